Context: an optimization exercise on an open-source flow, tuned for small area, a short achievable clock period and few clock cycles per item. The choices shown serve that exercise and are no tape-out recipe. Where RTL was checked, it was by simulation tests only, not by an equivalence proof against the original. The runs stand in the order in which they began. Some may have run side by side, so a run need not build on the results above it, and the first need not be the original design. Some runs may be left out. An edit can pass the tests and still lose a function that they never use. For runs 2 and 3, only the layout was checked, not whether the RTL still works. No activity file was given, so power comes from the tool's default toggle rates.

### flow/config.mk
export PLATFORM = sky130hd
export DESIGN_NAME = slot_decoder
export DESIGN_NICKNAME = slot_decoder
export VERILOG_FILES = /design/flow/design.v
export SDC_FILE = /design/flow/constraint.sdc
export NUM_CORES = 4
export LEC_CHECK = 0
export CAP_MARGIN = 20
export CORE_MARGIN = 2
export CORE_UTILIZATION = 30
export PLACE_DENSITY = 0.5
export SLEW_MARGIN = 20
### flow/constraint.sdc
create_clock -name core_clock -period 10.0 [get_ports {clk}]
set_input_delay 2.0000 -clock core_clock [delete_from_list [all_inputs] [get_ports {clk}]]
set_output_delay 2.0000 -clock core_clock [all_outputs]
set_load 0.01 [all_outputs]
### flow/run.sh
#!/bin/bash
# synth_recipe.tcl (not shown) runs the flow's synth.tcl, then flattens the netlist and writes it again
# the make line also repeats each setting of config.mk as NAME=value (left out here)
make -C /OpenROAD-flow-scripts/flow DESIGN_CONFIG=/design/flow/config.mk WORK_HOME=/design/flow/orfs CLKGATE_MAP_FILE= SYNTH_SCRIPT=/design/flow/synth_recipe.tcl finish
### flow/design.v
module slot_decoder (
    input  wire        clk,
    input  wire        rst,
    input  wire [31:0] ovf_cap,
    input  wire        in_valid,
    output wire        in_ready,
    input  wire [63:0] in_data,
    output reg         out_valid,
    input  wire        out_ready,
    output reg         out_last,
    output reg  [2:0]  out_kind,
    output reg  [1:0]  out_row,
    output reg  [3:0]  out_col,
    output reg  [31:0] out_data
);
    localparam [2:0] S_LOAD = 3'd0,
                     S_HDR  = 3'd1,
                     S_DEC  = 3'd2,
                     S_PAD  = 3'd3,
                     S_RAW  = 3'd4,
                     S_STAT = 3'd5;
    localparam [2:0] K_OK      = 3'd0,
                     K_HEADER  = 3'd1,
                     K_OVERRUN = 3'd2,
                     K_PADDING = 3'd3,
                     K_RANGE   = 3'd4,
                     K_RAW_CRC = 3'd5,
                     K_RAW_IDX = 3'd6;
    reg [2:0]   state;
    reg [511:0] sbuf;        
    reg [4:0]   beat;        
    reg [2:0]   kind;
    reg [1:0]   pred;
    reg [7:0]   seed;
    reg [47:0]  kword;
    reg [9:0]   pos;         
    reg [3:0]   sb;          
    reg [3:0]   t;           
    reg [7:0]   cur [0:15];  
    reg [15:0]  crc;
    reg [15:0]  crc_ref;
    reg [63:0]  hold;
    reg         have_word;
    reg         half;
    wire advance = !out_valid || out_ready;
    assign in_ready = (state == S_LOAD) || (state == S_RAW && !have_word);
    function [15:0] crc16_8bytes;
        input [15:0] c_in;
        input [63:0] d;
        integer b, i;
        reg [15:0] c;
        begin
            c = c_in;
            for (b = 0; b < 8; b = b + 1) begin
                c = c ^ {d[8*b +: 8], 8'h00};
                for (i = 0; i < 8; i = i + 1)
                    c = c[15] ? ((c << 1) ^ 16'h1021) : (c << 1);
            end
            crc16_8bytes = c;
        end
    endfunction
    wire [1:0] py = t[3:2];
    wire [1:0] px = t[1:0];
    wire [2:0] k  = kword[3*sb +: 3];
    wire [23:0] w = sbuf[23:0];
    wire is_seed  = (sb == 4'd0) && (t == 4'd0);
    reg  [3:0]  n_ones;
    integer     q_i;
    always @* begin
        n_ones = 4'd15;
        for (q_i = 14; q_i >= 0; q_i = q_i - 1)
            if (!w[q_i]) n_ones = q_i[3:0];
    end
    wire        escape = (n_ones == 4'd15);
    wire [23:0] w_rem  = w >> (n_ones + 4'd1);
    wire [5:0]  rem    = w_rem[5:0] & ((6'd1 << k) - 6'd1);
    reg  [9:0]  m;
    reg  [4:0]  len;
    always @* begin
        if (is_seed || k == 3'd7) begin
            m   = 10'd0;
            len = 5'd0;
        end else if (escape) begin
            m   = {1'b0, w[23:15]};
            len = 5'd24;
        end else begin
            m   = ({6'd0, n_ones} << k) | {4'd0, rem};
            len = {1'b0, n_ones} + 5'd1 + {2'd0, k};
        end
    end
    wire [10:0] end_pos = {1'b0, pos} + {6'd0, len};
    wire        overrun = end_pos > 11'd512;
    wire        bad_esc = escape && !is_seed && k != 3'd7 && m == 10'd511;
    wire [7:0] left = cur[{py, px - 2'd1}];   
    wire [7:0] up   = cur[{py - 2'd1, px}];
    wire [8:0] lu   = {1'b0, left} + {1'b0, up};
    reg [7:0] q;
    always @* begin
        if (pred == 2'd3)                    q = seed;
        else if (py == 2'd0)                 q = left;
        else if (sb == 4'd0 && px == 2'd0)   q = up;
        else if (pred == 2'd0)               q = left;
        else if (pred == 2'd1)               q = up;
        else                                 q = lu[8:1];
    end
    wire signed [10:0] r = m[0] ? -$signed({1'b0, m} + 11'd1) >>> 1
                                : $signed({1'b0, m}) >>> 1;
    wire signed [10:0] v = $signed({3'd0, q}) + r;
    wire        v_bad = (v < 0) || (v > 11'sd255);
    wire [7:0]  pix   = is_seed ? seed : v[7:0];
    integer c_i;
    always @(posedge clk) begin
        if (rst) begin
            state     <= S_LOAD;
            beat      <= 5'd0;
            out_valid <= 1'b0;
            out_last  <= 1'b0;
            out_kind  <= 3'd0;
            out_row   <= 2'd0;
            out_col   <= 4'd0;
            out_data  <= 32'd0;
            have_word <= 1'b0;
            half      <= 1'b0;
        end else begin
            if (advance)
                out_valid <= 1'b0;
            case (state)
            S_LOAD: begin
                if (in_valid) begin
                    sbuf <= {in_data, sbuf[511:64]};
                    beat <= beat + 5'd1;
                    if (beat == 5'd7) begin
                        beat  <= 5'd0;
                        state <= S_HDR;
                    end
                end
            end
            S_HDR: begin
                if (sbuf[4:0] != 5'd0) begin
                    kind  <= K_HEADER;
                    state <= S_STAT;
                end else if (sbuf[7]) begin
                    if (sbuf[6:5] != 2'd0 || sbuf[511:56] != 456'd0) begin
                        kind  <= K_HEADER;
                        state <= S_STAT;
                    end else if (sbuf[39:8] >= ovf_cap) begin
                        kind  <= K_RAW_IDX;
                        state <= S_STAT;
                    end else begin
                        crc       <= 16'hFFFF;
                        crc_ref   <= sbuf[55:40];
                        have_word <= 1'b0;
                        half      <= 1'b0;
                        beat      <= 5'd0;
                        state     <= S_RAW;
                    end
                end else begin
                    pred  <= sbuf[6:5];
                    seed  <= sbuf[15:8];
                    kword <= sbuf[63:16];
                    sbuf  <= sbuf >> 64;
                    pos   <= 10'd64;
                    sb    <= 4'd0;
                    t     <= 4'd0;
                    state <= S_DEC;
                end
            end
            S_DEC: begin
                if (advance) begin
                    if (overrun) begin
                        kind  <= K_OVERRUN;
                        state <= S_STAT;
                    end else if (bad_esc || (!is_seed && v_bad)) begin
                        kind  <= K_RANGE;
                        state <= S_STAT;
                    end else begin
                        cur[t] <= pix;
                        sbuf   <= sbuf >> len;
                        pos    <= end_pos[9:0];
                        t      <= t + 4'd1;
                        if (px == 2'd3) begin
                            out_valid <= 1'b1;
                            out_last  <= 1'b0;
                            out_kind  <= 3'd0;
                            out_row   <= py;
                            out_col   <= sb;
                            out_data  <= {pix, cur[{py, 2'd2}], cur[{py, 2'd1}], cur[{py, 2'd0}]};
                        end
                        if (t == 4'd15) begin
                            sb <= sb + 4'd1;
                            if (sb == 4'd15)
                                state <= S_PAD;
                        end
                    end
                end
            end
            S_PAD: begin
                kind  <= (sbuf != 512'd0) ? K_PADDING : K_OK;
                state <= S_STAT;
            end
            S_RAW: begin
                if (!have_word) begin
                    if (in_valid) begin
                        hold      <= in_data;
                        crc       <= crc16_8bytes(crc, in_data);
                        have_word <= 1'b1;
                        half      <= 1'b0;
                    end
                end else if (advance) begin
                    out_valid <= 1'b1;
                    out_last  <= 1'b0;
                    out_kind  <= 3'd0;
                    out_row   <= beat[4:3];
                    out_col   <= {beat[2:0], half};
                    out_data  <= half ? hold[63:32] : hold[31:0];
                    half      <= !half;
                    if (half) begin
                        have_word <= 1'b0;
                        beat      <= beat + 5'd1;
                        if (beat == 5'd31) begin
                            beat  <= 5'd0;
                            kind  <= (crc == crc_ref) ? K_OK : K_RAW_CRC;
                            state <= S_STAT;
                        end
                    end
                end
            end
            S_STAT: begin
                if (advance) begin
                    out_valid <= 1'b1;
                    out_last  <= 1'b1;
                    out_kind  <= kind;
                    out_row   <= 2'd0;
                    out_col   <= 4'd0;
                    out_data  <= 32'd0;
                    state     <= S_LOAD;
                end
            end
            default: state <= S_LOAD;
            endcase
        end
    end
endmodule
==> results of run 1 <==
[stage by stage]
step	instance area [µm²]	util, %	worst slack (ns)	TNS [ns]
floorplan	69600	-	-12.29	-6281.32
global placement	73700	32.1	1.14	0
detailed placement	73700	32.1	1.23	0
CTS	77400	33.7	1.14	0
global route	77400	33.7	0.470	0
finish	77500	33.7	1.15	0
[critical path: cells and delay by family, from the launching register on]
| kind | cells | cell delay (ns) |
|---|---|---|
| flops | 1 | 0.66 |
| fa+ha+maj | 4 | 1.04 |
| mux | 2 | 0.77 |
| simple gates | 6 | 1.51 |
| xor+xnor | 1 | 0.27 |
| compound gates | 17 | 3.08 |
| buf+inv | 3 | 1.00 |
[cells by family after synthesis]
kind of cell	share of synthesized area (%)
simple gates	7.10
compound gates	7.06
mux	40.5
xor+xnor	3.76
flops	37.0
buf+inv	3.17
fa+ha+maj	1.42
[cell usage after synthesis (all sizes together), types with 3 or more instances]
library cell | number | area share, %
or2 | 3 | 0.027
nand2 | 593 | 3.2
dfxtp | 55 | 1.6
nor4 | 139 | 1.3
nand3 | 32 | 0.23
and2 | 15 | 0.14
mux2i | 2516 | 36
xnor2 | 154 | 2.3
o21bai | 7 | 0.076
and3 | 34 | 0.31
xor2 | 72 | 0.95
a211oi | 68 | 0.74
o22ai | 11 | 0.099
nand2b | 17 | 0.15
ha | 72 | 1.3
mux2 | 6 | 0.098
a22oi | 4 | 0.043
fa | 4 | 0.12
o21a | 7 | 0.076
clkbuf | 283 | 1.5
mux4 | 124 | 4.0
a311oi | 4 | 0.051
or3 | 9 | 0.081
buf | 204 | 1.2
xor3 | 4 | 0.14
nor3 | 22 | 0.16
a21boi | 3 | 0.033
o311ai | 3 | 0.038
edfxtp | 815 | 35
inv | 75 | 0.41
a222oi | 3 | 0.043
xnor3 | 11 | 0.36
o22a | 5 | 0.063
nand4 | 42 | 0.38
o21ai | 545 | 3.9
a31oi | 15 | 0.14
nor2b | 9 | 0.081
a22o | 12 | 0.15
a21oi | 128 | 0.93
nor2 | 177 | 0.96
a21o | 19 | 0.21
a221o | 7 | 0.10
o211ai | 7 | 0.076
[worst paths after layout]
kind	startpoint	to	slack, ns	depth (start not counted)
max	sbuf[12]$_DFFE_PP_	sbuf[356]$_DFFE_PP_	1.15	33
max reg2reg	sbuf[12]$_DFFE_PP_	sbuf[356]$_DFFE_PP_	1.15	33
min reg2reg	out_kind[1]$_SDFFE_PP0P_	out_kind[1]$_SDFFE_PP0P_	0.47	2
min	out_kind[1]$_SDFFE_PP0P_	out_kind[1]$_SDFFE_PP0P_	0.47	2
[registers in the layout (all words and copies together), names as in the netlist, 4 cells and up, named ones only]
name	count
sbuf	512
cur	128
hold	64
kword	48
out_data	32
crc	16
crc_ref	16
pos	10
seed	8
beat	5
out_col	4
sb	4
t	4
[layout make-up]
| class | count | area (µm²) |
|---|---|---|
| Clock inverter | 75 | 880 |
| Clock buffer | 131 | 2850 |
| Inverter | 77 | 303 |
| Tap cell | 3026 | 3790 |
| Fill cell | 23008 | 152000 |
| Antenna cell | 2 | 5.00 |
| Timing Repair Buffer | 240 | 2300 |
| Multi-Input combinational cell | 4930 | 41700 |
| Sequential cell | 870 | 25600 |
[routing by layer]
| metal | up-vias | routed length (µm) | share of wire [%] |
|---|---|---|---|
| li1 | 23974 | - | - |
| met1 | 27490 | 126000 | 44 |
| met2 | 2553 | 128000 | 45 |
| met3 | 497 | 21900 | 7.7 |
| met4 | 8 | 8920 | 3.1 |
| met5 | - | 57 | 0.020 |
==> key figures, run 1 <==
Detailed routing
  – Vias/cell: around 5.8
  – Average routed wire per standard cell: 30.5 µm
  – Drt pass-1 iters: 5
  – DR vias: about 55,000
  – Final WL: 285,000 µm
  – Violation count after the first detailed-routing iteration: 6,060
  – DRC Markers: 0
  – Antenna violation net count after detailed routing: 0

Clocking
  – Worst-Skew Late Latency: 0.83 ns
  – CTS tree: done
  – Clk sinks: 870
  – Clk buf depth: 3
  – Hold_buf cts: 0
  – Cts bufs inserted: between 100 and 150
  – Clock-pin slew on the worst setup and hold paths: about 0.060 ns
  – Root buffer cell: clkbuf_16
  – Post-CTS setup buffer count: 0
  – Post-cts sizing count: 0
  – # H-tree levels: 3

Timing
  – Final min period: around 8.9 ns
  – Final period utilization: 88.5%
  – Slew headroom: 20.8%
  – Unrepaired setup endpoints after global routing: no
  – Setup Viol. Count Final: 0
  – Worst clock skew: 0.0859 ns
  – Hold Fails Final Rpt: 0
  – Least-Margin Pin Slew: 1.18 ns
  – Fmax achieved: 113 MHz
  – Slew Limit Fails: 0
  – WHS: approximately 0.47 ns

Finish
  – Final net count: between 6,000 and 7,000
  – Fin cells: 9,351
  – Share of cells above drive strength 1: under 10%
  – Most common cell after layout, fill and taps aside: mux2i_1
  – Commonest non-fill, non-tap cells in the layout: mux2i_1 (2,516), edfxtp_1 (815), nand2_1 (589), o21ai_0 (533), nor2_1 (174)
  – Area Growth Syn to Fin: 11.9%

Place
  – Post-DP HPWL: ~210,000 µm
  – Placed cells: 9,143
  – Final RePlAce weighted congestion: 0.922
  – Port Buffers: 143

Worst setup path
  – Worst EP required: 10.40 ns
  – Max stage delay on crit path: roughly 0.66 ns
  – Worst path arrival time: 9.25 ns
  – CP endpoint kind: flip-flop
  – Critical path type: flip-flop to flip-flop
  – Slowest stage cell, crit path: edfxtp_1
  – CP startpoint kind: flip-flop
  – Crit-path max FO: 67

Logic synthesis
  – Avg Inst Size Synth: 10.9 µm²
  – Ys async rst share: 0%
  – Post-synth EDFFs: 815
  – Synth Warn #: 1
  – Sequential fraction of the synthesis area: 37.0%
  – Prevailing post-synth register cell: edfxtp_1
  – Synth Register Bits: 870
  – Syn nets: approximately 6,500
  – Post-Synthesis Cells: 6,364
  – Cell area after synthesis: ~0.069 mm²
  – Netlist cell types: 74

Die
  – Starting Density: 30.1%
  – Core area: 0.230 mm²
  – # rows: 176
  – Die area: ~0.23 mm²
  – Top-level port count: about 140
  – Die Span Y: about 480 µm
  – DIE WIDTH: 484 µm

Global route
  – Antenna violations before repair: 11
  – First-pass GRT wire length: between 400,000 and 500,000 µm
  – GRT met2 Usage: 36.2%
  – Pin count of the biggest net entering global routing: 229
  – Grt met1 use: ~33%
  – GR peak layer: met2
  – Vias in the first global route: ~53,000
  – Tot GR Track Use: 23.2%
  – GRT Residual Overflow: 0
  – Routing usage on met3: 4.04%

Run status
  – Status: finished clean

Hold path
  – Worst hold path class: flip-flop to flip-flop

Flow run
  – Max Cap Viol: 0
Testbench counts, summed over its fixed seeds: cycles 540,022, slots 2,400.
Power of run 1 is not shown: default switching activity piles up to over one toggle a cycle in this logic, so the estimate is an artifact.
==> inputs of run 2 (changes only) <==
==> flow/design.v (replaced) <==
module slot_decoder (
    input  wire        clk,
    input  wire        rst,
    input  wire [31:0] ovf_cap,
    input  wire        in_valid,
    output wire        in_ready,
    input  wire [63:0] in_data,
    output reg         out_valid,
    input  wire        out_ready,
    output reg         out_last,
    output reg  [2:0]  out_kind,
    output reg  [1:0]  out_row,
    output reg  [3:0]  out_col,
    output reg  [31:0] out_data
);
    localparam [2:0] K_OK      = 3'd0,
                     K_HEADER  = 3'd1,
                     K_OVERRUN = 3'd2,
                     K_PADDING = 3'd3,
                     K_RANGE   = 3'd4,
                     K_RAW_CRC = 3'd5,
                     K_RAW_IDX = 3'd6;
    localparam [2:0] S_IDLE = 3'd0,
                     S_DEC  = 3'd1,
                     S_PAD  = 3'd2,
                     S_RCHK = 3'd3,
                     S_RAW  = 3'd4,
                     S_STAT = 3'd5;
    reg [63:0] hdr;          
    reg        hdr_v;        
    reg [5:0]  in_rem;       
    reg        in_ovf;       
    reg        zacc;         
    reg [63:0] w0, w1;       
    reg [1:0]  qn;           
    wire hdr_bad   = (hdr[4:0] != 5'd0) || (hdr[7] && hdr[6:5] != 2'd0);
    wire to_queue  = in_ovf || (!hdr[7] && hdr[4:0] == 5'd0);
    assign in_ready = (in_rem == 6'd0) ? !hdr_v
                                       : (!to_queue || !qn[1]);
    wire take     = in_valid && in_ready;
    wire take_hdr = take && (in_rem == 6'd0);
    wire take_dat = take && (in_rem != 6'd0);
    wire push     = take_dat && to_queue;
    wire in_data_zero = (in_data == 64'd0);
    wire last_slot_beat = !in_ovf && (in_rem == 6'd1);
    wire raw_ok = (hdr[7:0] == 8'h80) && zacc && in_data_zero &&
                  (hdr[39:8] < ovf_cap);
    reg [2:0]  st;
    reg [5:0]  ptr;          
    reg [2:0]  wrem;         
    reg [5:0]  cnt;          
    reg [1:0]  ri;           
    reg        perr;         
    reg        pbad;         
    reg [15:0] crc;
    reg        rr_v;
    reg [1:0]  rr_t;         
    reg [9:0]  rm0, rm1, rm2, rm3;
    reg [5:0]  rr_c;
    reg [2:0]  rr_ek;        
    reg [1:0]  rr_ei;        
    reg [2:0]  rr_k;         
    wire advance = !out_valid || out_ready;
    wire rr_free = !rr_v || advance;
    wire [1:0] cy = cnt[1:0];
    wire [3:0] cj = cnt[5:2];
    wire [2:0] k  = hdr[16 + 3*cj +: 3];
    wire [63:0] lo  = (wrem != 3'd0) ? w0 : 64'd0;
    wire [63:0] hi  = (wrem[2:1] != 2'd0) ? w1 : 64'd0;
    wire [87:0] span = {hi[23:0], lo};
    wire [23:0] win = span[ptr +: 24];
    wire win_ok = (wrem == 3'd0) ||
                  (qn != 2'd0 && (wrem == 3'd1 || qn[1] || ptr <= 6'd40));
    function [4:0] sdec;     
        input [2:0] b;
        input [2:0] kk;
        input       zero;
        begin
            if (zero || kk == 3'd7)             sdec = {1'b1, 2'd0, 2'd0};
            else if (kk == 3'd0) begin
                if (!b[0])                      sdec = {1'b1, 2'd1, 2'd0};
                else if (!b[1])                 sdec = {1'b1, 2'd2, 2'd1};
                else if (!b[2])                 sdec = {1'b1, 2'd3, 2'd2};
                else                            sdec = 5'd0;
            end else if (kk == 3'd1) begin
                if (!b[0])                      sdec = {1'b1, 2'd2, 1'b0, b[1]};
                else if (!b[1])                 sdec = {1'b1, 2'd3, 1'b1, b[2]};
                else                            sdec = 5'd0;
            end else if (kk == 3'd2) begin
                if (!b[0])                      sdec = {1'b1, 2'd3, b[2], b[1]};
                else                            sdec = 5'd0;
            end else                            sdec = 5'd0;
        end
    endfunction
    wire first_cw = (cnt == 6'd0);       
    wire [4:0] d0 = sdec(win[2:0], k, first_cw);
    wire [3:0] o1 = {2'd0, d0[3:2]};
    wire [4:0] d1 = sdec(win[o1 +: 3], k, 1'b0);
    wire [3:0] o2 = o1 + {2'd0, d1[3:2]};
    wire [4:0] d2 = sdec(win[o2 +: 3], k, 1'b0);
    wire [3:0] o3 = o2 + {2'd0, d2[3:2]};
    wire [4:0] d3 = sdec(win[o3 +: 3], k, 1'b0);
    wire [3:0] fl = o3 + {2'd0, d3[3:2]};
    wire [6:0] f_end = {1'b0, ptr} + {3'd0, fl};
    wire f_over = (wrem == 3'd0) ? (fl != 4'd0) : (wrem == 3'd1 && f_end > 7'd64);
    wire fast = (ri == 2'd0) && d0[4] && d1[4] && d2[4] && d3[4] && !f_over;
    wire is_seed = first_cw && (ri == 2'd0);
    reg  [3:0] n_ones;
    integer q_i;
    always @* begin
        n_ones = 4'd15;
        for (q_i = 14; q_i >= 0; q_i = q_i - 1)
            if (!win[q_i]) n_ones = q_i[3:0];
    end
    wire        escape = (n_ones == 4'd15);
    wire [23:0] w_rem  = win >> (n_ones + 4'd1);
    wire [5:0]  rem    = w_rem[5:0] & ((6'd1 << k) - 6'd1);
    reg  [9:0]  m;
    reg  [4:0]  len;
    always @* begin
        if (is_seed || k == 3'd7) begin
            m   = 10'd0;
            len = 5'd0;
        end else if (escape) begin
            m   = {1'b0, win[23:15]};
            len = 5'd24;
        end else begin
            m   = ({6'd0, n_ones} << k) | {4'd0, rem};
            len = {1'b0, n_ones} + 5'd1 + {2'd0, k};
        end
    end
    wire [6:0] s_end  = {1'b0, ptr} + {2'd0, len};
    wire s_over  = (wrem == 3'd0) ? (len != 5'd0) : (wrem == 3'd1 && s_end > 7'd64);
    wire bad_esc = escape && !is_seed && k != 3'd7 && m == 10'd511;
    wire [63:0] pmask = ~((64'd1 << ptr) - 64'd1);
    wire        pnz   = (w0 & pmask) != 64'd0;
    function [15:0] crc16_4bytes;
        input [15:0] c_in;
        input [31:0] d;
        integer b, i;
        reg [15:0] c;
        begin
            c = c_in;
            for (b = 0; b < 4; b = b + 1) begin
                c = c ^ {d[8*b +: 8], 8'h00};
                for (i = 0; i < 8; i = i + 1)
                    c = c[15] ? ((c << 1) ^ 16'h1021) : (c << 1);
            end
            crc16_4bytes = c;
        end
    endfunction
    wire [31:0] raw_half = cnt[0] ? w0[63:32] : w0[31:0];
    wire [15:0] crc_nx   = crc16_4bytes(crc, raw_half);
    reg        p_push;       
    reg [1:0]  p_t;
    reg [2:0]  p_ek, p_k;
    reg [1:0]  p_pop;        
    reg [6:0]  p_end;        
    always @* begin
        p_push = 1'b0;
        p_t    = 2'd0;
        p_ek   = 3'd0;
        p_k    = 3'd0;
        p_pop  = 2'd0;
        p_end  = {1'b0, ptr};
        case (st)
        S_DEC: if (win_ok && rr_free) begin
            if (fast) begin
                p_push = 1'b1;
                p_end  = f_end;
            end else if (s_over) begin
                p_push = 1'b1;
                p_ek   = K_OVERRUN;
            end else if (bad_esc) begin
                p_push = 1'b1;
                p_ek   = K_RANGE;
            end else begin
                p_push = (ri == 2'd3);
                p_end  = s_end;
            end
            if (p_end[6] && wrem != 3'd0) p_pop = 2'd1;
        end
        S_PAD: if (wrem != 3'd0 && qn != 2'd0) p_pop = 2'd1;
        S_RAW: if (qn != 2'd0 && rr_free) begin
            p_push = 1'b1;
            p_t    = 2'd1;
            p_pop  = {1'b0, cnt[0]};
        end
        S_STAT: if (rr_free) begin
            p_push = 1'b1;
            p_t    = 2'd2;
        end
        default: ;
        endcase
    end
    reg [7:0]  pcol [0:3];   
    reg [2:0]  rk;           
    wire [1:0] pred = hdr[6:5];
    wire [7:0] seed = hdr[15:8];
    wire [1:0] ry   = rr_c[1:0];
    wire       rj0  = (rr_c[5:2] == 4'd0);
    function [9:0] resid;     
        input [9:0] mm;
        resid = mm[0] ? ~{1'b0, mm[9:1]} : {1'b0, mm[9:1]};
    endfunction
    wire [9:0] r0 = resid(rm0), r1 = resid(rm1), r2 = resid(rm2), r3 = resid(rm3);
    wire [7:0] u0 = out_data[7:0],   u1 = out_data[15:8],
               u2 = out_data[23:16], u3 = out_data[31:24];
    function [8:0] pix;       
        input [7:0] left;
        input [7:0] up;
        input [9:0] r;
        input [1:0] pr;
        input [7:0] sd;
        input       use_up;   
        input       use_left; 
        reg   [8:0] s;
        reg   [7:0] q;
        reg  [10:0] v;
        begin
            s = {1'b0, left} + {1'b0, up};
            if (pr == 2'd3)      q = sd;
            else if (use_left)   q = left;
            else if (use_up)     q = up;
            else if (pr == 2'd0) q = left;
            else if (pr == 2'd1) q = up;
            else                 q = s[8:1];
            v = {3'd0, q} + {r[9], r};
            pix = {v[10] | v[9] | v[8], v[7:0]};
        end
    endfunction
    wire [8:0] x0 = (rj0 && ry == 2'd0) ? {1'b0, seed}
                                        : pix(pcol[ry], u0, r0, pred, seed, rj0, ry == 2'd0);
    wire [8:0] x1 = pix(x0[7:0], u1, r1, pred, seed, 1'b0, ry == 2'd0);
    wire [8:0] x2 = pix(x1[7:0], u2, r2, pred, seed, 1'b0, ry == 2'd0);
    wire [8:0] x3 = pix(x2[7:0], u3, r3, pred, seed, 1'b0, ry == 2'd0);
    wire [3:0] bad = {x3[8], x2[8], x1[8], x0[8]};
    wire [3:0] bmask = (rr_ek == 3'd0) ? 4'b1111 : ((4'd1 << rr_ei) - 4'd1);
    wire       row_range = (bad & bmask) != 4'd0;
    integer i;
    always @(posedge clk) begin
        if (rst) begin
            hdr_v     <= 1'b0;
            in_rem    <= 6'd0;
            in_ovf    <= 1'b0;
            qn        <= 2'd0;
            st        <= S_IDLE;
            rr_v      <= 1'b0;
            rk        <= 3'd0;
            out_valid <= 1'b0;
        end else begin
            if (take_hdr) begin
                hdr    <= in_data;
                hdr_v  <= 1'b1;
                in_rem <= 6'd7;
                in_ovf <= 1'b0;
                zacc   <= (in_data[63:56] == 8'd0);
            end
            if (take_dat) begin
                in_rem <= in_rem - 6'd1;
                if (!in_data_zero) zacc <= 1'b0;
                if (last_slot_beat) begin
                    if (raw_ok) begin
                        in_rem <= 6'd32;
                        in_ovf <= 1'b1;
                    end
                end
            end
            if (p_pop[0]) begin
                w0 <= w1;
                if (push) begin
                    if (qn == 2'd1) w0 <= in_data;
                    else            w1 <= in_data;
                end
                qn <= qn - 2'd1 + {1'b0, push};
            end else if (push) begin
                if (qn == 2'd0) w0 <= in_data;
                else            w1 <= in_data;
                qn <= qn + 2'd1;
            end
            case (st)
            S_IDLE: if (hdr_v) begin
                ptr  <= 6'd0;
                wrem <= 3'd7;
                cnt  <= 6'd0;
                ri   <= 2'd0;
                perr <= 1'b0;
                pbad <= 1'b0;
                crc  <= 16'hFFFF;
                if (hdr_bad) begin
                    rr_k <= K_HEADER;
                    st   <= S_STAT;
                end else if (hdr[7]) begin
                    st   <= S_RCHK;
                end else begin
                    st   <= S_DEC;
                end
            end
            S_DEC: if (win_ok && rr_free) begin
                ptr <= p_end[5:0];
                if (p_pop[0]) wrem <= wrem - 3'd1;
                if (fast) begin
                    cnt <= cnt + 6'd1;
                    if (cnt == 6'd63) st <= S_PAD;
                end else if (s_over || bad_esc) begin
                    perr <= 1'b1;
                    st   <= S_PAD;
                end else begin
                    ri <= ri + 2'd1;
                    if (ri == 2'd3) begin
                        cnt <= cnt + 6'd1;
                        if (cnt == 6'd63) st <= S_PAD;
                    end
                end
            end
            S_PAD: begin
                if (wrem == 3'd0) begin
                    rr_k <= pbad ? K_PADDING : K_OK;
                    st   <= S_STAT;
                end else if (qn != 2'd0) begin
                    if (!perr && pnz) pbad <= 1'b1;
                    ptr  <= 6'd0;
                    wrem <= wrem - 3'd1;
                end
            end
            S_RCHK: begin
                if (in_ovf) begin
                    st <= S_RAW;
                end else if (in_rem == 6'd0) begin
                    rr_k <= zacc ? K_RAW_IDX : K_HEADER;
                    st   <= S_STAT;
                end
            end
            S_RAW: if (qn != 2'd0 && rr_free) begin
                crc <= crc_nx;
                cnt <= cnt + 6'd1;
                if (cnt == 6'd63) begin
                    rr_k <= (crc_nx == hdr[55:40]) ? K_OK : K_RAW_CRC;
                    st   <= S_STAT;
                end
            end
            S_STAT: if (rr_free) begin
                hdr_v <= 1'b0;
                st    <= S_IDLE;
            end
            default: st <= S_IDLE;
            endcase
            if (rr_v && advance) rr_v <= 1'b0;
            if (st == S_DEC && win_ok && rr_free && !fast) begin
                case (ri)
                2'd0: rm0 <= m;
                2'd1: rm1 <= m;
                2'd2: rm2 <= m;
                default: rm3 <= m;
                endcase
            end
            if (p_push) begin
                rr_v  <= 1'b1;
                rr_t  <= p_t;
                rr_c  <= cnt;
                rr_ek <= p_ek;
                rr_ei <= ri;
                if (p_t == 2'd2) rr_ek <= rr_k;
                if (st == S_DEC && fast) begin
                    rm0 <= {8'd0, d0[1:0]};
                    rm1 <= {8'd0, d1[1:0]};
                    rm2 <= {8'd0, d2[1:0]};
                    rm3 <= {8'd0, d3[1:0]};
                end
                if (p_t == 2'd1) begin
                    rm0 <= {2'd0, raw_half[7:0]};
                    rm1 <= {2'd0, raw_half[15:8]};
                    rm2 <= {2'd0, raw_half[23:16]};
                    rm3 <= {2'd0, raw_half[31:24]};
                end
            end
            if (advance) begin
                out_valid <= rr_v;
                if (rr_v) begin
                    out_last <= (rr_t == 2'd2);
                    case (rr_t)
                    2'd0: begin
                        out_row  <= ry;
                        out_col  <= rr_c[5:2];
                        out_data <= {x3[7:0], x2[7:0], x1[7:0], x0[7:0]};
                        pcol[ry] <= x3[7:0];
                        if (rk == 3'd0) begin
                            if (row_range)            rk <= K_RANGE;
                            else if (rr_ek != 3'd0)   rk <= rr_ek;
                        end
                    end
                    2'd1: begin
                        out_row  <= rr_c[5:4];
                        out_col  <= rr_c[3:0];
                        out_data <= {rm3[7:0], rm2[7:0], rm1[7:0], rm0[7:0]};
                    end
                    default: begin
                        out_kind <= (rk != 3'd0) ? rk : rr_ek;
                        rk       <= 3'd0;
                    end
                    endcase
                end
            end
        end
    end
endmodule
==> key figures, run 2 <==
Worst setup path
  – Slowest stage cell, crit path: edfxtp_1
  – R2R cell count: 60
  – Worst Setup EP: w0[54]$_DFFE_PP_
  – R2r endpoint: w0[54]$_DFFE_PP_
  – CP endpoint kind: flip-flop
  – Worst EP required: 10.33 ns
  – CP startpoint kind: flip-flop
  – RR Startpoint: ptr[1]$_SDFFCE_PN0P_
  – Crit-path max FO: 17
  – Worst path arrival time: 12.92 ns
  – Critical path origin: ptr[1]$_SDFFCE_PN0P_
  – Worst reg-to-reg setup slack: -2.59 ns
  – Max stage delay on crit path: roughly 0.63 ns
  – Cell mode on critical path: buf_4
  – Critical path type: flip-flop to flip-flop

Die
  – Die Span Y: 328 µm
  – Starting Density: 30.3%
  – # rows: 118
  – Core area: ~0.10 mm²
  – Top-level port count: 144
  – Die area: 0.108 mm²
  – DIE WIDTH: 328 µm

Logic synthesis
  – Simple-gate share of the synthesized area: 15.6%
  – Mux contribution to synthesized area: a little over an eighth
  – Synth top area share: 34.1%
  – Synth Register Bits: 378
  – Ys async rst share: 0%
  – Syn nets: 3,550
  – Combinational family with the most area after synthesis: compound AO/OA/AOI/OAI gates
  – Adder-Cell Fraction of Synth Area: 6.10%
  – Post-synth EDFFs: 358
  – Synth Warn #: 1
  – Sequential fraction of the synthesis area: 35.4%
  – Area leader, netlist: edfxtp_1
  – Xor/xnor cell area share of the yosys netlist: under 10%
  – Cell area after synthesis: 0.0315 mm²
  – Post-synth top cells: edfxtp_1 (358), nand2_1 (294), nor2_1 (292)
  – Netlist cell types: ~110
  – Prevailing post-synth register cell: edfxtp_1
  – Post-synthesis compound-gate area fraction: approximately a fifth
  – Count leader, synth: edfxtp_1
  – Synth top area cells: edfxtp_1 (34%), mux2i_1 (5.9%), ha_1 (5.2%), mux4_2 (4.1%), xnor2_1 (3.9%)
  – Post-Synthesis Cells: 3,305
  – Avg Inst Size Synth: 9.53 µm²

Detailed routing
  – Drt pass-1 iters: 5
  – Antenna violation net count after detailed routing: 0
  – DR vias: 31,591
  – Violation count after the first detailed-routing iteration: approximately 3,600
  – Average routed wire per standard cell: ~27 µm
  – Vias/cell: 5.64
  – DRC Markers: 0
  – Final WL: 152,000 µm

Timing
  – Slew headroom: 26.8%
  – Slew Limit Fails: 0
  – Least-Margin Pin Slew: 1.09 ns
  – Final period utilization: 126%
  – Hold Fails Final Rpt: 0
  – PnR worst setup slack: -2.59 ns
  – Final min period: about 13 ns
  – Unrepaired setup endpoints after global routing: yes
  – Worst clock skew: 0.0388 ns
  – Fmax achieved: approximately 80 MHz
  – Setup Viol. Count Final: 296

Clocking
  – Clock-pin slew on the worst setup and hold paths: 0.07 ns
  – Hold_buf cts: 0
  – # H-tree levels: 2
  – Root buffer cell: clkbuf_16
  – Clk sinks: 378
  – Cts bufs inserted: 41
  – Worst-Skew Late Latency: 0.61 ns
  – Clk buf depth: 3
  – CTS tree: done

Global route
  – Tot GR Track Use: between 20 and 30%
  – Antenna violations before repair: 2
  – Pin count of the biggest net entering global routing: 56
  – Vias in the first global route: about 31,000
  – GRT Residual Overflow: 0
  – First-pass GRT wire length: 216,000 µm

Run status
  – Failing Checks: negative setup slack
  – Status: finished with violations

Hold path
  – Hold path depth: 2
  – Worst hold path class: flip-flop to flip-flop

Finish
  – Most common cell after layout, fill and taps aside: buf_4
  – FILL cells: roughly 10,000
  – Commonest non-fill, non-tap cells in the layout: buf_4 (826), edfxtp_1 (358), nand2_1 (286), nor2_1 (281), a21oi_1 (181)
  – Regs by FF count: hdr: 64 flops, w0: 64 flops, w1: 64 flops
  – Final net count: 4,435
  – Share of cells above drive strength 1: 30.8%
  – Area Growth Syn to Fin: 37.8%
  – Util after Layout: 41.8%
  – # diodes: 0

Place
  – Final RePlAce weighted congestion: approximately 1.0
  – Port Buffers: 143
  – Pre-CTS WS: -3.22 ns
  – Post-DP HPWL: roughly 120,000 µm

Flow run
  – Max Cap Viol: 0
==> run 2: cell types whose count changed after synthesis, sizes merged, moves of 123 or more <==
cell	before	now
buf	204	81
o21ai	545	192
mux2i	2516	185
nor3	22	160
edfxtp	815	358
nand2	593	294
clkbuf	283	118
==> run 2: layout make-up <==
cell class	instances	area, µm²	share of cell area, %
Multi-Input combinational cell	2591	19700	45.3
Inverter	137	524	1.21
Timing Repair Buffer	1041	8930	20.6
Sequential cell	378	11200	25.7
Clock buffer	44	1050	2.41
Clock inverter	32	358	0.825
Tap cell	1380	1730	3.98
==> run 2: routing by layer <==
metal | wire length [µm] | part of all wire, % | vias up | track usage [%]
met1 | 64000 | 42 | 15466 | 36.3
met4 | 8190 | 5.4 | 4 | 12.7
met5 | 27 | 0.018 | - | 0
met3 | 9710 | 6.4 | 358 | 3.32
met2 | 69900 | 46 | 1457 | 44.8
li1 | - | - | 14306 | -
==> run 2: cells by family (layout without fill, tap and decap cells) <==
kind of cell | Yosys count | count (layout)
AOI/OAI and AO/OA | 874 | 874
xor gates and xnor gates | 211 | 211
adders and majority gates | 145 | 145
buffers and inverters | 336 | 1254
DFF | 378 | 378
muxes | 319 | 319
and+or+nand+nor | 1042 | 1042
==> run 2: stage by stage <==
| stage | hold slack [ns] | setup TNS, ns | std cells | instance area [µm²] |
|---|---|---|---|---|
| finish | 0.526 | -652.61 | 5603 | 43400 |
| global route | 0.542 | -819.17 | 5603 | 43400 |
| CTS | 0.514 | -594.89 | 5594 | 43200 |
| detailed placement | 0.505 | -854.92 | 5478 | 40700 |
| global placement | 0.496 | -830.30 | 5478 | 40700 |
| floorplan | 0.424 | -730.57 | 3305 | 32000 |
==> run 2: critical path: cells and delay by family, from the launching register on <==
| family | cells | cell delay (ns) |
|---|---|---|
| AOI/OAI and AO/OA | 18 | 2.73 |
| xor gates and xnor gates | 2 | 0.45 |
| adders and majority gates | 7 | 2.07 |
| buffers and inverters | 13 | 1.75 |
| DFF | 1 | 0.63 |
| muxes | 6 | 2.23 |
| and+or+nand+nor | 14 | 2.44 |
==> run 2: worst min path at each step <==
stage	start	to	slack [ns]
global route	in_rem[1]$_SDFFE_PP0P_	in_rem[1]$_SDFFE_PP0P_	0.54
detailed placement	in_rem[5]$_SDFFE_PP0P_	in_rem[5]$_SDFFE_PP0P_	0.50
finish	in_rem[5]$_SDFFE_PP0P_	in_rem[5]$_SDFFE_PP0P_	0.53
CTS	in_rem[1]$_SDFFE_PP0P_	in_rem[1]$_SDFFE_PP0P_	0.51
floorplan	cnt[3]$_SDFFCE_PN0P_	rr_c[3]$_DFFE_PP_	0.42
global placement	in_rem[5]$_SDFFE_PP0P_	in_rem[5]$_SDFFE_PP0P_	0.50
==> run 2: repair_timing <==
action                                  in CTS  in global routing
pin swaps                                    9                 16
endpoints found under the setup margin     296                311
gates resized for setup                    116                 29
gates cloned                                 9                  3
setup buffers                               31                  7
Power of run 2 is not shown: the default activity estimate is doubtful for this run.
==> inputs of run 3 (changes only) <==
==> flow/design.v (replaced) <==
module slot_decoder (
    input  wire        clk,
    input  wire        rst,
    input  wire [31:0] ovf_cap,
    input  wire        in_valid,
    output wire        in_ready,
    input  wire [63:0] in_data,
    output reg         out_valid,
    input  wire        out_ready,
    output reg         out_last,
    output reg  [2:0]  out_kind,
    output reg  [1:0]  out_row,
    output reg  [3:0]  out_col,
    output reg  [31:0] out_data
);
    localparam [2:0] K_OK      = 3'd0,
                     K_HEADER  = 3'd1,
                     K_OVERRUN = 3'd2,
                     K_PADDING = 3'd3,
                     K_RANGE   = 3'd4,
                     K_RAW_CRC = 3'd5,
                     K_RAW_IDX = 3'd6;
    localparam [2:0] S_IDLE = 3'd0,
                     S_DEC  = 3'd1,
                     S_PAD  = 3'd2,
                     S_RAW  = 3'd3,
                     S_STAT = 3'd4;
    localparam [1:0] T_ROW = 2'd0,
                     T_RAW = 2'd1,
                     T_STS = 2'd2;
    reg [63:0] hdr;          
    reg        hdr_v;        
    reg [5:0]  in_rem;       
    reg        in_ovf;       
    reg        zacc;         
    reg        any1;         
    reg [8:0]  last1;        
    reg [63:0] b0, b1;       
    reg        wsel;         
    reg [1:0]  qn;           
    reg [2:0]  st;
    wire coded_ok  = !hdr[7] && hdr[4:0] == 5'd0;
    wire hdr_bad   = (hdr[4:0] != 5'd0) || (hdr[7] && hdr[6:5] != 2'd0);
    wire to_ring   = in_ovf || (coded_ok && st != S_PAD);
    assign in_ready = (in_rem == 6'd0) ? !hdr_v : (!to_ring || !qn[1]);
    wire take     = in_valid && in_ready;
    wire take_hdr = take && (in_rem == 6'd0);
    wire take_dat = take && (in_rem != 6'd0);
    wire push     = take_dat && to_ring;
    wire first_w  = in_ovf ? (in_rem == 6'd32) : (in_rem == 6'd7);
    wire in_zero = (in_data == 64'd0);
    wire raw_ok  = (hdr[7:0] == 8'h80) && zacc && in_zero && (hdr[39:8] < ovf_cap);
    reg [5:0] in_top;        
    integer t_i;
    always @* begin
        in_top = 6'd0;
        for (t_i = 0; t_i < 64; t_i = t_i + 1)
            if (in_data[t_i]) in_top = t_i[5:0];
    end
    wire [2:0] in_word = 3'd0 - in_rem[2:0];     
    reg        hv;           
    reg [23:0] hd;           
    reg [6:0]  ptr;          
    reg [2:0]  wrem;         
    reg [5:0]  cnt;          
    reg [1:0]  ri;           
    reg [2:0]  kk;           
    reg        perr;         
    reg [15:0] crc;
    reg [2:0]  rr_k;         
    reg        rr_v;
    reg [1:0]  rr_t;
    reg [9:0]  rm0, rm1, rm2, rm3;
    reg [5:0]  rr_c;
    reg [2:0]  rr_ek;        
    reg [1:0]  rr_ei;        
    reg        ab_v;
    wire advance = !out_valid || out_ready;
    wire ab_free = !ab_v || advance;
    wire rr_free = !rr_v || ab_free;
    wire [5:0] p6 = ptr[5:0];
    wire [127:0] ring = {b1, b0};
    wire [175:0] ext  = {ring[47:0], ring};
    wire [7:0]   e_at = {1'b0, ptr} + 8'd24;
    wire [23:0]  ee   = ext[e_at +: 24];
    wire [47:0]  eh   = {ee, hd};
    wire avail = (in_rem == 6'd0) || qn[1] || (qn[0] && p6 <= 6'd16);
    wire [11:0] z1, z2, z3;    
    genvar g;
    generate
        for (g = 0; g < 12; g = g + 1) begin : g_z
            assign z1[g] = !hd[g];
            assign z2[g] = hd[g] && !hd[g + 1];
            assign z3[g] = hd[g] && hd[g + 1] && !hd[g + 2];
        end
    endgenerate
    function [12:0] step;    
        input [12:0] o;
        input [11:0] a1, a2, a3;
        integer q;
        begin
            step = 13'd0;
            for (q = 1; q <= 12; q = q + 1) begin
                step[q] = o[q-1] && a1[q-1];
                if (q >= 2) step[q] = step[q] || (o[q-2] && a2[q-2]);
                if (q >= 3) step[q] = step[q] || (o[q-3] && a3[q-3]);
            end
        end
    endfunction
    function [1:0] mval;     
        input [12:0] o;
        input [11:0] a2, a3;
        integer q;
        begin
            mval = 2'd0;
            for (q = 0; q < 12; q = q + 1)
                if (o[q]) mval = mval | {a3[q], a2[q]};
        end
    endfunction
    wire [12:0] o0 = 13'd1;
    wire [12:0] o1 = step(o0, z1, z2, z3);
    wire [12:0] o2 = step(o1, z1, z2, z3);
    wire [12:0] o3 = step(o2, z1, z2, z3);
    wire [12:0] o4 = step(o3, z1, z2, z3);
    wire seed_row = (cnt == 6'd0);       
    wire fast_room = (wrem[2:1] != 2'd0) || (wrem == 3'd1 && p6 <= 6'd52);
    wire fast_k0 = (kk == 3'd0) && fast_room && (seed_row ? (o3 != 13'd0) : (o4 != 13'd0));
    wire fast    = (ri == 2'd0) && ((kk == 3'd7) || fast_k0);
    wire [12:0] f_end = (kk == 3'd7) ? 13'd1 : (seed_row ? o3 : o4);
    wire [1:0] fm0 = mval(o0, z2, z3), fm1 = mval(o1, z2, z3),
               fm2 = mval(o2, z2, z3), fm3 = mval(o3, z2, z3);
    wire is_seed = seed_row && (ri == 2'd0);
    wire zero_len = is_seed || (kk == 3'd7);
    reg  [15:0] fz;          
    reg  [3:0]  nb;
    integer f_i;
    always @* begin
        fz = 16'd0;
        nb = 4'd15;
        for (f_i = 14; f_i >= 0; f_i = f_i - 1)
            if (!hd[f_i]) nb = f_i[3:0];
        fz[nb] = 1'b1;
    end
    wire escape = fz[15];
    reg [24:0] s_oh;         
    reg [9:0]  sm;
    integer n_i;
    always @* begin
        s_oh = 25'd0;
        sm   = 10'd0;
        if (zero_len) begin
            s_oh[0] = 1'b1;
        end else if (escape) begin
            s_oh[24] = 1'b1;
            sm = {1'b0, hd[23:15]};
        end else begin
            for (n_i = 0; n_i < 15; n_i = n_i + 1)
                if (fz[n_i]) begin
                    s_oh[n_i + 1 + kk] = 1'b1;
                    sm = sm | ((n_i << kk) | ((hd >> (n_i + 1)) & ((10'd1 << kk) - 10'd1)));
                end
        end
    end
    wire [4:0] s_len = zero_len ? 5'd0 : escape ? 5'd24 : {1'b0, nb} + 5'd1 + {2'd0, kk};
    wire [6:0] s_end = {1'b0, p6} + {2'd0, s_len};
    wire s_over  = (wrem == 3'd0) ? !zero_len : (wrem == 3'd1 && s_end > 7'd64);
    wire bad_esc = escape && !zero_len && hd[23:15] == 9'h1FF;
    wire dec_go = (st == S_DEC) && hv && avail && rr_free;
    wire s_err  = s_over || bad_esc;
    reg [24:0] c_oh;         
    always @* begin
        if (fast) c_oh = {12'd0, f_end};
        else      c_oh = s_err ? 25'd1 : s_oh;
    end
    reg [4:0]  c_bin;
    reg [23:0] hd_nx;
    integer c_i;
    always @* begin
        c_bin = 5'd0;
        hd_nx = 24'd0;
        for (c_i = 0; c_i < 25; c_i = c_i + 1)
            if (c_oh[c_i]) begin
                c_bin = c_bin | c_i[4:0];
                hd_nx = hd_nx | eh[c_i +: 24];
            end
    end
    wire [6:0] ptr_nx = ptr + {2'd0, c_bin};
    wire       wcross  = ptr_nx[6] != ptr[6];
    wire [2:0] cur_w = 3'd0 - wrem;
    wire pad_bad = any1 && wrem != 3'd0 &&
                   (last1[8:6] > cur_w || (last1[8:6] == cur_w && last1[5:0] >= p6));
    function [15:0] crc16_4bytes;    
        input [15:0] c_in;
        input [31:0] d;
        integer b, i;
        reg [15:0] c;
        begin
            c = c_in;
            for (b = 0; b < 4; b = b + 1) begin
                c = c ^ {d[8*b +: 8], 8'h00};
                for (i = 0; i < 8; i = i + 1)
                    c = c[15] ? ((c << 1) ^ 16'h1021) : (c << 1);
            end
            crc16_4bytes = c;
        end
    endfunction
    wire [63:0] cur_word = ptr[6] ? b1 : b0;
    wire [31:0] raw_half = cnt[0] ? cur_word[63:32] : cur_word[31:0];
    wire [15:0] crc_nx   = crc16_4bytes(crc, raw_half);
    reg        p_push;
    reg [1:0]  p_t;
    reg [2:0]  p_ek;
    always @* begin
        p_push = 1'b0;
        p_t    = T_ROW;
        p_ek   = 3'd0;
        case (st)
        S_IDLE: if (hdr_v && hdr_bad && rr_free) begin
            p_push = 1'b1;
            p_t    = T_STS;
            p_ek   = K_HEADER;
        end
        S_DEC: if (dec_go) begin
            if (fast) begin
                p_push = 1'b1;
            end else if (s_over) begin
                p_push = 1'b1;
                p_ek   = K_OVERRUN;
            end else if (bad_esc) begin
                p_push = 1'b1;
                p_ek   = K_RANGE;
            end else begin
                p_push = (ri == 2'd3);
            end
        end
        S_PAD: if (in_rem == 6'd0 && rr_free) begin
            p_push = 1'b1;
            p_t    = T_STS;
            p_ek   = (!perr && pad_bad) ? K_PADDING : K_OK;
        end
        S_RAW: if (!in_ovf) begin
            if (in_rem == 6'd0 && rr_free) begin
                p_push = 1'b1;
                p_t    = T_STS;
                p_ek   = zacc ? K_RAW_IDX : K_HEADER;
            end
        end else if (qn != 2'd0 && rr_free) begin
            p_push = 1'b1;
            p_t    = T_RAW;
        end
        S_STAT: if (rr_free) begin
            p_push = 1'b1;
            p_t    = T_STS;
            p_ek   = rr_k;
        end
        default: ;
        endcase
    end
    wire raw_pop = (st == S_RAW) && in_ovf && p_push && cnt[0];
    wire dec_pop = dec_go && wcross && wrem != 3'd0;
    wire pop     = raw_pop || dec_pop;
    reg [7:0]  pcol [0:3];   
    reg [2:0]  rk;           
    wire [1:0] pred = hdr[6:5];
    wire [7:0] seed = hdr[15:8];
    reg [1:0]  ab_t;
    reg [5:0]  ab_c;
    reg [7:0]  ab_x0, ab_x1;     
    reg [9:0]  ab_m2, ab_m3;     
    reg [1:0]  ab_bad;
    reg [2:0]  ab_ek;
    reg [1:0]  ab_ei;
    reg [1:0]  ab_pred;          
    reg [7:0]  ab_seed;
    function [8:0] pix;
        input [7:0] lf;
        input [7:0] up;
        input [9:0] mm;
        input [1:0] pr;
        input [7:0] sd;
        input       ul;
        input       uu;
        reg   [11:0] r, a, b, s;
        reg          chain, avg;
        begin
            r = mm[0] ? ~{3'b000, mm[9:1]} : {3'b000, mm[9:1]};
            chain = (pr != 2'd3) && (ul || (!uu && pr != 2'd1));
            avg   = (pr == 2'd2) && !ul && !uu;
            a = chain ? {4'd0, lf} : {4'd0, (pr == 2'd3) ? sd : up};
            b = avg ? ({4'd0, up} + {r[10:0], 1'b0}) : r;
            s = a + b;
            if (avg) pix = {s[11] | s[10] | s[9], s[8:1]};
            else     pix = {s[11] | s[10] | s[9] | s[8], s[7:0]};
        end
    endfunction
    wire [1:0] a_y  = rr_c[1:0];
    wire       a_j0 = (rr_c[5:2] == 4'd0);
    wire [8:0] a_p0 = (a_j0 && a_y == 2'd0) ? {1'b0, seed}
                    : pix(pcol[a_y], ab_x0, rm0, pred, seed, a_y == 2'd0, a_j0);
    wire [8:0] a_p1 = pix(a_p0[7:0], ab_x1, rm1, pred, seed, a_y == 2'd0, 1'b0);
    wire [1:0] b_y  = ab_c[1:0];
    wire [8:0] b_p2 = pix(ab_x1, out_data[23:16], ab_m2, ab_pred, ab_seed, b_y == 2'd0, 1'b0);
    wire [8:0] b_p3 = pix(b_p2[7:0], out_data[31:24], ab_m3, ab_pred, ab_seed, b_y == 2'd0, 1'b0);
    wire [3:0] bad   = {b_p3[8], b_p2[8], ab_bad};
    wire [3:0] bmask = (ab_ek == 3'd0) ? 4'b1111 : ((4'd1 << ab_ei) - 4'd1);
    wire       row_range = (bad & bmask) != 4'd0;
    always @(posedge clk) begin
        if (rst) begin
            hdr_v     <= 1'b0;
            in_rem    <= 6'd0;
            in_ovf    <= 1'b0;
            qn        <= 2'd0;
            hv        <= 1'b0;
            st        <= S_IDLE;
            rr_v      <= 1'b0;
            ab_v      <= 1'b0;
            rk        <= 3'd0;
            out_valid <= 1'b0;
        end else begin
            if (take_hdr) begin
                hdr    <= in_data;
                hdr_v  <= 1'b1;
                in_rem <= 6'd7;
                in_ovf <= 1'b0;
                zacc   <= (in_data[63:56] == 8'd0);
                any1   <= 1'b0;
                kk     <= in_data[18:16];
            end
            if (take_dat) begin
                in_rem <= in_rem - 6'd1;
                if (!in_zero) begin
                    zacc  <= 1'b0;
                    any1  <= 1'b1;
                    last1 <= {in_word, in_top};
                end
                if (!in_ovf && in_rem == 6'd1 && raw_ok) begin
                    in_rem <= 6'd32;
                    in_ovf <= 1'b1;
                end
            end
            if (push) begin
                if (wsel) b1 <= in_data;
                else      b0 <= in_data;
                wsel <= !wsel;
            end
            qn <= qn + {1'b0, push} - {1'b0, pop};
            if (push && first_w) begin
                ptr <= {wsel, 6'd0};
                if (!in_ovf) begin
                    hd <= in_data[23:0];
                    hv <= 1'b1;
                end
            end
            case (st)
            S_IDLE: if (hdr_v) begin
                wrem <= 3'd7;
                cnt  <= 6'd0;
                ri   <= 2'd0;
                perr <= 1'b0;
                crc  <= 16'hFFFF;
                if (hdr_bad) begin
                    if (rr_free) hdr_v <= 1'b0;
                end else if (hdr[7]) begin
                    st <= S_RAW;
                end else begin
                    st <= S_DEC;
                end
            end
            S_DEC: if (dec_go) begin
                hd  <= hd_nx;
                ptr <= ptr_nx;
                if (dec_pop) wrem <= wrem - 3'd1;
                if (fast || (!s_err && ri == 2'd3)) begin
                    ri  <= 2'd0;
                    cnt <= cnt + 6'd1;
                    if (cnt[1:0] == 2'd3) kk <= hdr[16 + 3 * (cnt[5:2] + 4'd1) +: 3];
                    if (cnt == 6'd63) st <= S_PAD;
                end else if (s_err) begin
                    perr <= 1'b1;
                    st   <= S_PAD;
                end else begin
                    ri <= ri + 2'd1;
                end
            end
            S_PAD: if (p_push) begin
                hdr_v <= 1'b0;
                hv    <= 1'b0;
                qn    <= 2'd0;
                st    <= S_IDLE;
            end
            S_RAW: if (!in_ovf) begin
                if (p_push) begin
                    hdr_v <= 1'b0;
                    st    <= S_IDLE;
                end
            end else if (p_push) begin
                crc <= crc_nx;
                cnt <= cnt + 6'd1;
                if (cnt[0]) ptr[6] <= !ptr[6];
                if (cnt == 6'd63) begin
                    rr_k  <= (crc_nx == hdr[55:40]) ? K_OK : K_RAW_CRC;
                    hdr_v <= 1'b0;   
                    st    <= S_STAT;
                end
            end
            S_STAT: if (rr_free) st <= S_IDLE;
            default: st <= S_IDLE;
            endcase
            if (rr_v && ab_free) rr_v <= 1'b0;
            if (dec_go) begin
                if (fast) begin
                    if (kk == 3'd7) begin
                        rm0 <= 10'd0;
                        rm1 <= 10'd0;
                        rm2 <= 10'd0;
                        rm3 <= 10'd0;
                    end else if (seed_row) begin
                        rm0 <= 10'd0;
                        rm1 <= {8'd0, fm0};
                        rm2 <= {8'd0, fm1};
                        rm3 <= {8'd0, fm2};
                    end else begin
                        rm0 <= {8'd0, fm0};
                        rm1 <= {8'd0, fm1};
                        rm2 <= {8'd0, fm2};
                        rm3 <= {8'd0, fm3};
                    end
                end else begin
                    case (ri)
                    2'd0: rm0 <= sm;
                    2'd1: rm1 <= sm;
                    2'd2: rm2 <= sm;
                    default: rm3 <= sm;
                    endcase
                end
            end
            if (p_push) begin
                rr_v  <= 1'b1;
                rr_t  <= p_t;
                rr_c  <= cnt;
                rr_ek <= p_ek;
                rr_ei <= ri;
                if (p_t == T_RAW) begin
                    rm0 <= {2'd0, raw_half[7:0]};
                    rm1 <= {2'd0, raw_half[15:8]};
                    rm2 <= {2'd0, raw_half[23:16]};
                    rm3 <= {2'd0, raw_half[31:24]};
                end
            end
            if (ab_v && advance) ab_v <= 1'b0;
            if (rr_v && ab_free) begin
                ab_v   <= 1'b1;
                ab_t   <= rr_t;
                ab_c   <= rr_c;
                ab_m2  <= rm2;
                ab_m3  <= rm3;
                ab_ek  <= rr_ek;
                ab_ei  <= rr_ei;
                ab_pred <= pred;
                ab_seed <= seed;
                if (rr_t == T_ROW) begin
                    ab_x0  <= a_p0[7:0];
                    ab_x1  <= a_p1[7:0];
                    ab_bad <= {a_p1[8], a_p0[8]};
                end else if (rr_t == T_RAW) begin
                    ab_x0  <= rm0[7:0];
                    ab_x1  <= rm1[7:0];
                end
            end
            if (advance) begin
                out_valid <= ab_v;
                if (ab_v) begin
                    out_last <= (ab_t == T_STS);
                    case (ab_t)
                    T_ROW: begin
                        out_row   <= b_y;
                        out_col   <= ab_c[5:2];
                        out_data  <= {b_p3[7:0], b_p2[7:0], ab_x1, ab_x0};
                        pcol[b_y] <= b_p3[7:0];
                        if (rk == 3'd0) begin
                            if (row_range)            rk <= K_RANGE;
                            else if (ab_ek != 3'd0)   rk <= ab_ek;
                        end
                    end
                    T_RAW: begin
                        out_row  <= ab_c[5:4];
                        out_col  <= ab_c[3:0];
                        out_data <= {ab_m3[7:0], ab_m2[7:0], ab_x1, ab_x0};
                    end
                    default: begin
                        out_kind <= (rk != 3'd0) ? rk : ab_ek;
                        rk       <= 3'd0;
                    end
                    endcase
                end
            end
        end
    end
endmodule
==> key figures, run 3 <==
Timing
  – Hold Fails Final Rpt: 0
  – WHS: roughly 0.43 ns
  – Slew headroom: roughly 22%
  – Setup Viol. Count Final: 0
  – Fmax achieved: 110 MHz
  – Least-Margin Pin Slew: 1.17 ns
  – Setup tns final: 0 ns
  – Slew Limit Fails: 0
  – Final min period: 9.10 ns
  – Unrepaired setup endpoints after global routing: no
  – Final period utilization: 91.0%
  – Worst clock skew: between 0.05 and 0.06 ns
  – PnR worst setup slack: 0.902 ns

Finish
  – Share of cells above drive strength 1: 13.7%
  – Storage cell area: 0.0141 mm²
  – Multi-input gate area: 0.0272 mm²
  – Final net count: 4,819
  – Util after Layout: 34.1%
  – Most common cell after layout, fill and taps aside: nand2_1
  – Area Growth Syn to Fin: 12.9%
  – Fin cells: 6,498
  – Regs by FF count: b0: 64 flops, b1: 64 flops, hdr: 64 flops
  – Design Area, Final: 0.0489 mm²
  – FILL cells: 14,629
  – Commonest non-fill, non-tap cells in the layout: nand2_1 (572), edfxtp_1 (455), nor2_1 (352), a21oi_1 (296), mux4_2 (234)

Place
  – Port Buffers: 143
  – Placed cells: 6,395
  – Post-DP HPWL: 144,000 µm
  – Final RePlAce weighted congestion: 0.986
  – Pre-CTS WS: ~0.82 ns
  – Placed instance area: 0.0470 mm²

Clocking
  – CTS tree: done
  – Root buffer cell: clkbuf_16
  – Clk buf depth: 3
  – Worst-Skew Late Latency: 0.69 ns
  – Clk sinks: 477
  – Hold_buf cts: 0
  – # H-tree levels: 2
  – Cts bufs inserted: 55
  – Clock-pin slew on the worst setup and hold paths: 0.06 ns

Die
  – Core area: 0.143 mm²
  – Die Span Y: 384 µm
  – Die area: 0.148 mm²
  – # rows: 139
  – Top-level port count: 144
  – Starting Density: 30.2%
  – DIE WIDTH: 384 µm

Worst setup path
  – Worst EP required: 10.58 ns
  – Max stage delay on crit path: 0.54 ns
  – Worst path arrival time: ~9.7 ns
  – R2R cell count: 42
  – Worst reg-to-reg setup slack: 0.90 ns
  – Slowest stage cell, crit path: fa_1
  – CP endpoint kind: flip-flop
  – Critical path type: flip-flop to flip-flop
  – CP startpoint kind: flip-flop
  – RR Startpoint: hd[14]$_DFFE_PN_
  – Crit-path max FO: 18
  – R2r endpoint: qn[1]$_SDFF_PP0_
  – Cell mode on critical path: ha_1

Hold path
  – Worst Hold End: ab_ei[1]$_DFFE_PP_
  – Hold path depth: 0
  – Worst hold path class: flip-flop to flip-flop
  – Hold path start: rr_ei[1]$_DFFE_PP_

Detailed routing
  – Average routed wire per standard cell: 30.7 µm
  – Drt pass-1 iters: 14
  – DRC Markers: 0
  – DR vias: 41,627
  – Final WL: around 200,000 µm
  – Vias/cell: 6.41
  – Antenna violation net count after detailed routing: 0
  – Violation count after the first detailed-routing iteration: 7,165

Global route
  – Tot GR Track Use: between 20% and 30%
  – Antenna violations before repair: 8
  – First-pass GRT wire length: 287,000 µm
  – GRT Residual Overflow: 0
  – Vias in the first global route: 39,227
  – Pin count of the biggest net entering global routing: 100

Logic synthesis
  – Syn nets: 4,842
  – Prevailing post-synth register cell: edfxtp_1
  – Synth Warn #: 1
  – Synth top area share: between 30% and 40%
  – Post-Synthesis Cells: 4,573
  – Synth Register Bits: 477
  – Sequential fraction of the synthesis area: 32.5%
  – Ys async rst share: 0%
  – Synth top area cells: edfxtp_1 (32%), mux4_2 (12%), nand2_1 (5.0%), ha_1 (4.6%), a21oi_1 (3.4%)
  – Post-synth EDFFs: 455
  – Cell area after synthesis: 0.0434 mm²
  – Count leader, synth: nand2_1
  – Avg Inst Size Synth: between 9 and 10 µm²
  – Post-synth top cells: nand2_1 (572), edfxtp_1 (455), nor2_1 (358)
  – Area leader, netlist: edfxtp_1
  – Netlist cell types: 91

Run status
  – Status: finished clean

Flow run
  – Max Cap Viol: 0

Power and ir drop
  – VDD IR max: between 0.1 and 0.15 mV
  – Design Power: 7.35 mW
  – Static leakage: 16.9 nW
  – Power per cell area: approximately 150 mW/mm²
==> run 3: logic make-up after synthesis <==
group	after synthesis	share of synthesized area [%]
AND/OR/NAND/NOR	1408	14.7
AO/OA/AOI/OAI	1354	21.6
buffers and inverters	568	5.11
flip-flops	477	32.5
multiplexers	372	15.6
XOR/XNOR	223	5.40
adder cells (fa/ha/maj)	171	5.11
==> run 3: critical path: cells and delay by family (launching register included) <==
family                     cells  cell delay [ns]
and+or+nand+nor               17             2.99
xor gates and xnor gates       3             0.36
DFF                            1             0.38
AOI/OAI and AO/OA             11             2.87
adders and majority gates      6             1.69
buffers and inverters          5             0.68
==> run 3: worst max path at each step <==
stage	endpoint	slack, ns	startpoint
after global placement	qn[1]$_SDFF_PP0_	0.87	hd[14]$_DFFE_PN_
after global routing	qn[1]$_SDFF_PP0_	0.12	hd[14]$_DFFE_PN_
after detailed placement	qn[1]$_SDFF_PP0_	0.82	hd[14]$_DFFE_PN_
after CTS	qn[1]$_SDFF_PP0_	0.77	hd[14]$_DFFE_PN_
final	qn[1]$_SDFF_PP0_	0.90	hd[14]$_DFFE_PN_
after floorplan	qn[1]$_SDFF_PP0_	1.57	hd[1]$_DFFE_PN_
==> run 3: metal layers <==
metal	global-route usage, %	routed length, µm	up-vias
met3	5.28	21200	583
li1	-	-	17665
met1	35.6	80500	20470
met4	10.8	10400	6
met2	40.4	87400	2903
met5	0	41	-
==> run 3: repair_timing <==
action                     4_1_cts  5_1_grt
resized for setup                0        2
setup buffers                    0        0
setup endpoints to repair        0        2
==> run 3: power breakdown <==
group / internal [mW] / switching, mW
registers: 2.28 / 0.0671
logic: 1.05 / 1.83
clock network: 1.19 / 0.930
total: 4.53 / 2.82
==> run 3: cell type report <==
cell class | count | share of cell area, %
Clock buffer | 65 | 2.95
Clock inverter | 35 | 0.795
Tap cell | 1903 | 4.87
Sequential cell | 477 | 28.8
Inverter | 176 | 1.36
Antenna cell | 2 | 0.0102
Multi-Input combinational cell | 3528 | 55.6
Timing Repair Buffer | 312 | 5.58
==> inputs of run 4 (changes only) <==
--- a/flow/design.v
+++ b/flow/design.v
@@ -42,7 +42,8 @@
     wire coded_ok  = !hdr[7] && hdr[4:0] == 5'd0;
     wire hdr_bad   = (hdr[4:0] != 5'd0) || (hdr[7] && hdr[6:5] != 2'd0);
     wire to_ring   = in_ovf || (coded_ok && st != S_PAD);
-    assign in_ready = (in_rem == 6'd0) ? !hdr_v : (!to_ring || !qn[1]);
+    wire pad_done = (st == S_PAD) && !rr_v;
+    assign in_ready = (in_rem == 6'd0) ? (!hdr_v || pad_done) : (!to_ring || !qn[1]);
     wire take     = in_valid && in_ready;
     wire take_hdr = take && (in_rem == 6'd0);
     wire take_dat = take && (in_rem != 6'd0);
@@ -67,7 +68,6 @@
     reg [2:0]  kk;           
     reg        perr;         
     reg [15:0] crc;
-    reg [2:0]  rr_k;         
     reg        rr_v;
     reg [1:0]  rr_t;
     reg [9:0]  rm0, rm1, rm2, rm3;
@@ -80,9 +80,14 @@
     wire rr_free = !rr_v || ab_free;
     wire [5:0] p6 = ptr[5:0];
     wire [127:0] ring = {b1, b0};
-    wire [175:0] ext  = {ring[47:0], ring};
-    wire [7:0]   e_at = {1'b0, ptr} + 8'd24;
-    wire [23:0]  ee   = ext[e_at +: 24];
+    wire [6:0]   e_at = ptr + 7'd24;
+    wire [86:0]  e6 = e_at[6] ? {ring[22:0], ring[127:64]} : ring[86:0];
+    wire [54:0]  e5 = e_at[5] ? e6[86:32] : e6[54:0];
+    wire [38:0]  e4 = e_at[4] ? e5[54:16] : e5[38:0];
+    wire [30:0]  e3 = e_at[3] ? e4[38:8]  : e4[30:0];
+    wire [26:0]  e2 = e_at[2] ? e3[30:4]  : e3[26:0];
+    wire [24:0]  e1 = e_at[1] ? e2[26:2]  : e2[24:0];
+    wire [23:0]  ee = e_at[0] ? e1[24:1]  : e1[23:0];
     wire [47:0]  eh   = {ee, hd};
     wire avail = (in_rem == 6'd0) || qn[1] || (qn[0] && p6 <= 6'd16);
     wire [11:0] z1, z2, z3;    
@@ -122,15 +127,22 @@
     wire [12:0] o2 = step(o1, z1, z2, z3);
     wire [12:0] o3 = step(o2, z1, z2, z3);
     wire [12:0] o4 = step(o3, z1, z2, z3);
-    wire seed_row = (cnt == 6'd0);       
+    wire [2:0] need = 3'd4 - {1'b0, ri};
+    wire nz1 = o1 != 13'd0, nz2 = o2 != 13'd0, nz3 = o3 != 13'd0, nz4 = o4 != 13'd0;
+    wire sel1 = nz1 && (need == 3'd1 || !nz2);
+    wire sel2 = nz2 && need >= 3'd2 && (need == 3'd2 || !nz3);
+    wire sel3 = nz3 && need >= 3'd3 && (need == 3'd3 || !nz4);
+    wire sel4 = nz4 && (need == 3'd4);
+    wire [12:0] f_k0 = ({13{sel1}} & o1) | ({13{sel2}} & o2) | ({13{sel3}} & o3) | ({13{sel4}} & o4);
+    wire [2:0] nd = sel1 ? 3'd1 : sel2 ? 3'd2 : sel3 ? 3'd3 : 3'd4;
     wire fast_room = (wrem[2:1] != 2'd0) || (wrem == 3'd1 && p6 <= 6'd52);
-    wire fast_k0 = (kk == 3'd0) && fast_room && (seed_row ? (o3 != 13'd0) : (o4 != 13'd0));
-    wire fast    = (ri == 2'd0) && ((kk == 3'd7) || fast_k0);
-    wire [12:0] f_end = (kk == 3'd7) ? 13'd1 : (seed_row ? o3 : o4);
+    wire k7 = (kk == 3'd7);
+    wire fast = k7 || (kk == 3'd0 && fast_room && nz1);
+    wire f_done = k7 || (need == 3'd1 ? nz1 : need == 3'd2 ? nz2 : need == 3'd3 ? nz3 : nz4);
+    wire [12:0] f_end = k7 ? 13'd1 : f_k0;
     wire [1:0] fm0 = mval(o0, z2, z3), fm1 = mval(o1, z2, z3),
                fm2 = mval(o2, z2, z3), fm3 = mval(o3, z2, z3);
-    wire is_seed = seed_row && (ri == 2'd0);
-    wire zero_len = is_seed || (kk == 3'd7);
+    wire zero_len = k7;
     reg  [15:0] fz;          
     reg  [3:0]  nb;
     integer f_i;
@@ -161,31 +173,24 @@
                 end
         end
     end
-    wire [4:0] s_len = zero_len ? 5'd0 : escape ? 5'd24 : {1'b0, nb} + 5'd1 + {2'd0, kk};
+    wire [4:0] s_len = zero_len ? 5'd0 : escape ? 5'd24 : {1'b0, nb} + {2'd0, kk} + 5'd1;
     wire [6:0] s_end = {1'b0, p6} + {2'd0, s_len};
     wire s_over  = (wrem == 3'd0) ? !zero_len : (wrem == 3'd1 && s_end > 7'd64);
     wire bad_esc = escape && !zero_len && hd[23:15] == 9'h1FF;
     wire dec_go = (st == S_DEC) && hv && avail && rr_free;
     wire s_err  = s_over || bad_esc;
-    reg [24:0] c_oh;         
-    always @* begin
-        if (fast) c_oh = {12'd0, f_end};
-        else      c_oh = s_err ? 25'd1 : s_oh;
-    end
-    reg [4:0]  c_bin;
-    reg [23:0] hd_nx;
+    reg [3:0] f_len;         
     integer c_i;
     always @* begin
-        c_bin = 5'd0;
-        hd_nx = 24'd0;
-        for (c_i = 0; c_i < 25; c_i = c_i + 1)
-            if (c_oh[c_i]) begin
-                c_bin = c_bin | c_i[4:0];
-                hd_nx = hd_nx | eh[c_i +: 24];
-            end
+        f_len = 4'd0;
+        for (c_i = 1; c_i < 13; c_i = c_i + 1)
+            if (f_end[c_i]) f_len = f_len | c_i[3:0];
     end
+    wire [4:0]  c_bin = fast ? {1'b0, f_len} : s_len;
+    wire [47:0] eh_sh = eh >> c_bin;
+    wire [23:0] hd_nx = eh_sh[23:0];
     wire [6:0] ptr_nx = ptr + {2'd0, c_bin};
-    wire       wcross  = ptr_nx[6] != ptr[6];
+    wire       wcross = ptr_nx[6] != ptr[6];    
     wire [2:0] cur_w = 3'd0 - wrem;
     wire pad_bad = any1 && wrem != 3'd0 &&
                    (last1[8:6] > cur_w || (last1[8:6] == cur_w && last1[5:0] >= p6));
@@ -222,7 +227,7 @@
         end
         S_DEC: if (dec_go) begin
             if (fast) begin
-                p_push = 1'b1;
+                p_push = f_done;
             end else if (s_over) begin
                 p_push = 1'b1;
                 p_ek   = K_OVERRUN;
@@ -251,7 +256,7 @@
         S_STAT: if (rr_free) begin
             p_push = 1'b1;
             p_t    = T_STS;
-            p_ek   = rr_k;
+            p_ek   = (crc == 16'd0) ? K_OK : K_RAW_CRC;
         end
         default: ;
         endcase
@@ -343,7 +348,8 @@
                 else      b0 <= in_data;
                 wsel <= !wsel;
             end
-            qn <= qn + {1'b0, push} - {1'b0, pop};
+            if (pop && !push)      qn <= qn - 2'd1;
+            else if (push && !pop) qn <= qn + 2'd1;
             if (push && first_w) begin
                 ptr <= {wsel, 6'd0};
                 if (!in_ovf) begin
@@ -355,7 +361,8 @@
             S_IDLE: if (hdr_v) begin
                 wrem <= 3'd7;
                 cnt  <= 6'd0;
-                ri   <= 2'd0;
+                ri   <= 2'd1;
+                rm0  <= 10'd0;
                 perr <= 1'b0;
                 crc  <= 16'hFFFF;
                 if (hdr_bad) begin
@@ -370,11 +377,13 @@
                 hd  <= hd_nx;
                 ptr <= ptr_nx;
                 if (dec_pop) wrem <= wrem - 3'd1;
-                if (fast || (!s_err && ri == 2'd3)) begin
+                if (fast ? f_done : (!s_err && ri == 2'd3)) begin
                     ri  <= 2'd0;
                     cnt <= cnt + 6'd1;
                     if (cnt[1:0] == 2'd3) kk <= hdr[16 + 3 * (cnt[5:2] + 4'd1) +: 3];
                     if (cnt == 6'd63) st <= S_PAD;
+                end else if (fast) begin
+                    ri <= ri + nd[1:0];
                 end else if (s_err) begin
                     perr <= 1'b1;
                     st   <= S_PAD;
@@ -383,7 +392,7 @@
                 end
             end
             S_PAD: if (p_push) begin
-                hdr_v <= 1'b0;
+                if (!take_hdr) hdr_v <= 1'b0;
                 hv    <= 1'b0;
                 qn    <= 2'd0;
                 st    <= S_IDLE;
@@ -398,7 +407,7 @@
                 cnt <= cnt + 6'd1;
                 if (cnt[0]) ptr[6] <= !ptr[6];
                 if (cnt == 6'd63) begin
-                    rr_k  <= (crc_nx == hdr[55:40]) ? K_OK : K_RAW_CRC;
+                    crc   <= crc_nx ^ hdr[55:40];    
                     hdr_v <= 1'b0;   
                     st    <= S_STAT;
                 end
@@ -409,21 +418,30 @@
             if (rr_v && ab_free) rr_v <= 1'b0;
             if (dec_go) begin
                 if (fast) begin
-                    if (kk == 3'd7) begin
-                        rm0 <= 10'd0;
-                        rm1 <= 10'd0;
-                        rm2 <= 10'd0;
+                    if (k7) begin
+                        if (ri == 2'd0) rm0 <= 10'd0;
+                        if (ri <= 2'd1) rm1 <= 10'd0;
+                        if (ri <= 2'd2) rm2 <= 10'd0;
                         rm3 <= 10'd0;
-                    end else if (seed_row) begin
-                        rm0 <= 10'd0;
-                        rm1 <= {8'd0, fm0};
-                        rm2 <= {8'd0, fm1};
-                        rm3 <= {8'd0, fm2};
                     end else begin
-                        rm0 <= {8'd0, fm0};
-                        rm1 <= {8'd0, fm1};
-                        rm2 <= {8'd0, fm2};
-                        rm3 <= {8'd0, fm3};
+                        case (ri)
+                        2'd0: begin
+                            rm0 <= {8'd0, fm0};
+                            if (nz2) rm1 <= {8'd0, fm1};
+                            if (nz3) rm2 <= {8'd0, fm2};
+                            if (nz4) rm3 <= {8'd0, fm3};
+                        end
+                        2'd1: begin
+                            rm1 <= {8'd0, fm0};
+                            if (nz2) rm2 <= {8'd0, fm1};
+                            if (nz3) rm3 <= {8'd0, fm2};
+                        end
+                        2'd2: begin
+                            rm2 <= {8'd0, fm0};
+                            if (nz2) rm3 <= {8'd0, fm1};
+                        end
+                        default: rm3 <= {8'd0, fm0};
+                        endcase
                     end
                 end else begin
                     case (ri)
--- a/flow/config.mk
+++ b/flow/config.mk
@@ -9,4 +9,5 @@
 export CORE_MARGIN = 2
 export CORE_UTILIZATION = 30
 export PLACE_DENSITY = 0.5
+export SETUP_SLACK_MARGIN = 5
 export SLEW_MARGIN = 20
==> key figures, run 4 <==
Die
  – Top-level port count: 144
  – Core area: around 0.12 mm²
  – Die area: 0.128 mm²
  – DIE WIDTH: around 360 µm
  – # rows: 129
  – Die Span Y: 358 µm
  – Starting Density: 30.3%

Worst setup path
  – Worst EP required: 10.53 ns
  – Critical path's top delay family: compound AO/OA/AOI/OAI gates
  – Slowest stage cell, crit path: fa_1
  – CP endpoint kind: flip-flop
  – CP Buf/Inv Count: 3
  – Max stage delay on crit path: 0.52 ns
  – CP startpoint kind: flip-flop
  – Worst path arrival time: 5.78 ns
  – Critical path type: flip-flop to flip-flop
  – Crit-path max FO: 3
  – Worst reg-to-reg setup slack: around 4.7 ns

Timing
  – Setup Viol. Count Final: 0
  – Final period utilization: 52.5%
  – Slew headroom: between 20% and 30%
  – Worst clock skew: 0.0683 ns
  – Fmax achieved: 190 MHz
  – PnR worst setup slack: 4.75 ns
  – Slew Limit Fails: 0
  – Least-Margin Pin Slew: around 1.1 ns
  – WHS: 0.425 ns
  – Setup tns final: 0 ns
  – Hold Fails Final Rpt: 0
  – Final min period: 5.25 ns
  – Unrepaired setup endpoints after global routing: yes

Place
  – Port Buffers: around 140
  – Final RePlAce weighted congestion: 0.947
  – Post-DP HPWL: 111,000 µm
  – Pre-CTS WS: 3.16 ns
  – Placed instance area: 0.0409 mm²

Logic synthesis
  – Syn nets: between 4,000 and 5,000
  – Synth top area cells: edfxtp_1 (36%), mux4_2 (5.5%), mux2i_1 (5.4%), nand2_1 (4.5%), ha_1 (4.4%)
  – Area leader, netlist: edfxtp_1
  – Post-synth top cells: edfxtp_1 (454), nand2_1 (448), nor2_1 (345)
  – Cell area after synthesis: 0.0375 mm²
  – Sequential fraction of the synthesis area: 37.5%
  – Ys async rst share: 0%
  – Synth Warn #: 1
  – Netlist cell types: 118
  – Avg Inst Size Synth: ~9.5 µm²
  – Count leader, synth: edfxtp_1
  – Prevailing post-synth register cell: edfxtp_1
  – Synth top area share: 36.3%
  – Synth Register Bits: 476
  – Post-synth EDFFs: 454
  – Post-Synthesis Cells: 3,935

Clocking
  – Clock-pin slew on the worst setup and hold paths: 0.06 ns
  – Worst-Skew Late Latency: ~0.66 ns
  – CTS tree: done
  – Cts bufs inserted: 54
  – Root buffer cell: clkbuf_16
  – # H-tree levels: 2
  – Clk sinks: 476
  – Hold_buf cts: 0
  – Clk buf depth: 3

Finish
  – Most common cell after layout, fill and taps aside: edfxtp_1
  – Commonest non-fill, non-tap cells in the layout: edfxtp_1 (454), nand2_1 (442), nor2_1 (329), a21oi_1 (269), buf_4 (252)
  – Regs by FF count: b0: 64 flops, b1: 64 flops, hdr: 64 flops
  – Util after Layout: between 30% and 40%
  – # diodes: 0
  – Design Area, Final: 0.0460 mm²
  – FILL cells: between 10,000 and 15,000
  – Area Growth Syn to Fin: 22.5%
  – Share of cells above drive strength 1: between 10% and 20%
  – Final net count: 4,431

Detailed routing
  – WL met2: 70,700 µm
  – Max layer used: met4
  – DRC Markers: 0
  – Met3 WL: 12,500 µm
  – Post-Route M1 WL: 66,000 µm
  – Average routed wire per standard cell: 26.5 µm
  – Violation count after the first detailed-routing iteration: 4,076
  – Final WL: roughly 160,000 µm
  – DR vias: 34,235
  – Drt pass-1 iters: 9
  – Vias/cell: 5.83
  – Antenna violation net count after detailed routing: 0

Global route
  – Antenna violations before repair: 2
  – GRT Residual Overflow: 0
  – Pin count of the biggest net entering global routing: 65
  – Vias in the first global route: ~33,000
  – First-pass GRT wire length: 226,000 µm
  – Tot GR Track Use: 23.5%

Power and ir drop
  – Power per cell area: between 200 and 250 mW/mm²
  – Switching share of power: 41.2%
  – Part of the power in registers: about a quarter
  – Switch Pwr: between 4 and 5 mW
  – Static leakage: 16.7 nW
  – Internal: between 5 and 6 mW
  – VDD IR max: 0.200 mV
  – Combinational power share: 54.5%
  – Clock power share: between 20% and 30%

Hold path
  – Worst hold path class: flip-flop to flip-flop

Flow run
  – Max Cap Viol: 0

Run status
  – Status: finished clean
[run 4: changes by cell type in the layout (fill, tap and decap cells not counted), moves of 55 or more]
cell,previous run,this run
a221oi_1,88,26
a22oi_1,153,46
a31oi_1,95,40
buf_4,167,252
mux2i_1,81,185
mux4_2,234,92
nand2_1,572,442
[run 4: metrics by stage]
step,power [mW],std cells
5_1_grt,10.7,5870
2_1_floorplan,6.13,3935
3_3_place_gp,7.38,5554
3_5_place_dp,7.36,5555
4_1_cts,9.90,5821
6_report,10.2,5870
[run 4: what timing repair did]
item | 4_1_cts | 5_1_grt
hold endpoints to repair | 0 | 0
pin swaps | 97 | 93
endpoints found under the setup margin | 162 | 116
cloned | 9 | 1
gates resized for setup | 206 | 153
setup buffers | 156 | 48
[run 4: power groups by stage]
stage,Sequential (mW),Combinational (mW),Clock [mW]
final,2.58,5.55,2.04
after global routing,2.60,5.96,2.15
after CTS,2.58,5.25,2.07
after detailed placement,2.64,4.72,0
after global placement,2.64,4.75,0
after floorplan,2.51,3.62,0
[run 4: worst reg2reg max path, cell delays in order (launching register included)]
cell and delay (ns):
edfxtp_1 0.40, buf_6 0.15, xor2_2 0.17, ha_2 0.21
inv_2 0.04, fa_1 0.52, a21oi_2 0.06, ha_1 0.34
a21oi_2 0.17, o21ai_1 0.08, a21o_1 0.21, xor2_1 0.16
mux2i_1 0.18, nand2_1 0.08, o21ai_0 0.09, o21ai_1 0.09
ha_1 0.34, inv_1 0.05, o21bai_1 0.17, a21oi_2 0.09
o21bai_1 0.18, a21o_1 0.15, o211ai_1 0.12, a2111o_1 0.47
a211o_1 0.31, o21ai_2 0.16, nand3_1 0.08, o21ai_1 0.10
[run 4: cell families after synthesis]
group                      count (synthesis)  share of synthesized area, %
and+or+nand+nor                         1207                          14.8
DFF                                      476                          37.5
buffers and inverters                    421                          4.60
AOI/OAI and AO/OA                       1101                          19.5
adders and majority gates                144                          5.01
xor gates and xnor gates                 227                          5.69
muxes                                    359                          12.9
[run 4: cell type report]
class	instances	area (µm²)	area share [%]
clock buffers	64	1420	3.09
clock inverters	37	372	0.808
inverters	170	694	1.51
multi-input cells	3040	23200	50.5
flip-flops and latches	476	14100	30.6
well taps	1637	2050	4.46
repair buffers	444	4140	9.01
repair inverters	2	12.5	0.0272
[run 4: worst paths after layout]
check / startpoint / endpoint / cells after the start
worst max-delay path: ab_m2[0]$_DFFE_PP_ / rk[1]$_SDFFE_PP0P_ / 27
worst min-delay path: rr_ei[1]$_DFFE_PP_ / ab_ei[1]$_DFFE_PP_ / 0
worst max register to register: ab_m2[0]$_DFFE_PP_ / rk[1]$_SDFFE_PP0P_ / 27
worst min register to register: rr_ei[1]$_DFFE_PP_ / ab_ei[1]$_DFFE_PP_ / 0
[run 4: per-layer routing]
| metal | vias to the layer above | global-route usage (%) |
|---|---|---|
| met1 | 16955 | 31.9 |
| met4 | 0 | 7.79 |
| met5 | - | 0 |
| met3 | 327 | 4.03 |
| li1 | 15323 | - |
| met2 | 1630 | 38.0 |
Testbench counts for the RTL of run 4, summed over its fixed seeds: cycles 178,267, slots 2,400.
==> inputs of run 5 (changes only) <==
--- a/flow/design.v
+++ b/flow/design.v
@@ -266,6 +266,10 @@
     wire pop     = raw_pop || dec_pop;
     reg [7:0]  pcol [0:3];   
     reg [2:0]  rk;           
+    reg        pd_v;         
+    reg        pd_rng;
+    reg [2:0]  pd_ek;
+    wire [2:0] pd_kind = pd_rng ? K_RANGE : pd_ek;
     wire [1:0] pred = hdr[6:5];
     wire [7:0] seed = hdr[15:8];
     reg [1:0]  ab_t;
@@ -320,6 +324,7 @@
             rr_v      <= 1'b0;
             ab_v      <= 1'b0;
             rk        <= 3'd0;
+            pd_v      <= 1'b0;
             out_valid <= 1'b0;
         end else begin
             if (take_hdr) begin
@@ -485,6 +490,10 @@
                     ab_x1  <= rm1[7:0];
                 end
             end
+            if (pd_v) begin
+                pd_v <= 1'b0;
+                if (rk == 3'd0) rk <= pd_kind;
+            end
             if (advance) begin
                 out_valid <= ab_v;
                 if (ab_v) begin
@@ -495,10 +504,9 @@
                         out_col   <= ab_c[5:2];
                         out_data  <= {b_p3[7:0], b_p2[7:0], ab_x1, ab_x0};
                         pcol[b_y] <= b_p3[7:0];
-                        if (rk == 3'd0) begin
-                            if (row_range)            rk <= K_RANGE;
-                            else if (ab_ek != 3'd0)   rk <= ab_ek;
-                        end
+                        pd_v      <= 1'b1;
+                        pd_rng    <= row_range;
+                        pd_ek     <= ab_ek;
                     end
                     T_RAW: begin
                         out_row  <= ab_c[5:4];
@@ -506,8 +514,9 @@
                         out_data <= {ab_m3[7:0], ab_m2[7:0], ab_x1, ab_x0};
                     end
                     default: begin
-                        out_kind <= (rk != 3'd0) ? rk : ab_ek;
+                        out_kind <= (rk != 3'd0) ? rk : (pd_v && pd_kind != 3'd0) ? pd_kind : ab_ek;
                         rk       <= 3'd0;
+                        pd_v     <= 1'b0;
                     end
                     endcase
                 end
==> key figures, run 5 <==
Die
  – Top-level port count: 144
  – DIE WIDTH: 358 µm
  – Starting Density: a little under a third
  – Core area: 0.124 mm²
  – Die area: 0.128 mm²
  – # rows: between 100 and 150
  – Die Span Y: 358 µm

Power and ir drop
  – Static leakage: 16.8 nW
  – VDD IR max: 0.124 mV
  – Power per cell area: 164 mW/mm²

Timing
  – Final min period: 5.16 ns
  – Slew Limit Fails: 0
  – WHS: 0.415 ns
  – Worst clock skew: 0.0224 ns
  – PnR worst setup slack: a little under 5 ns
  – Fmax achieved: 194 MHz
  – Final period utilization: 51.6%
  – Setup tns final: 0 ns
  – Least-Margin Pin Slew: 1.09 ns
  – Setup Viol. Count Final: 0
  – Hold Fails Final Rpt: 0
  – Slew headroom: 27.0%
  – Unrepaired setup endpoints after global routing: yes

Finish
  – Multi-input gate area: 0.0235 mm²
  – FILL cells: 12,385
  – Design Area, Final: ~0.046 mm²
  – Most common cell after layout, fill and taps aside: edfxtp_1
  – Area Growth Syn to Fin: 23.0%
  – Share of cells above drive strength 1: 18.8%
  – Regs by FF count: b0: 64 flops, b1: 64 flops, hdr: 64 flops
  – Commonest non-fill, non-tap cells in the layout: edfxtp_1 (458), nand2_1 (417), nor2_1 (327), a21oi_1 (291), buf_4 (226)
  – Storage cell area: 0.0142 mm²
  – Final net count: 4,507
  – Fin cells: 5,950

Worst setup path
  – Worst path arrival time: around 5.6 ns
  – Critical path origin: rr_c[4]$_DFFE_PP_
  – R2R cell count: 27
  – Worst Setup EP: ab_bad[1]$_DFFE_PP_
  – RR Startpoint: rr_c[4]$_DFFE_PP_
  – CP startpoint kind: flip-flop
  – R2r endpoint: ab_bad[1]$_DFFE_PP_
  – Worst EP required: 10.46 ns
  – Worst reg-to-reg setup slack: slightly below 5 ns
  – CP endpoint kind: flip-flop
  – Crit-path max FO: 5
  – Critical path type: flip-flop to flip-flop

Global route
  – Vias in the first global route: 33,380
  – Pin count of the biggest net entering global routing: between 60 and 70
  – Antenna violations before repair: 6
  – Tot GR Track Use: approximately a quarter
  – First-pass GRT wire length: 232,000 µm
  – GRT Residual Overflow: 0

Logic synthesis
  – Ys async rst share: 0%
  – Post-synth top cells: edfxtp_1 (458), nand2_1 (434), nor2_1 (349)
  – Post-Synthesis Cells: 4,038
  – Synth Warn #: 1
  – Syn nets: about 4,300
  – Synth top area cells: edfxtp_1 (37%), mux4_2 (4.9%), mux2i_1 (4.7%), ha_1 (4.4%), nand2_1 (4.3%)
  – Synth top area share: 36.5%
  – Sequential fraction of the synthesis area: 37.8%
  – Netlist cell types: 92
  – Synth Register Bits: a little under 500
  – Prevailing post-synth register cell: edfxtp_1
  – Avg Inst Size Synth: 9.32 µm²
  – Cell area after synthesis: 0.0376 mm²
  – Area leader, netlist: edfxtp_1
  – Count leader, synth: edfxtp_1
  – Post-synth EDFFs: ~460

Clocking
  – Clk sinks: 481
  – Root buffer cell: clkbuf_16
  – Clock-pin slew on the worst setup and hold paths: 0.06 ns
  – Clk buf depth: 3
  – Cts bufs inserted: 56
  – CTS tree: done
  – Worst-Skew Late Latency: 0.65 ns
  – Hold_buf cts: 0
  – # H-tree levels: 2

Place
  – Pre-CTS WS: 2.53 ns
  – Placed instance area: slightly above 0.04 mm²
  – Final RePlAce weighted congestion: 0.958
  – Port Buffers: between 100 and 150
  – Placed cells: 5,669
  – Post-DP HPWL: 114,000 µm

Detailed routing
  – DR vias: approximately 35,000
  – DRC Markers: 0
  – Final WL: ~160,000 µm
  – Vias/cell: 5.93
  – Antenna violation net count after detailed routing: 0
  – Average routed wire per standard cell: 26.9 µm
  – Drt pass-1 iters: 9
  – Violation count after the first detailed-routing iteration: roughly 4,200

Hold path
  – Hold path depth: 0
  – Worst hold path class: flip-flop to flip-flop

Flow run
  – Max Cap Viol: 0

Run status
  – Status: finished clean
## run 5: through the flow
stage / utilization [%] / power, mW
detailed placement: 33.2 / 5.09
global route: 37.3 / 7.90
floorplan: - / 4.29
CTS: 36.3 / 7.39
finish: 37.3 / 7.59
global placement: 33.2 / 5.10
## run 5: cells by family (layout without fill, tap and decap cells)
logic type	after synthesis	after routing	share of synthesized area, %
AOI/OAI and AO/OA	1149	1149	20.1
DFF	481	481	37.8
xor gates and xnor gates	217	217	5.10
buffers and inverters	416	685	4.33
other	0	5	0
muxes	317	317	11.4
and+or+nand+nor	1315	1316	16.4
adders and majority gates	143	143	4.97
## run 5: area by class of cell
cell class              instances  share of cell area (%)
well taps                    1637                    4.42
clock buffers                  65                    3.10
repair buffers                420                    8.94
clock inverters                36                   0.751
diodes                          5                  0.0270
inverters                     164                    1.41
multi-input cells            3142                    50.7
flip-flops and latches        481                    30.7
## run 5: timing repair
| action | 4_1_cts | 5_1_grt |
|---|---|---|
| setup buffers | 107 | 53 |
| setup endpoints to repair | 158 | 109 |
| gates resized for setup | 192 | 184 |
| cloned | 12 | 2 |
| pin swaps | 47 | 77 |
## run 5: worst min path at each step
stage                                start                  to  slack (ns)
floorplan               rr_ei[0]$_DFFE_PP_  ab_ei[0]$_DFFE_PP_        0.40
global route            rr_ei[0]$_DFFE_PP_  ab_ei[0]$_DFFE_PP_        0.43
global placement        rr_ei[0]$_DFFE_PP_  ab_ei[0]$_DFFE_PP_        0.41
finish              rr_ek[2]$_SDFFCE_PP0P_  ab_ek[2]$_DFFE_PP_        0.42
CTS                 rr_ek[2]$_SDFFCE_PP0P_  ab_ek[2]$_DFFE_PP_        0.42
detailed placement      rr_ei[0]$_DFFE_PP_  ab_ei[0]$_DFFE_PP_        0.41
## run 5: worst max-delay path, stage by stage, from the launching register on
cell and delay (ns):
edfxtp_1 0.43, or4_4 0.58, o21ai_2 0.14, buf_6 0.14
nor2_2 0.04, a31oi_1 0.17, ha_2 0.22, inv_2 0.04
fa_2 0.53, nor2_1 0.05, or3_1 0.36, o21ai_2 0.09
nor2_1 0.06, a21oi_1 0.15, o221ai_2 0.13, ha_1 0.28
a21o_1 0.17, a21oi_2 0.14, o21bai_1 0.10, a21oi_2 0.17
o21bai_1 0.10, a21oi_2 0.16, nor2b_1 0.08, nor2_1 0.13
nor2_1 0.07, a32oi_1 0.18, o2bb2ai_1 0.09, a31oi_1 0.19
## run 5: where the power goes
group          internal (mW)  leakage (nW)  switching (mW)
clock                   1.16         0.881           0.907
combinational           1.31          11.6            1.86
sequential              2.29          4.31          0.0668
total                   4.76          16.8            2.83
## run 5: routing by layer
layer	GRT usage (%)	part of all wire (%)	vias up
met3	3.83	8.5	353
met2	38.5	45	1737
met5	0	0.0050	-
li1	-	-	15726
met4	8.79	4.3	2
met1	33.2	42	17455
Testbench counts for the RTL of run 5, summed over its fixed seeds: cycles 178,267, slots 2,400.
==> inputs of run 6 (changes only) <==
--- a/flow/config.mk
+++ b/flow/config.mk
@@ -5,6 +5,7 @@
 export SDC_FILE = /design/flow/constraint.sdc
 export NUM_CORES = 4
 export LEC_CHECK = 0
+export ABC_AREA = 1
 export CAP_MARGIN = 20
 export CORE_MARGIN = 2
 export CORE_UTILIZATION = 30
==> key figures, run 6 <==
Die
  – Die area: 0.123 mm²
  – DIE WIDTH: 351 µm
  – Top-level port count: 144
  – Core area: 0.120 mm²
  – # rows: 127
  – Die Span Y: about 350 µm
  – Starting Density: 30.2%

Worst setup path
  – Levels on crit path: 36
  – Crit-path max FO: 6
  – Cell mode on critical path: buf_4
  – CP endpoint kind: flip-flop
  – Worst EP required: 10.42 ns
  – R2R cell count: 36
  – Max stage delay on crit path: between 0.5 and 0.6 ns
  – Worst path arrival time: 5.55 ns
  – Slowest stage cell, crit path: edfxtp_1
  – Critical path's top delay family: simple AND/OR/NAND/NOR gates
  – Critical path type: flip-flop to flip-flop
  – CP Buf/Inv Count: 11
  – CP startpoint kind: flip-flop

Logic synthesis
  – Cell area after synthesis: 0.0361 mm²
  – Post-Synthesis Cells: 4,674
  – Prevailing post-synth register cell: edfxtp_1
  – Count leader, synth: nand2_1
  – Sequential fraction of the synthesis area: 39.4%
  – Synth Register Bits: 481
  – Post-synth top cells: nand2_1 (1,012), o21ai_0 (607), inv_1 (531)
  – Synth top area share: 38.1%
  – Netlist cell types: between 70 and 80
  – Post-synth EDFFs: 458
  – Avg Inst Size Synth: 7.72 µm²
  – Area leader, netlist: edfxtp_1
  – Syn nets: 4,916
  – Synth Warn #: 1
  – Synth top area cells: edfxtp_1 (38%), nand2_1 (11%), o21ai_0 (8.4%), inv_1 (5.5%), ha_1 (4.5%)
  – Ys async rst share: 0%

Global route
  – GRT Residual Overflow: 0
  – Vias in the first global route: about 34,000
  – Tot GR Track Use: ~24%
  – First-pass GRT wire length: 224,000 µm
  – Pin count of the biggest net entering global routing: 69
  – Antenna violations before repair: 6

Timing
  – Slew Limit Fails: 0
  – Setup Viol. Count Final: 0
  – Final period utilization: roughly half
  – Setup tns final: 0 ns
  – Worst clock skew: 0.0869 ns
  – Fmax achieved: 195 MHz
  – WHS: 0.426 ns
  – Least-Margin Pin Slew: 1.36 ns
  – Slew headroom: 8.27%
  – Unrepaired setup endpoints after global routing: yes
  – Final min period: 5.12 ns
  – Hold Fails Final Rpt: 0
  – PnR worst setup slack: 4.88 ns

Finish
  – Util after Layout: 38.1%
  – Share of cells above drive strength 1: 17.8%
  – Commonest non-fill, non-tap cells in the layout: nand2_1 (983), o21ai_0 (504), inv_1 (482), edfxtp_1 (458), nor2_1 (348)
  – Regs by FF count: b0: 64 flops, b1: 64 flops, hdr: 64 flops
  – Most common cell after layout, fill and taps aside: nand2_1
  – Design Area, Final: 0.0456 mm²
  – Fin cells: 6,640
  – Area Growth Syn to Fin: 26.4%
  – Final net count: between 5,000 and 6,000

Detailed routing
  – Violation count after the first detailed-routing iteration: between 3,000 and 4,000
  – Average routed wire per standard cell: between 20 and 25 µm
  – Final WL: 156,000 µm
  – Vias/cell: 5.44
  – Antenna violation net count after detailed routing: 0
  – Drt pass-1 iters: 8
  – DRC Markers: 0
  – DR vias: around 36,000

Clocking
  – Clk buf depth: 3
  – Clk sinks: 481
  – Root buffer cell: clkbuf_16
  – Worst-Skew Late Latency: 0.70 ns
  – CTS tree: done
  – Hold_buf cts: 0
  – Clock-pin slew on the worst setup and hold paths: 0.06 ns
  – Cts bufs inserted: 57
  – # H-tree levels: 2

Place
  – Port Buffers: 143
  – Placed instance area: about 0.039 mm²
  – Post-DP HPWL: 112,000 µm
  – Final RePlAce weighted congestion: 0.976
  – Placed cells: 6,290
  – Pre-CTS WS: 3.15 ns

Power and ir drop
  – Static leakage: 18.0 nW
  – Power per cell area: 186 mW/mm²
  – VDD IR max: 0.133 mV
  – Design Power: 8.48 mW

Flow run
  – Max Cap Viol: 0

Hold path
  – Hold path depth: 0
  – Worst hold path class: flip-flop to flip-flop

Run status
  – Status: finished clean
[run 6: worst paths after layout]
path	start	end	slack [ns]
max	hd[2]$_DFFE_PN_	ptr[4]$_DFFE_PN_	4.88
min	rr_ei[1]$_DFFE_PP_	ab_ei[1]$_DFFE_PP_	0.43
max reg2reg	hd[2]$_DFFE_PN_	ptr[4]$_DFFE_PN_	4.88
min reg2reg	rr_ei[1]$_DFFE_PP_	ab_ei[1]$_DFFE_PP_	0.43
[run 6: metal layers]
layer | vias up | part of all wire, % | GRT usage (%) | wire length (µm)
met5 | - | 0.022 | 0 | 34
met4 | 6 | 5.1 | 10.8 | 7900
met3 | 368 | 7.4 | 3.42 | 11500
met2 | 1623 | 45 | 39.1 | 70100
met1 | 17265 | 42 | 32.3 | 66000
li1 | 16838 | - | - | -
[run 6: cells by family (layout without fill, tap and decap cells)]
family	count (synthesis)	in the layout	share of synthesized area, %
AO/OA/AOI/OAI	1410	1410	23.0
XOR/XNOR	184	184	4.74
adder cells (fa/ha/maj)	142	142	5.15
buffers and inverters	784	1137	8.71
flip-flops	481	481	39.4
multiplexers	16	16	0.444
other	0	1	0
AND/OR/NAND/NOR	1657	1657	18.6
[run 6: final cells by class]
type                            instances  area (µm²)
Clock buffer                           70        1510
Clock inverter                         37         527
Fill cell                           12218       74000
Sequential cell                       481       14200
Multi-Input combinational cell       3409       20700
Inverter                              567        2290
Timing Repair inverter                  9        57.6
Timing Repair Buffer                  454        4350
Antenna cell                            1        2.50
Tap cell                             1612        2020
[run 6: report_power, final]
group	internal [mW]	switching, mW	total, mW
combinational	1.44	2.37	3.81
clock	1.34	0.933	2.27
sequential	2.31	0.0878	2.39
total	5.09	3.39	8.48
[run 6: what timing repair did]
item	in CTS	in global routing
gates cloned	17	5
pin swaps	82	148
setup endpoints to repair	162	147
gates resized for setup	337	342
setup buffers	148	72
==> inputs of run 7 (changes only) <==
--- a/flow/design.v
+++ b/flow/design.v
@@ -8,7 +8,7 @@
     output reg         out_valid,
     input  wire        out_ready,
     output reg         out_last,
-    output reg  [2:0]  out_kind,
+    output wire [2:0]  out_kind,
     output reg  [1:0]  out_row,
     output reg  [3:0]  out_col,
     output reg  [31:0] out_data
@@ -42,8 +42,6 @@
     wire coded_ok  = !hdr[7] && hdr[4:0] == 5'd0;
     wire hdr_bad   = (hdr[4:0] != 5'd0) || (hdr[7] && hdr[6:5] != 2'd0);
     wire to_ring   = in_ovf || (coded_ok && st != S_PAD);
-    wire pad_done = (st == S_PAD) && !rr_v;
-    assign in_ready = (in_rem == 6'd0) ? (!hdr_v || pad_done) : (!to_ring || !qn[1]);
     wire take     = in_valid && in_ready;
     wire take_hdr = take && (in_rem == 6'd0);
     wire take_dat = take && (in_rem != 6'd0);
@@ -66,8 +64,8 @@
     reg [5:0]  cnt;          
     reg [1:0]  ri;           
     reg [2:0]  kk;           
-    reg        perr;         
     reg [15:0] crc;
+    reg        perr;         
     reg        rr_v;
     reg [1:0]  rr_t;
     reg [9:0]  rm0, rm1, rm2, rm3;
@@ -76,8 +74,11 @@
     reg [1:0]  rr_ei;        
     reg        ab_v;
     wire advance = !out_valid || out_ready;
+    assign out_kind = out_data[2:0];     
     wire ab_free = !ab_v || advance;
     wire rr_free = !rr_v || ab_free;
+    wire pad_done = (st == S_PAD) && rr_free;
+    assign in_ready = (in_rem == 6'd0) ? (!hdr_v || pad_done) : (!to_ring || !qn[1]);
     wire [5:0] p6 = ptr[5:0];
     wire [127:0] ring = {b1, b0};
     wire [6:0]   e_at = ptr + 7'd24;
@@ -412,7 +413,7 @@
                 cnt <= cnt + 6'd1;
                 if (cnt[0]) ptr[6] <= !ptr[6];
                 if (cnt == 6'd63) begin
-                    crc   <= crc_nx ^ hdr[55:40];    
+                    crc <= crc_nx ^ hdr[55:40];    
                     hdr_v <= 1'b0;   
                     st    <= S_STAT;
                 end
@@ -514,7 +515,7 @@
                         out_data <= {ab_m3[7:0], ab_m2[7:0], ab_x1, ab_x0};
                     end
                     default: begin
-                        out_kind <= (rk != 3'd0) ? rk : (pd_v && pd_kind != 3'd0) ? pd_kind : ab_ek;
+                        out_data[2:0] <= (rk != 3'd0) ? rk : (pd_v && pd_kind != 3'd0) ? pd_kind : ab_ek;
                         rk       <= 3'd0;
                         pd_v     <= 1'b0;
                     end
==> key figures, run 7 <==
Worst setup path
  – RR Startpoint: rm0[0]$_DFFE_PN_
  – Worst EP required: ~10 ns
  – Slowest stage cell, crit path: edfxtp_1
  – Critical path type: flip-flop to flip-flop
  – Max stage delay on crit path: 0.54 ns
  – CP Buf/Inv Count: 4
  – Critical path origin: rm0[0]$_DFFE_PN_
  – R2r endpoint: ab_bad[1]$_DFFE_PP_
  – Worst path arrival time: 5.57 ns
  – CP startpoint kind: flip-flop
  – CP endpoint kind: flip-flop
  – Worst reg-to-reg setup slack: 4.82 ns
  – Crit-path max FO: 5
  – Levels on crit path: 27
  – Cell mode on critical path: a21oi_1
  – Critical path's top delay family: compound AO/OA/AOI/OAI gates
  – Worst Setup EP: ab_bad[1]$_DFFE_PP_
  – R2R cell count: 27

Finish
  – Commonest non-fill, non-tap cells in the layout: nand2_1 (979), o21ai_0 (535), inv_1 (500), edfxtp_1 (455), nor2_1 (334)
  – FILL cells: between 10,000 and 15,000
  – Multi-input gate area: 0.0208 mm²
  – Storage cell area: 0.0141 mm²
  – Area Growth Syn to Fin: 25.1%
  – Most common cell after layout, fill and taps aside: nand2_1
  – Regs by FF count: b0: 64 flops, b1: 64 flops, hdr: 64 flops
  – Share of cells above drive strength 1: 17.0%
  – Fin cells: 6,719
  – Final net count: around 5,300

Clocking
  – CTS tree: done
  – Clk sinks: 478
  – Cts bufs inserted: 55
  – Clock-pin slew on the worst setup and hold paths: 0.06 ns
  – Root buffer cell: clkbuf_16
  – Clk buf depth: 3
  – # H-tree levels: 2
  – Worst-Skew Late Latency: around 0.66 ns
  – Hold_buf cts: 0

Global route
  – Pin count of the biggest net entering global routing: 72
  – Vias in the first global route: 34,416
  – Antenna violations before repair: 4
  – First-pass GRT wire length: 226,000 µm
  – Tot GR Track Use: between 20% and 30%
  – GRT Residual Overflow: 0

Detailed routing
  – Average routed wire per standard cell: between 20 and 25 µm
  – DR vias: 36,907
  – DRC Markers: 0
  – Violation count after the first detailed-routing iteration: 3,793
  – Final WL: 159,000 µm
  – Vias/cell: 5.49
  – Antenna violation net count after detailed routing: 0
  – Drt pass-1 iters: 6

Place
  – Post-DP HPWL: 113,000 µm
  – Final RePlAce weighted congestion: about 0.96
  – Port Buffers: around 140
  – Pre-CTS WS: 3.01 ns
  – Placed cells: 6,363

Die
  – Top-level port count: roughly 140
  – Die Span Y: ~350 µm
  – DIE WIDTH: 352 µm
  – Core area: 0.120 mm²
  – Starting Density: 30.3%
  – Die area: 0.124 mm²
  – # rows: 127

Timing
  – Fmax achieved: 193 MHz
  – Unrepaired setup endpoints after global routing: yes
  – Slew Limit Fails: 0
  – Final min period: about 5.2 ns
  – Slew headroom: about 15%
  – Final period utilization: 51.8%
  – Setup Viol. Count Final: 0
  – PnR worst setup slack: 4.82 ns
  – Worst clock skew: 0.0511 ns
  – Setup tns final: 0 ns
  – Hold Fails Final Rpt: 0
  – Least-Margin Pin Slew: between 1 and 1.5 ns

Logic synthesis
  – Sequential fraction of the synthesis area: 38.8%
  – Synth top area share: 37.5%
  – Post-Synthesis Cells: 4,775
  – Cell area after synthesis: 0.0364 mm²
  – Synth top area cells: edfxtp_1 (38%), nand2_1 (10%), o21ai_0 (8.5%), inv_1 (5.6%), ha_1 (4.5%)
  – Post-synth EDFFs: about 460
  – Netlist cell types: a little under 80
  – Prevailing post-synth register cell: edfxtp_1
  – Count leader, synth: nand2_1
  – Synth Register Bits: 478
  – Area leader, netlist: edfxtp_1
  – Ys async rst share: 0%
  – Synth Warn #: 1
  – Avg Inst Size Synth: 7.63 µm²
  – Syn nets: around 5,000
  – Post-synth top cells: nand2_1 (1,010), o21ai_0 (621), inv_1 (545)

Hold path
  – Worst hold path class: flip-flop to flip-flop

Power and ir drop
  – Power per cell area: 177 mW/mm²
  – Static leakage: between 15 and 20 nW
  – VDD IR max: 0.132 mV

Run status
  – Status: finished clean

Flow run
  – Max Cap Viol: 0
==> run 7: cell count changes in the layout (fill, tap and decap cells not counted), moves of 16 or more <==
cell     change
o21ai_0     +31
xor2_1      +23
buf_4       -20
inv_2       +16
a22oi_1     -16
nand3_1     +42
a21oi_1     -17
inv_1       +18
==> run 7: worst min path at each step <==
stage,from,endpoint,depth (start not counted)
floorplan,rr_ei[0]$_DFFE_PP_,ab_ei[0]$_DFFE_PP_,0
global placement,rr_ei[0]$_DFFE_PP_,ab_ei[0]$_DFFE_PP_,0
detailed placement,rr_ei[1]$_DFFE_PP_,ab_ei[1]$_DFFE_PP_,0
CTS,rr_ei[1]$_DFFE_PP_,ab_ei[1]$_DFFE_PP_,0
global route,rr_ek[1]$_SDFFCE_PP0P_,ab_ek[1]$_DFFE_PP_,0
finish,rr_ek[1]$_SDFFCE_PP0P_,ab_ek[1]$_DFFE_PP_,0
==> run 7: worst register-to-register path: cells and delay by family, from the launching register on <==
family / cells / cell delay [ns]
flip-flops: 1 / 0.54
XOR/XNOR: 4 / 0.63
AO/OA/AOI/OAI: 11 / 1.82
adder cells (fa/ha/maj): 3 / 0.90
AND/OR/NAND/NOR: 5 / 0.61
buffers and inverters: 4 / 0.41
==> run 7: cell families after synthesis <==
family / synth area share [%]
simple gates: 19.4
compound gates: 22.6
buf+inv: 9.03
flops: 38.8
xor+xnor: 4.91
fa+ha+maj: 5.14
mux: 0.168
==> run 7: layer usage <==
metal  wire (µm)  vias up  GRT usage, %
li1            -    17087             -
met1       66700    17782          31.7
met2       72800     1691          39.2
met3       12100      343          3.58
met4        7250        4          9.91
met5          27        -             0
==> run 7: what timing repair did <==
action,CTS,global route
setup buffers,117,114
endpoints found under the setup margin,288,114
cloned,7,11
pin swaps,37,143
gates resized for setup,286,387
endpoints found under the hold margin,0,0
==> run 7: layout make-up <==
cell class / instances / area share (%)
Antenna cell: 4 / 0.0220
Multi-Input combinational cell: 3465 / 45.7
Timing Repair Buffer: 449 / 9.52
Sequential cell: 478 / 31.0
Clock inverter: 40 / 0.802
Clock buffer: 63 / 3.13
Timing Repair inverter: 3 / 0.0384
Inverter: 605 / 5.34
Tap cell: 1612 / 4.43
==> run 7: where the power goes <==
| group | switching [mW] | total (mW) | internal (mW) |
|---|---|---|---|
| clock network | 0.907 | 2.06 | 1.16 |
| logic | 2.34 | 3.65 | 1.31 |
| registers | 0.0797 | 2.37 | 2.29 |
==> run 7: stage by stage <==
stage / power [mW] / hold slack, ns / area [µm²] / util [%]
2_1_floorplan: 4.43 / 0.400 / 36600 / -
3_3_place_gp: 5.27 / 0.403 / 39500 / 32.9
3_5_place_dp: 5.26 / 0.405 / 39600 / 32.9
4_1_cts: 7.54 / 0.418 / 43100 / 35.9
5_1_grt: 8.47 / 0.438 / 45600 / 37.9
6_report: 8.08 / 0.415 / 45600 / 37.9
Testbench counts for the RTL of run 7, summed over its fixed seeds: cycles 177,687, slots 2,400.
==> inputs of run 8 (changes only) <==
--- a/flow/config.mk
+++ b/flow/config.mk
@@ -8,7 +8,7 @@
 export ABC_AREA = 1
 export CAP_MARGIN = 20
 export CORE_MARGIN = 2
-export CORE_UTILIZATION = 30
-export PLACE_DENSITY = 0.5
+export CORE_UTILIZATION = 45
+export PLACE_DENSITY = 0.65
 export SETUP_SLACK_MARGIN = 5
 export SLEW_MARGIN = 20
==> key figures, run 8 <==
Run status
  – Status: finished clean

Place
  – Port Buffers: 143
  – Final RePlAce weighted congestion: ~1
  – Post-DP HPWL: 103,000 µm

Clocking
  – Clock-pin slew on the worst setup and hold paths: around 0.060 ns
  – Cts bufs inserted: 54
  – Clk buf depth: 3
  – # H-tree levels: 2
  – Clk sinks: 478
  – Worst-Skew Late Latency: roughly 0.65 ns
  – Root buffer cell: clkbuf_16
  – CTS tree: done

Timing
  – Fmax achieved: 193 MHz
  – Final period utilization: 51.8%
  – Setup tns final: 0 ns
  – Slew headroom: 23.6%
  – Final min period: 5.18 ns
  – Slew Limit Fails: 0
  – Setup Viol. Count Final: 0
  – Worst clock skew: 0.0495 ns
  – Unrepaired setup endpoints after global routing: yes
  – WHS: roughly 0.42 ns
  – Least-Margin Pin Slew: 1.14 ns
  – Hold Fails Final Rpt: 0

Global route
  – First-pass GRT wire length: 210,000 µm
  – Pin count of the biggest net entering global routing: 82
  – Tot GR Track Use: 33.3%
  – Antenna violations before repair: 8
  – GRT Residual Overflow: 0
  – Vias in the first global route: 33,510

Worst setup path
  – CP Buf/Inv Count: 3
  – Critical path type: flip-flop to flip-flop
  – CP startpoint kind: flip-flop
  – CP endpoint kind: flip-flop
  – Critical path's top delay family: compound AO/OA/AOI/OAI gates
  – Slowest stage cell, crit path: fa_2
  – Max stage delay on crit path: 0.52 ns
  – Worst reg-to-reg setup slack: 4.82 ns
  – Worst EP required: 10.35 ns
  – Worst path arrival time: roughly 5.5 ns
  – Crit-path max FO: 4

Logic synthesis
  – Sequential fraction of the synthesis area: 38.8%
  – Post-Synthesis Cells: approximately 4,800
  – Post-synth top cells: nand2_1 (1,010), o21ai_0 (621), inv_1 (545)
  – Area leader, netlist: edfxtp_1
  – Avg Inst Size Synth: 7.63 µm²
  – Syn nets: 5,018
  – Synth top area cells: edfxtp_1 (38%), nand2_1 (10%), o21ai_0 (8.5%), inv_1 (5.6%), ha_1 (4.5%)
  – Count leader, synth: nand2_1
  – Ys async rst share: 0%
  – Cell area after synthesis: 0.0364 mm²
  – Prevailing post-synth register cell: edfxtp_1
  – Synth top area share: 37.5%
  – Synth Register Bits: between 400 and 500
  – Netlist cell types: 79
  – Synth Warn #: 1
  – Post-synth EDFFs: 455

Finish
  – Share of cells above drive strength 1: 16.4%
  – Commonest non-fill, non-tap cells in the layout: nand2_1 (984), o21ai_0 (531), inv_1 (506), edfxtp_1 (455), nor2_1 (339)
  – Final net count: 5,297
  – Area Growth Syn to Fin: 23.0%
  – FILL cells: around 7,400
  – Most common cell after layout, fill and taps aside: nand2_1
  – # diodes: 0
  – Util after Layout: 55.8%
  – Regs by FF count: b0: 64 flops, b1: 64 flops, hdr: 64 flops

Flow run
  – Max Cap Viol: 0

Die
  – Top-level port count: between 100 and 150
  – Starting Density: between 40% and 50%
  – Die area: 0.0832 mm²
  – Die Span Y: 289 µm
  – Core area: approximately 0.080 mm²
  – DIE WIDTH: 289 µm
  – # rows: approximately 100

Detailed routing
  – DRC Markers: 0
  – Average routed wire per standard cell: 23.8 µm
  – Final WL: between 100,000 and 150,000 µm
  – Violation count after the first detailed-routing iteration: roughly 5,000
  – Antenna violation net count after detailed routing: 0
  – Drt pass-1 iters: 7
  – DR vias: 37,618
  – Vias/cell: 6.11

Power and ir drop
  – Design Power: 7.99 mW
  – Power per cell area: around 180 mW/mm²
  – VDD IR max: about 0.15 mV
  – Static leakage: 17.9 nW

Hold path
  – Worst hold path class: flip-flop to flip-flop
==> run 8: cell counts after synthesis <==
No cell type changed its count.
==> run 8: repair_timing <==
item                       in CTS  in global routing
setup endpoints to repair     210                138
hold buffers                    0                  0
pin swaps                      36                156
gates resized for setup       248                363
setup buffers                  96                132
cloned                          7                 11
==> run 8: cell families after synthesis <==
logic type,share of synthesized area [%]
XOR/XNOR,4.91
adder cells (fa/ha/maj),5.14
multiplexers,0.168
AO/OA/AOI/OAI,22.6
buffers and inverters,9.03
flip-flops,38.8
AND/OR/NAND/NOR,19.4
==> run 8: worst paths after layout <==
path / to / start / depth (start not counted)
hold reg to reg: ab_ek[1]$_DFFE_PP_ / rr_ek[1]$_SDFFCE_PP0P_ / 0
setup reg to reg: ab_bad[1]$_DFFE_PP_ / rm0[0]$_DFFE_PN_ / 25
setup / recovery: ab_bad[1]$_DFFE_PP_ / rm0[0]$_DFFE_PN_ / 25
hold / removal: ab_ek[1]$_DFFE_PP_ / rr_ek[1]$_SDFFCE_PP0P_ / 0
==> run 8: power breakdown <==
| part | internal [mW] | switching (mW) |
|---|---|---|
| clock | 1.31 | 0.882 |
| combinational | 1.23 | 2.20 |
| sequential | 2.29 | 0.0796 |
| total | 4.83 | 3.16 |
==> run 8: metal layers <==
metal / global-route usage (%) / wire, µm / vias to the layer above
met1: 44.2 / 56800 / 17732
met3: 5.48 / 15200 / 477
li1: - / - / 17086
met4: 17.3 / 9200 / 6
met5: 0 / 40 / -
met2: 52.5 / 65200 / 2317
==> run 8: worst register-to-register path, delay by kind of cell (launching register included) <==
| kind | cells | cell delay, ns |
|---|---|---|
| flops | 1 | 0.48 |
| fa+ha+maj | 4 | 1.40 |
| xor+xnor | 3 | 0.58 |
| simple gates | 6 | 0.62 |
| buf+inv | 3 | 0.25 |
| compound gates | 9 | 1.54 |
==> run 8: layout make-up <==
cell class                 count  area, µm²  share of cell area (%)
multi-input combinational   3465      20700                    46.1
timing repair inverter         4       26.3                  0.0586
clock buffer                  61       1380                    3.07
tap                         1060       1330                    2.96
sequential                   478      14100                    31.5
clock inverter                40        574                    1.28
timing repair buffer         446       4280                    9.55
inverter                     605       2430                    5.42
==> run 8: per-stage QoR <==
| step | std cells | area [µm²] | worst slack [ns] |
|---|---|---|---|
| 6_report | 6159 | 44800 | 4.82 |
| 5_1_grt | 6159 | 44800 | 4.51 |
| 4_1_cts | 6016 | 42400 | 4.79 |
| 3_5_place_dp | 5812 | 38900 | 3.30 |
| 3_3_place_gp | 5812 | 38900 | 3.38 |
| 2_1_floorplan | 4775 | 36600 | 4.99 |
==> inputs of run 9 (changes only) <==
--- a/flow/design.v
+++ b/flow/design.v
@@ -157,6 +157,10 @@
     wire escape = fz[15];
     reg [24:0] s_oh;         
     reg [9:0]  sm;
+    function [9:0] rfast;
+        input [1:0] fm;
+        rfast = (fm == 2'd1) ? 10'h3FF : (fm == 2'd2) ? 10'd1 : 10'd0;
+    endfunction
     integer n_i;
     always @* begin
         s_oh = 25'd0;
@@ -177,6 +181,7 @@
     wire [4:0] s_len = zero_len ? 5'd0 : escape ? 5'd24 : {1'b0, nb} + {2'd0, kk} + 5'd1;
     wire [6:0] s_end = {1'b0, p6} + {2'd0, s_len};
     wire s_over  = (wrem == 3'd0) ? !zero_len : (wrem == 3'd1 && s_end > 7'd64);
+    wire [9:0] s_r = sm[0] ? ~{1'b0, sm[9:1]} : {1'b0, sm[9:1]};
     wire bad_esc = escape && !zero_len && hd[23:15] == 9'h1FF;
     wire dec_go = (st == S_DEC) && hv && avail && rr_free;
     wire s_err  = s_over || bad_esc;
@@ -293,7 +298,7 @@
         reg   [11:0] r, a, b, s;
         reg          chain, avg;
         begin
-            r = mm[0] ? ~{3'b000, mm[9:1]} : {3'b000, mm[9:1]};
+            r = {{2{mm[9]}}, mm};
             chain = (pr != 2'd3) && (ul || (!uu && pr != 2'd1));
             avg   = (pr == 2'd2) && !ul && !uu;
             a = chain ? {4'd0, lf} : {4'd0, (pr == 2'd3) ? sd : up};
@@ -432,29 +437,29 @@
                     end else begin
                         case (ri)
                         2'd0: begin
-                            rm0 <= {8'd0, fm0};
-                            if (nz2) rm1 <= {8'd0, fm1};
-                            if (nz3) rm2 <= {8'd0, fm2};
-                            if (nz4) rm3 <= {8'd0, fm3};
+                            rm0 <= rfast(fm0);
+                            if (nz2) rm1 <= rfast(fm1);
+                            if (nz3) rm2 <= rfast(fm2);
+                            if (nz4) rm3 <= rfast(fm3);
                         end
                         2'd1: begin
-                            rm1 <= {8'd0, fm0};
-                            if (nz2) rm2 <= {8'd0, fm1};
-                            if (nz3) rm3 <= {8'd0, fm2};
+                            rm1 <= rfast(fm0);
+                            if (nz2) rm2 <= rfast(fm1);
+                            if (nz3) rm3 <= rfast(fm2);
                         end
                         2'd2: begin
-                            rm2 <= {8'd0, fm0};
-                            if (nz2) rm3 <= {8'd0, fm1};
+                            rm2 <= rfast(fm0);
+                            if (nz2) rm3 <= rfast(fm1);
                         end
-                        default: rm3 <= {8'd0, fm0};
+                        default: rm3 <= rfast(fm0);
                         endcase
                     end
                 end else begin
                     case (ri)
-                    2'd0: rm0 <= sm;
-                    2'd1: rm1 <= sm;
-                    2'd2: rm2 <= sm;
-                    default: rm3 <= sm;
+                    2'd0: rm0 <= s_r;
+                    2'd1: rm1 <= s_r;
+                    2'd2: rm2 <= s_r;
+                    default: rm3 <= s_r;
                     endcase
                 end
             end
==> key figures, run 9 <==
Run status
  – Status: finished clean

Die
  – # rows: between 100 and 150
  – Die area: 0.0838 mm²
  – Starting Density: 45.5%
  – Die Span Y: 289 µm
  – DIE WIDTH: 289 µm
  – Core area: 0.0805 mm²
  – Top-level port count: 144

Power and ir drop
  – VDD IR max: roughly 0.14 mV
  – Static leakage: 17.4 nW
  – Power per cell area: 181 mW/mm²

Logic synthesis
  – Count leader, synth: nand2_1
  – Ys async rst share: 0%
  – Post-synth top cells: nand2_1 (1,072), o21ai_0 (659), inv_1 (496)
  – Prevailing post-synth register cell: edfxtp_1
  – Post-Synthesis Cells: 4,845
  – Synth Register Bits: 478
  – Area leader, netlist: edfxtp_1
  – Synth top area cells: edfxtp_1 (37%), nand2_1 (11%), o21ai_0 (9.0%), inv_1 (5.1%), ha_1 (4.5%)
  – Avg Inst Size Synth: 7.57 µm²
  – Syn nets: just over 5,000
  – Synth Warn #: 1
  – Synth top area share: 37.3%
  – Post-synth EDFFs: 455
  – Netlist cell types: 79
  – Cell area after synthesis: 0.0367 mm²
  – Sequential fraction of the synthesis area: 38.5%

Timing
  – Slew headroom: 22.3%
  – Unrepaired setup endpoints after global routing: yes
  – Hold Fails Final Rpt: 0
  – Setup tns final: 0 ns
  – Worst clock skew: 0.0314 ns
  – Final min period: between 5 and 6 ns
  – Slew Limit Fails: 0
  – Setup Viol. Count Final: 0
  – Fmax achieved: just under 200 MHz
  – Least-Margin Pin Slew: 1.15 ns
  – Final period utilization: 50.3%

Worst setup path
  – CP startpoint kind: flip-flop
  – R2R cell count: 29
  – CP endpoint kind: flip-flop
  – Slowest stage cell, crit path: edfxtp_1
  – Worst reg-to-reg setup slack: 4.97 ns
  – Critical path type: flip-flop to flip-flop
  – Crit-path max FO: 6
  – Worst path arrival time: 5.40 ns
  – R2r endpoint: cnt[0]$_SDFFCE_PP0P_
  – Worst EP required: 10.37 ns
  – RR Startpoint: hd[8]$_DFFE_PN_
  – Max stage delay on crit path: 0.47 ns

Finish
  – Design Area, Final: 0.0442 mm²
  – Regs by FF count: b0: 64 flops, b1: 64 flops, hdr: 64 flops
  – Most common cell after layout, fill and taps aside: nand2_1
  – Final net count: 5,322
  – Area Growth Syn to Fin: 20.6%
  – Share of cells above drive strength 1: ~15%
  – Commonest non-fill, non-tap cells in the layout: nand2_1 (1,050), o21ai_0 (590), edfxtp_1 (455), inv_1 (452), nor2_1 (379)

Detailed routing
  – Antenna violation net count after detailed routing: 0
  – Violation count after the first detailed-routing iteration: 5,366
  – Average routed wire per standard cell: 24.0 µm
  – Final WL: 149,000 µm
  – Vias/cell: slightly above 6
  – DR vias: between 30,000 and 40,000
  – Drt pass-1 iters: 7
  – DRC Markers: 0

Place
  – Port Buffers: roughly 140
  – Placed instance area: between 0.03 and 0.04 mm²
  – Post-DP HPWL: 104,000 µm
  – Final RePlAce weighted congestion: 0.999

Hold path
  – Hold path start: rr_ek[0]$_SDFFCE_PP0P_
  – Worst Hold End: ab_ek[0]$_DFFE_PP_
  – Hold path depth: 0
  – Worst hold path class: flip-flop to flip-flop

Clocking
  – Clock-pin slew on the worst setup and hold paths: 0.06 ns
  – Worst-Skew Late Latency: 0.65 ns
  – # H-tree levels: 2
  – Cts bufs inserted: 55
  – CTS tree: done
  – Clk buf depth: 3
  – Clk sinks: 478
  – Root buffer cell: clkbuf_16

Flow run
  – Max Cap Viol: 0

Global route
  – Antenna violations before repair: 6
  – GRT Residual Overflow: 0
  – Vias in the first global route: 33,953
  – Pin count of the biggest net entering global routing: 71
  – First-pass GRT wire length: 214,000 µm
  – Tot GR Track Use: 33.9%
-- run 9: cell count changes in the layout (fill, tap and decap cells not counted), moves of 10 or more --
cell | previous run | this run
o21ai_2 | 51 | 34
nand3_1 | 145 | 135
o211ai_1 | 83 | 101
nand2_1 | 984 | 1050
o2111ai_1 | 12 | 25
clkinvlp_4 | 13 | 23
a22oi_1 | 14 | 27
inv_1 | 506 | 452
buf_4 | 253 | 209
xor2_1 | 98 | 80
o22ai_1 | 62 | 41
o21ai_0 | 531 | 590
nor2_1 | 339 | 379
-- run 9: critical path: cells and delay by family, from the launching register on --
family	cells	cell delay (ns)
AND/OR/NAND/NOR	13	1.52
flip-flops	1	0.47
buffers and inverters	7	0.93
adder cells (fa/ha/maj)	2	0.49
XOR/XNOR	1	0.18
AO/OA/AOI/OAI	6	1.15
-- run 9: power breakdown --
group          internal, mW  switching [mW]
sequential             2.30          0.0919
combinational          1.22            2.38
clock                  1.12           0.879
-- run 9: repair_timing --
item | 4_1_cts | 5_1_grt
endpoints found under the setup margin | 175 | 126
cloned | 12 | 13
setup buffers | 90 | 98
gates resized for setup | 238 | 314
hold buffers | 0 | 0
pin swaps | 40 | 97
-- run 9: routing by layer --
metal	up-vias	GRT usage, %	routed length [µm]
li1	17304	-	-
met3	505	6.68	16600
met1	17525	44.5	57200
met2	2439	52.7	65400
met5	-	0	11
met4	2	18.6	9550
-- run 9: area by class of cell --
| cell class | count | area, µm² |
|---|---|---|
| Timing Repair Buffer | 394 | 3740 |
| Multi-Input combinational cell | 3587 | 21000 |
| Timing Repair inverter | 6 | 38.8 |
| Inverter | 557 | 2270 |
| Tap cell | 1060 | 1330 |
| Antenna cell | 2 | 5.00 |
| Sequential cell | 478 | 14100 |
| Clock buffer | 67 | 1430 |
| Clock inverter | 35 | 322 |
| Fill cell | 7535 | 36300 |
-- run 9: per-stage QoR --
step	cells	utilization, %	power [mW]	setup slack [ns]	hold WS (ns)
finish	6186	54.9	7.99	4.97	0.418
global route	6185	54.9	8.36	4.72	0.421
CTS	6073	52.5	7.59	5.00	0.419
detailed placement	5869	48.4	5.40	2.89	0.405
global placement	5869	48.4	5.39	3.13	0.404
floorplan	4845	-	4.57	4.69	0.400
-- run 9: worst max-delay path by stage --
stage	startpoint	to	cells past startpoint
floorplan	out_ready	b0[0]$_DFFE_PP_	14
detailed placement	hd[8]$_DFFE_PN_	flip-flop	28
global placement	hd[8]$_DFFE_PN_	flip-flop	28
CTS	hd[1]$_DFFE_PP_	qn[0]$_SDFF_PP0_	37
finish	hd[8]$_DFFE_PN_	cnt[0]$_SDFFCE_PP0P_	29
global route	in_data[1]	last1[0]$_SDFFCE_PP1P_	61
-- run 9: cell families (layout without fill, tap and decap cells) --
logic type / after synthesis / count (layout) / synth area share (%)
AO/OA/AOI/OAI: 1452 / 1452 / 23.2
other: 0 / 2 / 0
AND/OR/NAND/NOR: 1820 / 1828 / 20.5
flip-flops: 478 / 478 / 38.5
adder cells (fa/ha/maj): 143 / 143 / 5.10
buffers and inverters: 788 / 1059 / 8.47
XOR/XNOR: 158 / 158 / 4.05
multiplexers: 6 / 6 / 0.164
Testbench counts for the RTL of run 9, summed over its fixed seeds: cycles 177,687, slots 2,400.
==> inputs of run 10 (changes only) <==
--- a/flow/design.v
+++ b/flow/design.v
@@ -179,8 +179,22 @@
         end
     end
     wire [4:0] s_len = zero_len ? 5'd0 : escape ? 5'd24 : {1'b0, nb} + {2'd0, kk} + 5'd1;
-    wire [6:0] s_end = {1'b0, p6} + {2'd0, s_len};
-    wire s_over  = (wrem == 3'd0) ? !zero_len : (wrem == 3'd1 && s_end > 7'd64);
+    reg [15:0] s_gt, s_ge;   
+    reg [12:0] f_ge;         
+    integer h_i;
+    always @* begin
+        for (h_i = 0; h_i < 15; h_i = h_i + 1) begin
+            s_gt[h_i] = ({1'b0, p6} + h_i + 1 + kk) > 7'd64;
+            s_ge[h_i] = ({1'b0, p6} + h_i + 1 + kk) >= 7'd64;
+        end
+        s_gt[15] = ({1'b0, p6} + 7'd24) > 7'd64;
+        s_ge[15] = ({1'b0, p6} + 7'd24) >= 7'd64;
+        for (h_i = 0; h_i < 13; h_i = h_i + 1)
+            f_ge[h_i] = ({1'b0, p6} + h_i) >= 7'd64;
+    end
+    wire s_past  = !zero_len && ((fz & s_gt) != 16'd0);
+    wire s_leave = !zero_len && ((fz & s_ge) != 16'd0);
+    wire s_over  = (wrem == 3'd0) ? !zero_len : (wrem == 3'd1 && s_past);
     wire [9:0] s_r = sm[0] ? ~{1'b0, sm[9:1]} : {1'b0, sm[9:1]};
     wire bad_esc = escape && !zero_len && hd[23:15] == 9'h1FF;
     wire dec_go = (st == S_DEC) && hv && avail && rr_free;
@@ -196,7 +210,7 @@
     wire [47:0] eh_sh = eh >> c_bin;
     wire [23:0] hd_nx = eh_sh[23:0];
     wire [6:0] ptr_nx = ptr + {2'd0, c_bin};
-    wire       wcross = ptr_nx[6] != ptr[6];    
+    wire       wcross = fast ? ((f_end & f_ge) != 13'd0) : s_leave;    
     wire [2:0] cur_w = 3'd0 - wrem;
     wire pad_bad = any1 && wrem != 3'd0 &&
                    (last1[8:6] > cur_w || (last1[8:6] == cur_w && last1[5:0] >= p6));
==> key figures, run 10 <==
Worst setup path
  – RR Startpoint: hd[2]$_DFFE_PN_
  – Max stage delay on crit path: roughly 0.37 ns
  – CP endpoint kind: flip-flop
  – Slowest stage cell, crit path: edfxtp_1
  – Critical path origin: hd[2]$_DFFE_PN_
  – Cell mode on critical path: buf_4
  – Critical path type: flip-flop to flip-flop
  – Worst EP required: 10.44 ns
  – Crit-path max FO: 6
  – CP startpoint kind: flip-flop
  – Worst path arrival time: 5.70 ns

Power and ir drop
  – Design Power: between 8 and 9 mW
  – Power per cell area: about 170 mW/mm²
  – VDD IR max: 0.141 mV
  – Static leakage: 19.3 nW

Timing
  – Final min period: roughly 5.3 ns
  – Least-Margin Pin Slew: 1.14 ns
  – Worst clock skew: 0.0413 ns
  – Slew headroom: between 20% and 30%
  – Hold Fails Final Rpt: 0
  – Unrepaired setup endpoints after global routing: yes
  – Fmax achieved: between 150 and 200 MHz
  – Slew Limit Fails: 0
  – Setup Viol. Count Final: 0
  – Setup tns final: 0 ns
  – Final period utilization: 52.6%

Die
  – Die Span Y: 298 µm
  – DIE WIDTH: 298 µm
  – Top-level port count: 144
  – Core area: 0.0855 mm²
  – Die area: 0.0890 mm²
  – Starting Density: 45.6%
  – # rows: approximately 110

Logic synthesis
  – Synth top area share: 35.0%
  – Synth Register Bits: roughly 480
  – Area leader, netlist: edfxtp_1
  – Adder-Cell Fraction of Synth Area: approximately 6.2%
  – Mux contribution to synthesized area: less than 1%
  – Syn nets: 5,523
  – Post-synth EDFFs: between 400 and 500
  – Cell area after synthesis: between 0.03 and 0.04 mm²
  – Prevailing post-synth register cell: edfxtp_1
  – Netlist cell types: 74
  – Post-Synthesis Cells: 5,241
  – Xor/xnor cell area share of the yosys netlist: 5.08%
  – Post-synthesis compound-gate area fraction: 22.4%
  – Sequential fraction of the synthesis area: 36.2%
  – Post-synth top cells: nand2_1 (1,148), o21ai_0 (652), inv_1 (581)
  – Simple-gate share of the synthesized area: between 20% and 30%
  – Synth top area cells: edfxtp_1 (35%), nand2_1 (11%), o21ai_0 (8.4%), inv_1 (5.6%), ha_1 (5.3%)
  – Avg Inst Size Synth: 7.44 µm²
  – Count leader, synth: nand2_1
  – Combinational family with the most area after synthesis: compound AO/OA/AOI/OAI gates
  – Ys async rst share: 0%
  – Synth Warn #: 1

Finish
  – Regs by FF count: b0: 64 flops, b1: 64 flops, hdr: 64 flops
  – FILL cells: 7,837
  – Most common cell after layout, fill and taps aside: nand2_1
  – Area Growth Syn to Fin: 23.5%
  – Design Area, Final: 0.0482 mm²
  – Commonest non-fill, non-tap cells in the layout: nand2_1 (1,107), o21ai_0 (564), inv_1 (540), edfxtp_1 (455), nor2_1 (417)
  – # diodes: 0
  – Final net count: about 5,800
  – Share of cells above drive strength 1: 16.2%

Global route
  – Tot GR Track Use: 34.5%
  – Pin count of the biggest net entering global routing: ~80
  – GRT Residual Overflow: 0
  – First-pass GRT wire length: 235,000 µm
  – Vias in the first global route: 37,541
  – Antenna violations before repair: 8

Detailed routing
  – DRC Markers: 0
  – Average routed wire per standard cell: 24.6 µm
  – Vias/cell: 6.18
  – Violation count after the first detailed-routing iteration: 6,321
  – Final WL: 165,000 µm
  – DR vias: between 40,000 and 50,000
  – Drt pass-1 iters: 12
  – Antenna violation net count after detailed routing: 0

Place
  – Final RePlAce weighted congestion: 1.02
  – Post-DP HPWL: 115,000 µm
  – Placed instance area: 0.0415 mm²
  – Port Buffers: 143

Clocking
  – Clk sinks: 478
  – Root buffer cell: clkbuf_16
  – CTS tree: done
  – Worst-Skew Late Latency: 0.65 ns
  – Clk buf depth: 3
  – Cts bufs inserted: 55
  – # H-tree levels: 2
  – Clock-pin slew on the worst setup and hold paths: roughly 0.060 ns
  – Hold_buf cts: 0

Run status
  – Status: finished clean

Flow run
  – Max Cap Viol: 0

Hold path
  – Worst hold path class: flip-flop to flip-flop
  – Hold path start: rr_ei[1]$_DFFE_PP_
run 10: cell types whose count changed in the layout (fill, tap and decap cells not counted), moves of 30 or more:
cell | previous run | this run
nand3_1 | 135 | 187
nand2_1 | 1050 | 1107
inv_1 | 452 | 540
nor2_1 | 379 | 417
buf_4 | 209 | 259
xor2_1 | 80 | 127
ha_1 | 121 | 151
run 10: cell families (layout without fill, tap and decap cells):
kind of cell,Yosys count,after routing
AOI/OAI and AO/OA,1483,1483
xor gates and xnor gates,221,221
adders and majority gates,182,182
buffers and inverters,866,1195
DFF,478,478
muxes,16,16
and+or+nand+nor,1995,1996
run 10: routing by layer:
metal	wire, µm	track usage (%)	vias to the layer above
li1	-	-	18699
met1	62900	45.6	19279
met2	70500	53.2	2757
met3	19600	7.35	738
met4	11700	17.9	12
met5	94	0	-
run 10: worst paths after layout:
check	end	slack [ns]	cells past startpoint
max	rm2[4]$_DFFE_PN_	4.74	35
min	ab_ei[1]$_DFFE_PP_	0.43	0
max reg2reg	rm2[4]$_DFFE_PN_	4.74	35
min reg2reg	ab_ei[1]$_DFFE_PP_	0.43	0
run 10: stage by stage:
| step | util [%] | hold slack [ns] | worst slack, ns | std cells |
|---|---|---|---|---|
| 2_1_floorplan | - | 0.400 | 4.95 | 5241 |
| 3_3_place_gp | 48.5 | 0.402 | 3.47 | 6354 |
| 3_5_place_dp | 48.5 | 0.412 | 3.43 | 6354 |
| 4_1_cts | 53.1 | 0.427 | 4.83 | 6582 |
| 5_1_grt | 56.3 | 0.434 | 4.54 | 6715 |
| 6_report | 56.3 | 0.426 | 4.74 | 6715 |
run 10: power by group:
group	leakage (nW)	switching, mW	internal (mW)	total, mW
Combinational	14.0	2.31	1.25	3.56
Clock	0.962	0.919	1.36	2.28
Sequential	4.28	0.0839	2.28	2.37
run 10: critical path, delay by kind of cell, from the launching register on:
kind            cells  cell delay (ns)
simple gates        4             0.49
compound gates      6             0.94
fa+ha+maj           1             0.21
flops               1             0.37
buf+inv            24             3.02
run 10: timing repair:
item / in CTS / in global routing
pin swaps: 36 / 158
gates resized for setup: 268 / 440
gates cloned: 8 / 14
setup buffers: 116 / 118
setup endpoints to repair: 176 / 130
run 10: cell type report:
| type | instances | area [µm²] | area share [%] |
|---|---|---|---|
| multi-input cells | 3898 | 23500 | 48.9 |
| inverters | 623 | 2540 | 5.27 |
| clock buffers | 66 | 1460 | 3.03 |
| repair inverters | 2 | 13.8 | 0.0286 |
| well taps | 1144 | 1430 | 2.97 |
| repair buffers | 466 | 4480 | 9.31 |
| flip-flops and latches | 478 | 14100 | 29.3 |
| clock inverters | 38 | 582 | 1.21 |
Testbench counts for the RTL of run 10, summed over its fixed seeds: cycles 177,687, slots 2,400.
==> inputs of run 11 (changes only) <==
--- a/flow/design.v
+++ b/flow/design.v
@@ -179,22 +179,8 @@
         end
     end
     wire [4:0] s_len = zero_len ? 5'd0 : escape ? 5'd24 : {1'b0, nb} + {2'd0, kk} + 5'd1;
-    reg [15:0] s_gt, s_ge;   
-    reg [12:0] f_ge;         
-    integer h_i;
-    always @* begin
-        for (h_i = 0; h_i < 15; h_i = h_i + 1) begin
-            s_gt[h_i] = ({1'b0, p6} + h_i + 1 + kk) > 7'd64;
-            s_ge[h_i] = ({1'b0, p6} + h_i + 1 + kk) >= 7'd64;
-        end
-        s_gt[15] = ({1'b0, p6} + 7'd24) > 7'd64;
-        s_ge[15] = ({1'b0, p6} + 7'd24) >= 7'd64;
-        for (h_i = 0; h_i < 13; h_i = h_i + 1)
-            f_ge[h_i] = ({1'b0, p6} + h_i) >= 7'd64;
-    end
-    wire s_past  = !zero_len && ((fz & s_gt) != 16'd0);
-    wire s_leave = !zero_len && ((fz & s_ge) != 16'd0);
-    wire s_over  = (wrem == 3'd0) ? !zero_len : (wrem == 3'd1 && s_past);
+    wire [6:0] s_end = {1'b0, p6} + {2'd0, s_len};
+    wire s_over  = (wrem == 3'd0) ? !zero_len : (wrem == 3'd1 && s_end > 7'd64);
     wire [9:0] s_r = sm[0] ? ~{1'b0, sm[9:1]} : {1'b0, sm[9:1]};
     wire bad_esc = escape && !zero_len && hd[23:15] == 9'h1FF;
     wire dec_go = (st == S_DEC) && hv && avail && rr_free;
@@ -210,7 +196,7 @@
     wire [47:0] eh_sh = eh >> c_bin;
     wire [23:0] hd_nx = eh_sh[23:0];
     wire [6:0] ptr_nx = ptr + {2'd0, c_bin};
-    wire       wcross = fast ? ((f_end & f_ge) != 13'd0) : s_leave;    
+    wire       wcross = ptr_nx[6] != ptr[6];    
     wire [2:0] cur_w = 3'd0 - wrem;
     wire pad_bad = any1 && wrem != 3'd0 &&
                    (last1[8:6] > cur_w || (last1[8:6] == cur_w && last1[5:0] >= p6));
--- a/flow/config.mk
+++ b/flow/config.mk
@@ -12,3 +12,4 @@
 export PLACE_DENSITY = 0.65
 export SETUP_SLACK_MARGIN = 5
 export SLEW_MARGIN = 20
+export TNS_END_PERCENT = 5
==> key figures, run 11 <==
Run status
  – Status: finished clean

Logic synthesis
  – Count leader, synth: nand2_1
  – Prevailing post-synth register cell: edfxtp_1
  – Synth top area cells: edfxtp_1 (37%), nand2_1 (11%), o21ai_0 (9.0%), inv_1 (5.1%), ha_1 (4.5%)
  – Area leader, netlist: edfxtp_1
  – Synth Warn #: 1
  – Cell area after synthesis: 0.0367 mm²
  – Combinational family with the most area after synthesis: compound AO/OA/AOI/OAI gates
  – Post-synthesis compound-gate area fraction: 23.2%
  – Mux contribution to synthesized area: less than 1%
  – Ys async rst share: 0%
  – Adder-Cell Fraction of Synth Area: 5.10%
  – Post-synth EDFFs: 455
  – Xor/xnor cell area share of the yosys netlist: 4.05%
  – Netlist cell types: 79
  – Syn nets: a little over 5,000
  – Sequential fraction of the synthesis area: 38.5%
  – Post-synth top cells: nand2_1 (1,072), o21ai_0 (659), inv_1 (496)
  – Synth top area share: a little under two fifths
  – Synth Register Bits: 478
  – Simple-gate share of the synthesized area: 20.5%
  – Post-Synthesis Cells: between 4,000 and 5,000
  – Avg Inst Size Synth: ~7.6 µm²

Worst setup path
  – CP endpoint kind: flip-flop
  – CP startpoint kind: flip-flop
  – Critical path type: flip-flop to flip-flop
  – Crit-path max FO: 13
  – R2R cell count: 24
  – RR Startpoint: kk[1]$_DFFE_PN_
  – Critical path origin: kk[1]$_DFFE_PN_
  – Worst path arrival time: 5.50 ns
  – Worst EP required: 10.38 ns

Global route
  – GRT Residual Overflow: 0
  – Vias in the first global route: around 34,000
  – First-pass GRT wire length: ~210,000 µm
  – Pin count of the biggest net entering global routing: 78
  – Antenna violations before repair: 4
  – Tot GR Track Use: 33.5%

Detailed routing
  – Drt pass-1 iters: 6
  – DRC Markers: 0
  – Violation count after the first detailed-routing iteration: 5,086
  – Vias/cell: between 6 and 7
  – Final WL: 147,000 µm
  – Antenna violation net count after detailed routing: 0
  – DR vias: 37,695
  – Average routed wire per standard cell: 23.9 µm

Timing
  – Final min period: 5.11 ns
  – Setup Viol. Count Final: 0
  – Unrepaired setup endpoints after global routing: yes
  – Hold Fails Final Rpt: 0
  – Least-Margin Pin Slew: 1.11 ns
  – Setup tns final: 0 ns
  – Final period utilization: 51.1%
  – Slew headroom: 25.5%
  – WHS: 0.420 ns
  – Worst clock skew: roughly 0.077 ns
  – PnR worst setup slack: 4.89 ns
  – Fmax achieved: 196 MHz
  – Slew Limit Fails: 0

Clocking
  – Clock-pin slew on the worst setup and hold paths: 0.07 ns
  – Hold_buf cts: 0
  – Clk sinks: 478
  – # H-tree levels: 2
  – CTS tree: done
  – Clk buf depth: 3
  – Root buffer cell: clkbuf_16
  – Cts bufs inserted: 54
  – Worst-Skew Late Latency: 0.67 ns

Finish
  – Fin cells: 6,166
  – Multi-input gate area: around 0.021 mm²
  – Area Growth Syn to Fin: 19.9%
  – Design Area, Final: about 0.044 mm²
  – # diodes: 0
  – Util after Layout: 54.6%
  – Most common cell after layout, fill and taps aside: nand2_1
  – Storage cell area: 0.0141 mm²
  – Regs by FF count: b0: 64 flops, b1: 64 flops, hdr: 64 flops
  – Commonest non-fill, non-tap cells in the layout: nand2_1 (1,053), o21ai_0 (591), inv_1 (461), edfxtp_1 (455), nor2_1 (391)
  – FILL cells: 7,588
  – Final net count: 5,303
  – Share of cells above drive strength 1: 13.8%

Die
  – Top-level port count: 144
  – Core area: 0.0805 mm²
  – Die area: around 0.084 mm²
  – # rows: 104
  – DIE WIDTH: 289 µm
  – Starting Density: 45.5%
  – Die Span Y: 289 µm

Power and ir drop
  – Power per cell area: 186 mW/mm²
  – Design Power: 8.17 mW
  – Static leakage: between 15 and 20 nW
  – VDD IR max: 0.152 mV

Place
  – Post-DP HPWL: 104,000 µm
  – Placed instance area: 0.0390 mm²
  – Placed cells: between 5,000 and 6,000
  – Port Buffers: approximately 140
  – Final RePlAce weighted congestion: 1.01
  – Pre-CTS WS: just over 3 ns

Flow run
  – Max Cap Viol: 0

Hold path
  – Hold path start: rr_ei[1]$_DFFE_PP_
  – Worst hold path class: flip-flop to flip-flop
  – Hold path depth: 0
==> run 11: path summary, 6_finish.rpt <==
| kind | end | slack [ns] |
|---|---|---|
| worst min register to register | ab_ei[1]$_DFFE_PP_ | 0.42 |
| worst max register to register | rm1[6]$_DFFE_PN_ | 4.89 |
| worst max-delay path | rm1[6]$_DFFE_PN_ | 4.89 |
| worst min-delay path | ab_ei[1]$_DFFE_PP_ | 0.42 |
==> run 11: logic make-up after synthesis <==
family                     Yosys count
and+or+nand+nor                   1820
AOI/OAI and AO/OA                 1452
buffers and inverters              788
DFF                                478
xor gates and xnor gates           158
adders and majority gates          143
muxes                                6
==> run 11: report_power, final <==
group | switching [mW] | internal, mW | total, mW | leakage, nW
clock network | 0.897 | 1.26 | 2.16 | 0.905
logic | 2.39 | 1.24 | 3.62 | 12.2
registers | 0.0934 | 2.30 | 2.39 | 4.28
==> run 11: layer usage <==
layer / vias up / part of all wire (%) / GRT usage, %
li1: 17257 / - / -
met5: - / 0.028 / 0
met3: 509 / 10 / 5.98
met2: 2388 / 44 / 52.6
met1: 17535 / 39 / 43.8
met4: 6 / 6.4 / 18.5
==> run 11: critical path: stages, from the launching register on <==
cell        delay [ns]
edfxtp_1          0.52
buf_4             0.21
buf_4             0.15
ha_1              0.24
nand2_1           0.23
inv_1             0.22
nor2_1            0.18
nand2_1           0.17
nor2_4            0.21
nand3_2           0.22
nor2_1            0.15
inv_1             0.16
nand2_1           0.19
clkinvlp_4        0.23
o21ai_0           0.20
nand2_1           0.08
nand3_1           0.11
a221o_1           0.13
nor4_2            0.06
nor3_2            0.43
nand2_2           0.19
a21oi_1           0.19
o221ai_1          0.13
o211ai_1          0.12
o21ai_0           0.12
==> run 11: layout make-up <==
cell class              count  share of cell area (%)
multi-input cells        3587                    47.3
flip-flops and latches    478                    32.1
clock buffers              62                    3.14
repair buffers            377                    8.14
clock inverters            40                    1.20
well taps                1060                    3.02
repair inverters            5                  0.0626
inverters                 557                    5.03
==> run 11: what timing repair did <==
| item | 4_1_cts | 5_1_grt |
|---|---|---|
| cloned | 11 | 13 |
| setup buffers | 78 | 86 |
| setup endpoints to repair | 173 | 131 |
| gates resized for setup | 182 | 279 |
| pin swaps | 30 | 81 |
Testbench counts for the RTL of run 11, summed over its fixed seeds: cycles 177,687, slots 2,400.

[re-timing with driven ports]
No port has a modelled driver above. Below, the same layouts with a new extraction and two added sets of constraints. Step 1 sets driving cells, clkbuf_16 on the clock port and buf_2 on the other inputs (assumed; they add their load-dependent delay and slew). Step 2, shift: input delay + t, output delay - t, t = (earliest + latest rising clock arrival at the registers) / 2. This alone moves slack from input paths to output paths. Slacks: ideal ports / drivers / drivers and shift; pairs: ideal ports / drivers.
| run | t, ns | setup WS [ns] | worst register clock-pin slew, ns |
|---|---|---|---|
| run 1 | 0.870 | 1.147 / 1.147 / 1.147 | 0.07 / 0.07 |
| run 2 | 0.653 | -2.590 / -2.590 / -2.590 | 0.07 / 0.07 |
| run 3 | 0.734 | 0.902 / 0.902 / 0.902 | 0.07 / 0.07 |
| run 4 | 0.701 | 4.749 / 4.749 / 4.344 | 0.07 / 0.07 |
| run 5 | 0.714 | 4.836 / 4.836 / 4.384 | 0.07 / 0.07 |
| run 6 | 0.726 | 4.875 / 4.875 / 4.417 | 0.07 / 0.07 |
| run 7 | 0.712 | 4.816 / 4.816 / 4.356 | 0.07 / 0.07 |
| run 8 | 0.689 | 4.825 / 4.825 / 4.229 | 0.06 / 0.06 |
| run 9 | 0.711 | 4.972 / 4.972 / 4.417 | 0.06 / 0.06 |
| run 10 | 0.695 | 4.739 / 4.739 / 4.207 | 0.07 / 0.07 |
| run 11 | 0.699 | 4.886 / 4.886 / 4.460 | 0.07 / 0.07 |
The setup slack of run 8, which loses most, moves by 0.000 ns with the drivers and by -0.596 ns with both steps.
